What follows belongs to an exercise in optimizing a design on an open flow for small area, a short achievable clock period and few clock cycles per item; a production flow would make more cautious choices. Where RTL was checked, it was by simulation tests only, not by an equivalence proof against the original. The runs stand in the order in which they began. Some may have run side by side, so a run need not build on the results above it, and the first need not be the original design. Not every run is shown, and edits may drop behaviour that the tests do not exercise. The RTL of runs 4 to 13 and 15 to 17 was laid out without a check of its function.

## flow/config.mk

```make
export PLATFORM = sky130hd
export DESIGN_NAME = brimet_divsqrt
export DESIGN_NICKNAME = brimet_divsqrt
export VERILOG_FILES = /design/flow/design.v
export SDC_FILE = /design/flow/constraint.sdc
export NUM_CORES = 4
export LEC_CHECK = 0
export CAP_MARGIN = 20
export CORE_MARGIN = 2
export CORE_UTILIZATION = 40
export SLEW_MARGIN = 20
```

## flow/constraint.sdc

```tcl
create_clock -name core_clock -period 15.0 [get_ports {clk}]
set_input_delay 3.0000 -clock core_clock [delete_from_list [all_inputs] [get_ports {clk}]]
set_output_delay 3.0000 -clock core_clock [all_outputs]
set_load 0.01 [all_outputs]
```

## flow/design.v

```verilog
module brimet_divsqrt (
    input  wire        clk,
    input  wire        rst,
    input  wire        in_valid,
    output wire        in_ready,
    input  wire [7:0]  in_op,
    input  wire [31:0] in_a,
    input  wire [7:0]  in_aq,
    input  wire [31:0] in_b,
    input  wire [7:0]  in_bq,
    output reg         out_valid,
    output reg  [31:0] out_val,
    output reg  [7:0]  out_q
);
    localparam [7:0]  OP_DIV  = 8'h0A;
    localparam [31:0] QNAN    = 32'h7FC0_0000;
    localparam [7:0]  Q_OVERRNG = 8'h03;
    localparam [1:0] S_IDLE = 2'd0, S_RUN = 2'd1, S_ROUND = 2'd2;
    function [1:0] qclass;
        input [7:0] q;
        begin
            qclass = (q[7:6] == 2'b11) ? 2'd3 : (q[7:6] == 2'b01) ? 2'd1 : 2'd0;
        end
    endfunction
    function [7:0] worse;
        input [7:0] q1;
        input [7:0] q2;
        begin
            if (qclass(q1) == 2'd0 && qclass(q2) == 2'd0)
                worse = q1;
            else if (qclass(q1) <= qclass(q2))
                worse = q1;
            else
                worse = q2;
        end
    endfunction
    reg  [1:0]  state;
    reg  [4:0]  count;
    reg         is_div;
    reg  [7:0]  res_q;
    reg         special;       
    reg  [31:0] special_val;
    reg         special_bad;
    reg         sign;
    reg  signed [10:0] exp_r;  
    reg  [25:0] rem_d;
    reg  [23:0] divisor;
    reg  [25:0] quo;
    reg  [49:0] rad;           
    reg  [26:0] rem_s;
    reg  [24:0] root;
    assign in_ready = (state == S_IDLE);
    wire        a_zero = (in_a[30:23] == 8'd0);
    wire        b_zero = (in_b[30:23] == 8'd0);
    wire        a_inf  = (in_a[30:23] == 8'hFF) && (in_a[22:0] == 23'd0);
    wire        b_inf  = (in_b[30:23] == 8'hFF) && (in_b[22:0] == 23'd0);
    wire        a_nan  = (in_a[30:23] == 8'hFF) && (in_a[22:0] != 23'd0);
    wire        b_nan  = (in_b[30:23] == 8'hFF) && (in_b[22:0] != 23'd0);
    wire [23:0] ma = {1'b1, in_a[22:0]};
    wire [23:0] mb = {1'b1, in_b[22:0]};
    wire        dsign = in_a[31] ^ in_b[31];
    wire [25:0] d_trial = rem_d - {2'b00, divisor};
    wire        d_bit   = (rem_d >= {2'b00, divisor});
    wire [28:0] s_cur   = {rem_s, rad[49:48]};
    wire [28:0] s_try   = {2'b00, root, 2'b01};
    wire [28:0] s_diff  = s_cur - s_try;
    wire        s_bit   = (s_cur >= s_try);
    reg  [25:0] nv;
    reg         st;
    reg  signed [10:0] te;
    always @* begin
        if (is_div) begin
            st = (rem_d != 26'd0);
            if (quo[25]) begin
                nv = quo;
                te = exp_r;
            end else begin
                nv = {quo[24:0], 1'b0};
                te = exp_r - 11'sd1;
            end
        end else begin
            st = (rem_s != 27'd0);
            nv = {root, 1'b0};
            te = exp_r;
        end
    end
    wire [23:0] m24 = nv[25:2];
    wire        i24 = nv[1] & (nv[0] | st | m24[0]);
    wire [24:0] r25 = {1'b0, m24} + {24'd0, i24};
    wire [22:0] m23 = nv[25:3];
    wire        i23 = nv[2] & (nv[1] | nv[0] | st | m23[0]);
    reg  [31:0] rnd_val;
    reg         rnd_bad;
    reg  signed [10:0] fe;
    always @* begin
        rnd_bad = 1'b0;
        fe = 11'sd0;
        if (te >= 11'sd1) begin
            fe = r25[24] ? te + 11'sd1 : te;
            if (fe >= 11'sd255) begin
                rnd_bad = 1'b1;
                rnd_val = QNAN;
            end else begin
                rnd_val = {sign, fe[7:0], r25[24] ? 23'd0 : r25[22:0]};
            end
        end else if (te == 11'sd0 && (&m23) && i23) begin
            rnd_val = {sign, 8'd1, 23'd0};
        end else begin
            rnd_val = {sign, 31'd0};
        end
    end
    always @(posedge clk) begin
        if (rst) begin
            state     <= S_IDLE;
            out_valid <= 1'b0;
        end else begin
            out_valid <= 1'b0;
            case (state)
                S_IDLE: begin
                    if (in_valid) begin
                        state   <= S_RUN;
                        is_div  <= (in_op == OP_DIV);
                        special <= 1'b0;
                        special_bad <= 1'b0;
                        special_val <= 32'd0;
                        if (in_op == OP_DIV) begin
                            count   <= 5'd25;
                            res_q   <= worse(in_aq, in_bq);
                            sign    <= dsign;
                            exp_r   <= $signed({3'd0, in_a[30:23]}) - $signed({3'd0, in_b[30:23]}) + 11'sd127;
                            rem_d   <= {2'b00, ma};
                            divisor <= mb;
                            quo     <= 26'd0;
                            if (a_nan || b_nan || a_inf || b_zero) begin
                                special     <= 1'b1;
                                special_bad <= 1'b1;
                            end else if (a_zero || b_inf) begin
                                special     <= 1'b1;
                                special_val <= {dsign, 31'd0};
                            end
                        end else begin
                            count   <= 5'd24;
                            res_q   <= in_aq;
                            sign    <= 1'b0;
                            exp_r   <= (($signed({3'd0, in_a[30:23]}) - 11'sd127 - $signed({10'd0, ~in_a[23]})) >>> 1) + 11'sd127;
                            rem_s   <= 27'd0;
                            root    <= 25'd0;
                            rad     <= in_a[23] ? {1'b0, ma, 25'd0} : {ma, 26'd0};
                            if (a_zero) begin
                                special     <= 1'b1;
                                special_val <= {in_a[31], 31'd0};
                            end else if (a_nan || a_inf || in_a[31]) begin
                                special     <= 1'b1;
                                special_bad <= 1'b1;
                            end
                        end
                    end
                end
                S_RUN: begin
                    if (is_div) begin
                        quo   <= {quo[24:0], d_bit};
                        rem_d <= {(d_bit ? d_trial[24:0] : rem_d[24:0]), 1'b0};
                    end else begin
                        root  <= {root[23:0], s_bit};
                        rem_s <= s_bit ? s_diff[26:0] : s_cur[26:0];
                        rad   <= {rad[47:0], 2'b00};
                    end
                    count <= count - 5'd1;
                    if (count == 5'd0)
                        state <= S_ROUND;
                end
                default: begin
                    state     <= S_IDLE;
                    out_valid <= 1'b1;
                    if (special_bad || (!special && rnd_bad)) begin
                        out_val <= QNAN;
                        out_q   <= Q_OVERRNG;
                    end else begin
                        out_val <= special ? special_val : rnd_val;
                        out_q   <= res_q;
                    end
                end
            endcase
        end
    end
endmodule
```

## flow/run.sh

```bash
#!/bin/bash
# synth_recipe.tcl (not shown) runs the flow's synth.tcl, then flattens the netlist and writes it again
# the make line also repeats each setting of config.mk as NAME=value (left out here)
make -C /OpenROAD-flow-scripts/flow DESIGN_CONFIG=/design/flow/config.mk WORK_HOME=/design/flow/orfs CLKGATE_MAP_FILE= SYNTH_SCRIPT=/design/flow/synth_recipe.tcl finish
```

==> impl.org, run 1 <==
** Yosys
- Counting every net in the synthesized netlist gives 1615.
- The share of synthesized area in the top cell type comes to 0.457.
- The biggest area contributor in the post-synthesis netlist is sky130_fd_sc_hd__edfxtp_1.
- In the synthesized netlist the dominant register cell turns out to be sky130_fd_sc_hd__edfxtp_1.
- Post-synth design cell area :: 14500 sq um
- By count the netlist is led by sky130_fd_sc_hd__edfxtp_1, sky130_fd_sc_hd__nor2_1, sky130_fd_sc_hd__nand2_1.
- Number of storage elements in the synthesis netlist :: 223
- Count of yosys warnings during synthesis :: 1
- Mean cell area of the mapped netlist :: 9.97 sq um
- In this run, distinct cell masters in the synthesized netlist total 77.
- After synthesis, the cell types taking the most area are sky130_fd_sc_hd__edfxtp_1, sky130_fd_sc_hd__ha_1, sky130_fd_sc_hd__mux2i_1.
- Most common cell in the netlist :: sky130_fd_sc_hd__edfxtp_1
- Sequential share of the synthesized area :: 0.461
- Share of synthesized registers carrying an async set or reset :: 0
- After technology mapping, the gate count stands at 1450.
- EDFF count, synth :: 220

** Cells and area
- Final layout net count :: 1729
- Synth-to-Final Area Change :: 17.5%
- Antenna diode instance count :: 0
- In the final layout, the share of cells above drive strength 1 is 0.0587.

** CTS
- The later pin in the worst-skew pair is clocked with a latency of 530 ps.
- Cts bufs inserted :: 27
- The number of gates resized after CTS was 0.
- After clock tree synthesis, the clock-pin slew on the worst setup and hold paths is 60 ps.
- For this design, the CTS-stage hold fixing added 0 buffers.
- TritonCTS clock tree :: built
- The tree built by TritonCTS fans out to 223 sinks.
- Maximum count of clock buffers along a single path :: 3
- The root buffer cell chosen for the clock tree is sky130_fd_sc_hd__clkbuf_16.
- Max H-tree Level :: 1
- Total setup buffers inserted after CTS :: 0

** Worst setup path
- The setup path with the least slack is of type input pin to flip-flop.
- Worst EP arrival :: 6020 ps
- CP Launch Type :: input pin
- Endpoint type of the worst setup path :: flip-flop
- In this design, the stage delay of the slowest critical-path cell is 590 ps.
- The cell family contributing the most delay on the critical path is simple AND/OR/NAND/NOR gates.
- The worst register-to-register path has a depth of 14.
- Worst-path cell chain :: clkdlybuf4s50_1 -> nor4bb_1 -> nand2_1 -> inv_1 -> o21ai_0 -> a311oi_1 -> nand3_1 -> or2_2 -> xor2_1
- The number of buffers and inverters on the critical path is 2.
- CP Max Fanout :: 22
- Logic depth of the worst path, buffers included :: 9
- On the critical path, the stage with the largest delay is an instance of sky130_fd_sc_hd__inv_1.
- For the worst setup path, the data required time is 15270 ps.

** Timing
- Peak Freq :: 0.174 GHz
- Crit path time final :: 5750 ps
- Worst clock skew :: 14.2 ps
- Transition time at the pin with the least slew margin :: 1050 ps
- Tcrit/Tclk final :: 0.383
- Endpoints failing setup :: 0
- The final count of pins violating max slew came to 0.
- The worst pin sits at a relative slew slack of 0.301.
- Endpoints failing hold :: 0
- In the final timing run, aggregate negative setup slack is 0 ps.
- Setup repair after global routing left no endpoint under its margin.

** Outcome
- Outcome :: finished clean

** Detailed routing
- After detailed routing, the total wire length is 35100 um.
- Via density :: 5.41
- Across all layers, the routed design uses 11052 vias.
- The first detailed-routing pass ran for 5 iterations.
- Once detail routing completed, the nets flagged for antenna violations numbered 0.
- After detailed routing, the number of remaining DRC violations is 0.
- After the first detailed-routing iteration, the DRC count stood at 780.
- After detailed routing, the average wire length per cell comes to 17.2 um.

** Global routing
- Final global-route overflow total :: 0
- Initial antenna violation count :: 0
- The first global-routing pass estimated 56400 um of wire.
- Entering global routing, the biggest net connects 98 pins.
- Total GRT Usage :: 0.182
- Vias in the first global route :: 10660

** Placed design
- Hpwl dp :: 26000 um
- RD Place Congestion :: 0.892
- Number of port buffers :: 132

** Floorplan
- The die covers 37700 sq um.
- In this run the standard cell core region covers 35600 sq um.
- The floorplan step set the die height to 194 um.
- In this run the count of I/O pins placed on the die edge is 133.
- The initial utilization of the core area, before any placement, comes to 0.407.
- Number of cell rows :: 69
- Measured along the x axis, the die boundary spans 194 um.

** Run
- Total of max-cap violations :: 0

** Worst hold path
- Cell count of the worst hold path :: 1
- Type of the worst min-delay path :: flip-flop to flip-flop
## registers in the layout, summed over array words and instances, names as in the netlist, 5 cells and up
signal and flops:
out_q 8, rem_d 26, rem_s 27, count 5, root 25, quo 26, out_val 32, divisor 23
rad 25, res_q 8, exp_r 10
## worst reg2reg max path: cells and delay by family, from the launching register on
family | cells | cell delay [ps]
AO/OA/AOI/OAI | 4 | 1390
adder cells (fa/ha/maj) | 2 | 450
buffers and inverters | 2 | 460
flip-flops | 1 | 320
multiplexers | 1 | 140
AND/OR/NAND/NOR | 5 | 1860
## final timing paths
check / endpoint / slack, ps / startpoint
hold / removal: out_q[1] / 500 / res_q[1]
setup / recovery: exp_r[7] / 9250 / in_op[3]
setup reg to reg: out_val[14] / 10220 / quo[25]
hold reg to reg: out_q[1] / 500 / res_q[1]
## stage by stage
step | hold WS (ps) | util | worst slack, ps | instances | cell area, sq um
after global placement | 483 | 0.456 | 8810 | 1995 | 16200
after CTS | 511 | 0.477 | 9310 | 2043 | 17000
final | 503 | 0.478 | 9250 | 2044 | 17000
after global routing | 525 | 0.478 | 8980 | 2044 | 17000
after detailed placement | 497 | 0.456 | 8750 | 1995 | 16200
after floorplan | 477 | - | 3310 | 1450 | 14500
## cell usage in the layout, fill, tap and decap left out, types with 12 or more instances in the layout
cell	count
sky130_fd_sc_hd__a21oi_1	93
sky130_fd_sc_hd__inv_1	108
sky130_fd_sc_hd__a21o_1	20
sky130_fd_sc_hd__nor2b_1	14
sky130_fd_sc_hd__and2_1	40
sky130_fd_sc_hd__xor2_1	38
sky130_fd_sc_hd__and3_1	12
sky130_fd_sc_hd__nor4_1	29
sky130_fd_sc_hd__edfxtp_1	220
sky130_fd_sc_hd__o21ai_0	81
sky130_fd_sc_hd__clkdlybuf4s50_1	131
sky130_fd_sc_hd__nand4_1	21
sky130_fd_sc_hd__nor2_1	154
sky130_fd_sc_hd__mux2_2	15
sky130_fd_sc_hd__xnor2_1	52
sky130_fd_sc_hd__o21a_1	15
sky130_fd_sc_hd__mux2i_1	69
sky130_fd_sc_hd__nand2_1	113
sky130_fd_sc_hd__ha_1	72
sky130_fd_sc_hd__clkbuf_16	27
sky130_fd_sc_hd__nor3_1	21
sky130_fd_sc_hd__nand3_1	32
## logic make-up after synthesis
group / Yosys count / share of synthesized area
DFF: 223 / 0.461
and+or+nand+nor: 510 / 0.179
buffers and inverters: 164 / 0.0454
AOI/OAI and AO/OA: 297 / 0.128
adders and majority gates: 74 / 0.0651
xor gates and xnor gates: 91 / 0.0556
muxes: 91 / 0.0649
## final cells by class
class	instances	area [sq um]
clock inverters	11	52.6
fillers	3357	18600
inverters	108	405
flip-flops and latches	223	6670
repair buffers	141	1400
well taps	461	577
multi-input cells	1063	7180
clock buffers	37	713
## per-layer routing
metal | up-vias | GRT usage | part of all wire
li1 | 5503 | - | -
met1 | 5267 | 0.246 | 0.46
met2 | 240 | 0.312 | 0.48
met3 | 42 | 0.0209 | 0.038
met4 | 0 | 0.0432 | 0.022
met5 | - | 0 | 0
Testbench counts, summed over its fixed seeds: cycles 220,982, ops 8,000.
Power of run 1 is not shown: the default activity estimate is doubtful for this run.
==> inputs of run 2 (changes only) <==
==> flow/design.v (replaced) <==
module brimet_divsqrt #(
    parameter integer K = 2                  
) (
    input  wire        clk,
    input  wire        rst,
    input  wire        in_valid,
    output wire        in_ready,
    input  wire [7:0]  in_op,
    input  wire [31:0] in_a,
    input  wire [7:0]  in_aq,
    input  wire [31:0] in_b,
    input  wire [7:0]  in_bq,
    output reg         out_valid,
    output wire [31:0] out_val,
    output reg  [7:0]  out_q
);
    localparam integer NC = (26 + K - 1) / K;    
    localparam integer NQ = NC * K;              
    localparam integer CW = 4;
    localparam [1:0] S_LOAD = 2'd0, S_RUN = 2'd1, S_FIN = 2'd2;
    reg  [1:0]    state;
    reg  [CW-1:0] cnt;
    reg  [25:0]   W;       
    reg  [25:0]   X;       
    reg  [NQ-1:0] Q;       
    reg  [9:0]    E;       
    reg           sq;      
    reg           ev;      
    reg           fa_ez, fa_eo, fb_ez, fb_eo, fb_mnz, f_sign, f_selb;
    wire run   = (state == S_RUN);
    wire fin   = (state == S_FIN);
    wire load  = (state == S_LOAD);
    wire first = run && (cnt == {CW{1'b0}});
    assign in_ready = fin;
    assign out_val  = {E[8:0], Q[22:0]};
    wire [5:0]  p0 = 6'd24 + {5'd0, ev} - K * cnt;
    wire [25:0] H  = sq ? (26'd1 << p0) : 26'd0;
    wire [26:0] Hw = {1'b0, H};
    reg  [25:0]   R   [0:K];
    reg  [K-1:0]  qb;
    reg  [26:0]   A, T, U;
    reg  [27:0]   D;
    reg  [25:0]   Xn;
    integer s, i;
    always @* begin
        R[0] = W;
        U = {1'b0, X & ~H};                
        for (s = 0; s < K; s = s + 1) begin
            A = {R[s], 1'b0};
            T = U | (Hw >> s);
            D = {1'b0, A} - {1'b0, T};
            qb[K-1-s] = ~D[27];
            R[s+1] = D[27] ? A[25:0] : D[25:0];
            U = U | ({27{~D[27]}} & ({Hw[25:0], 1'b0} >> s));
        end
        Xn = U[25:0] | (H >> K);
    end
    wire [9:0] e_div = {2'b00, E[7:0]} - {2'b00, Q[NQ-1 -: 8]} + 10'd127;
    wire [9:0] e_sq_sum = {2'b00, E[7:0]} + 10'd127 + {9'd0, ~E[0]};
    wire [9:0] e_sq  = {1'b0, e_sq_sum[9:1]};
    wire         q0 = Q[NQ-1];
    wire [NQ:0]  Qs = q0 ? {Q, 1'b0} : {Q[NQ-2:0], 2'b00};
    wire [25:0]  nv = Qs[NQ -: 26];
    wire         st = (W != 26'd0) | ((NQ > 26) ? (|Qs[NQ-26:0]) : 1'b0);
    wire signed [9:0] te = q0 ? E : E - 10'd1;
    wire [23:0]  m24 = nv[25:2];
    wire         i24 = nv[1] & (nv[0] | st | m24[0]);
    wire [24:0]  r25 = {1'b0, m24} + {24'd0, i24};
    wire signed [9:0] fe = te + {9'd0, r25[24]};
    wire         t_norm = (te >= 10'sd1);
    wire         t_up   = (te == 10'sd0) && (&m24);
    wire         r_bad  = t_norm && (fe >= 10'sd255);
    wire sp_bad  = sq ? (~fa_ez & (fa_eo | f_sign)) : (fa_eo | fb_ez | (fb_eo & fb_mnz));
    wire sp_zero = sq ? fa_ez : (fa_ez | (fb_eo & ~fb_mnz));
    wire bad     = sp_bad | (~sp_zero & r_bad);
    reg  [31:0] res;
    always @* begin
        if (bad)
            res = 32'h7FC0_0000;
        else if (sp_zero || !(t_norm || t_up))
            res = {f_sign, 31'd0};
        else if (t_norm)
            res = {f_sign, fe[7:0], r25[22:0]};
        else
            res = {f_sign, 8'd1, 23'd0};
    end
    wire [1:0] ca = {in_aq[7] & in_aq[6], in_aq[6]};
    wire [1:0] cb = {in_bq[7] & in_bq[6], in_bq[6]};
    always @(posedge clk) begin
        fa_ez  <= (in_a[30:23] == 8'h00);
        fa_eo  <= (in_a[30:23] == 8'hFF);
        fb_ez  <= (in_b[30:23] == 8'h00);
        fb_eo  <= (in_b[30:23] == 8'hFF);
        fb_mnz <= (in_b[22:0] != 23'd0);
        f_sign <= in_a[31] ^ (in_b[31] & ~in_op[0]);
        f_selb <= ~in_op[0] & (cb < ca);
        if (!load)
            out_q <= bad ? 8'h03 : (f_selb ? in_bq : in_aq);
    end
    always @(posedge clk) begin
        if (rst) begin
            state     <= S_LOAD;
            out_valid <= 1'b0;
        end else begin
            out_valid <= fin & in_valid;
            case (state)
                S_LOAD: if (in_valid) state <= S_RUN;
                S_RUN:  if (cnt == NC - 1) state <= S_FIN;
                default: state <= S_LOAD;
            endcase
        end
    end
    always @(posedge clk) begin
        cnt <= run ? cnt + {{(CW-1){1'b0}}, 1'b1} : {CW{1'b0}};
        if (load) begin
            sq <= in_op[0];
            ev <= in_op[0] & ~in_a[23];
            W  <= {2'b00, 1'b1, in_a[22:0]};
            X  <= {in_op[0] & ~in_a[23], ~(in_op[0] & ~in_a[23]), in_b[22:0] & {23{~in_op[0]}}, 1'b0};
            Q  <= {in_b[30:23], {(NQ-8){1'b0}}};
            E  <= {2'b00, in_a[30:23]};
        end else if (fin) begin
            Q[22:0] <= res[22:0];
            E[8:0]  <= res[31:23];
        end else begin
            W <= R[K];
            X <= Xn;
            Q <= {Q[NQ-K-1:0], qb};
            if (first)
                E <= sq ? e_sq : e_div;
        end
    end
endmodule
==> run 2 against run 1 <==
Synthesized area decreased by 24%. Clock-buffer cell count decreased by 28. Sequential cell count down 111. Still clean. Final area is 26% lower. Maximum frequency decreased by 40%. Utilization fell by 0.95 points. Global-route usage grew 6.4 points. Hold slack better by 19 ps. Clock skew rose by 4.4 ps. Synthesized cell count is 3.5% lower. Setup slack worse by 3900 ps.
==> impl.org, run 2 <==
** Outcome
- Outcome :: finished clean

** Yosys
- After synthesis, the share of flip-flops with an asynchronous set or reset is 0.
- Synthesized-area fraction occupied by and/or/nand/nor cells :: 0.227
- During synthesis, Yosys emitted a total of 2 warnings.
- Yosys instantiated no cell more often than sky130_fd_sc_hd__nand2_1.
- By area, the combinational part of the netlist is dominated by compound AO/OA/AOI/OAI gates.
- Synthesis handed over a netlist of 1399 instances.
- The area fraction in compound gates after synthesis was 0.258.
- The number of nets handed over by synthesis was 1560.
- Ranking of synthesized cells by instance count :: sky130_fd_sc_hd__nand2_1, sky130_fd_sc_hd__nor2_1, sky130_fd_sc_hd__a21oi_1
- For this run, the register share of the synthesized area comes to 0.267.
- The biggest area contributor in the post-synthesis netlist is sky130_fd_sc_hd__edfxtp_1.
- Ys flop type :: sky130_fd_sc_hd__edfxtp_1
- The cell area that synthesis handed to floorplanning was 11000 sq um.
- The portion of synthesized area spent on multiplexers is 0.0316.
- Xor and xnor fraction of the mapped netlist area :: 0.0715
- Fraction of the mapped netlist area in adder cells :: 0.0816
- Counting distinct cell types in the post-synthesis netlist gives 87.
- The share of synthesized area in the top cell type comes to 0.188.
- Number of storage elements in the synthesis netlist :: 112
- Cell types with the largest area share after synthesis :: sky130_fd_sc_hd__edfxtp_1, sky130_fd_sc_hd__dfxtp_1, sky130_fd_sc_hd__ha_1
- Counting flops with a built-in enable in the synthesized netlist gives 69.
- Mean cell area of the mapped netlist :: 7.87 sq um

** Worst setup path
- The most numerous cell type found on the critical path is sky130_fd_sc_hd__nor2_1.
- Worst Path Required :: 15210 ps
- Slowest cell delay on critical path :: 720 ps
- Reg2Reg Launch Point :: cnt[0]
- Critical path start-end classification :: flip-flop to flip-flop
- Tracing the worst setup path back leads to its startpoint at cnt[0].
- STA classifies the critical path endpoint as a flip-flop.
- Slowest library cell on the worst path :: sky130_fd_sc_hd__a221oi_1
- In this run the worst path has a maximum fanout of 44.
- CP Launch Type :: flip-flop
- Worst EP arrival :: 9830 ps

** Cells and area
- In the final layout, the registers with the most flip-flops are Q (26), W (26), X (26).
- Commonest non-fill, non-tap cell in the layout :: sky130_fd_sc_hd__nand2_1
- Final layout net count :: 1616
- Antenna diode instance count :: 0
- Ratio of cells with drive above 1 in the final layout :: 0.0514
- In the layout the commonest cells are sky130_fd_sc_hd__nand2_1, sky130_fd_sc_hd__nor2_1, sky130_fd_sc_hd__clkdlybuf4s50_1, sky130_fd_sc_hd__a21oi_1, sky130_fd_sc_hd__edfxtp_1.
- Compared with the post-synthesis result, the final layout area differs by 14.7%.

** Global routing
- Routing usage on met3 :: 0.0342
- First-pass GRT wire length :: 55500 um
- In the global route stage, overall resource usage came out at 0.246.
- In this run the most used layer during global routing was met2.
- Maximum number of pins on one net before global-route repair :: 58
- Fraction of met2 tracks used by global routing :: 0.394
- GR met1 Demand/Resource :: 0.338
- The total overflow left after global routing is 0.
- The initial antenna violation count came to 2.
- Vias in the first global route :: 10024

** CTS
- Clock root buffer master :: sky130_fd_sc_hd__clkbuf_16
- The number of hold buffers added after CTS was 0.
- In this run, CTS created clock tree buffers numbering 9.
- Number of clock sinks seen by CTS :: 112
- Total setup buffers inserted after CTS :: 0
- The clock tree synthesis step divided the H-tree into 3 levels.
- For the worst-skew pair, the clock arrives at the later sink with an insertion delay of 380 ps.
- Post-cts repair resize count :: 0
- Clock-pin slew was measured on the worst setup and hold paths at 90 ps.
- TritonCTS clock tree :: built
- Maximum count of clock buffers along a single path :: 2

** Floorplan
- Die Span Y :: 170 um
- Die footprint :: 28900 sq um
- For this configuration, the core starts out at a cell density of 0.408.
- Core Region :: 27000 sq um
- Overall die width :: 170 um
- 133 I/O pins were placed.
- Number of cell rows :: 60

** Timing
- Setup tns final :: 0 ps
- Transition time at the pin with the least slew margin :: 988 ps
- Peak Freq :: 0.104 GHz
- The number of hold violations in the final report was 0.
- Final Slew Violations :: 0
- Crit path time final :: 9620 ps
- Setup violations remaining at the end of the flow were counted as 0.
- Tcrit/Tclk final :: 0.641
- Setup repair after global routing missed its margin :: no
- Worst clock skew :: 18.5 ps
- Measured against its own limit, the worst slew margin works out to 0.339.

** Detailed routing
- Vias :: 10772
- Mean routed wirelength per cell :: 20.0 um
- Wire length after detailed routing :: 36100 um
- Iteration count of the initial detailed-routing pass :: 5
- In this run the remaining antenna-violating nets after routing total 0.
- After detailed routing, the number of vias per cell comes to 5.98.
- In the routed design, unresolved DRC markers number 0.
- For this block, the initial DRC count from the detailed router was 919.

** Worst hold path
- Type of the worst min-delay path :: flip-flop to flip-flop
- Start point of the worst min-delay path :: X[0]

** Placed design
- In this run the tool buffered the top-level ports with 125 buffer cells.
- After legalization and detailed placement, the total HPWL measured 27200 um.
- The congestion estimate from routability-driven global placement came to 0.919.

** Run
- Total of max-cap violations :: 0
## run 2: final timing paths
check | endpoint | slack (ps) | cells after the start
setup / recovery | X[21] | 5380 | 29
hold / removal | X[0] | 520 | 2
setup reg to reg | X[21] | 5380 | 29
hold reg to reg | X[0] | 520 | 2
## run 2: stage by stage
stage               hold WS (ps)  std cells  setup WS [ps]   util  cell area [sq um]
floorplan                    475       1399           8190      -              11000
global placement             502       1785           5710  0.457              12300
detailed placement           509       1785           5700  0.457              12300
CTS                          520       1801           5600  0.468              12600
global route                 568       1801           4670  0.468              12600
finish                       522       1801           5380  0.468              12600
## run 2: cell families (layout without fill, tap and decap cells)
| group | after synthesis | in the layout |
|---|---|---|
| adder cells (fa/ha/maj) | 70 | 70 |
| flip-flops | 112 | 112 |
| AND/OR/NAND/NOR | 521 | 521 |
| multiplexers | 33 | 33 |
| AO/OA/AOI/OAI | 427 | 427 |
| buffers and inverters | 147 | 208 |
| XOR/XNOR | 89 | 89 |
## run 2: layer usage
layer	part of all wire	wire, um	vias to the layer above
met3	0.067	2430	62
li1	-	-	5276
met2	0.45	16200	393
met5	0.00078	28	-
met4	0.031	1120	4
met1	0.45	16300	5037
## run 2: final cells by class
type	count	area, sq um
timing repair buffer	141	1370
clock inverter	7	81.3
inverter	51	191
fill	2665	14300
sequential	112	2930
clock buffer	9	225
tap	341	427
multi-input combinational	1140	7390
## run 2: worst max-delay path: cells and delay by family (launching register included)
kind            cells  cell delay [ps]
buf+inv             4             1220
compound gates     12             3760
simple gates       10             2780
fa+ha+maj           3             1340
flops               1              320
Testbench counts for the RTL of run 2, summed over its fixed seeds: cycles 120,000, ops 8,000.
Power of run 2 is not shown: the default activity estimate is doubtful for this run.
==> inputs of run 3 (changes only) <==
--- a/flow/design.v
+++ b/flow/design.v
@@ -1,4 +1,4 @@
 module brimet_divsqrt #(
-    parameter integer K = 2                  
+    parameter integer K = 3                  
 ) (
     input  wire        clk,
==> run 3 against run 2 <==
Synthesized area grew 19%. Hold slack worse by 33 ps. Sequential share of layout area decreased by 3.5 points. Critical path depth is 17 higher. Via count up 23%. Still clean on timing, DRC and antenna. Final area grew 19%. Utilization down 0.44 points. Synthesized cell count rose by 22%. Non-clock buffer count increased by 1.
==> impl.org, run 3 <==
** Timing
- On the final layout, the worst clock skew is 14.1 ps.
- Setup repair after global routing left no endpoint under its margin.
- The number of hold violations in the final report was 0.
- For this run, the top clock speed supported by timing is 0.0734 GHz.
- Of the available clock period, the critical path in the final layout requires 0.909.
- For the pin with the worst max-slew slack, the measured transition is 1110 ps.
- Measured against its own limit, the worst slew margin works out to 0.258.
- Final Slew Violations :: 0
- Setup violations remaining at the end of the flow were counted as 0.
- Setup tns final :: 0 ps
- Crit path time final :: 13630 ps

** Cells and area
- The largest registers in the layout are Q (27), W (26), X (26).
- Flip-flop count of the largest register after layout :: 27
- Ranked by flip-flop count, first place goes to Q.
- Final layout net count :: 1968
- Commonest cells after routing, fill and taps aside :: sky130_fd_sc_hd__nor2_1, sky130_fd_sc_hd__nand2_1, sky130_fd_sc_hd__clkdlybuf4s50_1, sky130_fd_sc_hd__a21oi_1, sky130_fd_sc_hd__ha_1
- Ratio of cells with drive above 1 in the final layout :: 0.0651
- Commonest non-fill, non-tap cell in the layout :: sky130_fd_sc_hd__nor2_1
- 0 antenna diodes ended up in the layout.
- Synth-to-Final Area Change :: 15.0%

** Yosys
- After synthesis, the cell types taking the most area are sky130_fd_sc_hd__edfxtp_1, sky130_fd_sc_hd__ha_1, sky130_fd_sc_hd__dfxtp_1.
- The share of the Yosys chip area taken by registers is 0.227.
- sky130_fd_sc_hd__edfxtp_1 takes more of the synthesized area than any other cell.
- Count of yosys warnings during synthesis :: 2
- Counting every net in the synthesized netlist gives 1912.
- In the post-synthesis netlist, the cell with the most instances is sky130_fd_sc_hd__nor2_1.
- Post-synth design cell area :: 13100 sq um
- Share of synthesized registers carrying an async set or reset :: 0
- Ys flop type :: sky130_fd_sc_hd__edfxtp_1
- Mean cell area of the mapped netlist :: 7.63 sq um
- Number of distinct standard cells referenced by the synthesized netlist :: 86
- Of the post-synthesis cell area, the dominant cell type holds 0.161.
- Synthesis inferred 113 register bits.
- Counting flops with a built-in enable in the synthesized netlist gives 70.
- Number of cells produced by synthesis :: 1713
- Ranking of synthesized cells by instance count :: sky130_fd_sc_hd__nor2_1, sky130_fd_sc_hd__nand2_1, sky130_fd_sc_hd__a21oi_1

** Detailed routing
- The routed design has 45300 um of wire.
- Iteration-0 DRC Markers :: 1288
- Detail Route met3 WL :: 3330 um
- Wire length on met2 :: 20600 um
- Dividing the detail-routed wire length by the instance count gives 20.4 um.
- Summing over every cut layer, the via total after detailed routing is 13297.
- In this run the top signal layer used is met4.
- In the routed design, unresolved DRC markers number 0.
- Via density :: 5.98
- Iteration count of the initial detailed-routing pass :: 6
- Routed length on met1 :: 19800 um
- Once detail routing completed, the nets flagged for antenna violations numbered 0.

** CTS
- The H-tree generated during clock tree synthesis spans 4 levels.
- After clock tree synthesis, the clock-pin slew on the worst setup and hold paths is 60 ps.
- For this design, the sink count on the clock tree is 113.
- Post-cts repair resize count :: 0
- Cts bufs inserted :: 17
- Clock tree synthesis selected as its root buffer the cell sky130_fd_sc_hd__clkbuf_16.
- Post-CTS timing repair inserted 0 buffers for setup.
- Maximum count of clock buffers along a single path :: 2
- Clock insertion delay at the later pin of the skew report :: 440 ps
- TritonCTS built the clock tree.
- Count of hold buffers inserted by post-cts repair :: 0

** Worst setup path
- The worst register-to-register path has a setup slack of 1370 ps.
- The number of cells on the worst reg-to-reg path is 46.
- Worst EP arrival :: 13780 ps
- For this run, the slowest stage of the critical path takes 920 ps.
- CP Max Fanout :: 35
- STA classifies the critical path endpoint as a flip-flop.
- Worst Path Required :: 15150 ps
- Capture instance of the worst register-to-register path :: W[14]
- Tracing the worst setup path back leads to its startpoint at cnt[0].
- STA classifies the critical path startpoint as a flip-flop.
- Most numerous cell on the critical path :: sky130_fd_sc_hd__a21o_1
- The most critical setup path has its endpoint at W[14].
- The setup path with the least slack is of type flip-flop to flip-flop.
- The slowest stage of the critical path is the sky130_fd_sc_hd__a21o_1 cell.
- Reg2Reg Launch Point :: cnt[0]

** Run
- Total of max-cap violations :: 0

** Worst hold path
- Type of the worst min-delay path :: flip-flop to flip-flop

** Global routing
- Vias in the first global route :: 12678
- Total GRT Usage :: 0.264
- Global routing finished with a remaining overflow of 0.
- The first global-routing pass estimated 69900 um of wire.
- Entering global routing, the biggest net connects 60 pins.
- The initial antenna violation count was 0.

** Floorplan
- Number of cell rows :: 66
- Core Region :: 32400 sq um
- Measured along the y axis, the die boundary spans 185 um.
- Top Ports :: 133
- Effective utilization at floorplan :: 0.404
- The floorplan step defined a die boundary enclosing 34100 sq um.
- From left edge to right edge, the die measures 185 um.

** Placed design
- The count of buffers added on input and output ports is 125.
- RD Place Congestion :: 0.977
- Once detailed placement completed, the half-perimeter wirelength came to 35000 um.

** Outcome
- Outcome :: finished clean
-- run 3: how the worst min path moves through the flow --
stage / from / depth (start not counted) / endpoint
finish: cnt[0] / 1 / cnt[0]
global route: cnt[0] / 1 / cnt[0]
CTS: cnt[0] / 1 / cnt[0]
detailed placement: cnt[0] / 1 / cnt[0]
global placement: cnt[0] / 1 / cnt[0]
floorplan: cnt[0] / 1 / cnt[0]
-- run 3: cells by family after synthesis --
family,count (synthesis),synth area share
simple gates,668,0.233
compound gates,492,0.250
buf+inv,161,0.0603
xor+xnor,118,0.0791
flops,113,0.227
fa+ha+maj,108,0.106
mux,53,0.0446
-- run 3: layout make-up --
type	instances	area, sq um
clock buffer	20	489
clock inverter	12	93.8
fill	3267	17400
inverter	56	210
multi-input combinational	1439	9330
sequential	113	2960
tap	442	553
timing repair buffer	142	1380
-- run 3: worst max-delay path, delay by kind of cell, from the launching register on --
kind / cells / cell delay, ps
multiplexers: 2 / 680
flip-flops: 1 / 410
AO/OA/AOI/OAI: 18 / 5280
buffers and inverters: 5 / 1040
adder cells (fa/ha/maj): 6 / 2160
AND/OR/NAND/NOR: 15 / 3720
-- run 3: metrics by stage --
| step | cell area (sq um) | instances | utilization | hold slack (ps) | worst slack [ps] |
|---|---|---|---|---|---|
| after floorplan | 13100 | 1713 | - | 444 | 4750 |
| after global placement | 14400 | 2192 | 0.446 | 467 | 1800 |
| after detailed placement | 14400 | 2192 | 0.446 | 483 | 1800 |
| after CTS | 15000 | 2224 | 0.464 | 496 | 1690 |
| after global routing | 15000 | 2224 | 0.464 | 515 | 857 |
| final | 15000 | 2224 | 0.464 | 489 | 1370 |
-- run 3: per-layer routing --
metal  up-vias  track usage
li1       6378            -
met1      6281        0.356
met2       549        0.432
met3        89       0.0336
met4         0       0.0994
met5         -            0
Testbench counts for the RTL of run 3, summed over its fixed seeds: cycles 88,000, ops 8,000.
Power of run 3 is left out: the tool's default activity adds up to more than one toggle a clock period on the data nets, which glitch-free logic cannot reach.
==> inputs of run 4 (changes only) <==
--- a/flow/design.v
+++ b/flow/design.v
@@ -1,4 +1,4 @@
 module brimet_divsqrt #(
-    parameter integer K = 3                  
+    parameter integer K = 2                  
 ) (
     input  wire        clk,
@@ -34,6 +34,11 @@
     assign in_ready = fin;
     assign out_val  = {E[8:0], Q[22:0]};
-    wire [5:0]  p0 = 6'd24 + {5'd0, ev} - K * cnt;
-    wire [25:0] H  = sq ? (26'd1 << p0) : 26'd0;
+    reg  [25:0] H;
+    integer hk;
+    always @* begin
+        for (hk = 0; hk < 26; hk = hk + 1)
+            H[hk] = sq && (((24 - hk) % K) == 0 ? (!ev && cnt == (24 - hk) / K) : 1'b0)
+                  || sq && (((25 - hk) % K) == 0 ? ( ev && cnt == (25 - hk) / K) : 1'b0);
+    end
     wire [26:0] Hw = {1'b0, H};
     reg  [25:0]   R   [0:K];
==> run 4 against run 3 <==
Utilization is 0.31 points higher. Hold slack better by 1.9 ps. Non-clock buffer count shrank 9. Critical path depth shrank 19. Synthesized area decreased by 15%. Register-to-register slack better by 4600 ps. Via count fell by 20%. Maximum frequency up 51%. Final area decreased by 16%. Clock skew is 1.2 ps higher. Cell count shrank 18%.
==> impl.org, run 4 <==
** Outcome
- The run finished with no timing, DRC or antenna violations.

** Timing
- Setup slack on the critical path of the routed design comes to 5950 ps.
- Worst clock skew :: 15.4 ps
- Peak Freq :: 0.110 GHz
- Tcrit/Tclk final :: 0.603
- Headroom to the max-slew limit :: 0.280
- Setup violations remaining at the end of the flow were counted as 0.
- Final hold analysis gives a worst-case slack of 491 ps.
- Endpoints failing hold :: 0
- Setup repair after global routing left no endpoint under its margin.
- The final count of pins violating max slew came to 0.
- For the finished layout, the period the worst path requires is 9050 ps.
- In the final timing run, aggregate negative setup slack is 0 ps.
- For the pin with the worst max-slew slack, the measured transition is 1080 ps.

** CTS
- Clock-pin slew was measured on the worst setup and hold paths at 90 ps.
- Counting along the longest clock path gives a buffer depth of 2.
- Clock insertion delay at the later pin of the skew report :: 380 ps
- Count of hold buffers inserted by post-cts repair :: 0
- The number of gates resized after CTS was 0.
- Cts bufs inserted :: 9
- The H-tree was split into 3 levels.
- Number of clock sinks seen by CTS :: 112
- TritonCTS built the clock tree.
- Clock root buffer master :: sky130_fd_sc_hd__clkbuf_16
- Total setup buffers inserted after CTS :: 0

** Worst setup path
- Slowest library cell on the worst path :: sky130_fd_sc_hd__or2_2
- The worst setup path is of the flip-flop to flip-flop kind.
- The worst setup path is captured at a flip-flop.
- Count of buffering cells on the critical path with inverters included :: 4
- Slowest cell delay on critical path :: 940 ps
- Worst EP arrival :: 9180 ps
- Most numerous cell on the critical path :: sky130_fd_sc_hd__a21oi_1
- Capture instance of the worst register-to-register path :: X[23]
- Along the worst path, the maximum fanout reaches 60.
- Reg2reg setup slack :: 5950 ps
- Worst Path Required :: 15130 ps
- The worst setup path is launched from a flip-flop.
- Counting cells, the worst reg-to-reg path comes to 27.
- Among cell families on the critical path, the largest total delay comes from compound AO/OA/AOI/OAI gates.
- Reg2Reg Launch Point :: sq
- Logic depth of the worst path, buffers included :: 27

** Detailed routing
- Iteration-0 DRC Markers :: 912
- Dividing the detail-routed wire length by the instance count gives 18.8 um.
- The first detailed-routing pass took 5 iterations.
- Summing over every cut layer, the via total after detailed routing is 10697.
- Wire length after detailed routing :: 34300 um
- Once detail routing completed, the nets flagged for antenna violations numbered 0.
- In the routed design, unresolved DRC markers number 0.
- Using the TritonRoute via totals, the vias-per-cell ratio works out to 5.86.

** Yosys
- Number of storage elements in the synthesis netlist :: 112
- Post-synth design cell area :: 11100 sq um
- Cell types with the largest area share after synthesis :: sky130_fd_sc_hd__edfxtp_1, sky130_fd_sc_hd__ha_1, sky130_fd_sc_hd__dfxtp_1
- Sequential share of the synthesized area :: 0.264
- Yosys mapped a number of flops with a built-in enable equal to 69.
- Proportion of netlist area held by the largest area contributor :: 0.187
- Share of synthesized registers carrying an async set or reset :: 0
- Synthesis instantiated 75 different standard cells from the library.
- Number of cells produced by synthesis :: 1411
- Ranking of synthesized cells by instance count :: sky130_fd_sc_hd__nand2_1, sky130_fd_sc_hd__nor2_1, sky130_fd_sc_hd__o21ai_0
- Synth Net Count :: 1574
- Among all flip-flop cells after synthesis, the most frequent one is sky130_fd_sc_hd__edfxtp_1.
- Mean cell area of the mapped netlist :: 7.86 sq um
- During synthesis, Yosys emitted a total of 2 warnings.
- sky130_fd_sc_hd__edfxtp_1 takes more of the synthesized area than any other cell.

** Placed design
- Detailed placement finished with a half-perimeter wire length of 25500 um.
- Number of port buffers :: 125
- Placed instance area :: 12300 sq um
- The congestion estimate from routability-driven global placement came to 0.935.
- OpenSTA, run right after detailed placement, puts the worst setup slack at 6030 ps.

** Global routing
- Initial antenna violation count :: 0
- Total GRT Usage :: 0.235
- Summed over all layers, the global routing overflow is 0.
- Vias in the first global route :: 10019
- The first global-routing pass estimated 53900 um of wire.
- Maximum number of pins on one net before global-route repair :: 70

** Cells and area
- Commonest cells after routing, fill and taps aside :: sky130_fd_sc_hd__nand2_1, sky130_fd_sc_hd__nor2_1, sky130_fd_sc_hd__clkdlybuf4s50_1, sky130_fd_sc_hd__o21ai_0, sky130_fd_sc_hd__a21oi_1
- Relative to the synthesized area, the layout overhead comes to 14.1%.
- The net count of the finished layout is 1610.
- The repair_antennas step left the layout with diodes totalling 0.
- In the final layout, the share of cells above drive strength 1 is 0.0420.
- Largest registers ranked by flip-flop count :: Q (26), W (26), X (26)
- Design Area, Final :: 12700 sq um
- Commonest non-fill, non-tap cell in the layout :: sky130_fd_sc_hd__nand2_1
- Counting the fill cells in the layout gives 2754.

** Worst hold path
- Hold Crit Endpoint :: cnt[0]
- Cell count of the worst hold path :: 1
- In this run the most critical hold path is launched from cnt[0].
- The worst hold path belongs to the class flip-flop to flip-flop.

** Floorplan
- The die is 171 um wide.
- Die Span Y :: 171 um
- The initialized floorplan defines 60 standard-cell rows.
- Effective utilization at floorplan :: 0.409
- Die footprint :: 29100 sq um
- Top Ports :: 133
- Core Region :: 27100 sq um

** Run
- Max-cap violations in this run came to 0.
[run 4: logic make-up after synthesis]
family | Yosys count | synth area share
and+or+nand+nor | 522 | 0.222
AOI/OAI and AO/OA | 430 | 0.265
buffers and inverters | 155 | 0.0647
DFF | 112 | 0.264
xor gates and xnor gates | 84 | 0.0676
adders and majority gates | 72 | 0.0832
muxes | 36 | 0.0333
[run 4: metrics by stage]
step / cells / utilization
after floorplan: 1411 / -
after global placement: 1808 / 0.456
after detailed placement: 1808 / 0.456
after CTS: 1824 / 0.467
after global routing: 1824 / 0.467
final: 1824 / 0.467
[run 4: final cells by class]
class / instances / area, sq um / area share
Inverter: 47 / 176 / 0.0139
Sequential cell: 112 / 2930 / 0.232
Clock buffer: 9 / 225 / 0.0178
Multi-Input combinational cell: 1144 / 7460 / 0.589
Clock inverter: 7 / 86.3 / 0.00682
Timing Repair Buffer: 133 / 1310 / 0.104
Tap cell: 372 / 465 / 0.0368
[run 4: worst register-to-register path, delay by kind of cell, from the launching register on]
family          cells  cell delay [ps]
mux                 1              250
simple gates        8             2380
buf+inv             4             1090
fa+ha+maj           2              570
flops               1              920
compound gates     12             3600
[run 4: worst max-delay path by stage]
stage,startpoint,to,slack (ps)
finish,sq,X[23],5950
global route,sq,X[22],5220
CTS,sq,X[23],5990
detailed placement,sq,X[23],6030
global placement,sq,W[24],6080
floorplan,cnt[0],X[23],8690
[run 4: layer usage]
layer / global-route usage / vias to the layer above / routed length [um]
met5: 0 / - / 0
li1: - / 5272 / -
met1: 0.311 / 5034 / 15400
met2: 0.403 / 348 / 16300
met3: 0.0289 / 43 / 1880
met4: 0.0621 / 0 / 708
Power of run 4 is not shown: the default activity estimate is doubtful for this run.
==> inputs of run 5 (changes only) <==
==> flow/design.v (replaced) <==
module brimet_divsqrt (
    input  wire        clk,
    input  wire        rst,
    input  wire        in_valid,
    output wire        in_ready,
    input  wire [7:0]  in_op,
    input  wire [31:0] in_a,
    input  wire [7:0]  in_aq,
    input  wire [31:0] in_b,
    input  wire [7:0]  in_bq,
    output reg         out_valid,
    output wire [31:0] out_val,
    output reg  [7:0]  out_q
);
    localparam [1:0] S_LOAD = 2'd0, S_RUN = 2'd1, S_FIN = 2'd2;
    reg  [1:0]  state;
    reg  [4:0]  cnt;
    reg  [25:0] W;       
    reg  [25:0] X;       
    reg  [25:0] Q;       
    reg  [9:0]  E;       
    reg         sq;      
    reg         ev;      
    reg         fa_ez, fa_eo, fb_ez, fb_eo, fb_mnz, f_sign, f_selb;
    wire run   = (state == S_RUN);
    wire fin   = (state == S_FIN);
    wire load  = (state == S_LOAD);
    wire first = (cnt == 5'd0);
    assign in_ready = fin;
    assign out_val  = {E[8:0], Q[22:0]};
    reg  [25:0] H;
    integer hk;
    always @* begin
        for (hk = 0; hk < 26; hk = hk + 1)
            H[hk] = sq && (ev ? (cnt == 25 - hk) : (hk <= 24 && cnt == 24 - hk));
    end
    wire [26:0] A  = {W, 1'b0};
    wire [27:0] D  = {1'b0, A} - {2'b00, X};
    wire        qb = ~D[27];
    wire [25:0] Wn = qb ? D[25:0] : A[25:0];
    wire [25:0] Xn = (X & ~H) | ({H[24:0], 1'b0} & {26{qb}}) | {1'b0, H[25:1]};
    wire [8:0] e_s  = {1'b0, E[7:0]} + {1'b0, ~Q[25:18]};           
    wire [9:0] e_div = {1'b0, e_s} - 10'd128;
    wire [9:0] e_sq  = {2'b00, E[7], ~E[7], E[6:1]};                  
    wire        late = ~Q[25];
    wire signed [9:0] te = E - {9'd0, late};
    wire        st  = (W != 26'd0);
    wire        inc = Q[0] & (st | Q[1]);
    wire [30:0] rs  = {te[7:0], Q[23:1]} + {30'd0, inc};
    wire        t_norm = (te >= 10'sd1);
    wire        t_up   = (te == 10'sd0) && (&Q[24:1]);
    wire        r_bad  = t_norm && ((te >= 10'sd255) || (rs[30:23] == 8'hFF));
    wire sp_bad  = sq ? (~fa_ez & (fa_eo | f_sign)) : (fa_eo | fb_ez | (fb_eo & fb_mnz));
    wire sp_zero = sq ? fa_ez : (fa_ez | (fb_eo & ~fb_mnz));
    wire bad     = sp_bad | (~sp_zero & r_bad);
    reg  [31:0] res;
    always @* begin
        if (bad)
            res = 32'h7FC0_0000;
        else if (sp_zero || !(t_norm || t_up))
            res = {f_sign, 31'd0};
        else if (t_norm)
            res = {f_sign, rs};
        else
            res = {f_sign, 8'd1, 23'd0};
    end
    wire [1:0] ca = {in_aq[7] & in_aq[6], in_aq[6]};
    wire [1:0] cb = {in_bq[7] & in_bq[6], in_bq[6]};
    always @(posedge clk) begin
        fa_ez  <= (in_a[30:23] == 8'h00);
        fa_eo  <= (in_a[30:23] == 8'hFF);
        fb_ez  <= (in_b[30:23] == 8'h00);
        fb_eo  <= (in_b[30:23] == 8'hFF);
        fb_mnz <= (in_b[22:0] != 23'd0);
        f_sign <= in_a[31] ^ (in_b[31] & ~in_op[0]);
        f_selb <= ~in_op[0] & (cb < ca);
        if (!load)
            out_q <= bad ? 8'h03 : (f_selb ? in_bq : in_aq);
    end
    always @(posedge clk) begin
        if (rst) begin
            state     <= S_LOAD;
            out_valid <= 1'b0;
        end else begin
            out_valid <= fin & in_valid;
            case (state)
                S_LOAD: if (in_valid) state <= S_RUN;
                S_RUN:  if (cnt == 5'd25 || (cnt == 5'd24 && Q[23])) state <= S_FIN;
                default: state <= S_LOAD;
            endcase
        end
    end
    always @(posedge clk) begin
        cnt <= run ? cnt + 5'd1 : 5'd0;
        W   <= load ? {2'b00, 1'b1, in_a[22:0]} : Wn;
        X   <= load ? {in_op[0] & ~in_a[23], ~(in_op[0] & ~in_a[23]),
                       in_b[22:0] & {23{~in_op[0]}}, 1'b0}
                    : Xn;
        if (load) begin
            sq <= in_op[0];
            ev <= in_op[0] & ~in_a[23];
            Q  <= {in_b[30:23], 17'd0, 1'b1};
            E  <= {2'b00, in_a[30:23]};
        end else if (fin) begin
            Q[22:0] <= res[22:0];
            E[8:0]  <= res[31:23];
        end else begin
            Q <= {Q[24:0], qb};
            if (first)
                E <= sq ? e_sq : e_div;
        end
    end
endmodule
==> run 5 against run 4 <==
Utilization increased by 3.4 points. Highest routed layer unchanged. Synthesized area down 29%. Critical path depth down 24.
==> impl.org, run 5 <==
** CTS
- Cts bufs inserted :: 17
- Counting along the longest clock path gives a buffer depth of 2.
- Total setup buffers inserted after CTS :: 0
- Clock root buffer master :: sky130_fd_sc_hd__clkbuf_16
- The clock net in this run drives a total of 113 sinks.
- Count of hold buffers inserted by post-cts repair :: 0
- Clk pin slew, worst setup/hold paths :: 60 ps
- The clock reaches the later pin of the worst-skew pair after 430 ps.
- The H-tree was split into 4 levels.
- TritonCTS clock tree :: built
- Post-cts repair resize count :: 0

** Run
- Total of max-cap violations :: 0

** Worst setup path
- The largest single stage delay on the critical path is 560 ps.
- The setup path with the least slack is of type flip-flop to output port.
- Among all stages on the critical path, the largest delay is contributed by sky130_fd_sc_hd__dfxtp_1.
- Together, buffers and inverters on the worst path number 2.
- Worst-path cell chain :: nand2b_1 -> inv_1 -> clkdlybuf4s50_1
- Data on the critical path arrives at its endpoint at 2070 ps.
- CP Max Fanout :: 9
- The cell family contributing the most delay on the critical path is buffers and inverters.
- Endpoint type of the worst setup path :: output port
- For the worst setup path, the data required time is 12000 ps.
- STA classifies the critical path startpoint as a flip-flop.

** Global routing
- The total overflow left after global routing is 0.
- Vias in the first global route :: 7008
- First-pass GRT wire length :: 36500 um
- For this run, the total global-route usage over all layers was measured as 0.224.
- The initial antenna violation count was 0.
- Entering global routing, the biggest net connects 93 pins.

** Cells and area
- Ratio of cells with drive above 1 in the final layout :: 0.0470
- From synthesis to final layout, the design area changed by 23.2%.
- The library cell used most frequently in the layout, excluding fill and tap cells, is sky130_fd_sc_hd__clkdlybuf4s50_1.
- Final layout net count :: 1215
- 0 antenna diodes ended up in the layout.
- The largest registers in the layout are Q (26), W (26), X (26).
- Commonest cells after routing, fill and taps aside :: sky130_fd_sc_hd__clkdlybuf4s50_1, sky130_fd_sc_hd__nand2_1, sky130_fd_sc_hd__dfxtp_1, sky130_fd_sc_hd__a21oi_1, sky130_fd_sc_hd__nor2_1

** Floorplan
- The floorplan step set the die width to 145 um.
- The die covers 20900 sq um.
- After floorplanning, the core was divided into 51 placement rows.
- For this configuration, the core starts out at a cell density of 0.406.
- Top Ports :: 133
- Die Span Y :: 145 um
- The core region is 19500 sq um.

** Yosys
- For this run, the number of Yosys warnings is 1.
- Ranking of synthesized cells by instance count :: sky130_fd_sc_hd__nand2_1, sky130_fd_sc_hd__dfxtp_1, sky130_fd_sc_hd__a21oi_1
- Synthesized-area fraction occupied by and/or/nand/nor cells :: 0.216
- By area the synthesized netlist is led by sky130_fd_sc_hd__dfxtp_1, sky130_fd_sc_hd__edfxtp_1, sky130_fd_sc_hd__ha_1.
- Multiplexer share of the synthesized area :: 0.0223
- Ys flop type :: sky130_fd_sc_hd__dfxtp_1
- Synth Net Count :: 1142
- The synthesized design contains 21 enable-type register cells.
- Proportion of netlist area held by the largest area contributor :: 0.233
- Number of storage elements in the synthesis netlist :: 113
- In this run the cell area of the synthesized design comes to 7910 sq um.
- Fraction of the mapped netlist area in adder cells :: 0.0841
- The area fraction in compound gates after synthesis was 0.216.
- Number of cells produced by synthesis :: 999
- The average instance in the mapped netlist occupies 7.92 sq um.
- Largest area contributor in the synthesized netlist :: sky130_fd_sc_hd__dfxtp_1
- Xor and xnor fraction of the mapped netlist area :: 0.0675
- For this run, the register share of the synthesized area comes to 0.313.
- Share of synthesized registers carrying an async set or reset :: 0
- Yosys mapped the design onto 66 distinct sky130hd cell types.
- Most common cell in the netlist :: sky130_fd_sc_hd__nand2_1
- Combinational family with the most area after synthesis :: simple AND/OR/NAND/NOR gates

** Timing
- Peak Freq :: 0.197 GHz
- Across all hold checks on the routed design, the worst slack comes to 476 ps.
- Endpoints failing hold :: 0
- Across the routed clock network, the largest skew measured is 9.98 ps.
- Setup repair after global routing left no endpoint under its margin.
- Final Slew Violations :: 0
- Setup tns final :: 0 ps
- Subtracting the final worst setup slack from the clock period gives 5070 ps.
- Dividing the final minimum period by the clock period gives 0.338.
- Endpoints failing setup :: 0
- In this run the tightest slew margin relative to its limit is 0.330.
- Transition time at the pin with the least slew margin :: 1000 ps

** Placed design
- Number of port buffers :: 125
- The HPWL after detailed placement is 16600 um.
- The congestion estimate from routability-driven global placement came to 0.908.

** Detailed routing
- The detailed router finished its first iteration with 458 violations.
- The routed layout has 7434 vias.
- Mean routed wirelength per cell :: 16.8 um
- Via density :: 5.51
- Post-detailed-route DRC marker count :: 0
- The first detailed-routing pass took 5 iterations.
- Wire length after detailed routing :: 22700 um
- Post-route antenna net violation count :: 0

** Worst hold path
- In this run the worst hold path is classified as flip-flop to flip-flop.

** Outcome
- The run finished with no timing, DRC or antenna violations.
run 5: routing by layer:
metal,track usage,vias to the layer above,wire [um]
met4,0.0705,0,345
li1,-,3694,-
met3,0.0411,29,1180
met5,0,-,0
met2,0.361,212,10600
met1,0.303,3499,10600
run 5: path summary, 6_finish.rpt:
kind	start	end	slack [ps]	cells past startpoint
worst max-delay path	state[1]	in_ready	9930	3
worst min-delay path	f_sign	E[8]	480	2
worst min register to register	f_sign	E[8]	480	2
worst max register to register	E[4]	Q[3]	11150	10
run 5: worst min-delay path, delay by kind of cell (launching register included):
family           cells  cell delay [ps]
AO/OA/AOI/OAI        1               50
flip-flops           1              320
AND/OR/NAND/NOR      1               60
run 5: kinds of logic (layout without fill, tap and decap cells):
| kind of cell | count (synthesis) | after routing |
|---|---|---|
| fa+ha+maj | 52 | 52 |
| simple gates | 347 | 347 |
| flops | 113 | 113 |
| compound gates | 272 | 272 |
| buf+inv | 137 | 223 |
| mux | 17 | 17 |
| xor+xnor | 61 | 61 |
run 5: through the flow:
stage | setup WS, ps | util | instances | instance area, sq um
floorplan | 11120 | - | 999 | 7910
global placement | 10410 | 0.469 | 1318 | 9140
detailed placement | 10390 | 0.469 | 1318 | 9140
CTS | 9930 | 0.501 | 1350 | 9740
global route | 9810 | 0.501 | 1350 | 9740
finish | 9930 | 0.501 | 1350 | 9740
run 5: area by class of cell:
type	instances	area [sq um]
fillers	1884	9720
clock inverters	11	134
inverters	59	221
well taps	265	332
clock buffers	21	472
flip-flops and latches	113	2470
repair buffers	132	1300
multi-input cells	749	4810
Power of run 5 is not shown: the default activity estimate is doubtful for this run.
==> inputs of run 6 (changes only) <==
--- a/flow/config.mk
+++ b/flow/config.mk
@@ -6,4 +6,5 @@
 export NUM_CORES = 4
 export LEC_CHECK = 0
+export ABC_CLOCK_PERIOD_IN_PS = 3000
 export CAP_MARGIN = 20
 export CORE_MARGIN = 2
==> run 6 against run 5 <==
Via count did not move. Clock skew did not move. Critical path depth did not move.
==> impl.org, run 6 <==
** Outcome
- Outcome :: finished clean

** Timing
- Transition time at the pin with the least slew margin :: 1000 ps
- Final Slew Violations :: 0
- On the final layout, the worst hold slack is 476 ps.
- In the finished design, the share of the clock period the worst path needs comes to 0.338.
- Setup tns final :: 0 ps
- Endpoints failing setup :: 0
- Derived from the worst setup path, the maximum achievable clock frequency is 0.197 GHz.
- The number of hold violations in the final report is 0.
- Crit path time final :: 5070 ps
- Worst clock skew :: 9.98 ps
- In this run the tightest slew margin relative to its limit is 0.330.
- Setup repair after global routing left no endpoint under its margin.

** Placed design
- Placed instance count :: 1318
- Placed instance area :: 9140 sq um
- Routability-driven placement finished with a final weighted congestion of 0.908.
- Hpwl dp :: 16600 um
- In this run the tool buffered the top-level ports with 125 buffer cells.

** Yosys
- Counting every instance in the synthesized netlist gives 999.
- Sequential share of the synthesized area :: 0.313
- Summed over all instances, the cell type with the most area after synthesis is sky130_fd_sc_hd__dfxtp_1.
- EDFF count, synth :: 21
- Among all flip-flop cells after synthesis, the most frequent one is sky130_fd_sc_hd__dfxtp_1.
- The commonest cells after synthesis are sky130_fd_sc_hd__nand2_1, sky130_fd_sc_hd__dfxtp_1, sky130_fd_sc_hd__a21oi_1.
- The average instance in the mapped netlist occupies 7.92 sq um.
- Summing every instance area after synthesis gives 7910 sq um.
- By instance count, the leading cell after synthesis is sky130_fd_sc_hd__nand2_1.
- Counting flops and latches in the post-synthesis netlist gives 113.
- For this run, the number of Yosys warnings is 1.
- The share of synthesized area in the top cell type comes to 0.233.
- Synthesis instantiated 66 different standard cells from the library.
- Share of synthesized registers carrying an async set or reset :: 0
- Cell types with the largest area share after synthesis :: sky130_fd_sc_hd__dfxtp_1, sky130_fd_sc_hd__edfxtp_1, sky130_fd_sc_hd__ha_1
- Synth Net Count :: 1142

** Floorplan
- Core Region :: 19500 sq um
- From bottom edge to top edge, the die measures 145 um.
- The floorplan step defined a die boundary enclosing 20900 sq um.
- In this run the count of I/O pins placed on the die edge is 133.
- Overall die width :: 145 um
- In this run the core area contains 51 standard-cell rows.
- For this configuration, the core starts out at a cell density of 0.406.

** CTS
- Maximum count of clock buffers along a single path :: 2
- CTS placed an instance of sky130_fd_sc_hd__clkbuf_16 at the clock tree root.
- In this run, post-CTS hold repair placed 0 buffers.
- The H-tree was split into 4 levels.
- The number of gates resized after CTS was 0.
- Cts bufs inserted :: 17
- Total setup buffers inserted after CTS :: 0
- Clock insertion delay at the later pin of the skew report :: 430 ps
- TritonCTS built the clock tree.
- Number of clock sinks seen by CTS :: 113
- Clk pin slew, worst setup/hold paths :: 60 ps

** Worst setup path
- CP Launch Type :: flip-flop
- For this run, the slowest stage of the critical path takes 560 ps.
- The worst setup path is of the flip-flop to output port kind.
- The slowest stage of the critical path is the sky130_fd_sc_hd__dfxtp_1 cell.
- CP Max Fanout :: 9
- Endpoint type of the worst setup path :: output port
- Walking the worst path, the cells encountered are nand2b_1 -> inv_1 -> clkdlybuf4s50_1.
- For the worst setup path, the data required time is 12000 ps.
- Worst EP arrival :: 2070 ps

** Global routing
- The initial antenna violation count came to 0.
- Total GRT Usage :: 0.224
- Final global-route overflow total :: 0
- Vias in the first global route :: 7008
- Entering global routing, the biggest net connects 93 pins.
- The first global-routing pass estimated 36500 um of wire.

** Detailed routing
- Vias :: 7434
- Via density :: 5.51
- Post-route antenna net violation count :: 0
- For this run, design rule violations remaining after detail routing come to 0.
- Iteration-0 DRC Markers :: 458
- Mean routed wirelength per cell :: 16.8 um
- After detailed routing, the total wire length is 22700 um.
- The first TritonRoute pass finished after 5 iterations.

** Cells and area
- Design Area, Final :: 9740 sq um
- Commonest non-fill, non-tap cell in the layout :: sky130_fd_sc_hd__clkdlybuf4s50_1
- The count of cells in the finished layout, fillers not included, comes to 1350.
- The library cells used most frequently in the layout, excluding fill and tap cells, are sky130_fd_sc_hd__clkdlybuf4s50_1, sky130_fd_sc_hd__nand2_1, sky130_fd_sc_hd__dfxtp_1, sky130_fd_sc_hd__a21oi_1, sky130_fd_sc_hd__nor2_1.
- Largest registers ranked by flip-flop count :: Q (26), W (26), X (26)
- The area growth from synthesis to layout is 23.2%.
- In the final design database the tool counted 1215 nets.
- Antenna diode instance count :: 0
- In the final layout, the share of cells above drive strength 1 is 0.0470.

** Worst hold path
- The path class of the tightest hold or removal check is flip-flop to flip-flop.

** Run
- Max-cap violations in this run came to 0.
run 6: critical path: cells and delay by family, from the launching register on:
kind	cells	cell delay [ps]
buf+inv	2	770
flops	1	560
simple gates	1	310
run 6: routing by layer:
| layer | track usage | up-vias | wire, um |
|---|---|---|---|
| li1 | - | 3694 | - |
| met1 | 0.303 | 3499 | 10600 |
| met2 | 0.361 | 212 | 10600 |
| met3 | 0.0411 | 29 | 1180 |
| met4 | 0.0705 | 0 | 345 |
| met5 | 0 | - | 0 |
run 6: logic make-up after synthesis:
logic type,after synthesis,share of synthesized area
buffers and inverters,137,0.0814
flip-flops,113,0.313
multiplexers,17,0.0223
AO/OA/AOI/OAI,272,0.216
XOR/XNOR,61,0.0675
adder cells (fa/ha/maj),52,0.0841
AND/OR/NAND/NOR,347,0.216
run 6: path summary, 6_finish.rpt:
check | from | depth (start not counted) | slack [ps] | to
setup / recovery | state[1] | 3 | 9930 | in_ready
hold / removal | f_sign | 2 | 480 | E[8]
setup reg to reg | E[4] | 10 | 11150 | Q[3]
hold reg to reg | f_sign | 2 | 480 | E[8]
run 6: layout make-up:
| class | count | area [sq um] |
|---|---|---|
| Multi-Input combinational cell | 749 | 4810 |
| Tap cell | 265 | 332 |
| Clock inverter | 11 | 134 |
| Inverter | 59 | 221 |
| Sequential cell | 113 | 2470 |
| Fill cell | 1884 | 9720 |
| Clock buffer | 21 | 472 |
| Timing Repair Buffer | 132 | 1300 |
run 6: per-stage QoR:
| step | setup WS, ps | util |
|---|---|---|
| 3_3_place_gp | 10410 | 0.469 |
| 3_5_place_dp | 10390 | 0.469 |
| 5_1_grt | 9810 | 0.501 |
| 4_1_cts | 9930 | 0.501 |
| 2_1_floorplan | 11120 | - |
| 6_report | 9930 | 0.501 |
Power of run 6 is not shown: the default activity estimate is doubtful for this run.
==> inputs of run 7 (changes only) <==
--- a/flow/design.v
+++ b/flow/design.v
@@ -11,8 +11,8 @@
     output reg         out_valid,
     output wire [31:0] out_val,
-    output reg  [7:0]  out_q
+    output wire [7:0]  out_q
 );
-    localparam [1:0] S_LOAD = 2'd0, S_RUN = 2'd1, S_FIN = 2'd2;
-    reg  [1:0]  state;
+    reg         run;     
+    reg         fin;     
     reg  [4:0]  cnt;
     reg  [25:0] W;       
@@ -22,11 +22,11 @@
     reg         sq;      
     reg         ev;      
-    reg         fa_ez, fa_eo, fb_ez, fb_eo, fb_mnz, f_sign, f_selb;
-    wire run   = (state == S_RUN);
-    wire fin   = (state == S_FIN);
-    wire load  = (state == S_LOAD);
+    reg         fa_ez, fa_eo, fb_ez, fb_eo, f_sign, f_selb;
+    wire        fb_mnz = (X[23:1] != 23'd0);    
+    wire load  = ~run & ~fin;
     wire first = (cnt == 5'd0);
     assign in_ready = fin;
     assign out_val  = {E[8:0], Q[22:0]};
+    assign out_q    = X[7:0];
     reg  [25:0] H;
     integer hk;
@@ -72,21 +72,16 @@
         fb_ez  <= (in_b[30:23] == 8'h00);
         fb_eo  <= (in_b[30:23] == 8'hFF);
-        fb_mnz <= (in_b[22:0] != 23'd0);
         f_sign <= in_a[31] ^ (in_b[31] & ~in_op[0]);
         f_selb <= ~in_op[0] & (cb < ca);
-        if (!load)
-            out_q <= bad ? 8'h03 : (f_selb ? in_bq : in_aq);
     end
     always @(posedge clk) begin
         if (rst) begin
-            state     <= S_LOAD;
+            run       <= 1'b0;
+            fin       <= 1'b0;
             out_valid <= 1'b0;
         end else begin
             out_valid <= fin & in_valid;
-            case (state)
-                S_LOAD: if (in_valid) state <= S_RUN;
-                S_RUN:  if (cnt == 5'd25 || (cnt == 5'd24 && Q[23])) state <= S_FIN;
-                default: state <= S_LOAD;
-            endcase
+            fin       <= run & (cnt == 5'd25 || (cnt == 5'd24 && Q[23]));
+            run       <= run ? ~(cnt == 5'd25 || (cnt == 5'd24 && Q[23])) : (load & in_valid);
         end
     end
@@ -94,7 +89,11 @@
         cnt <= run ? cnt + 5'd1 : 5'd0;
         W   <= load ? {2'b00, 1'b1, in_a[22:0]} : Wn;
-        X   <= load ? {in_op[0] & ~in_a[23], ~(in_op[0] & ~in_a[23]),
-                       in_b[22:0] & {23{~in_op[0]}}, 1'b0}
-                    : Xn;
+        if (load)
+            X <= {in_op[0] & ~in_a[23], ~(in_op[0] & ~in_a[23]),
+                  in_b[22:0] & {23{~in_op[0]}}, 1'b0};
+        else if (fin)
+            X <= {Xn[25:8], bad ? 8'h03 : (f_selb ? in_bq : in_aq)};
+        else
+            X <= Xn;
         if (load) begin
             sq <= in_op[0];
--- a/flow/config.mk
+++ b/flow/config.mk
@@ -6,5 +6,4 @@
 export NUM_CORES = 4
 export LEC_CHECK = 0
-export ABC_CLOCK_PERIOD_IN_PS = 3000
 export CAP_MARGIN = 20
 export CORE_MARGIN = 2
==> run 7 against run 6 <==
Via count increased by 8.5%. Critical path depth decreased by 2. Cell count increased by 3.7%. Still clean. Global-route usage increased by 0.86 points. Register-to-register slack got worse by 290 ps. Clock skew increased by 15 ps. Hold slack improved by 19 ps.
==> impl.org, run 7 <==
** Yosys
- Yosys mapped a number of flops with a built-in enable equal to 13.
- Number of cells produced by synthesis :: 1082
- sky130_fd_sc_hd__nand2_1 is the most common cell in the netlist.
- Synthesis inferred 104 register bits.
- By count the netlist is led by sky130_fd_sc_hd__nand2_1, sky130_fd_sc_hd__dfxtp_1, sky130_fd_sc_hd__inv_1.
- The number of different library cells used by synthesis comes to 84.
- Cell types with the largest area share after synthesis :: sky130_fd_sc_hd__dfxtp_1, sky130_fd_sc_hd__ha_1, sky130_fd_sc_hd__nand2_1
- Proportion of netlist area held by the largest area contributor :: 0.218
- Post-synth design cell area :: 8370 sq um
- Dividing the synthesized area by the synthesized cell count gives 7.73 sq um.
- Ys flop type :: sky130_fd_sc_hd__dfxtp_1
- Synthesis produced a netlist with a net count of 1225.
- For this run, the register share of the synthesized area comes to 0.264.
- Share of synthesized registers carrying an async set or reset :: 0
- Summed over all instances, the cell type with the most area after synthesis is sky130_fd_sc_hd__dfxtp_1.
- For this run, the number of Yosys warnings is 1.

** Placed design
- Routability-driven placement finished with a final weighted congestion of 0.924.
- Number of port buffers :: 125
- The HPWL after detailed placement is 19500 um.

** Global routing
- Vias in the first global route :: 7404
- The first global-routing pass estimated 40500 um of wire.
- The initial antenna violation count was 0.
- For this run, global-route usage on met2 was measured as 0.342.
- Across every metal layer, demand over resource in global routing totals 0.232.
- In the global route stage, met1 resource usage came out at 0.352.
- Global routing finished with a remaining overflow of 0.
- The layer flagged by global routing as most heavily used is met1.
- Routing usage on met3 :: 0.0380
- Maximum number of pins on one net before global-route repair :: 56

** Detailed routing
- For this run, design rule violations remaining after detail routing come to 0.
- The detailed router finished its first iteration with 708 violations.
- Using the TritonRoute via totals, the vias-per-cell ratio works out to 5.76.
- The final layout contains routed wiring with a total length of 25700 um.
- Dividing the detail-routed wire length by the instance count gives 18.3 um.
- Iteration count of the initial detailed-routing pass :: 5
- Across all layers, the routed design uses 8068 vias.
- In this run the remaining antenna-violating nets after routing total 0.

** Timing
- At the pin with the least slew margin, the transition time is 1120 ps.
- Hold_ws :: 495 ps
- Crit path time final :: 4740 ps
- The number of hold violations in the final report came to 0.
- In the finished design, the share of the clock period the worst path needs comes to 0.316.
- Final Slew Violations :: 0
- Setup violations remaining at the end of the flow were counted as 0.
- Adding up every negative setup slack in the final design gives 0 ps.
- Headroom to the max-slew limit came out at 0.243.
- Static timing analysis puts the maximum clock frequency at 0.211 GHz.
- Clock skew on the completed layout was measured at 24.7 ps.
- Setup repair after global routing missed its margin :: no

** Cells and area
- In the layout the commonest cells are sky130_fd_sc_hd__clkdlybuf4s50_1, sky130_fd_sc_hd__nand2_1, sky130_fd_sc_hd__dfxtp_1, sky130_fd_sc_hd__inv_1, sky130_fd_sc_hd__nor2_1.
- From synthesis to final layout, the design area changed by 16.6%.
- Layout fillers :: 2049
- The final layout contains 1268 nets.
- Commonest non-fill, non-tap cell in the layout :: sky130_fd_sc_hd__clkdlybuf4s50_1
- The number of antenna diodes in the final layout is 0.
- In the final layout, the registers with the most flip-flops are Q (26), W (26), X (26).
- Of the cells placed in the final design, the portion with a size suffix greater than 1 is 0.0522.

** Floorplan
- For this configuration, the core starts out at a cell density of 0.411.
- Core Region :: 20400 sq um
- From bottom edge to top edge, the die measures 149 um.
- Top Ports :: 133
- The floorplan has 52 rows.
- The floorplan step defined a die boundary enclosing 22100 sq um.
- From left edge to right edge, the die measures 149 um.

** Worst setup path
- Slowest library cell on the worst path :: sky130_fd_sc_hd__edfxtp_1
- For the worst setup path, the data required time is 12000 ps.
- Slowest cell delay on critical path :: 730 ps
- The worst register-to-register path has a setup slack of 10860 ps.
- CP Max Fanout :: 17
- Worst EP arrival :: 1740 ps
- In this run the critical register-to-register path is launched from E[0].
- CP Launch Type :: flip-flop
- By startpoint and endpoint, the worst setup path is classified as flip-flop to output port.
- Together, buffers and inverters on the worst path number 1.
- Worst-path cell chain :: clkdlybuf4s50_1
- Broken down by cell family, the worst path's largest delay share belongs to flip-flops.
- Capture instance of the worst register-to-register path :: E[5]
- Path depth of the worst reg2reg path :: 11
- STA classifies the critical path endpoint as an output port.

** Outcome
- Outcome :: finished clean

** CTS
- After clock tree synthesis, the flow added hold-fix buffers numbering 0.
- CTS built an H-tree with a depth of 3.
- Total setup buffers inserted after CTS :: 0
- Buffers inserted during clock tree synthesis total 9.
- Counting every sink on the clock net gives 104.
- Clock insertion delay at the later pin of the skew report :: 370 ps
- Maximum count of clock buffers along a single path :: 2
- The cell sitting at the root of the clock tree is a sky130_fd_sc_hd__clkbuf_16.
- TritonCTS clock tree :: built
- Post-CTS repair changed the size of 0 cells.
- Clk pin slew, worst setup/hold paths :: 80 ps

** Worst hold path
- Start point of the worst min-delay path :: W[4]
- Cell count of the worst hold path :: 2
- The tightest min-delay check is of the flip-flop to flip-flop type.
- The path with the worst hold slack has its endpoint at W[5].

** Run
- Across the run, the number of max-cap violations was 0.
==> run 7: cell types whose count changed in the layout (fill, tap and decap cells not counted), sizes merged, moves of 11 or more <==
cell    previous run  this run
a21oi             91        57
nand4             12        26
inv               60        76
a31oi             10        29
clkbuf            21         9
nand3b             0        11
==> run 7: cell families (layout without fill, tap and decap cells) <==
logic type / count (synthesis) / after routing / synth area share
buffers and inverters: 170 / 218 / 0.0975
multiplexers: 24 / 24 / 0.0301
AO/OA/AOI/OAI: 276 / 276 / 0.223
flip-flops: 104 / 104 / 0.264
adder cells (fa/ha/maj): 52 / 52 / 0.0795
AND/OR/NAND/NOR: 401 / 401 / 0.248
XOR/XNOR: 55 / 55 / 0.0576
==> run 7: worst max path at each step <==
stage               depth (start not counted)  startpoint          end
floorplan                                   3    in_a[24]         E[1]
global placement                            5    in_op[0]         X[1]
detailed placement                          5    in_op[0]         X[1]
CTS                                         1        E[3]  out_val[26]
global route                                1        E[3]  out_val[26]
finish                                      1        E[3]  out_val[26]
==> run 7: cell type report <==
| type | count | area, sq um | share of cell area |
|---|---|---|---|
| Tap cell | 270 | 338 | 0.0346 |
| Clock inverter | 7 | 78.8 | 0.00808 |
| Timing Repair Buffer | 131 | 1300 | 0.133 |
| Inverter | 71 | 267 | 0.0273 |
| Multi-Input combinational cell | 808 | 5340 | 0.547 |
| Sequential cell | 104 | 2210 | 0.227 |
| Clock buffer | 9 | 225 | 0.0231 |
==> run 7: metal layers <==
| metal | part of all wire | routed length, um |
|---|---|---|
| met5 | 0 | 0 |
| met4 | 0.017 | 441 |
| met3 | 0.071 | 1830 |
| met2 | 0.42 | 10800 |
| met1 | 0.49 | 12600 |
==> run 7: worst register-to-register path, delay by kind of cell (launching register included) <==
kind | cells | cell delay, ps
DFF | 1 | 460
xor gates and xnor gates | 2 | 700
and+or+nand+nor | 3 | 630
adders and majority gates | 2 | 620
AOI/OAI and AO/OA | 3 | 1490
buffers and inverters | 1 | 110
==> run 7: metrics by stage <==
step	cells	setup slack, ps	utilization	cell area [sq um]
3_3_place_gp	1384	10130	0.464	9450
3_5_place_dp	1384	10080	0.464	9450
4_1_cts	1400	10260	0.479	9760
6_report	1400	10260	0.479	9760
2_1_floorplan	1082	11290	-	8370
5_1_grt	1400	10190	0.479	9760
Power of run 7 is not shown: the default activity estimate is doubtful for this run.
==> inputs of run 8 (changes only) <==
==> flow/flow/run.sh (new file) <==
#!/bin/bash
# Standard layout, with every port buffered by a plain buf_2 instead of the
# default pick.  Output of the run goes to flow_run.log.
set -euo pipefail
export BUFFER_PORTS_ARGS="-buffer_cell sky130_fd_sc_hd__buf_2"
bash standard.sh > flow_run.log 2>&1
==> flow/standard.sh (new file) <==
#!/bin/bash
# synth_recipe.tcl (not shown) runs the flow's synth.tcl, then flattens the netlist and writes it again
# the make line also repeats each setting of config.mk as NAME=value (left out here)
make -C /OpenROAD-flow-scripts/flow DESIGN_CONFIG=/design/flow/config.mk WORK_HOME=/design/flow/orfs CLKGATE_MAP_FILE= SYNTH_SCRIPT=/design/flow/synth_recipe.tcl "${@:-finish}"
removed: flow/run.sh
==> run 8 against run 7 <==
Setup slack better by 390 ps. Sequential cell count stayed put. Via count is 0.22% higher. Clock-buffer cell count stayed put. Routed wire length is 2.8% lower. Utilization is 3.1 points lower. Still clean on timing, DRC and antenna. Cell count stayed put. Sequential share of layout area is 1.6 points higher. Synthesized area stayed put. Final area is 6.5% lower. Maximum frequency is 9.0% higher.
==> impl.org, run 8 <==
** Cells and area
- Once layout is complete, the utilization of the core stands at 0.448.
- The library cell used most frequently in the layout, excluding fill and tap cells, is sky130_fd_sc_hd__buf_2.
- Ratio of cells with drive above 1 in the final layout :: 0.163
- The largest registers in the layout are Q (26), W (26), X (26).
- Synth-to-Final Area Change :: 9.06%
- In the layout the commonest cells are sky130_fd_sc_hd__buf_2, sky130_fd_sc_hd__nand2_1, sky130_fd_sc_hd__dfxtp_1, sky130_fd_sc_hd__inv_1, sky130_fd_sc_hd__nor2_1.
- Antenna diode instance count :: 0
- Final layout net count :: 1268

** Worst hold path
- The tightest min-delay check is of the flip-flop to flip-flop type.
- Cell count of the worst hold path :: 2

** Timing
- Setup total negative slack on the finished layout was measured at 0 ps.
- Headroom to the max-slew limit :: 0.385
- Final Slew Violations :: 0
- Endpoints failing hold :: 0
- On the final layout, the worst clock skew is 17.6 ps.
- At the pin with the least slew margin, the transition time is 922 ps.
- Endpoints failing setup :: 0
- Counting I/O delays and the setup requirement, the final critical path takes 4350 ps.
- Setup repair after global routing missed its margin :: no
- Derived from the worst setup path, the maximum achievable clock frequency is 0.230 GHz.
- Smallest setup slack after layout :: 10650 ps
- Across all hold checks on the routed design, the worst slack comes to 490 ps.
- Tcrit/Tclk final :: 0.290

** Yosys
- The cell count after synthesis came out at 1082.
- Proportion of netlist area held by the largest area contributor :: 0.218
- Number of storage elements in the synthesis netlist :: 104
- EDFF count, synth :: 13
- By count the netlist is led by sky130_fd_sc_hd__nand2_1, sky130_fd_sc_hd__dfxtp_1, sky130_fd_sc_hd__inv_1.
- Post-synth design cell area :: 8370 sq um
- Mean cell area of the mapped netlist :: 7.73 sq um
- Number of distinct standard cells referenced by the synthesized netlist :: 84
- Cell types with the largest area share after synthesis :: sky130_fd_sc_hd__dfxtp_1, sky130_fd_sc_hd__ha_1, sky130_fd_sc_hd__nand2_1
- After synthesis, the share of flip-flops with an asynchronous set or reset is 0.
- Summed over all instances, the cell type with the most area after synthesis is sky130_fd_sc_hd__dfxtp_1.
- Of the synthesized area, sequential elements account for 0.264.
- Synth Net Count :: 1225
- Count of yosys warnings during synthesis :: 1
- Most common cell in the netlist :: sky130_fd_sc_hd__nand2_1
- Among all flip-flop cells after synthesis, the most frequent one is sky130_fd_sc_hd__dfxtp_1.

** Global routing
- The first global-routing pass estimated 39400 um of wire.
- The via count of the first global-routing pass is 7361.
- Across every metal layer, demand over resource in global routing totals 0.225.
- Global routing finished with a remaining overflow of 0.
- Initial antenna violation count :: 0
- Maximum number of pins on one net before global-route repair :: 56

** Floorplan
- Core Region :: 20400 sq um
- Overall die width :: 149 um
- The die covers 22100 sq um.
- Number of cell rows :: 52
- Effective utilization at floorplan :: 0.411
- Top Ports :: 133
- Die Span Y :: 149 um

** Detailed routing
- Via density :: 5.78
- Post-route antenna net violation count :: 0
- Vias :: 8086
- Mean routed wirelength per cell :: 17.8 um
- For this run, design rule violations remaining after detail routing come to 0.
- Iteration count of the initial detailed-routing pass :: 5
- After the first detailed-routing iteration, the DRC count stood at 699.
- Wire length after detailed routing :: 25000 um

** Worst setup path
- Critical path's top delay family :: flip-flops
- Along the worst path, the maximum fanout reaches 17.
- Endpoint type of the worst setup path :: output port
- For this run, the slowest stage of the critical path takes 740 ps.
- Data on the critical path is required at its endpoint by 12000 ps.
- Slowest library cell on the worst path :: sky130_fd_sc_hd__edfxtp_1
- Path depth of the worst reg2reg path :: 11
- Together, buffers and inverters on the worst path number 1.
- At the worst endpoint, the arrival time is 1350 ps.
- The worst setup path is launched from a flip-flop.
- By startpoint and endpoint, the worst setup path is classified as flip-flop to output port.
- The signal on the critical path passes through buf_2.
- In this run the number of cells on the critical path is 1.

** CTS
- Clock latency on the worst-skew pair, taken at its later pin, is 370 ps.
- The H-tree was split into 3 levels.
- TritonCTS built the clock tree.
- Total setup buffers inserted after CTS :: 0
- Buffers inserted during clock tree synthesis total 9.
- Maximum count of clock buffers along a single path :: 2
- Clk pin slew, worst setup/hold paths :: 80 ps
- Hold repair after CTS inserted 0 buffers.
- Clock root buffer master :: sky130_fd_sc_hd__clkbuf_16
- The clock drives 104 sinks.
- Gates resized during post-CTS repair numbered 0.

** Placed design
- RD Place Congestion :: 0.851
- Post-place setup slack :: 10830 ps
- Number of port buffers :: 125
- Hpwl dp :: 19000 um

** Run
- Across the run, the number of max-cap violations was 0.

** Outcome
- Outcome :: finished clean
==> run 8: cell count changes in the layout (fill, tap and decap cells not counted) <==
cell | previous run | this run
sky130_fd_sc_hd__clkdlybuf4s50_1 | 125 | 0
sky130_fd_sc_hd__o21ai_0 | 62 | 61
sky130_fd_sc_hd__inv_8 | 4 | 2
sky130_fd_sc_hd__buf_2 | 0 | 125
sky130_fd_sc_hd__o21ai_1 | 0 | 1
sky130_fd_sc_hd__clkinv_4 | 1 | 3
==> run 8: logic make-up after synthesis <==
| group | after synthesis | share of synthesized area |
|---|---|---|
| multiplexers | 24 | 0.0301 |
| AO/OA/AOI/OAI | 276 | 0.223 |
| adder cells (fa/ha/maj) | 52 | 0.0795 |
| AND/OR/NAND/NOR | 401 | 0.248 |
| flip-flops | 104 | 0.264 |
| XOR/XNOR | 55 | 0.0576 |
| buffers and inverters | 170 | 0.0975 |
==> run 8: layout make-up <==
cell class | instances | area (sq um)
clock buffer | 9 | 225
timing repair buffer | 131 | 671
sequential | 104 | 2210
clock inverter | 7 | 73.8
multi-input combinational | 808 | 5340
tap | 270 | 338
fill | 2050 | 11200
inverter | 71 | 267
==> run 8: per-stage QoR <==
step	std cells	area, sq um
2_1_floorplan	1082	8370
5_1_grt	1400	9130
6_report	1400	9130
3_3_place_gp	1384	8830
4_1_cts	1400	9130
3_5_place_dp	1384	8830
==> run 8: layer usage <==
layer / vias to the layer above / share of wire / track usage
met2: 268 / 0.42 / 0.338
met4: 0 / 0.025 / 0.0624
met5: - / 0 / 0
met1: 3802 / 0.49 / 0.330
met3: 43 / 0.066 / 0.0393
li1: 3973 / - / -
==> run 8: final timing paths <==
kind,start,to,slack [ps]
max,E[3],out_val[26],10650
min,W[4],W[5],490
max reg2reg,X[1],X[1],11080
min reg2reg,W[4],W[5],490
Power of run 8 is not shown: the default activity estimate is doubtful for this run.
==> inputs of run 9 (changes only) <==
--- a/flow/design.v
+++ b/flow/design.v
@@ -15,9 +15,9 @@
     reg         run;     
     reg         fin;     
-    reg  [4:0]  cnt;
+    reg  [4:0]  pos;     
     reg  [25:0] W;       
     reg  [25:0] X;       
     reg  [25:0] Q;       
-    reg  [9:0]  E;       
+    reg  [8:0]  E;       
     reg         sq;      
     reg         ev;      
@@ -25,5 +25,6 @@
     wire        fb_mnz = (X[23:1] != 23'd0);    
     wire load  = ~run & ~fin;
-    wire first = (cnt == 5'd0);
+    wire first = (pos == {4'b1100, ev});
+    wire last  = (pos == 5'd0 && (Q[23] || ev)) || (pos == 5'd31);
     assign in_ready = fin;
     assign out_val  = {E[8:0], Q[22:0]};
@@ -33,5 +34,5 @@
     always @* begin
         for (hk = 0; hk < 26; hk = hk + 1)
-            H[hk] = sq && (ev ? (cnt == 25 - hk) : (hk <= 24 && cnt == 24 - hk));
+            H[hk] = sq && (pos == hk);
     end
     wire [26:0] A  = {W, 1'b0};
@@ -40,15 +41,13 @@
     wire [25:0] Wn = qb ? D[25:0] : A[25:0];
     wire [25:0] Xn = (X & ~H) | ({H[24:0], 1'b0} & {26{qb}}) | {1'b0, H[25:1]};
-    wire [8:0] e_s  = {1'b0, E[7:0]} + {1'b0, ~Q[25:18]};           
-    wire [9:0] e_div = {1'b0, e_s} - 10'd128;
-    wire [9:0] e_sq  = {2'b00, E[7], ~E[7], E[6:1]};                  
+    wire [8:0] e_div = {1'b0, E[7:0]} + {1'b0, ~Q[25:18]};           
+    wire [8:0] e_sq  = {E[7], ~E[7], ~E[7], E[6:1]};                  
     wire        late = ~Q[25];
-    wire signed [9:0] te = E - {9'd0, late};
     wire        st  = (W != 26'd0);
     wire        inc = Q[0] & (st | Q[1]);
-    wire [30:0] rs  = {te[7:0], Q[23:1]} + {30'd0, inc};
-    wire        t_norm = (te >= 10'sd1);
-    wire        t_up   = (te == 10'sd0) && (&Q[24:1]);
-    wire        r_bad  = t_norm && ((te >= 10'sd255) || (rs[30:23] == 8'hFF));
+    wire [30:0] rs  = {~E[7], E[6:0], Q[23:1]} + {{8{late}}, 22'd0, inc};
+    wire        t_norm = late ? (E >= 9'd130) : (E >= 9'd129);
+    wire        t_up   = (late ? (E == 9'd129) : (E == 9'd128)) && (&Q[24:1]);
+    wire        r_bad  = t_norm && ((late ? (E >= 9'd384) : (E >= 9'd383)) || (rs[30:23] == 8'hFF));
     wire sp_bad  = sq ? (~fa_ez & (fa_eo | f_sign)) : (fa_eo | fb_ez | (fb_eo & fb_mnz));
     wire sp_zero = sq ? fa_ez : (fa_ez | (fb_eo & ~fb_mnz));
@@ -82,10 +81,10 @@
         end else begin
             out_valid <= fin & in_valid;
-            fin       <= run & (cnt == 5'd25 || (cnt == 5'd24 && Q[23]));
-            run       <= run ? ~(cnt == 5'd25 || (cnt == 5'd24 && Q[23])) : (load & in_valid);
+            fin       <= run & last;
+            run       <= run ? ~last : (load & in_valid);
         end
     end
     always @(posedge clk) begin
-        cnt <= run ? cnt + 5'd1 : 5'd0;
+        pos <= load ? {4'b1100, in_op[0] & ~in_a[23]} : pos - 5'd1;
         W   <= load ? {2'b00, 1'b1, in_a[22:0]} : Wn;
         if (load)
@@ -100,5 +99,5 @@
             ev <= in_op[0] & ~in_a[23];
             Q  <= {in_b[30:23], 17'd0, 1'b1};
-            E  <= {2'b00, in_a[30:23]};
+            E  <= {1'b0, in_a[30:23]};
         end else if (fin) begin
             Q[22:0] <= res[22:0];
==> run 9 against run 8 <==
Highest routed layer unchanged. Clock-buffer cell count is 1 higher. Final area shrank 3.4%. Still clean on timing, DRC and antenna. First-iteration DRC count down 3.1%. Cell count shrank 2.4%.
==> impl.org, run 9 <==
** Outcome
- The flow ran to the end and the layout has no timing, DRC or antenna violations.

** Yosys
- EDFF count, synth :: 13
- By area the synthesized netlist is led by sky130_fd_sc_hd__dfxtp_1, sky130_fd_sc_hd__ha_1, sky130_fd_sc_hd__nand2_1.
- The share of synthesized area in the top cell type comes to 0.226.
- Largest area contributor in the synthesized netlist :: sky130_fd_sc_hd__dfxtp_1
- Most common cell in the netlist :: sky130_fd_sc_hd__nand2_1
- The cell count after synthesis came out at 1037.
- In the synthesized netlist the dominant register cell turns out to be sky130_fd_sc_hd__dfxtp_1.
- Summing every instance area after synthesis gives 7970 sq um.
- For this run, the number of Yosys warnings is 1.
- Of the synthesized area, sequential elements account for 0.275.
- In this run, distinct cell masters in the synthesized netlist total 73.
- In this run, synthesis produced a sequential element count of 103.
- Synth Net Count :: 1178
- Dividing the synthesized area by the synthesized cell count gives 7.68 sq um.
- In the synthesized netlist, the cells that appear most often are sky130_fd_sc_hd__nand2_1, sky130_fd_sc_hd__dfxtp_1, sky130_fd_sc_hd__o21ai_0.
- Share of synthesized registers carrying an async set or reset :: 0

** CTS
- The number of hold buffers added after CTS was 0.
- Total setup buffers inserted after CTS :: 0
- Cts bufs inserted :: 9
- After clock tree synthesis, the clock-pin slew on the worst setup and hold paths is 70 ps.
- Clock insertion delay at the later pin of the skew report :: 360 ps
- Maximum count of clock buffers along a single path :: 2
- Clock tree synthesis found a total of 103 sinks.
- Clock root buffer master :: sky130_fd_sc_hd__clkbuf_16
- TritonCTS built the clock tree.
- Gates resized during post-CTS repair numbered 0.
- Max H-tree Level :: 3

** Worst setup path
- For the worst setup path, the data arrival time is 4470 ps.
- Count of buffering cells on the critical path with inverters included :: 2
- In this design, the stage delay of the slowest critical-path cell is 580 ps.
- CP Launch Type :: input pin
- The worst setup path is of the input pin to flip-flop kind.
- The worst register-to-register path has a depth of 11.
- Broken down by cell family, the worst path's largest delay share belongs to compound AO/OA/AOI/OAI gates.
- In this run the worst path has a maximum fanout of 17.
- The worst register-to-register path has a setup slack of 11020 ps.
- Data on the critical path is required at its endpoint by 15210 ps.
- Worst-path cell chain :: buf_2 -> clkinv_1 -> a21oi_1 -> a311oi_1 -> a41oi_1 -> o21ai_0
- The worst setup path is captured at a flip-flop.
- Among all stages on the critical path, the largest delay is contributed by sky130_fd_sc_hd__clkinv_1.
- Reg2Reg Launch Point :: X[3]
- Capture instance of the worst register-to-register path :: W[4]

** Placed design
- Placed instance area :: 8530 sq um
- RD Place Congestion :: 0.917
- Post-place setup slack :: 10400 ps
- Hpwl dp :: 18300 um
- Input and output buffers added on the ports amount to 125.

** Global routing
- Initial antenna violation count :: 0
- Entering global routing, the biggest net connects 75 pins.
- Total GRT Usage :: 0.229
- The first global-routing pass estimated 39000 um of wire.
- Final global-route overflow total :: 0
- The via count of the first global-routing pass is 7197.

** Detailed routing
- Post-route antenna net violation count :: 0
- Detail Route met3 WL :: 1720 um
- After detailed routing, the wire length on met1 is 12300 um.
- After detailed routing, the average wire length per cell comes to 18.0 um.
- For this block, the via count after detailed routing is 7823.
- The detailed router finished its first iteration with 677 violations.
- The detailed router used layers up to and including met4.
- Iteration count of the initial detailed-routing pass :: 5
- Wire length after detailed routing :: 24500 um
- After detailed routing, the number of remaining DRC violations is 0.
- Wire length on met2 :: 10200 um
- Using the TritonRoute via totals, the vias-per-cell ratio works out to 5.73.

** Timing
- The clock arrives with 10.8 ps of skew.
- Timing would allow up to 0.235 GHz.
- Endpoints failing hold :: 0
- Transition time at the pin with the least slew margin :: 1010 ps
- The final count of pins violating max slew came to 0.
- Across all setup checks in the final design, the least slack found is 10740 ps.
- Crit path time final :: 4260 ps
- Tcrit/Tclk final :: 0.284
- After routing, the total negative slack on setup checks comes to 0 ps.
- Headroom to the max-slew limit :: 0.322
- Setup violations remaining at the end of the flow were counted as 0.
- Setup repair after global routing left no endpoint under its margin.

** Worst hold path
- In this run the most critical hold path is launched from W[23].
- Type of the worst min-delay path :: flip-flop to flip-flop
- Cell count of the worst hold path :: 2
- Hold Crit Endpoint :: W[24]

** Floorplan
- The floorplan step defined a die boundary enclosing 21100 sq um.
- The initialized floorplan defines 51 standard-cell rows.
- Top Ports :: 133
- In this run the standard cell core region covers 19500 sq um.
- Die Span Y :: 145 um
- For this configuration, the core starts out at a cell density of 0.408.
- Overall die width :: 145 um

** Cells and area
- Largest registers ranked by flip-flop count :: Q (26), W (26), X (26)
- From synthesis to final layout, the design area changed by 10.6%.
- Commonest cells after routing, fill and taps aside :: sky130_fd_sc_hd__nand2_1, sky130_fd_sc_hd__buf_2, sky130_fd_sc_hd__dfxtp_1, sky130_fd_sc_hd__o21ai_0, sky130_fd_sc_hd__a21oi_1
- The net count of the finished layout is 1239.
- Antenna diode instance count :: 0
- In the final layout, the share of cells above drive strength 1 is 0.151.
- The finished cells cover 8820 sq um.
- Leaving out fill and tap cells, the most frequent cell in the layout is sky130_fd_sc_hd__nand2_1.

** Run
- Across the run, the number of max-cap violations was 0.
[run 9: stage by stage]
step           hold WS, ps  instances   util
3_3_place_gp           472       1352  0.437
6_report               487       1366  0.451
2_1_floorplan          449       1037      -
5_1_grt                507       1366  0.451
4_1_cts                487       1366  0.451
3_5_place_dp           476       1352  0.437
[run 9: routing by layer]
| metal | up-vias | GRT usage |
|---|---|---|
| li1 | 3875 | - |
| met1 | 3658 | 0.346 |
| met2 | 267 | 0.332 |
| met3 | 23 | 0.0421 |
| met4 | 0 | 0.0564 |
| met5 | - | 0 |
[run 9: cell type report]
type	instances	area [sq um]
clock buffer	10	239
clock inverter	4	46.3
fill	2065	10700
inverter	60	225
multi-input combinational	792	5100
sequential	103	2190
tap	265	332
timing repair buffer	132	678
[run 9: kinds of logic (layout without fill, tap and decap cells)]
kind of cell | Yosys count | count (layout) | share of synthesized area
and+or+nand+nor | 359 | 359 | 0.221
AOI/OAI and AO/OA | 309 | 309 | 0.254
buffers and inverters | 142 | 206 | 0.0846
DFF | 103 | 103 | 0.275
xor gates and xnor gates | 56 | 56 | 0.0616
adders and majority gates | 50 | 50 | 0.0804
muxes | 18 | 18 | 0.0229
[run 9: worst max-delay path by stage]
| stage | start | endpoint | slack (ps) | cells past startpoint |
|---|---|---|---|---|
| 6_report | in_op[0] | X[4] | 10740 | 6 |
| 5_1_grt | in_op[0] | X[4] | 10640 | 6 |
| 4_1_cts | in_op[0] | X[4] | 10780 | 6 |
| 3_5_place_dp | in_op[0] | X[4] | 10400 | 6 |
| 3_3_place_gp | in_op[0] | X[4] | 10380 | 6 |
| 2_1_floorplan | in_op[0] | X[4] | 11290 | 5 |
[run 9: worst min-delay path, stage by stage (launching register included)]
cell,delay (ps)
sky130_fd_sc_hd__dfxtp_1,330
sky130_fd_sc_hd__nand2_1,60
sky130_fd_sc_hd__a21oi_1,50
Power of run 9 is not shown: the default activity estimate is doubtful for this run.
==> inputs of run 10 (changes only) <==
==> flow/flow/run.sh (replaced) <==
#!/bin/bash
# Standard layout, with every port buffered by a plain buf_2 instead of the
# default pick.  Output of the run goes to flow_run.log.
set -euo pipefail
export BUFFER_PORTS_ARGS="-buffer_cell sky130_fd_sc_hd__buf_1"
bash standard.sh > flow_run.log 2>&1
--- a/flow/config.mk
+++ b/flow/config.mk
@@ -9,3 +9,4 @@
 export CORE_MARGIN = 2
 export CORE_UTILIZATION = 40
+export CTS_BUF_LIST = sky130_fd_sc_hd__clkbuf_8
 export SLEW_MARGIN = 20
==> run 10 against run 9 <==
Non-clock buffer count unchanged. Largest cell class unchanged. Routed wire length increased by 0.67%. Die area unchanged. Global-route usage increased by 0.24 points. Still clean on timing, DRC and antenna. Final area decreased by 3.0%. Via count decreased by 0.33%. Maximum frequency decreased by 2.4%. Critical path depth unchanged.
==> impl.org, run 10 <==
** Outcome
- Outcome :: finished clean

** Yosys
- After synthesis the netlist holds a flip-flop and latch count of 103.
- The cell area that synthesis handed to floorplanning was 7970 sq um.
- For this run, the number of Yosys warnings is 1.
- After technology mapping, the gate count stands at 1037.
- EDFF count, synth :: 13
- In the synthesized netlist the async set-or-reset flop fraction comes to 0.
- Number of distinct standard cells referenced by the synthesized netlist :: 73
- Ys flop type :: sky130_fd_sc_hd__dfxtp_1
- Sequential share of the synthesized area :: 0.275
- Largest area contributor in the synthesized netlist :: sky130_fd_sc_hd__dfxtp_1
- Synth Net Count :: 1178
- Cell types with the largest area share after synthesis :: sky130_fd_sc_hd__dfxtp_1, sky130_fd_sc_hd__ha_1, sky130_fd_sc_hd__nand2_1
- Of the post-synthesis cell area, the dominant cell type holds 0.226.
- Mean cell area of the mapped netlist :: 7.68 sq um
- The commonest cells after synthesis are sky130_fd_sc_hd__nand2_1, sky130_fd_sc_hd__dfxtp_1, sky130_fd_sc_hd__o21ai_0.
- sky130_fd_sc_hd__nand2_1 is the most common cell in the netlist.

** Cells and area
- The filler cells instantiated in the layout total 2074.
- Compared with the post-synthesis result, the final layout area differs by 7.38%.
- Multi-input gate area in the final layout :: 5100 sq um
- The final layout contains 1239 nets.
- Antenna diode instance count :: 0
- Ratio of cells with drive above 1 in the final layout :: 0.0381
- Largest registers ranked by flip-flop count :: Q (26), W (26), X (26)
- Design Area, Final :: 8560 sq um
- Commonest cells after routing, fill and taps aside :: sky130_fd_sc_hd__nand2_1, sky130_fd_sc_hd__buf_1, sky130_fd_sc_hd__dfxtp_1, sky130_fd_sc_hd__o21ai_0, sky130_fd_sc_hd__a21oi_1
- Seq. cell area :: 2190 sq um
- The library cell used most frequently in the layout, excluding fill and tap cells, is sky130_fd_sc_hd__nand2_1.

** CTS
- Maximum count of clock buffers along a single path :: 2
- Post-CTS timing repair inserted 0 buffers for setup.
- TritonCTS built the clock tree.
- The later pin in the worst-skew pair is clocked with a latency of 390 ps.
- After clock tree synthesis, the clock-pin slew on the worst setup and hold paths is 110 ps.
- Clock root buffer master :: sky130_fd_sc_hd__clkbuf_8
- Post-cts repair resize count :: 0
- Count of hold buffers inserted by post-cts repair :: 0
- Cts bufs inserted :: 9
- Max H-tree Level :: 3
- Clock tree synthesis found a total of 103 sinks.

** Detailed routing
- The detailed router placed 7797 vias in this run.
- Wire length after detailed routing :: 24700 um
- Mean routed wirelength per cell :: 18.1 um
- For this run, the detailed router's first-pass iteration total came to 5.
- Post-detailed-route DRC marker count :: 0
- Via density :: 5.70
- The count of nets left with antenna violations once routing finished came out at 0.
- Iteration-0 DRC Markers :: 655

** Timing
- In the finished design, the share of the clock period the worst path needs comes to 0.291.
- Headroom to the max-slew limit :: 0.315
- Hold_ws :: 503 ps
- Based on the critical path, the design can be clocked at up to 0.229 GHz.
- Setup violations remaining at the end of the flow were counted as 0.
- Transition time at the pin with the least slew margin :: 1020 ps
- Setup repair after global routing left no endpoint under its margin.
- Across the routed clock network, the largest skew measured is 13.9 ps.
- Setup slack on the critical path of the routed design comes to 10630 ps.
- The final count of pins violating max slew was 0.
- Subtracting the final worst setup slack from the clock period gives 4370 ps.
- After routing, the total negative slack on setup checks comes to 0 ps.
- Endpoints failing hold :: 0

** Worst setup path
- CP Max Fanout :: 17
- STA classifies the critical path startpoint as an input pin.
- Critical path start-end classification :: input pin to flip-flop
- Data arrives at the worst endpoint at 4610 ps.
- Path depth of the worst reg2reg path :: 10
- For the worst setup path, the data required time is 15240 ps.
- STA classifies the critical path endpoint as a flip-flop.

** Global routing
- Total GRT Usage :: 0.231
- Maximum number of pins on one net before global-route repair :: 75
- The first global-routing pass estimated 39600 um of wire.
- Global routing finished with a remaining overflow of 0.
- The via count of the first global-routing pass came to 7313.
- Initial antenna violation count :: 0

** Floorplan
- The floorplan step set the die width to 145 um.
- For this configuration, the core starts out at a cell density of 0.408.
- Die footprint :: 21100 sq um
- The floorplan has 51 rows.
- The floorplan step set the die height to 145 um.
- Pin placement for this block handled 133 I/O pins.
- Core Region :: 19500 sq um

** Worst hold path
- Type of the worst min-delay path :: flip-flop to flip-flop
- Cell count of the worst hold path :: 2

** Placed design
- After detailed placement, the total cell area comes to 8370 sq um.
- RD Place Congestion :: 0.919
- Prior to clock tree synthesis, the placed netlist has a worst setup slack of 10260 ps.
- In this run the tool buffered the top-level ports with 125 buffer cells.
- Hpwl dp :: 18400 um

** Run
- Max-cap violations in this run came to 0.
run 10: cell counts after synthesis:
Identical to the previous run, type by type.
run 10: cell type report:
type / instances / share of cell area
multi-input combinational: 792 / 0.597
timing repair buffer: 132 / 0.0610
clock buffer: 11 / 0.0177
tap: 265 / 0.0388
sequential: 103 / 0.256
inverter: 60 / 0.0263
clock inverter: 4 / 0.00351
run 10: through the flow:
stage | cells | utilization
finish | 1367 | 0.438
floorplan | 1037 | -
detailed placement | 1352 | 0.429
global placement | 1352 | 0.429
CTS | 1367 | 0.438
global route | 1367 | 0.438
run 10: path summary, 6_finish.rpt:
kind / slack, ps / to / from
worst max register to register: 10990 / X[6] / Q[25]
worst min register to register: 500 / W[3] / W[2]
worst max-delay path: 10630 / X[4] / in_op[0]
worst min-delay path: 500 / W[3] / W[2]
run 10: critical path: stages:
cell and delay (ps):
sky130_fd_sc_hd__buf_1 200, sky130_fd_sc_hd__clkinv_1 640, sky130_fd_sc_hd__a21oi_1 330, sky130_fd_sc_hd__a311oi_1 70, sky130_fd_sc_hd__a41oi_1 250, sky130_fd_sc_hd__o21ai_0 110
run 10: cell families after synthesis:
kind of cell	count (synthesis)	share of synthesized area
simple gates	359	0.221
buf+inv	142	0.0846
xor+xnor	56	0.0616
flops	103	0.275
fa+ha+maj	50	0.0804
compound gates	309	0.254
mux	18	0.0229
run 10: layer usage:
layer / GRT usage / up-vias / wire length, um
li1: - / 3869 / -
met1: 0.354 / 3622 / 12400
met2: 0.331 / 279 / 10100
met3: 0.0349 / 27 / 1700
met4: 0.0672 / 0 / 409
met5: 0 / - / 0
Power of run 10 is not shown: the default activity estimate is doubtful for this run.
==> inputs of run 11 (changes only) <==
--- a/flow/design.v
+++ b/flow/design.v
@@ -41,13 +41,49 @@
     wire [25:0] Wn = qb ? D[25:0] : A[25:0];
     wire [25:0] Xn = (X & ~H) | ({H[24:0], 1'b0} & {26{qb}}) | {1'b0, H[25:1]};
-    wire [8:0] e_div = {1'b0, E[7:0]} + {1'b0, ~Q[25:18]};           
+    reg  [8:0] e_div;
+    reg        ec;
+    integer ei;
+    always @* begin
+        ec = 1'b0;
+        for (ei = 0; ei < 8; ei = ei + 1) begin
+            e_div[ei] = E[ei] ^ ~Q[18+ei] ^ ec;
+            ec = (E[ei] & ~Q[18+ei]) | (ec & (E[ei] | ~Q[18+ei]));
+        end
+        e_div[8] = ec;
+    end
     wire [8:0] e_sq  = {E[7], ~E[7], ~E[7], E[6:1]};                  
     wire        late = ~Q[25];
     wire        st  = (W != 26'd0);
     wire        inc = Q[0] & (st | Q[1]);
-    wire [30:0] rs  = {~E[7], E[6:0], Q[23:1]} + {{8{late}}, 22'd0, inc};
+    reg  [22:0] rf;
+    reg  [7:0]  rx;
+    reg         rc, gc, up, dn;
+    integer ri;
+    always @* begin
+        rc = inc;
+        for (ri = 0; ri < 23; ri = ri + 1) begin
+            if (ri % 4 == 0) begin
+                gc = rc;                                
+                rc = rc & (&Q[1+ri +: 4]);              
+            end
+            rf[ri] = Q[1+ri] ^ gc;
+            gc = gc & Q[1+ri];
+        end
+        rc = gc;
+        up = rc & ~late;
+        dn = late & ~rc;
+        for (ri = 0; ri < 8; ri = ri + 1) begin
+            rx[ri] = (ri == 7 ? ~E[7] : E[ri]) ^ (up | dn);
+            if (ri < 7) begin
+                up = up & E[ri];
+                dn = dn & ~E[ri];
+            end
+        end
+    end
+    wire [30:0] rs  = {rx, rf};
     wire        t_norm = late ? (E >= 9'd130) : (E >= 9'd129);
     wire        t_up   = (late ? (E == 9'd129) : (E == 9'd128)) && (&Q[24:1]);
-    wire        r_bad  = t_norm && ((late ? (E >= 9'd384) : (E >= 9'd383)) || (rs[30:23] == 8'hFF));
+    wire        r_bad  = t_norm && (late ? (E >= 9'd384 || (E == 9'd383 && rc))
+                                         : (E >= 9'd383 || (E == 9'd382 && rc)));
     wire sp_bad  = sq ? (~fa_ez & (fa_eo | f_sign)) : (fa_eo | fb_ez | (fb_eo & fb_mnz));
     wire sp_zero = sq ? fa_ez : (fa_ez | (fb_eo & ~fb_mnz));
==> flow/flow/run.sh (replaced) <==
#!/bin/bash
# Standard layout, with every port buffered by a plain buf_2 instead of the
# default pick.  Output of the run goes to flow_run.log.
set -euo pipefail
export BUFFER_PORTS_ARGS="-buffer_cell sky130_fd_sc_hd__buf_2"
bash standard.sh > flow_run.log 2>&1
==> run 11 against run 10 <==
Maximum frequency down 8.9%. Setup slack worse by 430 ps. Global-route usage shrank 1.2 points. Critical path depth rose by 9. Clock skew is 2.2 ps lower. Via count fell by 8.4%. Utilization grew 0.43 points. Sequential share of layout area rose by 1.1 points.
==> impl.org, run 11 <==
** Floorplan
- Die footprint :: 19800 sq um
- 133 I/O pins were placed.
- In this run the vertical extent of the chip is 141 um.
- The initialized floorplan defines 50 standard-cell rows.
- Overall die width :: 141 um
- The core region is 18500 sq um.
- For this configuration, the core starts out at a cell density of 0.404.

** Timing
- Setup repair after global routing missed its margin :: no
- For the finished layout, the period the worst path requires is 4790 ps.
- Of the available clock period, the critical path in the final layout requires 0.320.
- Final Slew Violations :: 0
- Setup violations remaining at the end of the flow were counted as 0.
- Derived from the worst setup path, the maximum achievable clock frequency is 0.209 GHz.
- Adding up every negative setup slack in the final design gives 0 ps.
- Setup slack closes at 10210 ps.
- Transition time at the pin with the least slew margin :: 1010 ps
- Headroom to the max-slew limit :: 0.329
- Between clock sinks in the finished design, the worst skew comes to 11.7 ps.
- The number of hold violations in the final report was 0.

** CTS
- Clock root buffer master :: sky130_fd_sc_hd__clkbuf_8
- Clk pin slew, worst setup/hold paths :: 100 ps
- The longest clock path from root to sink contains 2 buffers.
- In this run the number of H-tree levels came out at 3.
- Post-cts repair resize count :: 0
- Count of hold buffers inserted by post-cts repair :: 0
- Buffers inserted during clock tree synthesis total 9.
- Clock insertion delay at the later pin of the skew report :: 400 ps
- Total setup buffers inserted after CTS :: 0
- Clock tree synthesis found a total of 103 sinks.
- TritonCTS clock tree :: built

** Global routing
- Entering global routing, the biggest net connects 46 pins.
- The via count of the first global-routing pass came to 6607.
- Initial antenna violation count :: 0
- First-pass GRT wire length :: 34800 um
- In the global route stage, overall resource usage came out at 0.219.
- After global routing the overflow that remains totals 0.

** Cells and area
- Largest registers ranked by flip-flop count :: Q (26), W (26), X (26)
- Once layout is complete, the utilization of the core stands at 0.442.
- Antenna diode instance count :: 0
- Commonest non-fill, non-tap cell in the layout :: sky130_fd_sc_hd__buf_2
- Synth-to-Final Area Change :: 9.46%
- After the last flow step, the layout net total stands at 1167.
- The count of cells in the finished layout, fillers not included, comes to 1256.
- Fill cells in the final layout number 1953.
- Ratio of cells with drive above 1 in the final layout :: 0.165
- Commonest cells after routing, fill and taps aside :: sky130_fd_sc_hd__buf_2, sky130_fd_sc_hd__nand2_1, sky130_fd_sc_hd__nor2_1, sky130_fd_sc_hd__a21oi_1, sky130_fd_sc_hd__dfxtp_1

** Detailed routing
- Via density :: 5.69
- Iteration-0 DRC Markers :: 527
- For this run, the detailed router's first-pass iteration total came to 6.
- Once detail routing completed, the nets flagged for antenna violations numbered 0.
- Vias :: 7144
- After detailed routing, the average wire length per cell comes to 17.5 um.
- The final layout contains routed wiring with a total length of 22000 um.
- Post-detailed-route DRC marker count :: 0

** Yosys
- The biggest area contributor in the post-synthesis netlist is sky130_fd_sc_hd__dfxtp_1.
- The average instance in the mapped netlist occupies 7.80 sq um.
- Counting flops with a built-in enable in the synthesized netlist gives 13.
- Of the post-synthesis cell area, the dominant cell type holds 0.241.
- Number of storage elements in the synthesis netlist :: 103
- After synthesis, the netlist uses 78 different library cells.
- Cell types with the largest area share after synthesis :: sky130_fd_sc_hd__dfxtp_1, sky130_fd_sc_hd__ha_1, sky130_fd_sc_hd__a21oi_1
- For this run, the number of Yosys warnings is 1.
- Post-synth design cell area :: 7480 sq um
- Ys flop type :: sky130_fd_sc_hd__dfxtp_1
- By count the netlist is led by sky130_fd_sc_hd__nand2_1, sky130_fd_sc_hd__nor2_1, sky130_fd_sc_hd__a21oi_1.
- Share of synthesized registers carrying an async set or reset :: 0
- Synth Net Count :: 1110
- Most common cell in the netlist :: sky130_fd_sc_hd__nand2_1
- In the synthesized netlist, the number of instances is 960.
- The share of the Yosys chip area taken by registers is 0.293.

** Placed design
- RD Place Congestion :: 0.929
- Placed instance count :: 1240
- Hpwl dp :: 15900 um
- Before CTS, the worst setup slack after placement is 10230 ps.
- Number of port buffers :: 125

** Run
- Total of max-cap violations :: 0

** Worst setup path
- Worst EP arrival :: 5070 ps
- Endpoint type of the worst setup path :: flip-flop
- CP Launch Type :: flip-flop
- Of all nets on the critical path, the largest fanout is 19.
- Worst Path Required :: 15270 ps
- The setup path with the least slack is of type flip-flop to flip-flop.

** Outcome
- Outcome :: finished clean

** Worst hold path
- The path class of the tightest hold or removal check is flip-flop to flip-flop.
## run 11: metal layers
metal / up-vias / GRT usage / share of wire
li1: 3518 / - / -
met1: 3391 / 0.310 / 0.48
met2: 216 / 0.345 / 0.44
met3: 19 / 0.0329 / 0.057
met4: 0 / 0.0689 / 0.017
met5: - / 0 / 0
## run 11: final timing paths
check | start | end | slack (ps) | cells past startpoint
setup / recovery | Q[1] | Q[13] | 10210 | 15
hold / removal | W[3] | W[4] | 500 | 2
setup reg to reg | Q[1] | Q[13] | 10210 | 15
hold reg to reg | W[3] | W[4] | 500 | 2
## run 11: kinds of logic after synthesis
kind of cell | synth area share
buffers and inverters | 0.0923
AND/OR/NAND/NOR | 0.212
multiplexers | 0.0232
adder cells (fa/ha/maj) | 0.107
AO/OA/AOI/OAI | 0.235
flip-flops | 0.293
XOR/XNOR | 0.0386
## run 11: cell type report
class,count,area [sq um],area share
multi-input cells,715,4600,0.562
flip-flops and latches,103,2190,0.268
repair buffers,132,678,0.0828
well taps,234,293,0.0357
inverters,56,210,0.0257
clock buffers,10,138,0.0168
clock inverters,6,77.6,0.00947
## run 11: critical path: stages, from the launching register on
cell and delay (ps):
sky130_fd_sc_hd__dfxtp_1 560, sky130_fd_sc_hd__nand4_1 200, sky130_fd_sc_hd__or3_1 500, sky130_fd_sc_hd__nor4_1 330
sky130_fd_sc_hd__ha_1 200, sky130_fd_sc_hd__ha_1 140, sky130_fd_sc_hd__ha_1 190, sky130_fd_sc_hd__a21oi_1 80
sky130_fd_sc_hd__a2111oi_0 500, sky130_fd_sc_hd__a221o_1 190, sky130_fd_sc_hd__a21oi_1 80, sky130_fd_sc_hd__o221ai_2 770
sky130_fd_sc_hd__nor2b_1 400, sky130_fd_sc_hd__buf_4 310, sky130_fd_sc_hd__a22oi_1 180, sky130_fd_sc_hd__nor2_1 60
## run 11: through the flow
step | hold slack [ps] | cell area (sq um)
2_1_floorplan | 462 | 7480
3_3_place_gp | 493 | 7980
3_5_place_dp | 492 | 7980
4_1_cts | 511 | 8190
5_1_grt | 538 | 8190
6_report | 502 | 8190
Power of run 11 is not shown: the default activity estimate is doubtful for this run.
==> inputs of run 12 (changes only) <==
--- a/flow/design.v
+++ b/flow/design.v
@@ -41,49 +41,13 @@
     wire [25:0] Wn = qb ? D[25:0] : A[25:0];
     wire [25:0] Xn = (X & ~H) | ({H[24:0], 1'b0} & {26{qb}}) | {1'b0, H[25:1]};
-    reg  [8:0] e_div;
-    reg        ec;
-    integer ei;
-    always @* begin
-        ec = 1'b0;
-        for (ei = 0; ei < 8; ei = ei + 1) begin
-            e_div[ei] = E[ei] ^ ~Q[18+ei] ^ ec;
-            ec = (E[ei] & ~Q[18+ei]) | (ec & (E[ei] | ~Q[18+ei]));
-        end
-        e_div[8] = ec;
-    end
+    wire [8:0] e_div = {1'b0, E[7:0]} + {1'b0, ~Q[25:18]};           
     wire [8:0] e_sq  = {E[7], ~E[7], ~E[7], E[6:1]};                  
     wire        late = ~Q[25];
     wire        st  = (W != 26'd0);
     wire        inc = Q[0] & (st | Q[1]);
-    reg  [22:0] rf;
-    reg  [7:0]  rx;
-    reg         rc, gc, up, dn;
-    integer ri;
-    always @* begin
-        rc = inc;
-        for (ri = 0; ri < 23; ri = ri + 1) begin
-            if (ri % 4 == 0) begin
-                gc = rc;                                
-                rc = rc & (&Q[1+ri +: 4]);              
-            end
-            rf[ri] = Q[1+ri] ^ gc;
-            gc = gc & Q[1+ri];
-        end
-        rc = gc;
-        up = rc & ~late;
-        dn = late & ~rc;
-        for (ri = 0; ri < 8; ri = ri + 1) begin
-            rx[ri] = (ri == 7 ? ~E[7] : E[ri]) ^ (up | dn);
-            if (ri < 7) begin
-                up = up & E[ri];
-                dn = dn & ~E[ri];
-            end
-        end
-    end
-    wire [30:0] rs  = {rx, rf};
+    wire [30:0] rs  = {~E[7], E[6:0], Q[23:1]} + {{8{late}}, 22'd0, inc};
     wire        t_norm = late ? (E >= 9'd130) : (E >= 9'd129);
     wire        t_up   = (late ? (E == 9'd129) : (E == 9'd128)) && (&Q[24:1]);
-    wire        r_bad  = t_norm && (late ? (E >= 9'd384 || (E == 9'd383 && rc))
-                                         : (E >= 9'd383 || (E == 9'd382 && rc)));
+    wire        r_bad  = t_norm && ((late ? (E >= 9'd384) : (E >= 9'd383)) || (rs[30:23] == 8'hFF));
     wire sp_bad  = sq ? (~fa_ez & (fa_eo | f_sign)) : (fa_eo | fb_ez | (fb_eo & fb_mnz));
     wire sp_zero = sq ? fa_ez : (fa_ez | (fb_eo & ~fb_mnz));
==> run 12 against run 11 <==
First-iteration DRC count up 12%. Critical path depth down 9. Utilization up 0.39 points. Non-clock buffer count unchanged. Synthesized cell count up 8.0%. Sequential cell count unchanged. Register-to-register slack better by 820 ps. Setup slack better by 560 ps. Routed wire length up 12%. Clock-buffer cell count unchanged. Clock skew up 2.7 ps. Highest routed layer unchanged.
==> impl.org, run 12 <==
** CTS
- TritonCTS built the clock tree.
- Maximum count of clock buffers along a single path :: 2
- The root buffer cell chosen for the clock tree is sky130_fd_sc_hd__clkbuf_8.
- For the worst-skew pair, the clock arrives at the later sink with an insertion delay of 380 ps.
- Max H-tree Level :: 3
- Total setup buffers inserted after CTS :: 0
- Buffers inserted during clock tree synthesis total 9.
- Post-cts repair resize count :: 0
- Count of hold buffers inserted by post-cts repair :: 0
- Clock-pin slew was measured on the worst setup and hold paths at 100 ps.
- The tree built by TritonCTS fans out to 103 sinks.

** Yosys
- A synthesized cell averages 7.68 sq um.
- Counting flops with an async set or reset pin after synthesis yields a share of 0.
- Of the synthesized area, sequential elements account for 0.275.
- Summing every instance area after synthesis gives 7970 sq um.
- Synth Net Count :: 1178
- Count of yosys warnings during synthesis :: 1
- The share of synthesized area in the top cell type comes to 0.226.
- Cell types with the largest area share after synthesis :: sky130_fd_sc_hd__dfxtp_1, sky130_fd_sc_hd__ha_1, sky130_fd_sc_hd__nand2_1
- The number of different library cells used by synthesis comes to 73.
- Synthesis produced a netlist whose cell count is 1037.
- Ranking of synthesized cells by instance count :: sky130_fd_sc_hd__nand2_1, sky130_fd_sc_hd__dfxtp_1, sky130_fd_sc_hd__o21ai_0
- Yosys mapped a number of flops with a built-in enable equal to 13.
- Of all cell types, the one taking the most synthesized area is sky130_fd_sc_hd__dfxtp_1.
- sky130_fd_sc_hd__nand2_1 is the most common cell in the netlist.
- The synthesized design contains 103 register bits.
- In the synthesized netlist the dominant register cell turns out to be sky130_fd_sc_hd__dfxtp_1.

** Run
- Across the run, the number of max-cap violations was 0.

** Global routing
- Maximum number of pins on one net before global-route repair :: 75
- The via count of the first global-routing pass was 7202.
- First-pass GRT wire length :: 39000 um
- Final global-route overflow total :: 0
- The initial antenna violation count came to 0.
- For this run, the total global-route usage over all layers was measured as 0.228.

** Cells and area
- The area growth from synthesis to layout is 9.38%.
- Commonest non-fill, non-tap cell in the layout :: sky130_fd_sc_hd__nand2_1
- Commonest cells after routing, fill and taps aside :: sky130_fd_sc_hd__nand2_1, sky130_fd_sc_hd__buf_2, sky130_fd_sc_hd__dfxtp_1, sky130_fd_sc_hd__o21ai_0, sky130_fd_sc_hd__a21oi_1
- Final layout net count :: 1239
- Ratio of cells with drive above 1 in the final layout :: 0.151
- The largest registers in the layout are Q (26), W (26), X (26).
- The finished cells cover 8710 sq um.
- The number of antenna diodes in the final layout is 0.

** Placed design
- At the end of routability-driven placement, the weighted congestion stood at 0.917.
- During placement, the flow inserted port buffers numbering 125.
- Post-place setup slack :: 10400 ps
- Placed instance area :: 8530 sq um
- Hpwl dp :: 18300 um

** Detailed routing
- In this run, the number of DRC markers left after iteration 0 of detailed routing was 588.
- Wire length after detailed routing :: 24500 um
- Via density :: 5.78
- Post-detailed-route DRC marker count :: 0
- The first detailed-routing pass ran for 5 iterations.
- After detailed routing, the average wire length per cell comes to 18.0 um.
- The final route contains 7893 vias.
- In this run the remaining antenna-violating nets after routing total 0.

** Timing
- Derived from the worst setup path, the maximum achievable clock frequency is 0.236 GHz.
- Setup repair after global routing missed its margin :: no
- Tcrit/Tclk final :: 0.282
- Setup violations remaining at the end of the flow were counted as 0.
- The number of hold violations in the final report came to 0.
- Worst clock skew :: 14.4 ps
- Headroom to the max-slew limit :: 0.322
- Once routing completed, OpenROAD measured the worst setup slack at 10770 ps.
- Hold_ws :: 493 ps
- For the pin with the worst max-slew slack, the measured transition is 1010 ps.
- Crit path time final :: 4230 ps
- Final Slew Violations :: 0
- Setup tns final :: 0 ps

** Worst setup path
- The critical path contains buffers and inverters numbering 2 combined.
- Traced cell by cell, the critical path runs through buf_2 -> clkinv_1 -> a21oi_1 -> a311oi_1 -> a41oi_1 -> o21ai_0.
- The kind of cell with the highest combined delay along the critical path is compound AO/OA/AOI/OAI gates.
- The worst setup path is captured at a flip-flop.
- CP Max Fanout :: 17
- The critical path is of the input pin to flip-flop type.
- Slowest library cell on the worst path :: sky130_fd_sc_hd__clkinv_1
- Reg2reg setup slack :: 11030 ps
- STA classifies the critical path startpoint as an input pin.
- Worst Path Required :: 15240 ps
- Worst EP arrival :: 4470 ps
- For this run, the slowest stage of the critical path takes 570 ps.

** Outcome
- The flow ran to the end and the layout has no timing, DRC or antenna violations.

** Floorplan
- The die is 145 um tall.
- Effective utilization at floorplan :: 0.408
- Die footprint :: 21100 sq um
- The floorplan has 51 rows.
- Top Ports :: 133
- The die is 145 um wide.
- In this run the standard cell core region covers 19500 sq um.

** Worst hold path
- The worst hold path belongs to the class flip-flop to flip-flop.
run 12: cell count changes in the layout (fill, tap and decap cells not counted), sizes merged, moves of 8 or more:
cell    delta
nor2      -33
o21ai     +32
nand2     +23
a21oi     -19
xor2      +18
a22oi     -13
a21o      +11
a31oi     -10
o211ai     +9
and3       +8
run 12: worst paths after layout:
check | cells past startpoint | start | end
worst max register to register | 11 | X[3] | W[21]
worst min register to register | 2 | W[23] | W[24]
worst max-delay path | 6 | in_op[0] | X[4]
worst min-delay path | 2 | W[23] | W[24]
run 12: cell families (layout without fill, tap and decap cells):
group                    after synthesis  after routing  synth area share
buffers and inverters                142            206            0.0846
flip-flops                           103            103             0.275
AO/OA/AOI/OAI                        309            309             0.254
XOR/XNOR                              56             56            0.0616
multiplexers                          18             18            0.0229
AND/OR/NAND/NOR                      359            359             0.221
adder cells (fa/ha/maj)               50             50            0.0804
run 12: cell type report:
class	instances	area (sq um)
clock inverter	4	46.3
sequential	103	2190
clock buffer	10	138
timing repair buffer	132	678
multi-input combinational	792	5100
tap	265	332
inverter	60	225
fill	2079	10800
run 12: metrics by stage:
step,util,std cells
final,0.446,1366
after global routing,0.446,1366
after CTS,0.446,1366
after detailed placement,0.437,1352
after global placement,0.437,1352
after floorplan,-,1037
run 12: worst min-delay path: stages, from the launching register on:
cell and delay, ps:
sky130_fd_sc_hd__dfxtp_1 340, sky130_fd_sc_hd__nand2_1 60, sky130_fd_sc_hd__a21oi_1 50
run 12: metal layers:
metal | global-route usage | share of wire
met1 | 0.346 | 0.50
met2 | 0.329 | 0.41
met3 | 0.0431 | 0.073
met4 | 0.0564 | 0.013
met5 | 0 | 0
Power of run 12 is not shown: the default activity estimate is doubtful for this run.
==> inputs of run 13 (changes only) <==
--- a/flow/design.v
+++ b/flow/design.v
@@ -41,13 +41,45 @@
     wire [25:0] Wn = qb ? D[25:0] : A[25:0];
     wire [25:0] Xn = (X & ~H) | ({H[24:0], 1'b0} & {26{qb}}) | {1'b0, H[25:1]};
-    wire [8:0] e_div = {1'b0, E[7:0]} + {1'b0, ~Q[25:18]};           
+    reg  [8:0] e_div;
+    reg        ec;
+    integer ei;
+    always @* begin
+        ec = 1'b0;
+        for (ei = 0; ei < 8; ei = ei + 1) begin
+            e_div[ei] = E[ei] ^ ~Q[18+ei] ^ ec;
+            ec = (E[ei] & ~Q[18+ei]) | (ec & (E[ei] | ~Q[18+ei]));
+        end
+        e_div[8] = ec;
+    end
     wire [8:0] e_sq  = {E[7], ~E[7], ~E[7], E[6:1]};                  
     wire        late = ~Q[25];
     wire        st  = (W != 26'd0);
     wire        inc = Q[0] & (st | Q[1]);
-    wire [30:0] rs  = {~E[7], E[6:0], Q[23:1]} + {{8{late}}, 22'd0, inc};
+    reg  [22:0] rf;
+    reg  [7:0]  rx;
+    reg         rc, gc, dn;
+    integer ri;
+    always @* begin
+        rc = inc;
+        gc = inc;
+        for (ri = 0; ri < 23; ri = ri + 1) begin
+            if (ri % 4 == 0) begin
+                gc = rc;                                
+                rc = rc & (&Q[1+ri +: 4]);              
+            end
+            rf[ri] = Q[1+ri] ^ gc;
+            gc = gc & Q[1+ri];
+        end
+        dn = late;
+        for (ri = 0; ri < 8; ri = ri + 1) begin
+            rx[ri] = (ri == 7 ? ~E[7] : E[ri]) ^ dn;
+            if (ri < 7)
+                dn = dn & ~E[ri];
+        end
+    end
+    wire [30:0] rs  = {rx, rf};
     wire        t_norm = late ? (E >= 9'd130) : (E >= 9'd129);
     wire        t_up   = (late ? (E == 9'd129) : (E == 9'd128)) && (&Q[24:1]);
-    wire        r_bad  = t_norm && ((late ? (E >= 9'd384) : (E >= 9'd383)) || (rs[30:23] == 8'hFF));
+    wire        r_bad  = t_norm && (late ? (E >= 9'd384) : (E >= 9'd383));
     wire sp_bad  = sq ? (~fa_ez & (fa_eo | f_sign)) : (fa_eo | fb_ez | (fb_eo & fb_mnz));
     wire sp_zero = sq ? fa_ez : (fa_ez | (fb_eo & ~fb_mnz));
==> run 13 against run 12 <==
Still clean. Maximum frequency increased by 0.79%. Cell count decreased by 9.8%. Synthesized area decreased by 7.9%. First-iteration DRC count decreased by 7.8%. Routed wire length decreased by 13%. Via count decreased by 12%. Final area decreased by 7.3%. Sequential share of layout area increased by 2.0 points. Non-clock buffer count increased by 2. Die area decreased by 7.7%. Global-route usage decreased by 0.75 points. Critical endpoint is now out_val[30].
==> impl.org, run 13 <==
** Yosys
- For this run, the leading register cell type out of synthesis is sky130_fd_sc_hd__dfxtp_1.
- Synth Net Count :: 1083
- Proportion of netlist area held by the largest area contributor :: 0.246
- sky130_fd_sc_hd__dfxtp_1 takes more of the synthesized area than any other cell.
- In this run the mean area of a mapped cell was 7.90 sq um.
- Cell types with the largest area share after synthesis :: sky130_fd_sc_hd__dfxtp_1, sky130_fd_sc_hd__ha_1, sky130_fd_sc_hd__a21oi_1
- Of all flip-flops after synthesis, the portion carrying an async set or reset was 0.
- Most common cell in the netlist :: sky130_fd_sc_hd__nand2_1
- Ranking of synthesized cells by instance count :: sky130_fd_sc_hd__nand2_1, sky130_fd_sc_hd__a21oi_1, sky130_fd_sc_hd__dfxtp_1
- The synthesized design contains 13 enable-type register cells.
- The cell count after synthesis came out at 929.
- Sequential share of the synthesized area :: 0.299
- The netlist uses 73 different library cells.
- For this run, the number of Yosys warnings is 1.
- After synthesis the netlist holds a flip-flop and latch count of 103.
- Post-synth design cell area :: 7340 sq um

** Floorplan
- Effective utilization at floorplan :: 0.408
- After floorplanning, the core was sized to cover 18000 sq um.
- Overall die width :: 139 um
- Top Ports :: 133
- Die Span Y :: 139 um
- The initialized floorplan defines 49 standard-cell rows.
- Die footprint :: 19400 sq um

** Placed design
- Once detailed placement completed, the half-perimeter wirelength came to 15700 um.
- Number of port buffers :: 125
- After detailed placement, the design holds a cell count of 1216.
- RD Place Congestion :: 0.897
- After detailed placement, the total cell area comes to 7870 sq um.

** CTS
- Cts bufs inserted :: 9
- The number of hold buffers added after CTS was 0.
- In this run the post-CTS setup repair buffer count came out at 0.
- Clock insertion delay at the later pin of the skew report :: 400 ps
- Number of clock sinks seen by CTS :: 103
- Clock root buffer master :: sky130_fd_sc_hd__clkbuf_8
- Max H-tree Level :: 3
- TritonCTS built the clock tree.
- Clock-pin slew was measured on the worst setup and hold paths at 110 ps.
- Maximum count of clock buffers along a single path :: 2
- The number of gates resized after CTS was 0.

** Timing
- Setup repair after global routing missed its margin :: no
- Timing would allow up to 0.238 GHz.
- Headroom to the max-slew limit :: 0.433
- Endpoints failing hold :: 0
- Endpoints failing setup :: 0
- The clock arrives with 19.0 ps of skew.
- In the finished design, the share of the clock period the worst path needs comes to 0.280.
- Final Slew Violations :: 0
- In the final timing run, aggregate negative setup slack is 0 ps.
- Crit path time final :: 4200 ps
- Transition time at the pin with the least slew margin :: 850 ps

** Worst setup path
- In this run the worst path has a maximum fanout of 9.
- Reg2Reg Launch Point :: E[0]
- Slowest library cell on the worst path :: sky130_fd_sc_hd__edfxtp_1
- On the critical path the largest part of the delay comes from flip-flops.
- The critical path starts at E[7].
- Crit path capture :: out_val[30]
- In this design, the stage delay of the slowest critical-path cell is 590 ps.
- Worst-path cell chain :: buf_2
- The number of buffers and inverters on the critical path is 1.
- Worst Path Required :: 12000 ps
- The endpoint identified for the worst register-to-register timing path is E[7].
- Critical path start-end classification :: flip-flop to output port
- Reg2reg setup slack :: 11090 ps
- Worst EP arrival :: 1200 ps
- The worst setup path is launched from a flip-flop.
- Endpoint type of the worst setup path :: output port
- In this run the number of cells on the critical path is 1.
- Path depth of the worst reg2reg path :: 14

** Cells and area
- In the final layout, the registers with the most flip-flops are Q (26), W (26), X (26).
- Final layout net count :: 1152
- Non-Filler Instances :: 1232
- Of the cells placed in the final design, the portion with a size suffix greater than 1 is 0.172.
- Commonest cells after routing, fill and taps aside :: sky130_fd_sc_hd__buf_2, sky130_fd_sc_hd__nand2_1, sky130_fd_sc_hd__dfxtp_1, sky130_fd_sc_hd__a21oi_1, sky130_fd_sc_hd__nor2_1
- Design Area, Final :: 8080 sq um
- Commonest non-fill, non-tap cell in the layout :: sky130_fd_sc_hd__buf_2
- Antenna diode instance count :: 0
- The area growth from synthesis to layout is 10.2%.

** Detailed routing
- The detailed router finished its first iteration with 542 violations.
- Post-route antenna net violation count :: 0
- Via density :: 5.66
- Dividing the detail-routed wire length by the instance count gives 17.3 um.
- Iteration count of the initial detailed-routing pass :: 5
- In the routed design, unresolved DRC markers number 0.
- Vias :: 6971
- The final layout contains routed wiring with a total length of 21300 um.

** Worst hold path
- The startpoint identified for the worst hold timing path is W[5].
- Type of the worst min-delay path :: flip-flop to flip-flop
- Cell count of the worst hold path :: 2

** Global routing
- The first global-routing pass estimated 34700 um of wire.
- Initial antenna violation count :: 0
- Total GRT Usage :: 0.220
- The via count of the first global-routing pass came to 6547.
- Entering global routing, the biggest net connects 82 pins.
- After global routing the overflow that remains totals 0.

** Outcome
- Outcome :: finished clean

** Run
- Total of max-cap violations :: 0
==> run 13: cell types whose count changed after synthesis, sizes merged, moves of 12 or more <==
cell	previous run	this run
nor2	59	74
clkbuf	41	29
nand2	135	104
o21ai	83	60
a22o	3	17
xnor2	30	10
xor2	26	12
a21oi	72	91
==> run 13: kinds of logic after synthesis <==
logic type	count (synthesis)	share of synthesized area
adders and majority gates	63	0.116
and+or+nand+nor	309	0.200
xor gates and xnor gates	22	0.0263
DFF	103	0.299
buffers and inverters	139	0.0933
muxes	14	0.0206
AOI/OAI and AO/OA	279	0.246
==> run 13: stage by stage <==
step	hold WS, ps	utilization	setup slack [ps]
floorplan	455	-	11280
detailed placement	494	0.438	10790
CTS	513	0.450	10790
finish	507	0.450	10800
global placement	488	0.438	10810
global route	534	0.450	10740
==> run 13: worst min-delay path by stage <==
stage                 end  slack, ps
finish               W[6]        510
global route         W[4]        530
CTS                 W[25]        510
detailed placement  W[25]        490
global placement    W[25]        490
floorplan            E[8]        460
==> run 13: cell type report <==
type	count	area, sq um
clock inverters	7	85.1
multi-input cells	687	4460
flip-flops and latches	103	2190
clock buffers	9	124
well taps	229	287
inverters	63	236
fillers	1852	9880
repair buffers	134	693
==> run 13: metal layers <==
metal / part of all wire / global-route usage / up-vias
met5: 0 / 0 / -
met4: 0.015 / 0.0649 / 0
met3: 0.052 / 0.0265 / 23
met2: 0.46 / 0.346 / 204
met1: 0.48 / 0.318 / 3294
li1: - / - / 3450
Power of run 13 is not shown: the default activity estimate is doubtful for this run.
==> inputs of run 14 (changes only) <==
--- a/flow/design.v
+++ b/flow/design.v
@@ -41,15 +41,19 @@
     wire [25:0] Wn = qb ? D[25:0] : A[25:0];
     wire [25:0] Xn = (X & ~H) | ({H[24:0], 1'b0} & {26{qb}}) | {1'b0, H[25:1]};
-    reg  [8:0] e_div;
-    reg        ec;
-    integer ei;
+    wire [7:0] eg = E[7:0] & ~Q[25:18];
+    wire [7:0] ep = E[7:0] ^ ~Q[25:18];
+    reg  [7:0] cg, cp;                   
+    integer ei, el;
     always @* begin
-        ec = 1'b0;
-        for (ei = 0; ei < 8; ei = ei + 1) begin
-            e_div[ei] = E[ei] ^ ~Q[18+ei] ^ ec;
-            ec = (E[ei] & ~Q[18+ei]) | (ec & (E[ei] | ~Q[18+ei]));
-        end
-        e_div[8] = ec;
+        cg = eg;
+        cp = ep;
+        for (el = 1; el < 8; el = el * 2)
+            for (ei = 0; ei < 8; ei = ei + 1)
+                if ((ei / el) % 2 == 1) begin
+                    cg[ei] = cg[ei] | (cp[ei] & cg[(ei / el) * el - 1]);
+                    cp[ei] = cp[ei] & cp[(ei / el) * el - 1];
+                end
     end
+    wire [8:0] e_div = {cg[7], ep ^ {cg[6:0], 1'b0}};
     wire [8:0] e_sq  = {E[7], ~E[7], ~E[7], E[6:1]};                  
     wire        late = ~Q[25];
==> run 14 against run 13 <==
Still clean on timing, DRC and antenna. Sequential cell count stayed put. Routed wire length decreased by 2.4%. Final area is 1.3% lower. Maximum frequency rose by 1.3%. Setup slack improved by 52 ps. Via count down 2.8%. Largest cell class unchanged.
==> impl.org, run 14 <==
** Outcome
- The run finished with no timing, DRC or antenna violations.

** Detailed routing
- Mean routed wirelength per cell :: 17.1 um
- Dividing the detail-routed via count by the number of cells gives 5.59.
- Post-route antenna net violation count :: 0
- Detailed routing inserted a total of 6776 vias.
- The detailed router finished its first iteration with 464 violations.
- Iteration count of the initial detailed-routing pass :: 5
- Wire length after detailed routing :: 20800 um
- For this run, design rule violations remaining after detail routing come to 0.

** Timing
- Final Slew Violations :: 0
- Endpoints failing hold :: 0
- Headroom to the max-slew limit :: 0.462
- Peak Freq :: 0.241 GHz
- Setup violations remaining at the end of the flow were counted as 0.
- Setup repair after global routing left no endpoint under its margin.
- Tcrit/Tclk final :: 0.276
- On the final layout, the worst clock skew is 22.7 ps.
- Transition time at the pin with the least slew margin :: 805 ps
- Setup tns final :: 0 ps
- Crit path time final :: 4150 ps
- In the post-route analysis, the smallest setup slack over all paths is 10850 ps.

** Placed design
- After legalization and detailed placement, the total HPWL measured 15500 um.
- RD Place Congestion :: 0.839
- Number of port buffers :: 125
- Post-place setup slack :: 10560 ps

** CTS
- Clock insertion delay at the later pin of the skew report :: 410 ps
- Number of clock sinks seen by CTS :: 103
- In this run the deepest clock path goes through 2 buffers.
- Clock-pin slew was measured on the worst setup and hold paths at 110 ps.
- CTS placed an instance of sky130_fd_sc_hd__clkbuf_8 at the clock tree root.
- After clock tree synthesis, the repair step resized 0 gates.
- The clock tree synthesis step divided the H-tree into 3 levels.
- TritonCTS built the clock tree.
- Cts bufs inserted :: 9
- Total setup buffers inserted after CTS :: 0
- The number of hold buffers added after CTS was 0.

** Cells and area
- The library cells used most frequently in the layout, excluding fill and tap cells, are sky130_fd_sc_hd__buf_2, sky130_fd_sc_hd__dfxtp_1, sky130_fd_sc_hd__a21oi_1, sky130_fd_sc_hd__nand2_1, sky130_fd_sc_hd__nor2_1.
- In the final layout, the multi-input gates occupy 4390 sq um.
- Of the cells placed in the final design, the portion with a size suffix greater than 1 is 0.172.
- Synth-to-Final Area Change :: 10.7%
- Seq. cell area :: 2190 sq um
- The largest registers in the layout are Q (26), W (26), X (26).
- Commonest non-fill, non-tap cell in the layout :: sky130_fd_sc_hd__buf_2
- At the end of the flow, the number of nets in the layout was 1135.
- Antenna diode instance count :: 0
- Layout fillers :: 1852

** Yosys
- Ys flop type :: sky130_fd_sc_hd__dfxtp_1
- Synthesis produced a netlist with a net count of 1062.
- Cell types with the largest area share after synthesis :: sky130_fd_sc_hd__dfxtp_1, sky130_fd_sc_hd__ha_1, sky130_fd_sc_hd__a21oi_1
- Post-synth design cell area :: 7210 sq um
- After synthesis, the share of flip-flops with an asynchronous set or reset is 0.
- Counting flops with a built-in enable in the synthesized netlist gives 13.
- Number of distinct standard cells referenced by the synthesized netlist :: 69
- Largest area contributor in the synthesized netlist :: sky130_fd_sc_hd__dfxtp_1
- The cell count after synthesis came out at 906.
- Count of yosys warnings during synthesis :: 1
- Counting flops and latches in the post-synthesis netlist gives 103.
- Ranking of synthesized cells by instance count :: sky130_fd_sc_hd__dfxtp_1, sky130_fd_sc_hd__a21oi_1, sky130_fd_sc_hd__nand2_1
- Proportion of netlist area held by the largest area contributor :: 0.250
- Most common cell in the netlist :: sky130_fd_sc_hd__dfxtp_1
- For this run, the register share of the synthesized area comes to 0.304.
- Mean cell area of the mapped netlist :: 7.95 sq um

** Floorplan
- Die footprint :: 19100 sq um
- Overall die width :: 138 um
- Top Ports :: 133
- Effective utilization at floorplan :: 0.404
- The die is 138 um tall.
- In this run the standard cell core region covers 17800 sq um.
- Number of cell rows :: 49

** Worst setup path
- Critical path start-end classification :: flip-flop to output port
- Count of buffering cells on the critical path with inverters included :: 1
- For this run, the slowest stage of the critical path takes 540 ps.
- Endpoint type of the worst setup path :: output port
- Worst EP arrival :: 1150 ps
- Along the worst path, the maximum fanout reaches 7.
- Worst Path Required :: 12000 ps
- Worst-path cell chain :: buf_2
- Slowest library cell on the worst path :: sky130_fd_sc_hd__edfxtp_1
- Grouping stages by cell kind, the critical path spends the most delay in flip-flops.
- CP Launch Type :: flip-flop

** Global routing
- The initial antenna violation count is 0.
- First-pass GRT wire length :: 33600 um
- After global routing the overflow that remains totals 0.
- The via count of the first global-routing pass was 6396.
- Total GRT Usage :: 0.216
- Maximum number of pins on one net before global-route repair :: 73

** Worst hold path
- Type of the worst min-delay path :: flip-flop to flip-flop

** Run
- Total of max-cap violations :: 0
==> run 14: metrics by stage <==
stage	area [sq um]	hold slack [ps]	cells	utilization
after floorplan	7210	432	906	-
after global placement	7780	459	1197	0.436
after detailed placement	7780	458	1197	0.436
after CTS	7970	475	1213	0.447
after global routing	7970	493	1213	0.447
final	7970	472	1213	0.447
==> run 14: kinds of logic after synthesis <==
group	share of synthesized area
adder cells (fa/ha/maj)	0.117
multiplexers	0.0200
flip-flops	0.304
buffers and inverters	0.0865
AO/OA/AOI/OAI	0.235
AND/OR/NAND/NOR	0.197
XOR/XNOR	0.0401
==> run 14: path summary, 6_finish.rpt <==
| check | slack [ps] | from | endpoint | cells past startpoint |
|---|---|---|---|---|
| min reg2reg | 470 | f_sign | E[8] | 2 |
| max reg2reg | 11570 | X[6] | X[17] | 10 |
| min | 470 | f_sign | E[8] | 2 |
| max | 10850 | E[7] | out_val[30] | 1 |
==> run 14: final cells by class <==
type	count	share of cell area
Sequential cell	103	0.275
Inverter	59	0.0278
Timing Repair Buffer	133	0.0860
Clock buffer	10	0.0173
Tap cell	229	0.0359
Clock inverter	6	0.00753
Multi-Input combinational cell	673	0.551
==> run 14: per-layer routing <==
layer	track usage	vias to the layer above	part of all wire
li1	-	3389	-
met1	0.300	3166	0.47
met2	0.355	209	0.46
met3	0.0364	12	0.060
met4	0.0489	0	0.010
met5	0	-	0
Testbench counts for the RTL of run 14, summed over its fixed seeds: cycles 219,945, ops 8,000.
Power of run 14 is not shown: the default activity estimate is doubtful for this run.
==> inputs of run 15 (changes only) <==
--- a/flow/design.v
+++ b/flow/design.v
@@ -22,6 +22,5 @@
     reg         sq;      
     reg         ev;      
-    reg         fa_ez, fa_eo, fb_ez, fb_eo, f_sign, f_selb;
-    wire        fb_mnz = (X[23:1] != 23'd0);    
+    reg         f_sign, f_selb;
     wire load  = ~run & ~fin;
     wire first = (pos == {4'b1100, ev});
@@ -57,4 +56,10 @@
     wire [8:0] e_div = {cg[7], ep ^ {cg[6:0], 1'b0}};
     wire [8:0] e_sq  = {E[7], ~E[7], ~E[7], E[6:1]};                  
+    wire a_ez = (E[7:0] == 8'h00), a_eo = (E[7:0] == 8'hFF);
+    wire b_ez = (Q[25:18] == 8'h00), b_eo = (Q[25:18] == 8'hFF);
+    wire b_mnz = (X[23:1] != 23'd0);
+    wire sp_bad  = sq ? (~a_ez & (a_eo | f_sign)) : (a_eo | b_ez | (b_eo & b_mnz));
+    wire sp_zero = sq ? a_ez : (a_ez | (b_eo & ~b_mnz));
+    wire [8:0] e_new = sp_bad ? 9'h1FF : sp_zero ? 9'h000 : sq ? e_sq : e_div;
     wire        late = ~Q[25];
     wire        st  = (W != 26'd0);
@@ -86,12 +91,10 @@
     wire        t_up   = (late ? (E == 9'd129) : (E == 9'd128)) && (&Q[24:1]);
     wire        r_bad  = t_norm && (late ? (E >= 9'd384) : (E >= 9'd383));
-    wire sp_bad  = sq ? (~fa_ez & (fa_eo | f_sign)) : (fa_eo | fb_ez | (fb_eo & fb_mnz));
-    wire sp_zero = sq ? fa_ez : (fa_ez | (fb_eo & ~fb_mnz));
-    wire bad     = sp_bad | (~sp_zero & r_bad);
+    wire bad     = r_bad;
     reg  [31:0] res;
     always @* begin
         if (bad)
             res = 32'h7FC0_0000;
-        else if (sp_zero || !(t_norm || t_up))
+        else if (!(t_norm || t_up))
             res = {f_sign, 31'd0};
         else if (t_norm)
@@ -103,8 +106,4 @@
     wire [1:0] cb = {in_bq[7] & in_bq[6], in_bq[6]};
     always @(posedge clk) begin
-        fa_ez  <= (in_a[30:23] == 8'h00);
-        fa_eo  <= (in_a[30:23] == 8'hFF);
-        fb_ez  <= (in_b[30:23] == 8'h00);
-        fb_eo  <= (in_b[30:23] == 8'hFF);
         f_sign <= in_a[31] ^ (in_b[31] & ~in_op[0]);
         f_selb <= ~in_op[0] & (cb < ca);
@@ -142,5 +141,5 @@
             Q <= {Q[24:0], qb};
             if (first)
-                E <= sq ? e_sq : e_div;
+                E <= e_new;
         end
     end
==> run 15 against run 14 <==
Still clean. Clock skew is 11 ps lower. Global-route usage is 0.75 points higher. First-iteration DRC count is 5.8% lower. Critical path depth stayed put. Critical path type unchanged.
==> impl.org, run 15 <==
** Outcome
- The run finished with no timing, DRC or antenna violations.

** Worst setup path
- Reg2reg setup slack :: 11720 ps
- Walking the worst path, the cells encountered are buf_2.
- Critical path start-end classification :: flip-flop to output port
- STA puts the critical path data arrival time at 1190 ps.
- Endpoint type of the worst setup path :: output port
- CP Launch Type :: flip-flop
- Critical path's top delay family :: flip-flops
- Slowest cell delay on critical path :: 590 ps
- Slowest library cell on the worst path :: sky130_fd_sc_hd__edfxtp_1
- CP Max Fanout :: 9
- The number of buffers and inverters on the critical path is 1.
- Data on the critical path is required at its endpoint by 12000 ps.

** CTS
- The clock tree synthesis step divided the H-tree into 3 levels.
- Cts bufs inserted :: 9
- Total setup buffers inserted after CTS :: 0
- Clock root buffer master :: sky130_fd_sc_hd__clkbuf_8
- TritonCTS built the clock tree.
- After clock tree synthesis, the clock-pin slew on the worst setup and hold paths is 110 ps.
- Post-cts repair resize count :: 0
- Number of clock sinks seen by CTS :: 99
- At the later pin of the worst-skew pair, clock insertion delay measures 390 ps.
- Maximum count of clock buffers along a single path :: 2
- Count of hold buffers inserted by post-cts repair :: 0

** Placed design
- The HPWL after detailed placement is 15600 um.
- Placed instance area :: 7650 sq um
- In this run the tool buffered the top-level ports with 125 buffer cells.
- RD Place Congestion :: 0.861

** Cells and area
- 0 antenna diodes ended up in the layout.
- The top cell types in the final layout, fill and taps aside, are sky130_fd_sc_hd__buf_2, sky130_fd_sc_hd__nand2_1, sky130_fd_sc_hd__dfxtp_1, sky130_fd_sc_hd__a21oi_1, sky130_fd_sc_hd__ha_1.
- Largest registers ranked by flip-flop count :: Q (26), W (26), X (26)
- Core utilization of the finished layout :: 0.453
- Ratio of cells with drive above 1 in the final layout :: 0.168
- The area growth from synthesis to layout is 10.3%.
- At the end of the flow, the number of nets in the layout was 1120.
- Commonest non-fill, non-tap cell in the layout :: sky130_fd_sc_hd__buf_2
- After routing the design area is 7860 sq um.

** Yosys
- Dividing the synthesized area by the synthesized cell count gives 7.94 sq um.
- EDFF count, synth :: 13
- Measured against the total synthesized area, the mux share comes to 0.0174.
- For this run, the leading register cell type out of synthesis is sky130_fd_sc_hd__dfxtp_1.
- Ranked by instance count, the synthesized netlist is headed by sky130_fd_sc_hd__nand2_1, sky130_fd_sc_hd__dfxtp_1, sky130_fd_sc_hd__a21oi_1.
- Number of storage elements in the synthesis netlist :: 99
- Xor and xnor fraction of the mapped netlist area :: 0.0406
- Most common cell in the netlist :: sky130_fd_sc_hd__nand2_1
- Number of distinct standard cells referenced by the synthesized netlist :: 72
- Area fraction in compound gates after synthesis :: 0.246
- Synthesis produced a netlist whose cell count is 898.
- Fraction of the mapped netlist area in adder cells :: 0.118
- Combinational family with the most area after synthesis :: compound AO/OA/AOI/OAI gates
- Share of synthesized registers carrying an async set or reset :: 0
- By area the synthesized netlist is led by sky130_fd_sc_hd__dfxtp_1, sky130_fd_sc_hd__ha_1, sky130_fd_sc_hd__nand2_1.
- The mapped netlist covers 7130 sq um.
- Sequential share of the synthesized area :: 0.296
- Of all cell types, the one taking the most synthesized area is sky130_fd_sc_hd__dfxtp_1.
- Of the total synthesized cell area, the portion taken by AND, OR, NAND and NOR gates is 0.189.
- The number of nets handed over by synthesis was 1054.
- Count of yosys warnings during synthesis :: 1
- Proportion of netlist area held by the largest area contributor :: 0.242

** Floorplan
- The total area inside the core boundary comes to 17400 sq um.
- The die covers 18900 sq um.
- For this configuration, the core starts out at a cell density of 0.411.
- Top Ports :: 133
- In this run the horizontal extent of the chip is 137 um.
- The die is 137 um tall.
- Number of cell rows :: 48

** Timing
- Setup repair after global routing left no endpoint under its margin.
- Tcrit/Tclk final :: 0.279
- Crit path time final :: 4190 ps
- Endpoints failing setup :: 0
- Clock skew on the completed layout was measured at 12.2 ps.
- The number of hold violations in the final report is 0.
- Timing would allow up to 0.239 GHz.
- Measured against its own limit, the worst slew margin works out to 0.394.
- For the pin with the worst max-slew slack, the measured transition is 909 ps.
- The final count of pins violating max slew is 0.
- In the final timing run, aggregate negative setup slack is 0 ps.

** Run
- Total of max-cap violations :: 0

** Detailed routing
- Iteration-0 DRC Markers :: 437
- The count of nets left with antenna violations once routing finished came out at 0.
- After detailed routing, the number of vias per cell comes to 5.66.
- After detailed routing, the average wire length per cell comes to 17.4 um.
- After detailed routing, the total wire length is 20800 um.
- For this run, design rule violations remaining after detail routing come to 0.
- The first detailed-routing pass ran for 6 iterations.
- Vias :: 6762

** Global routing
- Initial antenna violation count :: 1
- Entering global routing, the biggest net connects 88 pins.
- Vias in the first global route :: 6210
- First-pass GRT wire length :: 32900 um
- Across every metal layer, demand over resource in global routing totals 0.224.
- Final global-route overflow total :: 0

** Worst hold path
- Type of the worst min-delay path :: flip-flop to flip-flop
==> run 15: layout make-up <==
| type | count | area (sq um) |
|---|---|---|
| clock buffer | 9 | 124 |
| clock inverter | 7 | 87.6 |
| fill | 1803 | 9490 |
| inverter | 60 | 225 |
| multi-input combinational | 663 | 4360 |
| sequential | 99 | 2110 |
| tap | 225 | 282 |
| timing repair buffer | 131 | 671 |
==> run 15: layer usage <==
metal,share of wire,vias to the layer above,track usage,routed length [um]
li1,-,3357,-,-
met1,0.48,3166,0.317,9950
met2,0.45,218,0.356,9270
met3,0.067,19,0.0416,1390
met4,0.0096,2,0.0430,200
met5,0.00034,-,0,7
==> run 15: cells by family after synthesis <==
family,Yosys count
compound gates,268
xor+xnor,33
fa+ha+maj,65
buf+inv,136
flops,99
mux,12
simple gates,285
==> run 15: worst register-to-register path, delay by kind of cell, from the launching register on <==
family	cells	cell delay, ps
AOI/OAI and AO/OA	5	1130
adders and majority gates	1	320
buffers and inverters	2	460
DFF	1	470
and+or+nand+nor	3	790
==> run 15: final timing paths <==
kind / from / to / cells after the start
hold reg to reg: W[2] / W[3] / 2
setup reg to reg: X[2] / W[24] / 11
hold / removal: W[2] / W[3] / 2
setup / recovery: E[7] / out_val[30] / 1
==> run 15: through the flow <==
step | hold WS (ps) | cells | worst slack [ps]
2_1_floorplan | 465 | 898 | 11290
3_3_place_gp | 483 | 1178 | 10610
3_5_place_dp | 483 | 1178 | 10640
4_1_cts | 498 | 1194 | 10790
5_1_grt | 528 | 1194 | 10750
6_report | 495 | 1194 | 10810
Power of run 15 is not shown: the default activity estimate is doubtful for this run.
==> inputs of run 16 (changes only) <==
--- a/flow/design.v
+++ b/flow/design.v
@@ -27,5 +27,5 @@
     wire last  = (pos == 5'd0 && (Q[23] || ev)) || (pos == 5'd31);
     assign in_ready = fin;
-    assign out_val  = {E[8:0], Q[22:0]};
+    assign out_val  = {X[16:8], Q[22:0]};
     assign out_q    = X[7:0];
     reg  [25:0] H;
@@ -127,5 +127,5 @@
                   in_b[22:0] & {23{~in_op[0]}}, 1'b0};
         else if (fin)
-            X <= {Xn[25:8], bad ? 8'h03 : (f_selb ? in_bq : in_aq)};
+            X <= {Xn[25:17], res[31:23], bad ? 8'h03 : (f_selb ? in_bq : in_aq)};
         else
             X <= Xn;
@@ -136,6 +136,5 @@
             E  <= {1'b0, in_a[30:23]};
         end else if (fin) begin
-            Q[22:0] <= res[22:0];
-            E[8:0]  <= res[31:23];
+            Q <= {Q[24:22], res[22:0]};
         end else begin
             Q <= {Q[24:0], qb};
==> run 16 against run 15 <==
Critical path type unchanged. Synthesized area unchanged. First-iteration DRC count decreased by 14%. Register-to-register slack got worse by 140 ps. Clock-buffer cell count increased by 1. Routed wire length decreased by 2.7%. Die area unchanged. Critical endpoint is now in_ready. Hold slack improved by 28 ps. Synthesized cell count increased by 0.67%. Global-route usage decreased by 0.93 points. Via count decreased by 2.4%. Sequential share of layout area decreased by 0.18 points. Clock skew increased by 7.4 ps.
==> impl.org, run 16 <==
** Yosys
- Synth Net Count :: 1060
- Number of storage elements in the synthesis netlist :: 99
- Number of distinct standard cells referenced by the synthesized netlist :: 62
- For this run, the leading register cell type out of synthesis is sky130_fd_sc_hd__dfxtp_1.
- Cell types with the largest area share after synthesis :: sky130_fd_sc_hd__dfxtp_1, sky130_fd_sc_hd__ha_1, sky130_fd_sc_hd__nand2_1
- Mean cell area of the mapped netlist :: 7.88 sq um
- For this run, the register share of the synthesized area comes to 0.292.
- Ranked by instance count, the synthesized netlist is headed by sky130_fd_sc_hd__nand2_1, sky130_fd_sc_hd__dfxtp_1, sky130_fd_sc_hd__o21ai_0.
- The synthesized design contains 10 enable-type register cells.
- Proportion of netlist area held by the largest area contributor :: 0.250
- Synthesis handed over a netlist of 904 instances.
- For this run, asynchronously set or reset flops after synthesis account for 0.
- For this run, the number of Yosys warnings is 1.
- Most common cell in the netlist :: sky130_fd_sc_hd__nand2_1
- In this run the cell area of the synthesized design comes to 7130 sq um.
- sky130_fd_sc_hd__dfxtp_1 takes more of the synthesized area than any other cell.

** Timing
- Final Slew Violations :: 0
- At the pin with the least slew margin, the transition time is 1090 ps.
- Endpoints failing setup :: 0
- In the post-route analysis, the smallest setup slack over all paths is 10470 ps.
- Setup repair after global routing left no endpoint under its margin.
- In this run the tightest slew margin relative to its limit is 0.274.
- Across the routed clock network, the largest skew measured is 19.6 ps.
- The worst path in the final design needs a cycle of 4530 ps, including I/O delays and setup.
- The number of hold violations in the final report came to 0.
- For this run, the top clock speed supported by timing is 0.221 GHz.
- Setup tns final :: 0 ps
- Of the available clock period, the critical path in the final layout requires 0.302.

** Cells and area
- Largest registers ranked by flip-flop count :: Q (26), W (26), X (26)
- In the final layout, the share of cells above drive strength 1 is 0.170.
- Core utilization of the finished layout :: 0.450
- From synthesis to final layout, the design area changed by 9.50%.
- Layout fillers :: 1825
- The top cell types in the final layout, fill and taps aside, are sky130_fd_sc_hd__buf_2, sky130_fd_sc_hd__nand2_1, sky130_fd_sc_hd__dfxtp_1, sky130_fd_sc_hd__o21ai_0, sky130_fd_sc_hd__nor2_1.
- Commonest non-fill, non-tap cell in the layout :: sky130_fd_sc_hd__buf_2
- Final layout net count :: 1123

** Detailed routing
- In this run, the number of DRC markers left after iteration 0 of detailed routing was 378.
- Mean routed wirelength per cell :: 16.9 um
- Via density :: 5.51
- The detailed router placed 6602 vias in this run.
- Iteration count of the initial detailed-routing pass :: 7
- In the routed design, unresolved DRC markers number 0.
- Summed over all layers, the routed wires come to 20300 um.
- The count of nets left with antenna violations once routing finished came out at 0.

** Global routing
- Initial antenna violation count :: 0
- Maximum number of pins on one net before global-route repair :: 73
- Total GRT Usage :: 0.215
- After global routing the overflow that remains totals 0.
- Vias in the first global route :: 6099
- The first global-routing pass estimated 31500 um of wire.

** Worst setup path
- CP Max Fanout :: 23
- Worst-path cell chain :: buf_2
- Data on the critical path is required at its endpoint by 12000 ps.
- Tracing the worst setup path back leads to its startpoint at fin.
- Endpoint type of the worst setup path :: output port
- Count of buffering cells on the critical path with inverters included :: 1
- Slowest library cell on the worst path :: sky130_fd_sc_hd__dfxtp_1
- CP Launch Type :: flip-flop
- Critical path's top delay family :: flip-flops
- In this run the critical register-to-register path is launched from X[16].
- By startpoint and endpoint, the worst setup path is classified as flip-flop to output port.
- Data on the critical path arrives at its endpoint at 1530 ps.
- Slowest cell delay on critical path :: 860 ps

** Floorplan
- In this run the count of I/O pins placed on the die edge is 133.
- Die footprint :: 18900 sq um
- Measured along the y axis, the die boundary spans 137 um.
- The core region is 17400 sq um.
- Effective utilization at floorplan :: 0.411
- The floorplan step set the die width to 137 um.
- The floorplan has 48 rows.

** Run
- Across the run, the number of max-cap violations was 0.

** CTS
- Clock tree synthesis selected as its root buffer the cell sky130_fd_sc_hd__clkbuf_8.
- Post-cts repair resize count :: 0
- TritonCTS clock tree :: built
- Max H-tree Level :: 3
- The clock passes through at most 2 buffers.
- Total setup buffers inserted after CTS :: 0
- Clock-pin slew was measured on the worst setup and hold paths at 120 ps.
- The number of clock buffers added by TritonCTS is 9.
- Counting every sink on the clock net gives 99.
- The number of hold buffers added after CTS was 0.
- Clock insertion delay at the later pin of the skew report :: 410 ps

** Worst hold path
- In this run the most critical hold path is launched from X[22].
- The min-delay analysis places its worst path in the category flip-flop to flip-flop.

** Placed design
- Prior to clock tree synthesis, the placed netlist has a worst setup slack of 10540 ps.
- Port buffering added 125 buffers.
- The HPWL after detailed placement is 15400 um.
- At the end of routability-driven placement, the weighted congestion stood at 0.910.

** Outcome
- Outcome :: finished clean
## run 16: final cells by class
class,count,area [sq um],share of cell area
clock inverters,6,53.8,0.00689
flip-flops and latches,99,2080,0.267
repair buffers,131,671,0.0859
multi-input cells,669,4360,0.559
diodes,2,5.00,0.000641
clock buffers,10,138,0.0176
inverters,57,214,0.0274
well taps,225,282,0.0361
## run 16: final timing paths
kind                            cells after the start        to  slack (ps)
worst max-delay path                                1  in_ready       10470
worst min-delay path                                2     X[22]         520
worst max register to register                     12      X[6]       11580
worst min register to register                      2     X[22]         520
## run 16: kinds of logic after synthesis
| logic type | count (synthesis) | share of synthesized area |
|---|---|---|
| compound gates | 256 | 0.226 |
| xor+xnor | 33 | 0.0406 |
| simple gates | 285 | 0.183 |
| buf+inv | 136 | 0.0962 |
| flops | 99 | 0.292 |
| mux | 30 | 0.0435 |
| fa+ha+maj | 65 | 0.118 |
## run 16: metrics by stage
step | instances | hold slack, ps | instance area (sq um)
6_report | 1199 | 523 | 7800
5_1_grt | 1197 | 550 | 7800
4_1_cts | 1197 | 518 | 7800
3_5_place_dp | 1181 | 502 | 7610
3_3_place_gp | 1181 | 492 | 7610
2_1_floorplan | 904 | 463 | 7130
## run 16: per-layer routing
layer,routed length [um],vias up,GRT usage
li1,-,3318,-
met1,9100,3075,0.280
met2,9700,185,0.358
met3,1100,24,0.0412
met4,361,0,0.0636
met5,0,-,0
Power of run 16 is not shown: the default activity estimate is doubtful for this run.
==> inputs of run 17 (changes only) <==
--- a/flow/design.v
+++ b/flow/design.v
@@ -15,4 +15,5 @@
     reg         run;     
     reg         fin;     
+    reg         rdy;     
     reg  [4:0]  pos;     
     reg  [25:0] W;       
@@ -24,7 +25,7 @@
     reg         f_sign, f_selb;
     wire load  = ~run & ~fin;
-    wire first = (pos == {4'b1100, ev});
-    wire last  = (pos == 5'd0 && (Q[23] || ev)) || (pos == 5'd31);
-    assign in_ready = fin;
+    wire first = (pos[4:1] == 4'd12);
+    wire last  = (pos[4:1] == 4'd0);
+    assign in_ready = rdy;
     assign out_val  = {X[16:8], Q[22:0]};
     assign out_q    = X[7:0];
@@ -35,9 +36,14 @@
             H[hk] = sq && (pos == hk);
     end
-    wire [26:0] A  = {W, 1'b0};
-    wire [27:0] D  = {1'b0, A} - {2'b00, X};
-    wire        qb = ~D[27];
-    wire [25:0] Wn = qb ? D[25:0] : A[25:0];
-    wire [25:0] Xn = (X & ~H) | ({H[24:0], 1'b0} & {26{qb}}) | {1'b0, H[25:1]};
+    wire [26:0] A1 = {W, 1'b0};
+    wire [27:0] D1 = {1'b0, A1} - {2'b00, X};
+    wire        q1 = ~D1[27];
+    wire [25:0] R1 = q1 ? D1[25:0] : A1[25:0];
+    wire [25:0] T2 = (X & ~H) | ({H[24:0], 1'b0} & {26{q1}}) | {1'b0, H[25:1]};
+    wire [26:0] A2 = {R1, 1'b0};
+    wire [27:0] D2 = {1'b0, A2} - {2'b00, T2};
+    wire        q2 = ~D2[27];
+    wire [25:0] Wn = q2 ? D2[25:0] : A2[25:0];
+    wire [25:0] Xn = (X & ~H) | ({H[24:0], 1'b0} & {26{q1}}) | (H & {26{q2}}) | {2'b00, H[25:2]};
     wire [7:0] eg = E[7:0] & ~Q[25:18];
     wire [7:0] ep = E[7:0] ^ ~Q[25:18];
@@ -63,6 +69,7 @@
     wire [8:0] e_new = sp_bad ? 9'h1FF : sp_zero ? 9'h000 : sq ? e_sq : e_div;
     wire        late = ~Q[25];
-    wire        st  = (W != 26'd0);
-    wire        inc = Q[0] & (st | Q[1]);
+    wire [24:0] Nq  = late ? Q[24:0] : Q[25:1];         
+    wire        st  = (W != 26'd0) | (~late & Q[0]);
+    wire        inc = Nq[0] & (st | Nq[1]);
     reg  [22:0] rf;
     reg  [7:0]  rx;
@@ -75,8 +82,8 @@
             if (ri % 4 == 0) begin
                 gc = rc;                                
-                rc = rc & (&Q[1+ri +: 4]);              
+                rc = rc & (&Nq[1+ri +: 4]);             
             end
-            rf[ri] = Q[1+ri] ^ gc;
-            gc = gc & Q[1+ri];
+            rf[ri] = Nq[1+ri] ^ gc;
+            gc = gc & Nq[1+ri];
         end
         dn = late;
@@ -89,5 +96,5 @@
     wire [30:0] rs  = {rx, rf};
     wire        t_norm = late ? (E >= 9'd130) : (E >= 9'd129);
-    wire        t_up   = (late ? (E == 9'd129) : (E == 9'd128)) && (&Q[24:1]);
+    wire        t_up   = (late ? (E == 9'd129) : (E == 9'd128)) && (&Nq[24:1]);
     wire        r_bad  = t_norm && (late ? (E >= 9'd384) : (E >= 9'd383));
     wire bad     = r_bad;
@@ -113,13 +120,15 @@
             run       <= 1'b0;
             fin       <= 1'b0;
+            rdy       <= 1'b0;
             out_valid <= 1'b0;
         end else begin
             out_valid <= fin & in_valid;
             fin       <= run & last;
+            rdy       <= run & last & in_valid;
             run       <= run ? ~last : (load & in_valid);
         end
     end
     always @(posedge clk) begin
-        pos <= load ? {4'b1100, in_op[0] & ~in_a[23]} : pos - 5'd1;
+        pos <= load ? {4'b1100, in_op[0] & ~in_a[23]} : pos - 5'd2;
         W   <= load ? {2'b00, 1'b1, in_a[22:0]} : Wn;
         if (load)
@@ -133,10 +142,10 @@
             sq <= in_op[0];
             ev <= in_op[0] & ~in_a[23];
-            Q  <= {in_b[30:23], 17'd0, 1'b1};
+            Q  <= {in_b[30:23], 18'd0};
             E  <= {1'b0, in_a[30:23]};
         end else if (fin) begin
             Q <= {Q[24:22], res[22:0]};
         end else begin
-            Q <= {Q[24:0], qb};
+            Q <= {Q[23:0], q1, q2};
             if (first)
                 E <= e_new;
==> run 17 against run 16 <==
Still clean on timing, DRC and antenna. Clock skew decreased by 5.2 ps. Synthesized cell count is 34% higher. Via count increased by 36%. Clock-buffer cell count is 1 lower. Maximum frequency is 35% lower. Final area grew 29%. Critical path depth grew 22. Synthesized area grew 31%. Global-route usage grew 1.8 points.
==> impl.org, run 17 <==
** Yosys
- Number of storage elements in the synthesis netlist :: 99
- Mean cell area of the mapped netlist :: 7.67 sq um
- When the netlist entered floorplanning its net count stood at 1394.
- The netlist uses 78 different library cells.
- Largest area contributor in the synthesized netlist :: sky130_fd_sc_hd__dfxtp_1
- For this run, the number of Yosys warnings is 1.
- For this run, asynchronously set or reset flops after synthesis account for 0.
- In the post-synthesis netlist, the biggest area contributors are sky130_fd_sc_hd__dfxtp_1, sky130_fd_sc_hd__ha_1, sky130_fd_sc_hd__nor2_1.
- Sequential share of the synthesized area :: 0.223
- EDFF count, synth :: 10
- Post-synth design cell area :: 9320 sq um
- The most common cell in the synthesized netlist is sky130_fd_sc_hd__nor2_1.
- By count the netlist is led by sky130_fd_sc_hd__nor2_1, sky130_fd_sc_hd__nand2_1, sky130_fd_sc_hd__dfxtp_1.
- Proportion of netlist area held by the largest area contributor :: 0.191
- Ys flop type :: sky130_fd_sc_hd__dfxtp_1
- Number of cells produced by synthesis :: 1215

** Placed design
- After detailed placement, the total cell area comes to 9890 sq um.
- Prior to clock tree synthesis, the placed netlist has a worst setup slack of 8150 ps.
- Once detailed placement completed, the half-perimeter wirelength came to 21700 um.
- After detailed placement, the design holds a cell count of 1567.
- RD Place Congestion :: 0.879
- During placement, the flow inserted port buffers numbering 125.

** Timing
- Dividing the final minimum period by the clock period gives 0.461.
- Peak Freq :: 0.145 GHz
- Headroom to the max-slew limit :: 0.314
- Setup repair after global routing missed its margin :: no
- Between clock sinks in the finished design, the worst skew comes to 14.4 ps.
- The number of hold violations in the final report came to 0.
- For the pin with the worst max-slew slack, the measured transition is 1030 ps.
- Crit path time final :: 6920 ps
- Setup violations remaining at the end of the flow were counted as 0.
- The final count of pins violating max slew is 0.
- Setup tns final :: 0 ps
- Once routing completed, OpenROAD measured the worst setup slack at 8080 ps.

** CTS
- The number of clock buffers added by TritonCTS is 9.
- Clock latency on the worst-skew pair, taken at its later pin, is 400 ps.
- TritonCTS built the clock tree.
- Count of hold buffers inserted by post-cts repair :: 0
- Maximum count of clock buffers along a single path :: 2
- The clock net in this run drives a total of 99 sinks.
- Clock-pin slew was measured on the worst setup and hold paths at 100 ps.
- The H-tree was split into 3 levels.
- In this run the post-CTS setup repair buffer count came out at 0.
- CTS placed an instance of sky130_fd_sc_hd__clkbuf_8 at the clock tree root.
- Post-cts repair resize count :: 0

** Detailed routing
- The detailed router placed 9008 vias in this run.
- Mean routed wirelength per cell :: 17.8 um
- After detailed routing, the total wire length is 28200 um.
- For this run, design rule violations remaining after detail routing come to 0.
- Post-route antenna net violation count :: 0
- Iteration-0 DRC Markers :: 672
- Via density :: 5.69
- Iteration count of the initial detailed-routing pass :: 5

** Worst setup path
- The worst setup path is launched from a flip-flop.
- CP Max Fanout :: 57
- STA classifies the critical path endpoint as a flip-flop.
- Reg2reg setup slack :: 8080 ps
- The endpoint identified for the worst register-to-register timing path is X[12].
- At the worst endpoint, the arrival time is 7200 ps.
- STA puts the critical path data required time at 15280 ps.
- In this run the worst setup path begins at X[6].
- The most critical setup path has its endpoint at X[12].
- Path depth of the worst reg2reg path :: 23
- Reg2Reg Launch Point :: X[6]
- Critical path start-end classification :: flip-flop to flip-flop

** Cells and area
- Commonest cells after routing, fill and taps aside :: sky130_fd_sc_hd__nor2_1, sky130_fd_sc_hd__nand2_1, sky130_fd_sc_hd__buf_2, sky130_fd_sc_hd__dfxtp_1, sky130_fd_sc_hd__ha_1
- The largest registers in the layout are Q (26), W (26), X (26).
- Non-Filler Instances :: 1584
- Multi-input gate area in the final layout :: 6430 sq um
- After the last flow step, the layout net total stands at 1444.
- Seq. cell area :: 2080 sq um
- Of the cells placed in the final design, the portion with a size suffix greater than 1 is 0.163.
- Synth-to-Final Area Change :: 8.19%
- The finished cells cover 10100 sq um.
- Leaving out fill and tap cells, the most frequent cell in the layout is sky130_fd_sc_hd__nor2_1.
- The filler cells instantiated in the layout total 2370.

** Run
- Max-cap violations in this run came to 0.

** Floorplan
- During I/O placement, the number of pins put on the boundary was 133.
- The die covers 24500 sq um.
- For this configuration, the core starts out at a cell density of 0.409.
- Core Region :: 22800 sq um
- In this run the core area contains 55 standard-cell rows.
- The floorplan step set the die height to 157 um.
- The floorplan step set the die width to 157 um.

** Worst hold path
- The tightest min-delay check is of the flip-flop to flip-flop type.

** Global routing
- In the global route stage, overall resource usage came out at 0.233.
- Vias in the first global route :: 8610
- For this run the aggregate overflow at the end of global routing stands at 0.
- Initial antenna violation count :: 1
- First-pass GRT wire length :: 45500 um
- Entering global routing, the biggest net connects 58 pins.

** Outcome
- The flow ran to the end and the layout has no timing, DRC or antenna violations.
[run 17: cell types whose count changed in the layout (fill, tap and decap cells not counted), moves of 10 or more]
cell                      change
sky130_fd_sc_hd__a21o_1      +17
sky130_fd_sc_hd__nor2_1      +69
sky130_fd_sc_hd__xnor2_1     +24
sky130_fd_sc_hd__nand3_1     +12
sky130_fd_sc_hd__nand2_1     +20
sky130_fd_sc_hd__a31oi_1     +15
sky130_fd_sc_hd__mux2_2      +33
sky130_fd_sc_hd__ha_1        +22
sky130_fd_sc_hd__nand4_1     -10
sky130_fd_sc_hd__a21oi_1     +12
sky130_fd_sc_hd__o21ai_0     -26
sky130_fd_sc_hd__inv_1       +16
[run 17: through the flow]
stage          hold slack [ps]  utilization
6_report                   568        0.443
5_1_grt                    593        0.443
4_1_cts                    566        0.443
3_5_place_dp               550        0.434
3_3_place_gp               547        0.433
2_1_floorplan              478            -
[run 17: final cells by class]
| class | instances | share of cell area |
|---|---|---|
| Tap cell | 313 | 0.0388 |
| Antenna cell | 1 | 0.000248 |
| Timing Repair Buffer | 133 | 0.0700 |
| Clock inverter | 7 | 0.00682 |
| Inverter | 73 | 0.0272 |
| Multi-Input combinational cell | 949 | 0.638 |
| Clock buffer | 9 | 0.0123 |
| Sequential cell | 99 | 0.206 |
[run 17: critical path, cell delays in order (launching register included)]
cell	delay, ps
sky130_fd_sc_hd__dfxtp_1	470
sky130_fd_sc_hd__inv_1	70
sky130_fd_sc_hd__ha_1	410
sky130_fd_sc_hd__o211ai_1	150
sky130_fd_sc_hd__a21boi_1	170
sky130_fd_sc_hd__o41a_2	200
sky130_fd_sc_hd__o211ai_2	140
sky130_fd_sc_hd__or4_4	540
sky130_fd_sc_hd__a21oi_1	150
sky130_fd_sc_hd__nand3b_1	110
sky130_fd_sc_hd__buf_4	510
sky130_fd_sc_hd__a32oi_1	230
sky130_fd_sc_hd__and2_1	250
sky130_fd_sc_hd__ha_1	340
sky130_fd_sc_hd__a21oi_1	290
sky130_fd_sc_hd__o211ai_1	150
sky130_fd_sc_hd__a31o_2	260
sky130_fd_sc_hd__o211ai_1	270
sky130_fd_sc_hd__a31o_2	230
sky130_fd_sc_hd__o221ai_1	180
sky130_fd_sc_hd__a31o_2	330
sky130_fd_sc_hd__a21bo_1	580
sky130_fd_sc_hd__a2111oi_1	570
sky130_fd_sc_hd__o21ai_1	90
[run 17: worst min-delay path by stage]
| stage | start | endpoint | slack [ps] | depth (start not counted) |
|---|---|---|---|---|
| floorplan | Q[24] | Q[25] | 480 | 2 |
| global placement | Q[24] | Q[25] | 550 | 2 |
| detailed placement | Q[24] | Q[25] | 550 | 2 |
| CTS | Q[24] | Q[25] | 570 | 2 |
| global route | Q[24] | Q[25] | 590 | 2 |
| finish | Q[24] | Q[25] | 570 | 2 |
[run 17: cell families (layout without fill, tap and decap cells)]
family,after synthesis,count (layout),share of synthesized area
AND/OR/NAND/NOR,413,413,0.202
multiplexers,63,63,0.0732
other,0,1,0
adder cells (fa/ha/maj),88,88,0.122
flip-flops,99,99,0.223
buffers and inverters,167,222,0.0865
XOR/XNOR,54,54,0.0507
AO/OA/AOI/OAI,331,331,0.242
[run 17: per-layer routing]
metal  global-route usage  vias to the layer above  wire length [um]
met3               0.0282                       28              1450
met5                    0                        -                 0
met2                0.380                      263             12800
met1                0.327                     4261             13400
li1                     -                     4456                 -
met4               0.0555                        0               479
Power of run 17 is not shown: the default activity estimate is doubtful for this run.
==> inputs of run 18 (changes only) <==
--- a/flow/design.v
+++ b/flow/design.v
@@ -25,6 +25,6 @@
     reg         f_sign, f_selb;
     wire load  = ~run & ~fin;
-    wire first = (pos[4:1] == 4'd12);
-    wire last  = (pos[4:1] == 4'd0);
+    wire first = (pos == {4'b1100, ev});
+    wire last  = (pos == 5'd0 && (Q[23] || ev)) || (pos == 5'd31);
     assign in_ready = rdy;
     assign out_val  = {X[16:8], Q[22:0]};
@@ -36,14 +36,9 @@
             H[hk] = sq && (pos == hk);
     end
-    wire [26:0] A1 = {W, 1'b0};
-    wire [27:0] D1 = {1'b0, A1} - {2'b00, X};
-    wire        q1 = ~D1[27];
-    wire [25:0] R1 = q1 ? D1[25:0] : A1[25:0];
-    wire [25:0] T2 = (X & ~H) | ({H[24:0], 1'b0} & {26{q1}}) | {1'b0, H[25:1]};
-    wire [26:0] A2 = {R1, 1'b0};
-    wire [27:0] D2 = {1'b0, A2} - {2'b00, T2};
-    wire        q2 = ~D2[27];
-    wire [25:0] Wn = q2 ? D2[25:0] : A2[25:0];
-    wire [25:0] Xn = (X & ~H) | ({H[24:0], 1'b0} & {26{q1}}) | (H & {26{q2}}) | {2'b00, H[25:2]};
+    wire [26:0] A  = {W, 1'b0};
+    wire [27:0] D  = {1'b0, A} - {2'b00, X};
+    wire        qb = ~D[27];
+    wire [25:0] Wn = qb ? D[25:0] : A[25:0];
+    wire [25:0] Xn = (X & ~H) | ({H[24:0], 1'b0} & {26{qb}}) | {1'b0, H[25:1]};
     wire [7:0] eg = E[7:0] & ~Q[25:18];
     wire [7:0] ep = E[7:0] ^ ~Q[25:18];
@@ -69,7 +64,6 @@
     wire [8:0] e_new = sp_bad ? 9'h1FF : sp_zero ? 9'h000 : sq ? e_sq : e_div;
     wire        late = ~Q[25];
-    wire [24:0] Nq  = late ? Q[24:0] : Q[25:1];         
-    wire        st  = (W != 26'd0) | (~late & Q[0]);
-    wire        inc = Nq[0] & (st | Nq[1]);
+    wire        st  = (W != 26'd0);
+    wire        inc = Q[0] & (st | Q[1]);
     reg  [22:0] rf;
     reg  [7:0]  rx;
@@ -82,8 +76,8 @@
             if (ri % 4 == 0) begin
                 gc = rc;                                
-                rc = rc & (&Nq[1+ri +: 4]);             
+                rc = rc & (&Q[1+ri +: 4]);              
             end
-            rf[ri] = Nq[1+ri] ^ gc;
-            gc = gc & Nq[1+ri];
+            rf[ri] = Q[1+ri] ^ gc;
+            gc = gc & Q[1+ri];
         end
         dn = late;
@@ -96,5 +90,5 @@
     wire [30:0] rs  = {rx, rf};
     wire        t_norm = late ? (E >= 9'd130) : (E >= 9'd129);
-    wire        t_up   = (late ? (E == 9'd129) : (E == 9'd128)) && (&Nq[24:1]);
+    wire        t_up   = (late ? (E == 9'd129) : (E == 9'd128)) && (&Q[24:1]);
     wire        r_bad  = t_norm && (late ? (E >= 9'd384) : (E >= 9'd383));
     wire bad     = r_bad;
@@ -130,5 +124,5 @@
     end
     always @(posedge clk) begin
-        pos <= load ? {4'b1100, in_op[0] & ~in_a[23]} : pos - 5'd2;
+        pos <= load ? {4'b1100, in_op[0] & ~in_a[23]} : pos - 5'd1;
         W   <= load ? {2'b00, 1'b1, in_a[22:0]} : Wn;
         if (load)
@@ -142,10 +136,10 @@
             sq <= in_op[0];
             ev <= in_op[0] & ~in_a[23];
-            Q  <= {in_b[30:23], 18'd0};
+            Q  <= {in_b[30:23], 17'd0, 1'b1};
             E  <= {1'b0, in_a[30:23]};
         end else if (fin) begin
             Q <= {Q[24:22], res[22:0]};
         end else begin
-            Q <= {Q[23:0], q1, q2};
+            Q <= {Q[24:0], qb};
             if (first)
                 E <= e_new;
==> run 18 against run 17 <==
Still clean. Synthesized area fell by 22%. Via count fell by 25%. Cell count fell by 23%. Sequential cell count rose by 1. Register-to-register slack improved by 2900 ps. Maximum frequency rose by 68%. Die area fell by 21%. Non-clock buffer count fell by 4. Critical endpoint is now out_val[1].
==> impl.org, run 18 <==
** Global routing
- Vias in the first global route :: 6556
- The total overflow left after global routing is 0.
- Entering global routing, the biggest net connects 69 pins.
- The initial antenna violation count is 0.
- First-pass GRT wire length :: 34000 um
- For this run, the total global-route usage over all layers was measured as 0.218.

** CTS
- In this run the number of H-tree levels came out at 3.
- The later pin in the worst-skew pair is clocked with a latency of 410 ps.
- CTS saw 100 sinks.
- Cts bufs inserted :: 9
- TritonCTS clock tree :: built
- The tree is rooted in a sky130_fd_sc_hd__clkbuf_8.
- Maximum count of clock buffers along a single path :: 2
- Total setup buffers inserted after CTS :: 0
- Clk pin slew, worst setup/hold paths :: 110 ps
- Count of hold buffers inserted by post-cts repair :: 0
- Post-cts repair resize count :: 0

** Floorplan
- The floorplan step defined a die boundary enclosing 19300 sq um.
- Top Ports :: 133
- Effective utilization at floorplan :: 0.406
- Overall die width :: 139 um
- Die Span Y :: 139 um
- Core Region :: 17900 sq um
- The floorplan has 49 rows.

** Timing
- Hold timing on the final database bottoms out at a slack of 534 ps.
- Endpoints failing hold :: 0
- Final Slew Violations :: 0
- At the pin with the least slew margin, the transition time is 1020 ps.
- Setup tns final :: 0 ps
- Tcrit/Tclk final :: 0.275
- Measured against its own limit, the worst slew margin works out to 0.315.
- Endpoints failing setup :: 0
- Subtracting the final worst setup slack from the clock period gives 4130 ps.
- Derived from the worst setup path, the maximum achievable clock frequency is 0.242 GHz.
- Setup repair after global routing left no endpoint under its margin.
- Worst clock skew :: 19.1 ps

** Worst setup path
- Slowest library cell on the worst path :: sky130_fd_sc_hd__dfxtp_1
- Worst Path Required :: 12000 ps
- The number of buffers and inverters on the critical path is 1.
- The worst register-to-register path begins at X[2].
- Walking the worst path, the cells encountered are buf_2.
- Slowest cell delay on critical path :: 520 ps
- Capture instance of the worst register-to-register path :: X[9]
- Worst EP arrival :: 1130 ps
- In this design, the largest share of critical-path delay is due to flip-flops.
- For the worst flop-to-flop path, the logic depth is 10.
- The worst setup path is of the flip-flop to output port kind.
- CP Max Fanout :: 6
- The worst setup path is captured at an output port.
- Across all register-to-register paths, the minimum setup slack is 11000 ps.
- CP Launch Type :: flip-flop

** Cells and area
- Once layout is complete, the utilization of the core stands at 0.443.
- Ratio of cells with drive above 1 in the final layout :: 0.164
- The repair_antennas step left the layout with diodes totalling 0.
- Commonest cells after routing, fill and taps aside :: sky130_fd_sc_hd__buf_2, sky130_fd_sc_hd__nand2_1, sky130_fd_sc_hd__nor2_1, sky130_fd_sc_hd__dfxtp_1, sky130_fd_sc_hd__a21oi_1
- Final layout net count :: 1137
- Commonest non-fill, non-tap cell in the layout :: sky130_fd_sc_hd__buf_2
- Synth-to-Final Area Change :: 9.07%
- Multi-input gate area in the final layout :: 4470 sq um
- After routing the design area is 7930 sq um.
- Layout fillers :: 1847
- Seq. cell area :: 2100 sq um
- Largest registers ranked by flip-flop count :: Q (26), W (26), X (26)

** Yosys
- For this run, the register share of the synthesized area comes to 0.289.
- In this run, synthesis produced a sequential element count of 100.
- Proportion of netlist area held by the largest area contributor :: 0.248
- Mean cell area of the mapped netlist :: 7.86 sq um
- Ys flop type :: sky130_fd_sc_hd__dfxtp_1
- Yosys instantiated no cell more often than sky130_fd_sc_hd__nand2_1.
- Number of distinct standard cells referenced by the synthesized netlist :: 65
- Counting instances in the post-synthesis netlist gives the leading cell types as sky130_fd_sc_hd__nand2_1, sky130_fd_sc_hd__nor2_1, sky130_fd_sc_hd__dfxtp_1.
- Largest area contributor in the synthesized netlist :: sky130_fd_sc_hd__dfxtp_1
- Sorting the synthesized cells by area gives the leading types as sky130_fd_sc_hd__dfxtp_1, sky130_fd_sc_hd__ha_1, sky130_fd_sc_hd__a21oi_1.
- The cell area that synthesis handed to floorplanning was 7270 sq um.
- Synth Net Count :: 1081
- Share of synthesized registers carrying an async set or reset :: 0
- The synthesized design contains 10 enable-type register cells.
- Synthesis handed over a netlist of 925 instances.
- Count of yosys warnings during synthesis :: 1

** Outcome
- Outcome :: finished clean

** Detailed routing
- Wire length after detailed routing :: 21100 um
- The detail route stage leaves a number of antenna-violating nets equal to 0.
- Via density :: 5.54
- Wire length on met2 :: 9850 um
- Post-detailed-route DRC marker count :: 0
- Wire segments on met3 add up to 1250 um in the final route.
- Vias :: 6728
- Uppermost signal routing layer after detailed routing :: met4
- Iteration-0 DRC Markers :: 391
- For this run, the detailed router's first-pass iteration total came to 8.
- Routed length on met1 :: 9530 um
- Mean routed wirelength per cell :: 17.4 um

** Worst hold path
- In this run the worst hold path is classified as flip-flop to flip-flop.
- For hold timing, the worst endpoint is W[23].
- Start point of the worst min-delay path :: W[22]
- The worst hold path was traced through 2 stages.

** Placed design
- The congestion estimate from routability-driven global placement came to 0.908.
- Summing all placed instances gives a cell area of 7730 sq um.
- During placement, the flow inserted port buffers numbering 125.
- Detailed placement finished with a half-perimeter wire length of 15900 um.

** Run
- Across the run, the number of max-cap violations was 0.
==> run 18: cell types whose count changed in the layout (fill, tap and decap cells not counted), moves of 17 or more <==
cell                      delta
sky130_fd_sc_hd__ha_1       -22
sky130_fd_sc_hd__inv_1      -17
sky130_fd_sc_hd__mux2_2     -36
sky130_fd_sc_hd__nand2_1    -35
sky130_fd_sc_hd__nand3_1    -18
sky130_fd_sc_hd__nor2_1     -49
sky130_fd_sc_hd__xnor2_1    -24
==> run 18: worst max path at each step <==
stage	depth (start not counted)	end	slack [ps]	from
floorplan	4	X[1]	11210	in_op[0]
global placement	4	X[1]	10480	in_op[0]
detailed placement	4	X[1]	10810	in_op[0]
CTS	1	out_val[1]	10830	Q[1]
global route	10	X[11]	10690	X[2]
finish	1	out_val[1]	10870	Q[1]
==> run 18: metrics by stage <==
stage / worst slack [ps] / cells
2_1_floorplan: 11210 / 925
3_3_place_gp: 10480 / 1199
3_5_place_dp: 10810 / 1199
5_1_grt: 10690 / 1215
4_1_cts: 10830 / 1215
6_report: 10870 / 1215
==> run 18: per-layer routing <==
| metal | up-vias | GRT usage |
|---|---|---|
| li1 | 3380 | - |
| met1 | 3087 | 0.288 |
| met2 | 230 | 0.363 |
| met3 | 31 | 0.0449 |
| met4 | 0 | 0.0611 |
| met5 | - | 0 |
==> run 18: logic make-up (layout without fill, tap and decap cells) <==
logic type               count (synthesis)  in the layout  share of synthesized area
multiplexers                            33             33                     0.0463
adder cells (fa/ha/maj)                 65             65                      0.116
AO/OA/AOI/OAI                          268            268                      0.232
buffers and inverters                  140            201                     0.0962
XOR/XNOR                                36             36                     0.0434
flip-flops                             100            100                      0.289
AND/OR/NAND/NOR                        283            283                      0.177
==> run 18: layout make-up <==
type	instances	share of cell area
Multi-Input combinational cell	685	0.564
Sequential cell	100	0.265
Timing Repair Buffer	129	0.0826
Tap cell	229	0.0361
Inverter	56	0.0265
Clock buffer	9	0.0156
Clock inverter	7	0.0101
Testbench counts for the RTL of run 18, summed over its fixed seeds: cycles 219,945, ops 8,000.
Power of run 18 is not shown: the default activity estimate is doubtful for this run.
==> inputs of run 19 (changes only) <==
--- a/flow/config.mk
+++ b/flow/config.mk
@@ -8,5 +8,6 @@
 export CAP_MARGIN = 20
 export CORE_MARGIN = 2
-export CORE_UTILIZATION = 40
+export CORE_UTILIZATION = 65
 export CTS_BUF_LIST = sky130_fd_sc_hd__clkbuf_8
+export PLACE_DENSITY = 0.75
 export SLEW_MARGIN = 20
==> run 19 against run 18 <==
Non-clock buffer count unchanged. Global-route usage increased by 13 points. Sequential cell count stayed put. Synthesized cell count unchanged. Synthesized area is the same. Clock-buffer cell count stayed put. Hold slack got worse by 4.6 ps. Utilization grew 27 points. Routed wire length is 3.1% lower. Critical path type unchanged. Critical endpoint is now out_q[1].
==> impl.org, run 19 <==
** Yosys
- Counting every net in the synthesized netlist gives 1081.
- For this run, the number of Yosys warnings is 1.
- Sequential share of the synthesized area :: 0.289
- By area the synthesized netlist is led by sky130_fd_sc_hd__dfxtp_1, sky130_fd_sc_hd__ha_1, sky130_fd_sc_hd__a21oi_1.
- Post-synth design cell area :: 7270 sq um
- Number of cells produced by synthesis :: 925
- Number of distinct standard cells referenced by the synthesized netlist :: 65
- Synthesis inferred 100 register bits.
- Proportion of netlist area held by the largest area contributor :: 0.248
- Share of synthesized registers carrying an async set or reset :: 0
- sky130_fd_sc_hd__dfxtp_1 takes more of the synthesized area than any other cell.
- Ranking of synthesized cells by instance count :: sky130_fd_sc_hd__nand2_1, sky130_fd_sc_hd__nor2_1, sky130_fd_sc_hd__dfxtp_1
- Ys flop type :: sky130_fd_sc_hd__dfxtp_1
- Mean cell area of the mapped netlist :: 7.86 sq um
- By instance count, the leading cell after synthesis is sky130_fd_sc_hd__nand2_1.
- EDFF count, synth :: 10

** CTS
- Post-cts repair resize count :: 0
- Clk pin slew, worst setup/hold paths :: 100 ps
- Max H-tree Level :: 3
- TritonCTS built the clock tree.
- Buffers added to address setup during post-CTS repair amount to 0.
- Clock tree synthesis inserted a total of 9 buffers.
- Count of hold buffers inserted by post-cts repair :: 0
- For the worst-skew pair, the clock arrives at the later sink with an insertion delay of 400 ps.
- Clock root buffer master :: sky130_fd_sc_hd__clkbuf_8
- Maximum count of clock buffers along a single path :: 2
- Counting every sink on the clock net gives 100.

** Detailed routing
- Post-route antenna net violation count :: 0
- Iteration count of the initial detailed-routing pass :: 5
- Post-detailed-route DRC marker count :: 0
- Using the TritonRoute via totals, the vias-per-cell ratio works out to 6.24.
- The detailed router placed 7027 vias in this run.
- Dividing the detail-routed wire length by the instance count gives 18.2 um.
- Wire length after detailed routing :: 20400 um
- Iteration-0 DRC Markers :: 601

** Cells and area
- In the layout the commonest cells are sky130_fd_sc_hd__buf_2, sky130_fd_sc_hd__nand2_1, sky130_fd_sc_hd__nor2_1, sky130_fd_sc_hd__dfxtp_1, sky130_fd_sc_hd__a21oi_1.
- Layout fillers :: 910
- Largest registers ranked by flip-flop count :: Q (26), W (26), X (26)
- Of the cells placed in the final design, the portion with a size suffix greater than 1 is 0.163.
- The repair_antennas step left the layout with diodes totalling 0.
- Final layout net count :: 1137
- Commonest non-fill, non-tap cell in the layout :: sky130_fd_sc_hd__buf_2
- Compared with the post-synthesis result, the final layout area differs by 7.33%.

** Timing
- Endpoints failing setup :: 0
- Setup tns final :: 0 ps
- At the pin with the least slew margin, the transition time is 1110 ps.
- Final Slew Violations :: 0
- Setup repair after global routing left no endpoint under its margin.
- The number of hold violations in the final report came to 0.
- In the finished design, the share of the clock period the worst path needs comes to 0.273.
- Once routing completed, OpenROAD measured the worst setup slack at 10900 ps.
- For the finished layout, the period the worst path requires is 4100 ps.
- Headroom to the max-slew limit :: 0.258
- Worst clock skew :: 15.3 ps
- For this run, the top clock speed supported by timing is 0.244 GHz.

** Floorplan
- After floorplanning, the core was divided into 38 placement rows.
- Top Ports :: 133
- Effective utilization at floorplan :: 0.668
- In this run the standard cell core region covers 10900 sq um.
- Die Span Y :: 110 um
- Overall die width :: 110 um
- The floorplan step defined a die boundary enclosing 12100 sq um.

** Global routing
- Vias in the first global route :: 6728
- The initial antenna violation count came to 0.
- First-pass GRT wire length :: 32600 um
- Final global-route overflow total :: 0
- Maximum number of pins on one net before global-route repair :: 43
- For this run, the total global-route usage over all layers was measured as 0.347.

** Worst setup path
- In this run the register-to-register setup slack is 11320 ps.
- CP Launch Type :: flip-flop
- The slowest stage of the critical path is the sky130_fd_sc_hd__dfxtp_1 cell.
- Measured in cells, the most critical reg-to-reg path has a length of 7.
- Worst EP arrival :: 1100 ps
- The most critical setup path has its startpoint at X[1].
- Logic depth of the worst path, buffers included :: 1
- Worst Path Required :: 12000 ps
- Slowest cell delay on critical path :: 500 ps
- Crit path capture :: out_q[1]
- The worst register-to-register path ends at W[22].
- CP Max Fanout :: 5
- Critical path start-end classification :: flip-flop to output port
- Reg2Reg Launch Point :: fin
- Endpoint type of the worst setup path :: output port
- Worst-path cell chain :: buf_2
- Together, buffers and inverters on the worst path number 1.
- Critical path's top delay family :: flip-flops

** Placed design
- Post-place setup slack :: 10590 ps
- During placement, the flow inserted port buffers numbering 125.
- After legalization and detailed placement, the total HPWL measured 15400 um.
- The congestion estimate from routability-driven global placement came to 1.01.

** Outcome
- Outcome :: finished clean

** Run
- Total of max-cap violations :: 0

** Worst hold path
- Type of the worst min-delay path :: flip-flop to flip-flop
## run 19: cell counts after synthesis
No cell type changed its count.
## run 19: cell families (layout without fill, tap and decap cells)
family	count (synthesis)	after routing	synth area share
adders and majority gates	65	65	0.116
and+or+nand+nor	283	283	0.177
muxes	33	33	0.0463
AOI/OAI and AO/OA	268	268	0.232
buffers and inverters	140	201	0.0962
DFF	100	100	0.289
xor gates and xnor gates	36	36	0.0434
## run 19: area by class of cell
| type | count | area (sq um) | area share |
|---|---|---|---|
| Clock buffer | 9 | 124 | 0.0159 |
| Clock inverter | 7 | 67.6 | 0.00866 |
| Inverter | 56 | 210 | 0.0269 |
| Multi-Input combinational cell | 685 | 4470 | 0.573 |
| Sequential cell | 100 | 2100 | 0.269 |
| Tap cell | 140 | 175 | 0.0224 |
| Timing Repair Buffer | 129 | 656 | 0.0840 |
## run 19: how the worst min path moves through the flow
| stage | cells past startpoint | slack [ps] | end | start |
|---|---|---|---|---|
| 2_1_floorplan | 1 | 470 | X[16] | f_sign |
| 3_3_place_gp | 2 | 510 | W[23] | W[22] |
| 3_5_place_dp | 2 | 520 | W[23] | W[22] |
| 4_1_cts | 2 | 540 | W[23] | W[22] |
| 5_1_grt | 2 | 550 | W[23] | W[22] |
| 6_report | 2 | 530 | W[23] | W[22] |
## run 19: metrics by stage
step / instances / util / instance area [sq um] / hold WS [ps]
6_report: 1126 / 0.717 / 7810 / 529
5_1_grt: 1126 / 0.717 / 7810 / 554
4_1_cts: 1126 / 0.717 / 7810 / 537
3_5_place_dp: 1110 / 0.699 / 7610 / 519
3_3_place_gp: 1110 / 0.699 / 7610 / 506
2_1_floorplan: 925 / - / 7270 / 465
## run 19: layer usage
layer,vias to the layer above,share of wire,track usage
met5,-,0,0
li1,3375,-,-
met1,3331,0.41,0.422
met3,47,0.065,0.0563
met2,274,0.50,0.604
met4,0,0.031,0.146
Power of run 19 is not shown: the default activity estimate is doubtful for this run.
==> inputs of run 20 (changes only) <==
==> flow/flow/run.sh (replaced) <==
#!/bin/bash
# Standard layout, with every port buffered by a plain buf_2 instead of the
# default pick, and a clock tree of clkbuf_8 without dummy loads.
# Output of the run goes to flow_run.log.
set -euo pipefail
export BUFFER_PORTS_ARGS="-buffer_cell sky130_fd_sc_hd__buf_2"
export CTS_ARGS="-sink_clustering_enable -repair_clock_nets -buf_list sky130_fd_sc_hd__clkbuf_8 -dont_use_dummy_load"
bash standard.sh > flow_run.log 2>&1
--- a/flow/config.mk
+++ b/flow/config.mk
@@ -8,6 +8,5 @@
 export CAP_MARGIN = 20
 export CORE_MARGIN = 2
-export CORE_UTILIZATION = 65
+export CORE_UTILIZATION = 40
 export CTS_BUF_LIST = sky130_fd_sc_hd__clkbuf_8
-export PLACE_DENSITY = 0.75
 export SLEW_MARGIN = 20
==> run 20 against run 19 <==
Sequential share of layout area shrank 0.16 points. First-iteration DRC count fell by 27%. Die area up 60%. Clock-buffer cell count stayed put. Largest cell class unchanged. Register-to-register slack got worse by 340 ps. Setup slack improved by 5.8 ps. Via count is 5.6% lower. Non-clock buffer count is the same. Hold slack gained 1.7 ps. Still clean on timing, DRC and antenna.
==> impl.org, run 20 <==
** Cells and area
- Commonest cells after routing, fill and taps aside :: sky130_fd_sc_hd__buf_2, sky130_fd_sc_hd__nand2_1, sky130_fd_sc_hd__nor2_1, sky130_fd_sc_hd__dfxtp_1, sky130_fd_sc_hd__a21oi_1
- Largest registers ranked by flip-flop count :: Q (26), W (26), X (26)
- The library cell used most frequently in the layout, excluding fill and tap cells, is sky130_fd_sc_hd__buf_2.
- The number of antenna diodes in the final layout is 0.
- For this run, the number of standard cells in the final layout without fillers is 1208.
- At the end of the flow the core is filled with cells to 0.439.
- The area growth from synthesis to layout is 7.96%.
- Of the cells placed in the final design, the portion with a size suffix greater than 1 is 0.158.
- The final layout contains 1137 nets.
- Counting the fill cells in the layout gives 1863.

** Worst setup path
- For the worst setup path, the data arrival time is 1100 ps.
- Critical path start-end classification :: flip-flop to output port
- STA classifies the critical path startpoint as a flip-flop.
- Slowest cell delay on critical path :: 510 ps
- Count of buffering cells on the critical path with inverters included :: 1
- The worst setup path is captured at an output port.
- Worst-path cell chain :: buf_2
- In this design, the largest share of critical-path delay is due to flip-flops.
- Worst Path Required :: 12000 ps
- Of all nets on the critical path, the largest fanout is 6.
- The largest individual stage delay along the critical path comes from the cell sky130_fd_sc_hd__dfxtp_1.

** Floorplan
- The initial utilization of the core area, before any placement, comes to 0.406.
- The floorplan step defined a die boundary enclosing 19300 sq um.
- Overall die width :: 139 um
- Top Ports :: 133
- Number of cell rows :: 49
- Measured along the y axis, the die boundary spans 139 um.
- The core region is 17900 sq um.

** Detailed routing
- In the routed layout, each cell is associated on average with a via count of 5.49.
- After detailed routing, the average wire length per cell comes to 17.4 um.
- The first detailed-routing pass took 5 iterations.
- The routed layout has 6632 vias.
- Post-detailed-route DRC marker count :: 0
- Post-route antenna net violation count :: 0
- Wires add up to 21000 um.
- The detailed router finished its first iteration with 441 violations.

** Global routing
- The via count of the first global-routing pass came to 6542.
- The first global-routing pass estimated 33900 um of wire.
- Maximum number of pins on one net before global-route repair :: 69
- Total GRT Usage :: 0.217
- Summed over all layers, the global routing overflow is 0.
- The initial antenna violation count was 0.

** Placed design
- RD Place Congestion :: 0.908
- Hpwl dp :: 15900 um
- During placement, the flow inserted port buffers numbering 125.
- Placed instance count :: 1199

** Yosys
- Counting every net in the synthesized netlist gives 1081.
- Number of storage elements in the synthesis netlist :: 100
- Of the post-synthesis cell area, the dominant cell type holds 0.248.
- Counting every instance in the synthesized netlist gives 925.
- EDFF count, synth :: 10
- After synthesis, the netlist uses 65 different library cells.
- Sequential share of the synthesized area :: 0.289
- Largest area contributor in the synthesized netlist :: sky130_fd_sc_hd__dfxtp_1
- Count of yosys warnings during synthesis :: 1
- Among all flip-flop cells after synthesis, the most frequent one is sky130_fd_sc_hd__dfxtp_1.
- Most common cell in the netlist :: sky130_fd_sc_hd__nand2_1
- Ranking of synthesized cells by instance count :: sky130_fd_sc_hd__nand2_1, sky130_fd_sc_hd__nor2_1, sky130_fd_sc_hd__dfxtp_1
- Cell types with the largest area share after synthesis :: sky130_fd_sc_hd__dfxtp_1, sky130_fd_sc_hd__ha_1, sky130_fd_sc_hd__a21oi_1
- Mean cell area of the mapped netlist :: 7.86 sq um
- In this run the cell area of the synthesized design comes to 7270 sq um.
- Share of synthesized registers carrying an async set or reset :: 0

** Timing
- Final Slew Violations :: 0
- Worst clock skew :: 46.0 ps
- The number of hold violations in the final report was 0.
- In the finished design, the share of the clock period the worst path needs comes to 0.273.
- For this run, the top clock speed supported by timing is 0.244 GHz.
- Headroom to the max-slew limit came out at 0.307.
- Transition time at the pin with the least slew margin :: 1040 ps
- Setup tns final :: 0 ps
- For the finished layout, the period the worst path requires is 4100 ps.
- Setup repair after global routing left no endpoint under its margin.
- Setup violations remaining at the end of the flow were counted as 0.

** CTS
- For this design, the sink count on the clock tree is 100.
- Cts bufs inserted :: 9
- Buffers inserted to repair hold after CTS numbered 0.
- Clock insertion delay at the later pin of the skew report :: 410 ps
- Total setup buffers inserted after CTS :: 0
- TritonCTS clock tree :: built
- The H-tree was split into 3 levels.
- Clk pin slew, worst setup/hold paths :: 100 ps
- In this run, post-CTS repair resized a total of 0 instances.
- Maximum count of clock buffers along a single path :: 2
- CTS placed an instance of sky130_fd_sc_hd__clkbuf_8 at the clock tree root.

** Run
- Max-cap violations in this run came to 0.

** Worst hold path
- Type of the worst min-delay path :: flip-flop to flip-flop

** Outcome
- The run finished with no timing, DRC or antenna violations.
-- run 20: cell counts after synthesis --
Identical to the previous run, type by type.
-- run 20: cell families (layout without fill, tap and decap cells) --
group | count (synthesis) | count (layout) | synth area share
AOI/OAI and AO/OA | 268 | 268 | 0.232
xor gates and xnor gates | 36 | 36 | 0.0434
adders and majority gates | 65 | 65 | 0.116
buffers and inverters | 140 | 194 | 0.0962
DFF | 100 | 100 | 0.289
muxes | 33 | 33 | 0.0463
and+or+nand+nor | 283 | 283 | 0.177
-- run 20: final timing paths --
kind         start          to  slack (ps)  cells after the start
min reg2reg  W[22]       W[23]         530                      2
max           Q[1]  out_val[1]       10900                      1
min          W[22]       W[23]         530                      2
max reg2reg   X[2]        X[4]       10980                     10
-- run 20: layout make-up --
cell class / instances / area [sq um] / area share
Multi-Input combinational cell: 685 / 4470 / 0.570
Sequential cell: 100 / 2100 / 0.268
Timing Repair Buffer: 129 / 656 / 0.0835
Tap cell: 229 / 287 / 0.0365
Inverter: 56 / 210 / 0.0268
Clock buffer: 9 / 124 / 0.0158
-- run 20: metal layers --
| metal | vias to the layer above | track usage | routed length [um] |
|---|---|---|---|
| li1 | 3362 | - | - |
| met1 | 3044 | 0.286 | 9560 |
| met2 | 197 | 0.363 | 9810 |
| met3 | 29 | 0.0456 | 1190 |
| met4 | 0 | 0.0579 | 437 |
| met5 | - | 0 | 0 |
-- run 20: per-stage QoR --
stage                     setup WS [ps]  cell area, sq um  hold WS (ps)
after floorplan                   11210              7270           465
after CTS                         10850              7850           533
after global routing              10700              7850           559
after global placement            10480              7730           519
final                             10900              7850           531
after detailed placement          10810              7730           520
Power of run 20 is not shown: the default activity estimate is doubtful for this run.
==> inputs of run 21 (changes only) <==
--- a/flow/design.v
+++ b/flow/design.v
@@ -136,6 +136,6 @@
             sq <= in_op[0];
             ev <= in_op[0] & ~in_a[23];
-            Q  <= {in_b[30:23], 17'd0, 1'b1};
-            E  <= {1'b0, in_a[30:23]};
+            Q  <= {in_b[30:23], Q[16:0], 1'b1};
+            E  <= {E[8], in_a[30:23]};
         end else if (fin) begin
             Q <= {Q[24:22], res[22:0]};
==> run 21 against run 20 <==
Hold slack got worse by 35 ps. Utilization increased by 0.16 points. Global-route usage increased by 1.1 points. Critical endpoint is now out_q[1]. Critical path depth unchanged. Non-clock buffer count increased by 4. Still clean on timing, DRC and antenna. First-iteration DRC count increased by 17%. Sequential share of layout area about the same.
==> impl.org, run 21 <==
** Yosys
- Proportion of netlist area held by the largest area contributor :: 0.245
- Share of synthesized registers carrying an async set or reset :: 0
- Cell types with the largest area share after synthesis :: sky130_fd_sc_hd__dfxtp_1, sky130_fd_sc_hd__ha_1, sky130_fd_sc_hd__nand2_1
- Number of cells produced by synthesis :: 919
- The synthesized netlist contains 68 unique library cells.
- Mean cell area of the mapped netlist :: 7.92 sq um
- The share of the Yosys chip area taken by registers is 0.290.
- Number of storage elements in the synthesis netlist :: 100
- Counting flops with a built-in enable in the synthesized netlist gives 11.
- In the synthesized netlist, the cells that appear most often are sky130_fd_sc_hd__nand2_1, sky130_fd_sc_hd__dfxtp_1, sky130_fd_sc_hd__o21ai_0.
- Most common cell in the netlist :: sky130_fd_sc_hd__nand2_1
- Counting every net in the synthesized netlist gives 1075.
- The biggest area contributor in the post-synthesis netlist is sky130_fd_sc_hd__dfxtp_1.
- For this run, the number of Yosys warnings is 1.
- The most used flip-flop cell after synthesis is sky130_fd_sc_hd__dfxtp_1.
- Summing every instance area after synthesis gives 7280 sq um.

** CTS
- In this run the deepest clock path goes through 2 buffers.
- Clock tree synthesis inserted a total of 9 buffers.
- The cell sitting at the root of the clock tree is a sky130_fd_sc_hd__clkbuf_8.
- TritonCTS built the clock tree.
- The clock net in this run drives a total of 100 sinks.
- The clock tree synthesis step divided the H-tree into 3 levels.
- Once the clock tree was built, the setup fixing pass inserted 0 buffers.
- Count of hold buffers inserted by post-cts repair :: 0
- For the worst-skew pair, the clock arrives at the later sink with an insertion delay of 400 ps.
- Clk pin slew, worst setup/hold paths :: 90 ps
- Post-cts repair resize count :: 0

** Timing
- The final count of pins violating max slew is 0.
- Dividing the final minimum period by the clock period gives 0.273.
- Smallest setup slack after layout :: 10910 ps
- Peak Freq :: 0.244 GHz
- Headroom to the max-slew limit :: 0.312
- Setup repair after global routing missed its margin :: no
- Transition time at the pin with the least slew margin :: 1030 ps
- Endpoints failing setup :: 0
- The worst path needs 4090 ps of the cycle, external delays included.
- For the final routed database, the setup TNS stands at 0 ps.
- Across all hold checks on the routed design, the worst slack comes to 496 ps.
- The number of hold violations in the final report is 0.
- Between clock sinks in the finished design, the worst skew comes to 40.9 ps.

** Worst setup path
- CP Launch Type :: flip-flop
- For this run, the slowest stage of the critical path takes 520 ps.
- Logic depth of the worst path, buffers included :: 1
- CP Max Fanout :: 5
- Path depth of the worst reg2reg path :: 11
- Worst-path cell chain :: buf_2
- STA classifies the critical path endpoint as an output port.
- The worst register-to-register path has a setup slack of 11530 ps.
- Together, buffers and inverters on the worst path number 1.
- Critical path's top delay family :: flip-flops
- The slowest stage of the critical path is the sky130_fd_sc_hd__dfxtp_1 cell.
- Worst EP arrival :: 1090 ps
- The setup path with the least slack is of type flip-flop to output port.
- Worst Path Required :: 12000 ps

** Floorplan
- Die footprint :: 19300 sq um
- Pin placement for this block handled 133 I/O pins.
- In this run the horizontal extent of the chip is 139 um.
- The floorplan has 49 rows.
- The floorplan step defined a core boundary enclosing 17900 sq um.
- Die Span Y :: 139 um
- The initial utilization of the core area, before any placement, comes to 0.406.

** Detailed routing
- The first TritonRoute pass finished after 5 iterations.
- Mean routed wirelength per cell :: 18.2 um
- In this run, the number of DRC markers left after iteration 0 of detailed routing was 514.
- Wire length after detailed routing :: 21900 um
- For this run, design rule violations remaining after detail routing come to 0.
- After detailed routing, the number of vias per cell comes to 5.72.
- The routed layout has 6887 vias.
- The detail route stage leaves a number of antenna-violating nets equal to 0.

** Global routing
- Summed over all layers, the global routing overflow is 0.
- First-pass GRT wire length :: 35600 um
- The initial antenna violation count is 0.
- The via count of the first global-routing pass was 6772.
- Total GRT Usage :: 0.228
- Maximum number of pins on one net before global-route repair :: 71

** Placed design
- Buffers placed on the I/O ports in this run total 125.
- RD Place Congestion :: 0.888
- Detailed placement ended at an HPWL of 16500 um.
- Post-place setup slack :: 10800 ps
- Placed instance area :: 7760 sq um

** Cells and area
- Largest registers ranked by flip-flop count :: Q (26), W (26), X (26)
- Leaving out fill and tap cells, the most frequent cell in the layout is sky130_fd_sc_hd__buf_2.
- Ratio of cells with drive above 1 in the final layout :: 0.163
- 0 antenna diodes ended up in the layout.
- Final layout net count :: 1134
- Layout fillers :: 1908
- Synth-to-Final Area Change :: 8.30%
- With fillers left out, the area of the finished cells amounts to 7880 sq um.
- The library cells used most frequently in the layout, excluding fill and tap cells, are sky130_fd_sc_hd__buf_2, sky130_fd_sc_hd__nand2_1, sky130_fd_sc_hd__dfxtp_1, sky130_fd_sc_hd__o21ai_0.

** Worst hold path
- Cell count of the worst hold path :: 2
- Type of the worst min-delay path :: flip-flop to flip-flop

** Outcome
- The flow ran to the end and the layout has no timing, DRC or antenna violations.

** Run
- The tool flagged a number of max-cap violations equal to 0.
-- run 21: cell count changes in the layout (fill, tap and decap cells not counted), moves of 6 or more --
cell,change
sky130_fd_sc_hd__a211oi_1,-7
sky130_fd_sc_hd__a31oi_1,+12
sky130_fd_sc_hd__nand2_1,+16
sky130_fd_sc_hd__a21oi_1,-18
sky130_fd_sc_hd__a22o_1,+13
sky130_fd_sc_hd__mux2i_1,-16
sky130_fd_sc_hd__nor3_1,+9
sky130_fd_sc_hd__nand3_1,+6
sky130_fd_sc_hd__a21o_1,-7
sky130_fd_sc_hd__nor2_1,-31
sky130_fd_sc_hd__xor2_1,-6
sky130_fd_sc_hd__a22oi_1,-20
-- run 21: metal layers --
layer	global-route usage	routed length, um	part of all wire
met2	0.382	10300	0.47
met1	0.297	9670	0.44
met4	0.0707	550	0.025
met3	0.0456	1420	0.065
met5	0	0	0
-- run 21: layout make-up --
class / instances / area, sq um / share of cell area
flip-flops and latches: 100 / 2110 / 0.268
inverters: 60 / 225 / 0.0286
repair buffers: 133 / 686 / 0.0870
well taps: 229 / 287 / 0.0364
clock buffers: 9 / 124 / 0.0157
multi-input cells: 674 / 4450 / 0.564
-- run 21: cells by family after synthesis --
kind of cell	share of synthesized area
AO/OA/AOI/OAI	0.244
XOR/XNOR	0.0361
adder cells (fa/ha/maj)	0.116
buffers and inverters	0.0985
flip-flops	0.290
multiplexers	0.0227
AND/OR/NAND/NOR	0.192
-- run 21: worst paths after layout --
| check | start | endpoint |
|---|---|---|
| setup / recovery | X[1] | out_q[1] |
| setup reg to reg | X[1] | X[22] |
| hold reg to reg | W[16] | W[17] |
| hold / removal | W[16] | W[17] |
-- run 21: stage by stage --
step,std cells,util
4_1_cts,1205,0.440
3_3_place_gp,1196,0.433
6_report,1205,0.440
5_1_grt,1205,0.440
3_5_place_dp,1196,0.433
2_1_floorplan,919,-
Testbench counts for the RTL of run 21, summed over its fixed seeds: cycles 219,945, ops 8,000.
Power of run 21 is not shown: the default activity estimate is doubtful for this run.

==> static timing again, ports no longer ideal <==
How much do the figures lean on ideal ports? The routed layouts below were timed once more, with nothing changed but the port constraints. Step 1 sets driving cells, clkbuf_16 on the clock port and buf_2 on the other inputs (assumed; they add their load-dependent delay and slew). Step 2, shift: input delay + t, output delay - t, t = (earliest + latest rising clock arrival at the registers) / 2. This alone moves slack from input paths to output paths. Slacks: no drivers / after step 1 / after step 2; pairs: no drivers / after step 1.
run	t (ns)	slack for setup (ns)	hold WS [ns]	worst register clock-pin slew, ns	worst data-port slew with drivers (ns)
run 1	0.576	9.254 / 9.274 / 8.698	0.503 / 0.503 / 0.503	0.06 / 0.06	0.05
run 2	0.421	5.379 / 5.379 / 5.379	0.522 / 0.522 / 0.522	0.10 / 0.10	0.07
run 3	0.478	1.370 / 1.370 / 1.370	0.489 / 0.489 / 0.489	0.07 / 0.07	0.08
run 4	0.418	5.948 / 5.948 / 5.948	0.491 / 0.491 / 0.491	0.10 / 0.10	0.05
run 5	0.465	9.927 / 9.885 / 10.350	0.476 / 0.476 / 0.476	0.06 / 0.06	0.07
run 6	0.465	9.927 / 9.885 / 10.350	0.476 / 0.476 / 0.476	0.06 / 0.06	0.07
run 7	0.410	10.264 / 10.215 / 10.152	0.495 / 0.495 / 0.495	0.09 / 0.09	0.05
run 8	0.408	10.654 / 10.608 / 10.826	0.490 / 0.490 / 0.490	0.09 / 0.09	0.04
run 9	0.398	10.739 / 10.751 / 10.354	0.487 / 0.487 / 0.487	0.07 / 0.07	0.06
run 10	0.427	10.634 / 10.642 / 10.215	0.503 / 0.503 / 0.503	0.11 / 0.11	0.06
run 11	0.436	10.207 / 10.207 / 10.207	0.502 / 0.502 / 0.502	0.10 / 0.10	0.05
run 12	0.416	10.768 / 10.778 / 10.361	0.493 / 0.493 / 0.493	0.11 / 0.11	0.06
run 13	0.436	10.802 / 10.760 / 10.739	0.507 / 0.507 / 0.507	0.12 / 0.12	0.05
run 14	0.441	10.854 / 10.815 / 10.523	0.472 / 0.472 / 0.472	0.12 / 0.12	0.05
run 15	0.421	10.811 / 10.775 / 10.632	0.495 / 0.495 / 0.495	0.11 / 0.11	0.06
run 16	0.435	10.473 / 10.435 / 10.477	0.523 / 0.523 / 0.523	0.12 / 0.12	0.07
run 17	0.427	8.084 / 8.084 / 8.084	0.568 / 0.568 / 0.568	0.11 / 0.11	0.06
run 18	0.436	10.873 / 10.836 / 10.771	0.534 / 0.534 / 0.534	0.12 / 0.12	0.04
run 19	0.433	10.899 / 10.862 / 10.526	0.529 / 0.529 / 0.529	0.11 / 0.11	0.05
run 20	0.422	10.905 / 10.867 / 10.784	0.531 / 0.531 / 0.531	0.12 / 0.12	0.04
run 21	0.423	10.910 / 10.869 / 10.781	0.496 / 0.496 / 0.496	0.12 / 0.12	0.05
After both steps setup and hold are still met in every run listed. The setup slack of run 1, which loses most, moves by +0.020 ns with the drivers and by -0.556 ns with both steps.
